What follows belongs to an exercise in optimizing a design on an open flow for small area; a production flow would make more cautious choices. In this exercise RTL edits were held to simulation tests only and were not proved equivalent to the original. Runs are listed by start time; runs that overlapped did not see each other's results, and the first one shown may already differ from the original design. Some runs may be left out. An edit can pass the tests and still lose a function that they never use. Power and IR drop assume default switching activity.

[design/flow/design.v]
module elk_rd (
    input  wire [9:0] code,
    input  wire       rd,
    output wire       rd_out
);
    wire [2:0] n6 = code[9] + code[8] + code[7] + code[6] + code[5] + code[4];
    wire [2:0] n4 = code[3] + code[2] + code[1] + code[0];
    wire rd6 = (n6 > 3'd3)                ? 1'b1 :
               (n6 < 3'd3)                ? 1'b0 :
               (code[9:4] == 6'b000111)   ? 1'b1 :
               (code[9:4] == 6'b111000)   ? 1'b0 : rd;
    assign rd_out = (n4 > 3'd2)              ? 1'b1 :
                    (n4 < 3'd2)              ? 1'b0 :
                    (code[3:0] == 4'b0011)   ? 1'b1 :
                    (code[3:0] == 4'b1100)   ? 1'b0 : rd6;
endmodule
module elk_enc (
    input  wire [7:0] d,
    input  wire       k,
    input  wire       rd,
    output reg  [9:0] code,
    output reg        rd_out
);
    reg [5:0] s6;
    reg [3:0] s4;
    reg       rd6;
    wire      rd_out_w;
    always @(*) begin
        case (d[4:0])
            5'd0: s6 = 6'b100111;
            5'd1: s6 = 6'b011101;
            5'd2: s6 = 6'b101101;
            5'd3: s6 = 6'b110001;
            5'd4: s6 = 6'b110101;
            5'd5: s6 = 6'b101001;
            5'd6: s6 = 6'b011001;
            5'd7: s6 = 6'b111000;
            5'd8: s6 = 6'b111001;
            5'd9: s6 = 6'b100101;
            5'd10: s6 = 6'b010101;
            5'd11: s6 = 6'b110100;
            5'd12: s6 = 6'b001101;
            5'd13: s6 = 6'b101100;
            5'd14: s6 = 6'b011100;
            5'd15: s6 = 6'b010111;
            5'd16: s6 = 6'b011011;
            5'd17: s6 = 6'b100011;
            5'd18: s6 = 6'b010011;
            5'd19: s6 = 6'b110010;
            5'd20: s6 = 6'b001011;
            5'd21: s6 = 6'b101010;
            5'd22: s6 = 6'b011010;
            5'd23: s6 = 6'b111010;
            5'd24: s6 = 6'b110011;
            5'd25: s6 = 6'b100110;
            5'd26: s6 = 6'b010110;
            5'd27: s6 = 6'b110110;
            5'd28: s6 = 6'b001110;
            5'd29: s6 = 6'b101110;
            5'd30: s6 = 6'b011110;
            5'd31: s6 = 6'b101011;
            default: s6 = 6'b000000;
        endcase
        if (k && d[4:0] == 5'd28) s6 = 6'b001111;
        rd6 = rd;
        if (s6[0] + s6[1] + s6[2] + s6[3] + s6[4] + s6[5] != 3'd3)
            rd6 = ~rd;
        if (rd && (rd6 != rd || s6 == 6'b111000))
            s6 = ~s6;
        case (d[7:5])
            3'd0: s4 = 4'b1011;
            3'd1: s4 = 4'b1001;
            3'd2: s4 = 4'b0101;
            3'd3: s4 = 4'b1100;
            3'd4: s4 = 4'b1101;
            3'd5: s4 = 4'b1010;
            3'd6: s4 = 4'b0110;
            default: begin
                if (k || (!rd6 && (d[4:0] == 5'd17 || d[4:0] == 5'd18 || d[4:0] == 5'd20)) ||
                         ( rd6 && (d[4:0] == 5'd11 || d[4:0] == 5'd13 || d[4:0] == 5'd14)))
                    s4 = 4'b0111;    
                else
                    s4 = 4'b1110;    
            end
        endcase
        if (k && d[4:0] == 5'd28) begin
            code = rd ? ~{6'b001111, s4} : {6'b001111, s4};
        end else begin
            if (rd6 && ((s4[0] + s4[1] + s4[2] + s4[3] != 3'd2) || s4 == 4'b1100))
                s4 = ~s4;
            code = {s6, s4};
        end
    end
    elk_rd u_rd (.code(code), .rd(rd), .rd_out(rd_out_w));
    always @(*) rd_out = rd_out_w;
endmodule
module elk_dec (
    input  wire [9:0] code,
    input  wire       rd,
    output wire [7:0] d,
    output wire       is_data,
    output wire       is_s,       
    output wire       is_t,       
    output wire       is_i,       
    output wire       is_e,       
    output wire       rd_out
);
    reg [4:0] d5;
    reg [2:0] d3;
    reg [3:0] s4;
    always @(*) begin
        case (code[9:4])
            6'b000101: d5 = 5'd23;
            6'b000110: d5 = 5'd8;
            6'b000111: d5 = 5'd7;
            6'b001001: d5 = 5'd27;
            6'b001010: d5 = 5'd4;
            6'b001011: d5 = 5'd20;
            6'b001100: d5 = 5'd24;
            6'b001101: d5 = 5'd12;
            6'b001110: d5 = 5'd28;
            6'b001111: d5 = 5'd28;
            6'b010001: d5 = 5'd29;
            6'b010010: d5 = 5'd2;
            6'b010011: d5 = 5'd18;
            6'b010100: d5 = 5'd31;
            6'b010101: d5 = 5'd10;
            6'b010110: d5 = 5'd26;
            6'b010111: d5 = 5'd15;
            6'b011000: d5 = 5'd0;
            6'b011001: d5 = 5'd6;
            6'b011010: d5 = 5'd22;
            6'b011011: d5 = 5'd16;
            6'b011100: d5 = 5'd14;
            6'b011101: d5 = 5'd1;
            6'b011110: d5 = 5'd30;
            6'b100001: d5 = 5'd30;
            6'b100010: d5 = 5'd1;
            6'b100011: d5 = 5'd17;
            6'b100100: d5 = 5'd16;
            6'b100101: d5 = 5'd9;
            6'b100110: d5 = 5'd25;
            6'b100111: d5 = 5'd0;
            6'b101000: d5 = 5'd15;
            6'b101001: d5 = 5'd5;
            6'b101010: d5 = 5'd21;
            6'b101011: d5 = 5'd31;
            6'b101100: d5 = 5'd13;
            6'b101101: d5 = 5'd2;
            6'b101110: d5 = 5'd29;
            6'b110000: d5 = 5'd28;
            6'b110001: d5 = 5'd3;
            6'b110010: d5 = 5'd19;
            6'b110011: d5 = 5'd24;
            6'b110100: d5 = 5'd11;
            6'b110101: d5 = 5'd4;
            6'b110110: d5 = 5'd27;
            6'b111000: d5 = 5'd7;
            6'b111001: d5 = 5'd8;
            6'b111010: d5 = 5'd23;
            default: d5 = 5'd0;
        endcase
        s4 = (code[9:4] == 6'b110000) ? ~code[3:0] : code[3:0];
        case (s4)
            4'b1011, 4'b0100: d3 = 3'd0;
            4'b1001:          d3 = 3'd1;
            4'b0101:          d3 = 3'd2;
            4'b1100, 4'b0011: d3 = 3'd3;
            4'b1101, 4'b0010: d3 = 3'd4;
            4'b1010:          d3 = 3'd5;
            4'b0110:          d3 = 3'd6;
            default:          d3 = 3'd7;
        endcase
    end
    assign d = {d3, d5};
    wire [9:0] c_data, c_s, c_t, c_i, c_e;
    wire       r_data, r_s, r_t, r_i, r_e;
    elk_enc u_data (.d(d),     .k(1'b0), .rd(rd), .code(c_data), .rd_out(r_data));
    elk_enc u_s    (.d(8'hFB), .k(1'b1), .rd(rd), .code(c_s),    .rd_out(r_s));
    elk_enc u_t    (.d(8'hFD), .k(1'b1), .rd(rd), .code(c_t),    .rd_out(r_t));
    elk_enc u_i    (.d(8'hBC), .k(1'b1), .rd(rd), .code(c_i),    .rd_out(r_i));
    elk_enc u_e    (.d(8'h3C), .k(1'b1), .rd(rd), .code(c_e),    .rd_out(r_e));
    assign is_data = (code == c_data);
    assign is_s    = (code == c_s);
    assign is_t    = (code == c_t);
    assign is_i    = (code == c_i);
    assign is_e    = (code == c_e);
    elk_rd u_rd (.code(code), .rd(rd), .rd_out(rd_out));
endmodule
module elk_crc32 (
    input  wire [31:0] crc,
    input  wire [7:0]  d,
    output reg  [31:0] crc_next
);
    integer i;
    always @(*) begin
        crc_next = crc;
        for (i = 0; i < 8; i = i + 1)
            crc_next = {1'b0, crc_next[31:1]} ^ ((crc_next[0] ^ d[i]) ? 32'hEDB88320 : 32'd0);
    end
endmodule
module elkob_pcs (
    input  wire       clk,
    input  wire       rst,
    input  wire       tx_valid,
    input  wire [7:0] tx_data,
    input  wire       tx_last,
    output wire       tx_ready,
    output reg  [9:0] tx_code,
    input  wire [9:0] rx_code,
    output reg        rx_valid,
    output reg  [7:0] rx_data,
    output reg        rx_end,
    output reg        rx_crc_ok,
    output reg        rx_code_err,
    output reg        rx_echo
);
    localparam [2:0] T_BOUND = 3'd0,    
                     T_IDLED = 3'd1,    
                     T_DATA  = 3'd2,    
                     T_CRC   = 3'd3,    
                     T_END   = 3'd4,    
                     T_IDLEK = 3'd5;    
    reg  [2:0]  t_state;
    reg  [1:0]  t_crc_idx;
    reg  [31:0] t_crc;
    reg         t_rd;
    reg  [7:0]  t_byte;
    reg         t_k;
    reg  [2:0]  t_next;
    assign tx_ready = (t_state == T_DATA);
    always @(*) begin
        t_byte = 8'hBC;            
        t_k    = 1'b1;
        t_next = T_IDLED;
        case (t_state)
            T_BOUND: begin
                if (tx_valid) begin
                    t_byte = 8'hFB;    
                    t_next = T_DATA;
                end
            end
            T_IDLED: begin
                t_byte = 8'h50;        
                t_k    = 1'b0;
                t_next = T_BOUND;
            end
            T_DATA: begin
                t_byte = tx_data;
                t_k    = 1'b0;
                t_next = tx_last ? T_CRC : T_DATA;
            end
            T_CRC: begin
                t_byte = ~t_crc[8 * t_crc_idx +: 8];
                t_k    = 1'b0;
                t_next = (t_crc_idx == 2'd3) ? T_END : T_CRC;
            end
            T_END: begin
                t_byte = 8'hFD;        
                t_next = T_IDLEK;
            end
            default: begin             
                t_next = T_IDLED;
            end
        endcase
    end
    wire [9:0]  t_code;
    wire        t_rd_next;
    wire [31:0] t_crc_next;
    elk_enc   u_tx_enc (.d(t_byte), .k(t_k), .rd(t_rd), .code(t_code), .rd_out(t_rd_next));
    elk_crc32 u_tx_crc (.crc(t_crc), .d(tx_data), .crc_next(t_crc_next));
    always @(posedge clk) begin
        if (rst) begin
            t_state   <= T_BOUND;
            t_crc_idx <= 2'd0;
            t_crc     <= 32'hFFFF_FFFF;
            t_rd      <= 1'b0;
            tx_code   <= 10'd0;
        end else begin
            t_state <= t_next;
            t_rd    <= t_rd_next;
            tx_code <= t_code;
            if (t_state == T_BOUND)
                t_crc <= 32'hFFFF_FFFF;
            if (t_state == T_DATA)
                t_crc <= t_crc_next;
            if (t_state == T_CRC)
                t_crc_idx <= t_crc_idx + 2'd1;
            else
                t_crc_idx <= 2'd0;
        end
    end
    reg         r_rd;
    reg         r_in_frame;
    reg  [2:0]  r_count;           
    reg  [31:0] r_last;            
    reg  [31:0] r_crc;             
    wire [7:0]  r_d;
    wire        r_is_data, r_is_s, r_is_t, r_is_i, r_is_e, r_rd_next;
    elk_dec u_rx_dec (.code(rx_code), .rd(r_rd), .d(r_d), .is_data(r_is_data),
                      .is_s(r_is_s), .is_t(r_is_t), .is_i(r_is_i), .is_e(r_is_e),
                      .rd_out(r_rd_next));
    wire        r_err = ~(r_is_data | r_is_s | r_is_t | r_is_i | r_is_e);
    wire [31:0] r_crc_next;
    elk_crc32 u_rx_crc (.crc(r_crc), .d(r_last[31:24]), .crc_next(r_crc_next));
    wire [31:0] r_fcs  = {r_last[31:24], r_last[23:16], r_last[15:8], r_last[7:0]};
    wire [31:0] r_want = ~{r_crc[7:0], r_crc[15:8], r_crc[23:16], r_crc[31:24]};
    wire        r_good = (r_count == 3'd4) && (r_fcs == r_want);
    always @(posedge clk) begin
        if (rst) begin
            r_rd        <= 1'b0;
            r_in_frame  <= 1'b0;
            r_count     <= 3'd0;
            rx_valid    <= 1'b0;
            rx_data     <= 8'd0;
            rx_end      <= 1'b0;
            rx_crc_ok   <= 1'b0;
            rx_code_err <= 1'b0;
            rx_echo     <= 1'b0;
        end else begin
            r_rd        <= r_rd_next;
            rx_code_err <= r_err;
            rx_echo     <= r_is_e;
            rx_valid    <= 1'b0;
            rx_end      <= 1'b0;
            rx_crc_ok   <= 1'b0;
            if (r_in_frame && r_is_data) begin
                rx_valid <= 1'b1;
                rx_data  <= r_d;
                r_last   <= {r_last[23:0], r_d};
                if (r_count == 3'd4)
                    r_crc <= r_crc_next;
                else
                    r_count <= r_count + 3'd1;
            end
            if (r_in_frame && !r_is_data) begin
                rx_end     <= 1'b1;
                rx_crc_ok  <= r_is_t & r_good;
                r_in_frame <= 1'b0;
            end
            if (r_is_s) begin
                r_in_frame <= 1'b1;
                r_count    <= 3'd0;
                r_crc      <= 32'hFFFF_FFFF;
            end
        end
    end
endmodule
[design/flow/run.sh]
#!/bin/bash
# synth_recipe.tcl (not shown) runs the flow's synth.tcl, then flattens the netlist and writes it again
# the make line also repeats each setting of config.mk as NAME=value (left out here)
make -C /OpenROAD-flow-scripts/flow DESIGN_CONFIG=/design/flow/config.mk WORK_HOME=/design/flow/orfs CLKGATE_MAP_FILE= SYNTH_SCRIPT=/design/flow/synth_recipe.tcl finish
[design/flow/config.mk]
export PLATFORM = sky130hd
export DESIGN_NAME = elkob_pcs
export DESIGN_NICKNAME = elkob_pcs
export VERILOG_FILES = /design/flow/design.v
export SDC_FILE = /design/flow/constraint.sdc
export NUM_CORES = 4
export LEC_CHECK = 0
export CAP_MARGIN = 20
export CORE_MARGIN = 2
export CORE_UTILIZATION = 40
export SLEW_MARGIN = 20
[design/flow/constraint.sdc]
create_clock -name core_clock -period 11.0 [get_ports {clk}]
set_input_delay 2.2000 -clock core_clock [delete_from_list [all_inputs] [get_ports {clk}]]
set_output_delay 2.2000 -clock core_clock [all_outputs]
set_load 0.01 [all_outputs]
==> results of run 1 <==
[synth_stat cells (4+ instances only)]
| master | number |
|---|---|
| xnor2_1 | 147 |
| nand2_1 | 82 |
| dfxtp_1 | 66 |
| edfxtp_1 | 64 |
| inv_1 | 62 |
| nor2_1 | 56 |
| nand2b_1 | 52 |
| ha_1 | 51 |
| xor2_1 | 40 |
| a21oi_1 | 38 |
| o22ai_1 | 34 |
| clkbuf_1 | 27 |
| o21ai_0 | 25 |
| mux2i_1 | 21 |
| nor4_1 | 21 |
| nor3_1 | 19 |
| fa_1 | 14 |
| nand3_1 | 14 |
| nor2b_1 | 12 |
| buf_2 | 9 |
| or2_2 | 9 |
| buf_6 | 8 |
| nand4_1 | 8 |
| o211ai_1 | 8 |
| o21ai_1 | 8 |
| a21o_1 | 7 |
| o21a_1 | 7 |
| buf_4 | 6 |
| mux2_4 | 6 |
| mux4_2 | 6 |
| a211oi_1 | 5 |
| a22oi_1 | 5 |
| a311oi_1 | 5 |
| a31oi_1 | 5 |
| and2_1 | 5 |
| buf_1 | 5 |
| o211a_1 | 5 |
| or3_1 | 5 |
| a32oi_1 | 4 |
| and3_1 | 4 |
| nand3b_1 | 4 |
| nor4b_1 | 4 |
[power by group through the flow]
stage	clock [mW]	combinational [mW]	sequential (mW)
after global placement	0	0.927	0.573
after CTS	0.592	0.966	0.562
after global routing	0.613	1.10	0.566
after detailed placement	0	0.957	0.573
final	0.579	0.975	0.562
after floorplan	0	0.722	0.570
[critical path, delay by kind of cell]
family,cells,cell delay (ns)
buffers and inverters,6,0.84
AND/OR/NAND/NOR,10,1.90
XOR/XNOR,1,0.19
AO/OA/AOI/OAI,12,2.17
adder cells (fa/ha/maj),11,3.41
[timing repair]
action,in CTS,in global routing
gates resized for setup,0,9
setup endpoints to repair,0,1
setup buffers,0,1
[worst max-delay path by stage]
stage	startpoint	to	slack, ns
finish	tx_valid	t_rd$_SDFFE_PP0P_	0.57
global route	tx_valid	t_rd$_SDFFE_PP0P_	0.009
CTS	tx_valid	t_rd$_SDFFE_PP0P_	0.30
detailed placement	tx_valid	t_rd$_SDFFE_PP0P_	-0.12
global placement	tx_valid	t_rd$_SDFFE_PP0P_	0.20
floorplan	tx_valid	t_rd$_SDFFE_PP0P_	0.17
[stage by stage]
| stage | worst slack, ns | setup TNS, ns |
|---|---|---|
| 6_report | 0.5686 | 0 |
| 3_3_place_gp | 0.1960 | 0 |
| 5_1_grt | 0.008955 | 0 |
| 4_1_cts | 0.3036 | 0 |
| 2_1_floorplan | 0.1694 | 0 |
| 3_5_place_dp | -0.1196 | -0.1196 |
[per-layer routing]
| metal | global-route usage | routed length, um | share of wire |
|---|---|---|---|
| met4 | 0.04266 | 253 | 0.011 |
| met1 | 0.2657 | 11860 | 0.50 |
| met2 | 0.2926 | 11060 | 0.46 |
| met5 | 0 | 0 | 0 |
| met3 | 0.02652 | 766 | 0.032 |
[area by class of cell]
class,count,area share
Tap cell,330,0.03512
Sequential cell,130,0.2759
Multi-Input combinational cell,825,0.5490
Inverter,67,0.02160
Timing Repair Buffer,87,0.06790
Clock inverter,14,0.01405
Clock buffer,18,0.03650
[logic make-up (layout without fill, tap and decap cells)]
family	after synthesis	in the layout
AND/OR/NAND/NOR	320	320
AO/OA/AOI/OAI	217	217
XOR/XNOR	188	188
multiplexers	35	35
flip-flops	130	130
buffers and inverters	125	186
adder cells (fa/ha/maj)	65	65
==> impl_metrics.yaml, run 1 <==
synth:
  synth_comb_area_leader: "simple AND/OR/NAND/NOR gates"
  synthesis.nets: 1167
  yosysUniqueCellTypes: 106
  synth_top_area_cell: "edfxtp_1"
  netlist_area_sq_um: 10230
  synthFlopType: "dfxtp_1"
  muxShareOfSynthArea: 0.04499
  syn-instance-count: 1080
  synth_warnings: 4
  synth_seq_cells: 130
  synth_fa_ha_area_frac: 0.08973
  postSynth.asyncResetShare: 0
  syn_area_per_cell_sq_um: 9.477
  synth.area.top_cells: "edfxtp_1, dfxtp_1, xnor2_1"
  synth-simple-area-share: 0.1654
  synth_compound_area_frac: 0.1641
  synth_edf_count: 64
  seq_area_frac_synth: 0.3169
  synth_xor_area_frac: 0.1616
  synth_top_area_share: 0.1878
final_layout:
  drive_above_1_share: 0.1280
  final_cells: 1471
  syn_to_final_growth_pct: 14.87
  final_common_cell: "xnor2_1"
  final_cell_mix: "xnor2_1, nand2_1, dfxtp_1"
  num-nets-final: 1215
  antenna_cells: 0
  multi_input_area_sq_um: 6454
  reg.largest.list: "r_crc x32, r_last x32, t_crc x32"
  finalInstanceArea_sq_um: 11760
  seq_area_sq_um: 3243
  nFillCells: 2438
  post-route-util: 0.4669
detailed_routing:
  via_per_inst: 5.405
  dr.first_iter.drc_count: 476
  post-route-drc-count: 0
  dr_total_vias: 7951
  ant_nets: 0
  drt_wl_total_um: 23940
  firstDrtPassIters: 5
  wl_per_cell_um: 16.27
die:
  ios: 46
  num_rows: 58
  start_util: 0.4064
  die_w_um: 164.0
  coreArea_sq_um: 25180
  die_area_sq_um: 26880
  die_h_um: 164.0
cts:
  cts_buffer_depth: 2
  path_clk_slew_ns: 0.06
  cts_inserted_buffers: 17
  cts_sinks: 130
  cts_hold_buffers: 0
  ctsRootBufferMaster: "clkbuf_16"
  cts_tree: "built"
  htree_num_levels: 4
  clk_latency_ns: 0.42
min_path:
  hp-class: "register to register"
  whs_endpoint: "r_last[16]$_DFFE_PP_"
  hp-start: "r_last[8]$_DFFE_PP_"
  hold_depth: 0
critical_path:
  cpMostUsedCell: "ha_1"
  crit_arrival_ns: 10.72
  max_stage_delay_ns: 0.72
  r2r-end: "t_rd$_SDFFE_PP0P_"
  worst_setup_path_end_kind: "register"
  cp_slowest_cell: "or4b_2"
  rr_worst_depth: 42
  reg2reg_from: "t_crc_idx[0]$_SDFF_PP0_"
  crit_path_start_kind: "input pin"
  critPathMaxFanout: 5
  rrSetupSlack_ns: 1.61
  worstSetupPathType: "input pin to register"
  cp.required_ns: 11.29
power:
  intPower_mw: 1.332
  p_sw_frac: 0.3705
  switchingPower_mw: 0.7840
  total_power_mw: 2.116
  power_frac_seq: 0.266
  peakVddDrop_uv: 115.0
  p_comb_frac: 0.461
  power_leakage_nw: 4.340
  clkPwrFrac: 0.274
  p_per_area_nw_per_um2: 180.0
timing:
  skew_ns: 0.01659
  post-route-period-util: 0.9483
  worst_slew_pin_slew_ns: 1.023
  setup_viol: 0
  fin_crit_ns: 10.43
  max_freq_mhz: 95.86
  hold_slack_ns: 0.4709
  rsz0062_at_grt: "false"
  relSlewSlack: 0.3157
  hold_viol_final: 0
  drv_slew: 0
place:
  hpwlAfterDp_um: 17160
  globalplace.congestion: 0.8856
  dp.cells: 1438
  placed_area_sq_um: 11130
  portBuffers: 45
global_route:
  track_usage: 0.1845
  antenna_found_initial: 0
  gr-total-overflow: 0
  grt_start_max_net_pins: 61
  grt_pass1_vias: 7429
  grt_pass1_wl_um: 39590
job:
  cap_viol_max_count: 0
outcome:
  status: "complete, no violations"
==> run 2, diff against run 1 <==
==> design/flow/design.v (replaced) <==
module elk_rd (
    input  wire [9:0] code,
    input  wire       rd,
    output wire       rd6,
    output wire       rd_out
);
    reg [1:0] c6;    
    reg [1:0] c4;
    always @(*) begin
        case (code[9:4])
            6'b000111: c6 = 2'b10;
            6'b111000: c6 = 2'b01;
            6'b000000, 6'b000001, 6'b000010, 6'b000100, 6'b001000, 6'b010000, 6'b100000,
            6'b000011, 6'b000101, 6'b000110, 6'b001001, 6'b001010, 6'b001100,
            6'b010001, 6'b010010, 6'b010100, 6'b011000, 6'b100001, 6'b100010,
            6'b100100, 6'b101000, 6'b110000: c6 = 2'b01;
            6'b001011, 6'b001101, 6'b001110, 6'b010011, 6'b010101, 6'b010110,
            6'b011001, 6'b011010, 6'b011100, 6'b100011, 6'b100101, 6'b100110,
            6'b101001, 6'b101010, 6'b101100, 6'b110001, 6'b110010, 6'b110100: c6 = 2'b00;
            default: c6 = 2'b10;
        endcase
        case (code[3:0])
            4'b0011: c4 = 2'b10;
            4'b1100: c4 = 2'b01;
            4'b0000, 4'b0001, 4'b0010, 4'b0100, 4'b1000: c4 = 2'b01;
            4'b0101, 4'b0110, 4'b1001, 4'b1010: c4 = 2'b00;
            default: c4 = 2'b10;
        endcase
    end
    assign rd6    = c6[1] | (rd & ~c6[0]);
    assign rd_out = c4[1] | (rd6 & ~c4[0]);
endmodule
module elk_enc (
    input  wire [7:0] d,
    input  wire       rd,
    output wire [9:0] code,
    output wire       rd_out
);
    reg [5:0] s6;
    reg       u6;      
    reg       f6;      
    reg [3:0] s4;
    reg       u4, f4;
    wire      rd6 = rd ^ f6;
    wire      a7  = rd6 ? (d[4:0] == 5'd11 || d[4:0] == 5'd13 || d[4:0] == 5'd14)
                        : (d[4:0] == 5'd17 || d[4:0] == 5'd18 || d[4:0] == 5'd20);
    always @(*) begin
        case (d[4:0])
            5'd0:  s6 = 6'b100111;
            5'd1:  s6 = 6'b011101;
            5'd2:  s6 = 6'b101101;
            5'd3:  s6 = 6'b110001;
            5'd4:  s6 = 6'b110101;
            5'd5:  s6 = 6'b101001;
            5'd6:  s6 = 6'b011001;
            5'd7:  s6 = 6'b111000;
            5'd8:  s6 = 6'b111001;
            5'd9:  s6 = 6'b100101;
            5'd10: s6 = 6'b010101;
            5'd11: s6 = 6'b110100;
            5'd12: s6 = 6'b001101;
            5'd13: s6 = 6'b101100;
            5'd14: s6 = 6'b011100;
            5'd15: s6 = 6'b010111;
            5'd16: s6 = 6'b011011;
            5'd17: s6 = 6'b100011;
            5'd18: s6 = 6'b010011;
            5'd19: s6 = 6'b110010;
            5'd20: s6 = 6'b001011;
            5'd21: s6 = 6'b101010;
            5'd22: s6 = 6'b011010;
            5'd23: s6 = 6'b111010;
            5'd24: s6 = 6'b110011;
            5'd25: s6 = 6'b100110;
            5'd26: s6 = 6'b010110;
            5'd27: s6 = 6'b110110;
            5'd28: s6 = 6'b001110;
            5'd29: s6 = 6'b101110;
            5'd30: s6 = 6'b011110;
            default: s6 = 6'b101011;
        endcase
        case (d[4:0])
            5'd0, 5'd1, 5'd2, 5'd4, 5'd8, 5'd15, 5'd16, 5'd23, 5'd24,
            5'd27, 5'd29, 5'd30, 5'd31: f6 = 1'b1;
            default: f6 = 1'b0;
        endcase
        u6 = f6 | (d[4:0] == 5'd7);
        case (d[7:5])
            3'd0: s4 = 4'b1011;
            3'd1: s4 = 4'b1001;
            3'd2: s4 = 4'b0101;
            3'd3: s4 = 4'b1100;
            3'd4: s4 = 4'b1101;
            3'd5: s4 = 4'b1010;
            3'd6: s4 = 4'b0110;
            default: s4 = a7 ? 4'b0111 : 4'b1110;
        endcase
        f4 = (d[7:5] == 3'd0) | (d[7:5] == 3'd4) | (d[7:5] == 3'd7);
        u4 = f4 | (d[7:5] == 3'd3);
    end
    assign code   = {s6 ^ {6{rd & u6}}, s4 ^ {4{rd6 & u4}}};
    assign rd_out = rd6 ^ f4;
endmodule
module elk_dec (
    input  wire [9:0] code,
    input  wire       rd,
    output reg  [7:0] d,
    output wire       is_data,
    output wire       is_s,       
    output wire       is_t,       
    output wire       is_e,       
    output wire       is_ctl,     
    output wire       rd_out
);
    wire [5:0] c6 = code[9:4];
    wire [3:0] c4 = code[3:0];
    wire       e  = code[5];
    wire       i  = code[4];
    wire       rd6;
    elk_rd u_rd (.code(code), .rd(rd), .rd6(rd6), .rd_out(rd_out));
    reg v6;
    always @(*) begin
        case (c6)
            6'b110001, 6'b101001, 6'b011001, 6'b100101, 6'b010101, 6'b110100,
            6'b001101, 6'b101100, 6'b011100, 6'b100011, 6'b010011, 6'b110010,
            6'b001011, 6'b101010, 6'b011010, 6'b100110, 6'b010110, 6'b001110: v6 = 1'b1;
            6'b111000: v6 = ~rd;
            6'b000111: v6 = rd;
            6'b100111, 6'b011101, 6'b101101, 6'b110101, 6'b111001, 6'b010111,
            6'b011011, 6'b111010, 6'b110011, 6'b110110, 6'b101110, 6'b011110,
            6'b101011: v6 = ~rd;
            6'b011000, 6'b100010, 6'b010010, 6'b001010, 6'b000110, 6'b101000,
            6'b100100, 6'b000101, 6'b001100, 6'b001001, 6'b010001, 6'b100001,
            6'b010100: v6 = rd;
            default: v6 = 1'b0;
        endcase
    end
    reg v4;
    always @(*) begin
        case (c4)
            4'b1001, 4'b0101, 4'b1010, 4'b0110: v4 = 1'b1;
            4'b1100: v4 = ~rd6;
            4'b0011: v4 = rd6;
            4'b1011, 4'b1101: v4 = ~rd6;
            4'b1110: v4 = ~rd6 & ~(e & i);
            4'b0111: v4 = ~rd6 &  (e & i);
            4'b0100, 4'b0010: v4 = rd6;
            4'b0001: v4 = rd6 &  (e | i);
            4'b1000: v4 = rd6 & ~(e | i);
            default: v4 = 1'b0;
        endcase
    end
    assign is_data = v6 & v4;
    assign is_s = code == (rd ? 10'b0010010111 : 10'b1101101000);
    assign is_t = code == (rd ? 10'b0100010111 : 10'b1011101000);
    assign is_e = code == (rd ? 10'b1100000110 : 10'b0011111001);
    wire   is_i = code == (rd ? 10'b1100000101 : 10'b0011111010);
    assign is_ctl = is_s | is_t | is_e | is_i;
    always @(*) begin
        case (c6)
            6'b100111, 6'b011000: d[4:0] = 5'd0;
            6'b011101, 6'b100010: d[4:0] = 5'd1;
            6'b101101, 6'b010010: d[4:0] = 5'd2;
            6'b110001:            d[4:0] = 5'd3;
            6'b110101, 6'b001010: d[4:0] = 5'd4;
            6'b101001:            d[4:0] = 5'd5;
            6'b011001:            d[4:0] = 5'd6;
            6'b111000, 6'b000111: d[4:0] = 5'd7;
            6'b111001, 6'b000110: d[4:0] = 5'd8;
            6'b100101:            d[4:0] = 5'd9;
            6'b010101:            d[4:0] = 5'd10;
            6'b110100:            d[4:0] = 5'd11;
            6'b001101:            d[4:0] = 5'd12;
            6'b101100:            d[4:0] = 5'd13;
            6'b011100:            d[4:0] = 5'd14;
            6'b010111, 6'b101000: d[4:0] = 5'd15;
            6'b011011, 6'b100100: d[4:0] = 5'd16;
            6'b100011:            d[4:0] = 5'd17;
            6'b010011:            d[4:0] = 5'd18;
            6'b110010:            d[4:0] = 5'd19;
            6'b001011:            d[4:0] = 5'd20;
            6'b101010:            d[4:0] = 5'd21;
            6'b011010:            d[4:0] = 5'd22;
            6'b111010, 6'b000101: d[4:0] = 5'd23;
            6'b110011, 6'b001100: d[4:0] = 5'd24;
            6'b100110:            d[4:0] = 5'd25;
            6'b010110:            d[4:0] = 5'd26;
            6'b110110, 6'b001001: d[4:0] = 5'd27;
            6'b001110:            d[4:0] = 5'd28;
            6'b101110, 6'b010001: d[4:0] = 5'd29;
            6'b011110, 6'b100001: d[4:0] = 5'd30;
            6'b101011, 6'b010100: d[4:0] = 5'd31;
            default:              d[4:0] = {c6[1], c6[2], c6[3], c6[4], c6[5]};
        endcase
        case (c4)
            4'b1011, 4'b0100: d[7:5] = 3'd0;
            4'b1001:          d[7:5] = 3'd1;
            4'b0101:          d[7:5] = 3'd2;
            4'b1100, 4'b0011: d[7:5] = 3'd3;
            4'b1101, 4'b0010: d[7:5] = 3'd4;
            4'b1010:          d[7:5] = 3'd5;
            4'b0110:          d[7:5] = 3'd6;
            4'b1110, 4'b0001, 4'b0111, 4'b1000: d[7:5] = 3'd7;
            default:          d[7:5] = 3'd7;
        endcase
    end
endmodule
module elk_crc32 (
    input  wire [31:8] crc,
    input  wire [7:0]  t,
    output reg  [31:0] crc_next
);
    integer i;
    reg [31:0] f;
    always @(*) begin
        f = {24'd0, t};
        for (i = 0; i < 8; i = i + 1)
            f = {1'b0, f[31:1]} ^ (f[0] ? 32'hEDB88320 : 32'd0);
        crc_next = {8'd0, crc[31:8]} ^ f;
    end
endmodule
module elkob_pcs (
    input  wire       clk,
    input  wire       rst,
    input  wire       tx_valid,
    input  wire [7:0] tx_data,
    input  wire       tx_last,
    output wire       tx_ready,
    output reg  [9:0] tx_code,
    input  wire [9:0] rx_code,
    output reg        rx_valid,
    output reg  [7:0] rx_data,
    output reg        rx_end,
    output reg        rx_crc_ok,
    output reg        rx_code_err,
    output reg        rx_echo
);
    localparam [3:0] T_BOUND = 4'd0,    
                     T_IDLED = 4'd1,    
                     T_DATA  = 4'd2,    
                     T_END   = 4'd4,    
                     T_IDLEK = 4'd5,    
                     T_CRC0  = 4'd8,    
                     T_CRC3  = 4'd11;
    reg  [3:0]  t_state;
    reg  [31:0] t_crc;       
    reg         t_rd;
    wire        t_data = (t_state == T_DATA);
    wire        t_crcs = t_state[3];
    assign tx_ready = t_data;
    wire [7:0]  t_byte = t_data ? tx_data : ~t_crc[7:0];
    wire [9:0]  t_dcode;
    wire        t_drd;
    elk_enc u_tx_enc (.d(t_byte), .rd(t_rd), .code(t_dcode), .rd_out(t_drd));
    reg  [3:0]  t_next;
    reg  [9:0]  t_code;
    reg         t_rd_next;
    always @(*) begin
        t_code    = t_dcode;
        t_rd_next = t_drd;
        t_next    = T_IDLED;
        case (t_state)
            T_BOUND: begin
                if (tx_valid) begin
                    t_code    = t_rd ? 10'b0010010111 : 10'b1101101000;    
                    t_rd_next = t_rd;
                    t_next    = T_DATA;
                end else begin
                    t_code    = t_rd ? 10'b1100000101 : 10'b0011111010;    
                    t_rd_next = ~t_rd;
                end
            end
            T_IDLED: begin
                t_code    = t_rd ? 10'b1001000101 : 10'b0110110101;        
                t_rd_next = ~t_rd;
                t_next    = T_BOUND;
            end
            T_DATA:  t_next = tx_last ? T_CRC0 : T_DATA;
            T_END: begin
                t_code    = t_rd ? 10'b0100010111 : 10'b1011101000;        
                t_rd_next = t_rd;
                t_next    = T_IDLEK;
            end
            T_IDLEK: begin
                t_code    = t_rd ? 10'b1100000101 : 10'b0011111010;        
                t_rd_next = ~t_rd;
            end
            default: t_next = (t_state == T_CRC3) ? T_END : t_state + 4'd1;
        endcase
    end
    wire [31:0] t_crc_next;
    elk_crc32 u_tx_crc (.crc(t_crc[31:8]), .t(t_data ? t_crc[7:0] ^ tx_data : 8'd0),
                        .crc_next(t_crc_next));
    always @(posedge clk) begin
        t_crc <= (t_state == T_BOUND) ? 32'hFFFF_FFFF : t_crc_next;
        if (rst) begin
            t_state <= T_BOUND;
            t_rd    <= 1'b0;
            tx_code <= 10'd0;
        end else begin
            t_state <= t_next;
            t_rd    <= t_rd_next;
            tx_code <= t_code;
        end
    end
    reg         r_rd;
    reg         r_in_frame;
    reg  [31:0] r_crc;
    wire [7:0]  r_d;
    wire        r_is_data, r_is_s, r_is_t, r_is_e, r_is_ctl, r_rd_next;
    elk_dec u_rx_dec (.code(rx_code), .rd(r_rd), .d(r_d), .is_data(r_is_data),
                      .is_s(r_is_s), .is_t(r_is_t), .is_e(r_is_e), .is_ctl(r_is_ctl),
                      .rd_out(r_rd_next));
    wire [31:0] r_crc_next;
    elk_crc32 u_rx_crc (.crc(r_crc[31:8]), .t(r_crc[7:0] ^ r_d), .crc_next(r_crc_next));
    always @(posedge clk) begin
        r_crc   <= r_is_s ? 32'hFFFF_FFFF : r_crc_next;
        rx_data <= r_d;
        if (rst) begin
            r_rd        <= 1'b0;
            r_in_frame  <= 1'b0;
            rx_valid    <= 1'b0;
            rx_end      <= 1'b0;
            rx_crc_ok   <= 1'b0;
            rx_code_err <= 1'b0;
            rx_echo     <= 1'b0;
        end else begin
            r_rd        <= r_rd_next;
            r_in_frame  <= r_is_s | (r_in_frame & r_is_data);
            rx_valid    <= r_in_frame & r_is_data;
            rx_end      <= r_in_frame & ~r_is_data;
            rx_crc_ok   <= r_is_t & (r_crc == 32'hDEBB20E3);
            rx_code_err <= ~(r_is_data | r_is_ctl);
            rx_echo     <= r_is_e;
        end
    end
endmodule
==> run 2 against run 1 <==
  * Via count shrank 33%
  * Register-to-register slack gained 5.4 ns
  * Global-route usage shrank 1.1 points
  * Routed wire length shrank 38%
  * Sequential power grew 6.6%
  * Non-clock buffer count shrank 35
  * Critical path type unchanged
  * Critical endpoint is now r_crc[20]$_SDFF_PP1_
==> impl_metrics.yaml, run 2 <==
outcome:
  status: "complete, no violations"
timing:
  post-route-period-util: 0.4927
  max_freq_mhz: 184.5
  setup_ws_ns: 5.580
  fin_crit_ns: 5.420
  hold_slack_ns: 0.4652
  rsz0062_at_grt: "false"
  fin_setup_tns_ns: 0
  setup_viol: 0
  drv_slew: 0
  hold_viol_final: 0
  relSlewSlack: 0.3283
  worst_slew_pin_slew_ns: 1.004
  skew_ns: 0.01127
final_layout:
  final_cell_mix: "nand2_1, dfxtp_1, xnor2_1"
  antenna_cells: 0
  syn_to_final_growth_pct: 13.05
  reg.largest.list: "r_crc x32, t_crc x32, tx_code x10"
  num-nets-final: 848
  drive_above_1_share: 0.06265
  final_common_cell: "nand2_1"
critical_path:
  cp_slowest_cell: "clkdlybuf4s50_1"
  crit_chain: "clkdlybuf4s50_1, xnor2_1, mux2i_1, mux2_4, a221oi_4, xnor3_2, xor3_2, xnor3_1, nand2_1"
  worst_setup_path_end_kind: "register"
  worstSetupPathType: "input pin to register"
  cp.required_ns: 11.30
  critPathMaxFanout: 29
  max_stage_delay_ns: 1.13
  crit_arrival_ns: 5.72
  crit_path_start_kind: "input pin"
cts:
  path_clk_slew_ns: 0.07
  htree_num_levels: 3
  cts_buffer_depth: 2
  cts_tree: "built"
  ctsRootBufferMaster: "clkbuf_16"
  cts_resized: 0
  cts_setup_buffers: 0
  cts_sinks: 94
  clk_latency_ns: 0.35
  cts_hold_buffers: 0
  cts_inserted_buffers: 9
synth:
  synth_compound_area_frac: 0.1702
  syn-instance-count: 798
  synth_warnings: 5
  muxShareOfSynthArea: 0.03381
  synth_comb_area_leader: "XOR/XNOR gates"
  synth_xor_area_frac: 0.2306
  synth_fa_ha_area_frac: 0.03513
  synth_top_area_share: 0.2840
  netlist_area_sq_um: 6625
  yosysUniqueCellTypes: 85
  synth-simple-area-share: 0.1934
  synth.area.top_cells: "dfxtp_1, xnor2_1, xor2_1"
  synth_edf_count: 0
  synth_seq_cells: 94
  synth_top_area_cell: "dfxtp_1"
  syn_area_per_cell_sq_um: 8.302
  synthFlopType: "dfxtp_1"
  postSynth.asyncResetShare: 0
  seq_area_frac_synth: 0.2840
  yosysMostFrequentCell: "nand2_1"
  synthTopCellsByCount: "nand2_1, dfxtp_1, xnor2_1, xor2_1, nor2_1"
  synthesis.nets: 837
global_route:
  grt_pass1_wl_um: 24780
  gr-total-overflow: 0
  track_usage: 0.1732
  grt_start_max_net_pins: 38
  grt_pass1_vias: 4897
  antenna_found_initial: 0
die:
  num_rows: 47
  coreArea_sq_um: 16410
  die_w_um: 132.7
  ios: 46
  die_area_sq_um: 17610
  start_util: 0.4038
  die_h_um: 132.7
job:
  cap_viol_max_count: 0
place:
  hpwlAfterDp_um: 10630
  pre_cts_ws_ns: 5.254
  globalplace.congestion: 0.8531
  portBuffers: 45
detailed_routing:
  dr.first_iter.drc_count: 368
  dr_total_vias: 5333
  drt_wl_total_um: 14920
  firstDrtPassIters: 4
  wl_per_cell_um: 14.43
  ant_nets: 0
  via_per_inst: 5.158
  post-route-drc-count: 0
power:
  peakVddDrop_uv: 149.9
  p_per_area_nw_per_um2: 359.3
  power_leakage_nw: 2.983
min_path:
  hp-class: "register to register"
-- run 2: final timing paths --
path	start	end	slack, ns	depth (start not counted)
max	rx_code[9]	r_crc[20]$_SDFF_PP1_	5.58	9
min	t_crc[15]$_SDFF_PP1_	t_crc[7]$_SDFF_PP1_	0.47	2
max reg2reg	t_state[0]$_SDFF_PP0_	tx_code[1]$_SDFF_PP0_	7.00	14
min reg2reg	t_crc[15]$_SDFF_PP1_	t_crc[7]$_SDFF_PP1_	0.47	2
-- run 2: through the flow --
step | power (mW) | instance area [sq um] | std cells | utilization
after floorplan | 2.052 | 6625 | 798 | -
after global placement | 2.364 | 7177 | 1018 | 0.4374
after detailed placement | 2.372 | 7177 | 1018 | 0.4374
after CTS | 2.715 | 7488 | 1034 | 0.4564
after global routing | 2.922 | 7490 | 1034 | 0.4565
final | 2.691 | 7490 | 1034 | 0.4565
-- run 2: layer usage --
metal | global-route usage | routed length, um | vias up
met2 | 0.2706 | 6691 | 85
met1 | 0.2451 | 7667 | 2465
met3 | 0.03602 | 451 | 9
met4 | 0.04122 | 113 | 0
met5 | 0 | 0 | -
li1 | - | - | 2774
-- run 2: cell type report --
type / instances / area (sq um)
clock buffer: 9 / 225.2
timing repair buffer: 52 / 503.0
tap: 220 / 275.3
clock inverter: 7 / 86.33
fill: 1615 / 8917
inverter: 32 / 120.1
sequential: 94 / 1882
multi-input combinational: 620 / 4398
-- run 2: kinds of logic after synthesis --
family                   Yosys count
adder cells (fa/ha/maj)           19
AND/OR/NAND/NOR                  270
flip-flops                        94
AO/OA/AOI/OAI                    164
XOR/XNOR                         148
multiplexers                      19
buffers and inverters             84
-- run 2: report_power, final --
| part | total (mW) | internal [mW] | switching [mW] |
|---|---|---|---|
| Combinational | 1.76 | 0.867 | 0.894 |
| Sequential | 0.599 | 0.507 | 0.0919 |
| Clock | 0.331 | 0.182 | 0.149 |
| Total | 2.69 | 1.56 | 1.14 |
-- run 2: critical path: cells and delay by family --
| kind | cells | cell delay (ns) |
|---|---|---|
| muxes | 2 | 0.41 |
| and+or+nand+nor | 1 | 0.07 |
| AOI/OAI and AO/OA | 1 | 0.37 |
| xor gates and xnor gates | 4 | 1.53 |
| buffers and inverters | 1 | 1.13 |
==> run 3, diff against run 2 <==
--- a/design/flow/config.mk
+++ b/design/flow/config.mk
@@ -7,5 +7,5 @@
 export LEC_CHECK = 0
 export CAP_MARGIN = 20
 export CORE_MARGIN = 2
-export CORE_UTILIZATION = 40
+export CORE_UTILIZATION = 70
 export SLEW_MARGIN = 20
==> run 3 against run 2 <==
  * Via count up 5.7%
  * Area after synthesis unchanged
  * Clock skew up 0.0014 ns
  * Fmax down 1.7%
  * First-iteration DRC count down 21%
  * Largest cell class unchanged
  * Sequential power up 0.8%
  * Synthesized cell count unchanged
  * Still clean
  * Register-to-register slack about the same
  * Global-route usage up 14 points
  * Critical path type unchanged
  * Clock-buffer cell count unchanged
==> impl_metrics.yaml, run 3 <==
timing:
  rsz0062_at_grt: "false"
  fin_setup_tns_ns: 0
  setup_viol: 0
  skew_ns: 0.01264
  max_freq_mhz: 181.3
  drv_slew: 0
  fin_crit_ns: 5.515
  relSlewSlack: 0.2890
  post-route-period-util: 0.5014
  worst_slew_pin_slew_ns: 1.063
  hold_viol_final: 0
place:
  dp.cells: 907
  portBuffers: 45
  hpwlAfterDp_um: 11130
  globalplace.congestion: 0.9584
detailed_routing:
  drt_wl_total_um: 15210
  firstDrtPassIters: 6
  dr_total_vias: 5635
  dr.first_iter.drc_count: 291
  post-route-drc-count: 0
  ant_nets: 0
  wl_per_cell_um: 16.50
  via_per_inst: 6.112
global_route:
  grt_pass1_wl_um: 25490
  track_usage: 0.3087
  grt_start_max_net_pins: 38
  grt_pass1_vias: 5353
  antenna_found_initial: 0
  gr-total-overflow: 0
power:
  p_per_area_nw_per_um2: 366.3
  peakVddDrop_uv: 331.4
  power_leakage_nw: 2.909
cts:
  cts_tree: "built"
  cts_inserted_buffers: 9
  path_clk_slew_ns: 0.10
  htree_num_levels: 3
  cts_setup_buffers: 0
  clk_latency_ns: 0.37
  cts_resized: 0
  cts_buffer_depth: 2
  cts_sinks: 94
  cts_hold_buffers: 0
  ctsRootBufferMaster: "clkbuf_8"
synth:
  synth_warnings: 5
  seq_area_frac_synth: 0.2840
  synthFlopType: "dfxtp_1"
  syn-instance-count: 798
  synth_comb_area_leader: "XOR/XNOR gates"
  yosysUniqueCellTypes: 85
  synthTopCellsByCount: "nand2_1, dfxtp_1, xnor2_1, xor2_1, nor2_1"
  synth-simple-area-share: 0.1934
  synth_edf_count: 0
  netlist_area_sq_um: 6625
  yosysMostFrequentCell: "nand2_1"
  synth_top_area_cell: "dfxtp_1"
  postSynth.asyncResetShare: 0
  syn_area_per_cell_sq_um: 8.302
  synth_fa_ha_area_frac: 0.03513
  synth.area.top_cells: "dfxtp_1, xnor2_1, xor2_1"
  synth_xor_area_frac: 0.2306
  synthesis.nets: 837
  synth_top_area_share: 0.2840
  muxShareOfSynthArea: 0.03381
  synth_seq_cells: 94
  synth_compound_area_frac: 0.1702
die:
  die_w_um: 101.3
  start_util: 0.7204
  ios: 46
  die_area_sq_um: 10260
  die_h_um: 101.3
  coreArea_sq_um: 9196
  num_rows: 35
final_layout:
  syn_to_final_growth_pct: 8.763
  final_common_cell: "nand2_1"
  antenna_cells: 0
  post-route-util: 0.7835
  final_cell_mix: "nand2_1, dfxtp_1, xnor2_1"
  reg.largest.list: "r_crc x32, t_crc x32, tx_code x10"
  drive_above_1_share: 0.05919
  num-nets-final: 846
  final_cells: 922
critical_path:
  cp.required_ns: 11.21
  crit_arrival_ns: 5.72
  critPathMaxFanout: 29
  worst_setup_path_end_kind: "register"
  worstSetupPathType: "input pin to register"
  crit_path_start_kind: "input pin"
job:
  cap_viol_max_count: 0
min_path:
  hp-class: "register to register"
outcome:
  status: "complete, no violations"
==> run 3: path summary, 6_finish.rpt <==
kind	slack, ns	startpoint	depth (start not counted)	endpoint
max	5.48	rx_code[9]	9	r_crc[23]$_SDFF_PP1_
min	0.47	t_crc[14]$_SDFF_PP1_	2	t_crc[6]$_SDFF_PP1_
max reg2reg	7.01	t_state[0]$_SDFF_PP0_	15	tx_code[3]$_SDFF_PP0_
min reg2reg	0.47	t_crc[14]$_SDFF_PP1_	2	t_crc[6]$_SDFF_PP1_
==> run 3: cell type report <==
class / count / area [sq um]
multi-input combinational: 620 / 4398
clock buffer: 9 / 123.9
timing repair buffer: 50 / 488.0
tap: 111 / 138.9
clock inverter: 6 / 55.05
sequential: 94 / 1882
fill: 624 / 1991
inverter: 32 / 120.1
==> run 3: metrics by stage <==
stage | hold slack, ns | worst slack [ns] | area (sq um) | total power, mW
after floorplan | 0.4176 | 6.440 | 6625 | 2.052
after global placement | 0.4431 | 5.300 | 7025 | 2.309
after detailed placement | 0.4500 | 5.140 | 7025 | 2.401
after CTS | 0.4681 | 5.502 | 7204 | 2.637
after global routing | 0.4810 | 5.300 | 7206 | 2.848
final | 0.4670 | 5.485 | 7206 | 2.639
==> run 3: kinds of logic after synthesis <==
logic type / after synthesis
simple gates: 270
compound gates: 164
xor+xnor: 148
flops: 94
buf+inv: 84
mux: 19
fa+ha+maj: 19
==> run 3: worst max-delay path: stages <==
cell and delay, ns:
clkdlybuf4s50_1 1.12, xnor2_1 0.21, mux2i_1 0.10, mux2_4 0.29, a221oi_4 0.40, xnor3_2 0.49, xor3_2 0.50, xnor3_1 0.32
nand2_1 0.08
==> run 3: power by group <==
group	switching [mW]	total, mW	internal (mW)
Combinational	0.947	1.82	0.869
Sequential	0.0969	0.604	0.507
Clock	0.133	0.219	0.0857
==> run 3: routing by layer <==
layer,track usage,up-vias,wire (um)
li1,-,2756,-
met1,0.4101,2663,6608
met2,0.5176,182,7500
met3,0.03865,34,767
met4,0.1133,0,336
met5,0,-,0
==> run 4, diff against run 3 <==
==> design/flow/design.v (replaced) <==
module elkob_pcs(clk, rst, tx_valid, tx_data, tx_last, tx_ready, tx_code, rx_code, rx_valid, rx_data, rx_end, rx_crc_ok, rx_code_err, rx_echo);
  input clk;
  wire clk;
  input rst;
  wire rst;
  input tx_valid;
  wire tx_valid;
  input [7:0] tx_data;
  wire [7:0] tx_data;
  input tx_last;
  wire tx_last;
  output tx_ready;
  wire tx_ready;
  output [9:0] tx_code;
  reg [9:0] tx_code;
  input [9:0] rx_code;
  wire [9:0] rx_code;
  output rx_valid;
  reg rx_valid;
  output [7:0] rx_data;
  reg [7:0] rx_data;
  output rx_end;
  reg rx_end;
  output rx_crc_ok;
  reg rx_crc_ok;
  output rx_code_err;
  reg rx_code_err;
  output rx_echo;
  reg rx_echo;
  wire _0000_;
  wire _0001_;
  wire _0002_;
  wire _0003_;
  wire _0004_;
  wire _0005_;
  wire _0006_;
  wire _0007_;
  wire _0008_;
  wire _0009_;
  wire _0010_;
  wire _0011_;
  wire _0012_;
  wire _0013_;
  wire _0014_;
  wire _0015_;
  wire _0016_;
  wire _0017_;
  wire _0018_;
  wire _0019_;
  wire _0020_;
  wire _0021_;
  wire _0022_;
  wire _0023_;
  wire _0024_;
  wire _0025_;
  wire _0026_;
  wire _0027_;
  wire _0028_;
  wire _0029_;
  wire _0030_;
  wire _0031_;
  wire _0032_;
  wire _0033_;
  wire _0034_;
  wire _0035_;
  wire _0036_;
  wire _0037_;
  wire _0038_;
  wire _0039_;
  wire _0040_;
  wire _0041_;
  wire _0042_;
  wire _0043_;
  wire _0044_;
  wire _0045_;
  wire _0046_;
  wire _0047_;
  wire _0048_;
  wire _0049_;
  wire _0050_;
  wire _0051_;
  wire _0052_;
  wire _0053_;
  wire _0054_;
  wire _0055_;
  wire _0056_;
  wire _0057_;
  wire _0058_;
  wire _0059_;
  wire _0060_;
  wire _0061_;
  wire _0062_;
  wire _0063_;
  wire _0064_;
  wire _0065_;
  wire _0066_;
  wire _0067_;
  wire _0068_;
  wire _0069_;
  wire _0070_;
  wire _0071_;
  wire _0072_;
  wire _0073_;
  wire _0074_;
  wire _0075_;
  wire _0076_;
  wire _0077_;
  wire _0078_;
  wire _0079_;
  wire _0080_;
  wire _0081_;
  wire _0082_;
  wire _0083_;
  wire _0084_;
  wire _0085_;
  wire _0086_;
  wire _0087_;
  wire _0088_;
  wire _0089_;
  wire _0090_;
  wire _0091_;
  wire _0092_;
  wire _0093_;
  wire _0094_;
  wire _0095_;
  wire _0096_;
  wire _0097_;
  wire _0098_;
  wire _0099_;
  wire _0100_;
  wire _0101_;
  wire _0102_;
  wire _0103_;
  wire _0104_;
  wire _0105_;
  wire _0106_;
  wire _0107_;
  wire _0108_;
  wire _0109_;
  wire _0110_;
  wire _0111_;
  wire _0112_;
  wire _0113_;
  wire _0114_;
  wire _0115_;
  wire _0116_;
  wire _0117_;
  wire _0118_;
  wire _0119_;
  wire _0120_;
  wire _0121_;
  wire _0122_;
  wire _0123_;
  wire _0124_;
  wire _0125_;
  wire _0126_;
  wire _0127_;
  wire _0128_;
  wire _0129_;
  wire _0130_;
  wire _0131_;
  wire _0132_;
  wire _0133_;
  wire _0134_;
  wire _0135_;
  wire _0136_;
  wire _0137_;
  wire _0138_;
  wire _0139_;
  wire _0140_;
  wire _0141_;
  wire _0142_;
  wire _0143_;
  wire _0144_;
  wire _0145_;
  wire _0146_;
  wire _0147_;
  wire _0148_;
  wire _0149_;
  wire _0150_;
  wire _0151_;
  wire _0152_;
  wire _0153_;
  wire _0154_;
  wire _0155_;
  wire _0156_;
  wire _0157_;
  wire _0158_;
  wire _0159_;
  wire _0160_;
  wire _0161_;
  wire _0162_;
  wire _0163_;
  wire _0164_;
  wire _0165_;
  wire _0166_;
  wire _0167_;
  wire _0168_;
  wire _0169_;
  wire _0170_;
  wire _0171_;
  wire _0172_;
  wire _0173_;
  wire _0174_;
  wire _0175_;
  wire _0176_;
  wire _0177_;
  wire _0178_;
  wire _0179_;
  wire _0180_;
  wire _0181_;
  wire _0182_;
  wire _0183_;
  wire _0184_;
  wire _0185_;
  wire _0186_;
  wire _0187_;
  wire _0188_;
  wire _0189_;
  wire _0190_;
  wire _0191_;
  wire _0192_;
  wire _0193_;
  wire _0194_;
  wire _0195_;
  wire _0196_;
  wire _0197_;
  wire _0198_;
  wire _0199_;
  wire _0200_;
  wire _0201_;
  wire _0202_;
  wire _0203_;
  wire _0204_;
  wire _0205_;
  wire _0206_;
  wire _0207_;
  wire _0208_;
  wire _0209_;
  wire _0210_;
  wire _0211_;
  wire _0212_;
  wire _0213_;
  wire _0214_;
  wire _0215_;
  wire _0216_;
  wire _0217_;
  wire _0218_;
  wire _0219_;
  wire _0220_;
  wire _0221_;
  wire _0222_;
  wire _0223_;
  wire _0224_;
  wire _0225_;
  wire _0226_;
  wire _0227_;
  wire _0228_;
  wire _0229_;
  wire _0230_;
  wire _0231_;
  wire _0232_;
  wire _0233_;
  wire _0234_;
  wire _0235_;
  wire _0236_;
  wire _0237_;
  wire _0238_;
  wire _0239_;
  wire _0240_;
  wire _0241_;
  wire _0242_;
  wire _0243_;
  wire _0244_;
  wire _0245_;
  wire _0246_;
  wire _0247_;
  wire _0248_;
  wire _0249_;
  wire _0250_;
  wire _0251_;
  wire _0252_;
  wire _0253_;
  wire _0254_;
  wire _0255_;
  wire _0256_;
  wire _0257_;
  wire _0258_;
  wire _0259_;
  wire _0260_;
  wire _0261_;
  wire _0262_;
  wire _0263_;
  wire _0264_;
  wire _0265_;
  wire _0266_;
  wire _0267_;
  wire _0268_;
  wire _0269_;
  wire _0270_;
  wire _0271_;
  wire _0272_;
  wire _0273_;
  wire _0274_;
  wire _0275_;
  wire _0276_;
  wire _0277_;
  wire _0278_;
  wire _0279_;
  wire _0280_;
  wire _0281_;
  wire _0282_;
  wire _0283_;
  wire _0284_;
  wire _0285_;
  wire _0286_;
  wire _0287_;
  wire _0288_;
  wire _0289_;
  wire _0290_;
  wire _0291_;
  wire _0292_;
  wire _0293_;
  wire _0294_;
  wire _0295_;
  wire _0296_;
  wire _0297_;
  wire _0298_;
  wire _0299_;
  wire _0300_;
  wire _0301_;
  wire _0302_;
  wire _0303_;
  wire _0304_;
  wire _0305_;
  wire _0306_;
  wire _0307_;
  wire _0308_;
  wire _0309_;
  wire _0310_;
  wire _0311_;
  wire _0312_;
  wire _0313_;
  wire _0314_;
  wire _0315_;
  wire _0316_;
  wire _0317_;
  wire _0318_;
  wire _0319_;
  wire _0320_;
  wire _0321_;
  wire _0322_;
  wire _0323_;
  wire _0324_;
  wire _0325_;
  wire _0326_;
  wire _0327_;
  wire _0328_;
  wire _0329_;
  wire _0330_;
  wire _0331_;
  wire _0332_;
  wire _0333_;
  wire _0334_;
  wire _0335_;
  wire _0336_;
  wire _0337_;
  wire _0338_;
  wire _0339_;
  wire _0340_;
  wire _0341_;
  wire _0342_;
  wire _0343_;
  wire _0344_;
  wire _0345_;
  wire _0346_;
  wire _0347_;
  wire _0348_;
  wire _0349_;
  wire _0350_;
  wire _0351_;
  wire _0352_;
  wire _0353_;
  wire _0354_;
  wire _0355_;
  wire _0356_;
  wire _0357_;
  wire _0358_;
  wire _0359_;
  wire _0360_;
  wire _0361_;
  wire _0362_;
  wire _0363_;
  wire _0364_;
  wire _0365_;
  wire _0366_;
  wire _0367_;
  wire _0368_;
  wire _0369_;
  wire _0370_;
  wire _0371_;
  wire _0372_;
  wire _0373_;
  wire _0374_;
  wire _0375_;
  wire _0376_;
  wire _0377_;
  wire _0378_;
  wire _0379_;
  wire _0380_;
  wire _0381_;
  wire _0382_;
  wire _0383_;
  wire _0384_;
  wire _0385_;
  wire _0386_;
  wire _0387_;
  wire _0388_;
  wire _0389_;
  wire _0390_;
  wire _0391_;
  wire _0392_;
  wire _0393_;
  wire _0394_;
  wire _0395_;
  wire _0396_;
  wire _0397_;
  wire _0398_;
  wire _0399_;
  wire _0400_;
  wire _0401_;
  wire _0402_;
  wire _0403_;
  wire _0404_;
  wire _0405_;
  wire _0406_;
  wire _0407_;
  wire _0408_;
  wire _0409_;
  wire _0410_;
  wire _0411_;
  wire _0412_;
  wire _0413_;
  wire _0414_;
  wire _0415_;
  wire _0416_;
  wire _0417_;
  wire _0418_;
  wire _0419_;
  wire _0420_;
  wire _0421_;
  wire _0422_;
  wire _0423_;
  wire _0424_;
  wire _0425_;
  wire _0426_;
  wire _0427_;
  wire _0428_;
  wire _0429_;
  wire _0430_;
  wire _0431_;
  wire _0432_;
  wire _0433_;
  wire _0434_;
  wire _0435_;
  wire _0436_;
  wire _0437_;
  wire _0438_;
  wire _0439_;
  wire _0440_;
  wire _0441_;
  wire _0442_;
  wire _0443_;
  wire _0444_;
  wire _0445_;
  wire _0446_;
  wire _0447_;
  wire _0448_;
  wire _0449_;
  wire _0450_;
  wire _0451_;
  wire _0452_;
  wire _0453_;
  wire _0454_;
  wire _0455_;
  wire _0456_;
  wire _0457_;
  wire _0458_;
  wire _0459_;
  wire _0460_;
  wire _0461_;
  wire _0462_;
  wire _0463_;
  wire _0464_;
  wire _0465_;
  wire _0466_;
  wire _0467_;
  wire _0468_;
  wire _0469_;
  wire _0470_;
  wire _0471_;
  wire _0472_;
  wire _0473_;
  wire _0474_;
  wire _0475_;
  wire _0476_;
  wire _0477_;
  wire _0478_;
  wire _0479_;
  wire _0480_;
  wire _0481_;
  wire _0482_;
  wire _0483_;
  wire _0484_;
  wire _0485_;
  wire _0486_;
  wire _0487_;
  wire _0488_;
  wire _0489_;
  wire _0490_;
  wire _0491_;
  wire _0492_;
  wire _0493_;
  wire _0494_;
  wire _0495_;
  wire _0496_;
  wire _0497_;
  wire _0498_;
  wire _0499_;
  wire _0500_;
  wire _0501_;
  wire _0502_;
  wire _0503_;
  wire _0504_;
  wire _0505_;
  wire _0506_;
  wire _0507_;
  wire _0508_;
  wire _0509_;
  wire _0510_;
  wire _0511_;
  wire _0512_;
  wire _0513_;
  wire _0514_;
  wire _0515_;
  wire _0516_;
  wire _0517_;
  wire _0518_;
  wire _0519_;
  wire _0520_;
  wire _0521_;
  wire _0522_;
  wire _0523_;
  wire _0524_;
  wire _0525_;
  wire _0526_;
  wire _0527_;
  wire _0528_;
  wire _0529_;
  wire _0530_;
  wire _0531_;
  wire _0532_;
  wire _0533_;
  wire _0534_;
  wire _0535_;
  wire _0536_;
  wire _0537_;
  wire _0538_;
  wire _0539_;
  wire _0540_;
  wire _0541_;
  wire _0542_;
  wire _0543_;
  wire _0544_;
  wire _0545_;
  wire _0546_;
  wire _0547_;
  wire _0548_;
  wire _0549_;
  wire _0550_;
  wire _0551_;
  wire _0552_;
  wire _0553_;
  wire _0554_;
  wire _0555_;
  wire _0556_;
  wire _0557_;
  wire _0558_;
  wire _0559_;
  wire _0560_;
  wire _0561_;
  wire _0562_;
  wire _0563_;
  wire _0564_;
  wire _0565_;
  wire _0566_;
  wire _0567_;
  wire _0568_;
  wire _0569_;
  wire _0570_;
  wire _0571_;
  wire _0572_;
  wire _0573_;
  wire _0574_;
  wire _0575_;
  wire _0576_;
  wire _0577_;
  wire _0578_;
  wire _0579_;
  wire _0580_;
  wire _0581_;
  wire _0582_;
  wire _0583_;
  wire _0584_;
  wire _0585_;
  wire _0586_;
  wire _0587_;
  wire _0588_;
  wire _0589_;
  wire _0590_;
  wire _0591_;
  wire _0592_;
  wire _0593_;
  wire _0594_;
  wire _0595_;
  wire _0596_;
  wire _0597_;
  wire _0598_;
  wire _0599_;
  wire _0600_;
  wire _0601_;
  wire _0602_;
  wire _0603_;
  wire _0604_;
  wire _0605_;
  wire _0606_;
  wire _0607_;
  wire _0608_;
  wire _0609_;
  wire _0610_;
  wire _0611_;
  wire _0612_;
  wire _0613_;
  wire _0614_;
  wire _0615_;
  wire _0616_;
  wire _0617_;
  wire _0618_;
  wire _0619_;
  wire _0620_;
  wire _0621_;
  wire _0622_;
  wire _0623_;
  wire _0624_;
  wire _0625_;
  wire _0626_;
  wire _0627_;
  wire _0628_;
  wire _0629_;
  wire _0630_;
  wire _0631_;
  wire _0632_;
  wire _0633_;
  wire _0634_;
  wire _0635_;
  wire _0636_;
  wire _0637_;
  wire _0638_;
  wire _0639_;
  wire _0640_;
  wire _0641_;
  wire _0642_;
  wire _0643_;
  wire _0644_;
  wire _0645_;
  wire _0646_;
  wire _0647_;
  wire _0648_;
  wire _0649_;
  wire _0650_;
  wire _0651_;
  wire _0652_;
  wire _0653_;
  wire _0654_;
  wire _0655_;
  wire _0656_;
  wire _0657_;
  wire _0658_;
  wire _0659_;
  wire _0660_;
  wire _0661_;
  wire _0662_;
  wire _0663_;
  wire _0664_;
  wire _0665_;
  wire _0666_;
  wire _0667_;
  wire _0668_;
  wire _0669_;
  wire _0670_;
  wire _0671_;
  wire _0672_;
  wire _0673_;
  wire _0674_;
  wire _0675_;
  wire _0676_;
  wire _0677_;
  wire _0678_;
  wire _0679_;
  wire _0680_;
  wire _0681_;
  wire _0682_;
  wire _0683_;
  wire _0684_;
  wire _0685_;
  wire _0686_;
  wire _0687_;
  wire _0688_;
  wire _0689_;
  wire _0690_;
  wire _0691_;
  wire _0692_;
  wire _0693_;
  wire _0694_;
  wire _0695_;
  wire _0696_;
  wire _0697_;
  wire _0698_;
  wire _0699_;
  wire _0700_;
  wire _0701_;
  wire _0702_;
  wire _0703_;
  wire _0704_;
  wire _0705_;
  wire _0706_;
  wire _0707_;
  wire _0708_;
  wire _0709_;
  wire _0710_;
  wire _0711_;
  wire _0712_;
  wire _0713_;
  wire _0714_;
  wire _0715_;
  wire _0716_;
  wire _0717_;
  wire _0718_;
  wire _0719_;
  wire _0720_;
  wire _0721_;
  wire _0722_;
  wire _0723_;
  wire _0724_;
  wire _0725_;
  wire _0726_;
  wire _0727_;
  wire _0728_;
  wire _0729_;
  wire _0730_;
  wire _0731_;
  wire _0732_;
  wire _0733_;
  wire _0734_;
  wire _0735_;
  wire _0736_;
  wire _0737_;
  wire _0738_;
  wire _0739_;
  wire _0740_;
  wire _0741_;
  wire _0742_;
  wire _0743_;
  wire _0744_;
  wire _0745_;
  wire _0746_;
  wire _0747_;
  wire _0748_;
  wire _0749_;
  wire _0750_;
  wire _0751_;
  wire _0752_;
  wire _0753_;
  wire _0754_;
  wire _0755_;
  wire _0756_;
  wire _0757_;
  wire _0758_;
  wire _0759_;
  wire _0760_;
  wire _0761_;
  wire _0762_;
  wire _0763_;
  wire _0764_;
  wire _0765_;
  wire _0766_;
  wire _0767_;
  wire _0768_;
  wire _0769_;
  wire _0770_;
  wire _0771_;
  wire _0772_;
  wire _0773_;
  wire _0774_;
  wire _0775_;
  wire _0776_;
  wire _0777_;
  wire _0778_;
  wire _0779_;
  wire _0780_;
  wire _0781_;
  wire _0782_;
  wire _0783_;
  wire _0784_;
  wire _0785_;
  wire _0786_;
  wire _0787_;
  wire _0788_;
  wire _0789_;
  wire _0790_;
  wire _0791_;
  wire _0792_;
  wire _0793_;
  wire _0794_;
  wire _0795_;
  wire _0796_;
  wire _0797_;
  wire _0798_;
  wire _0799_;
  wire _0800_;
  wire _0801_;
  wire _0802_;
  wire _0803_;
  wire _0804_;
  wire _0805_;
  wire _0806_;
  wire _0807_;
  wire _0808_;
  wire _0809_;
  wire _0810_;
  wire _0811_;
  wire _0812_;
  wire _0813_;
  wire _0814_;
  wire _0815_;
  wire _0816_;
  wire _0817_;
  wire _0818_;
  wire _0819_;
  wire _0820_;
  wire _0821_;
  wire _0822_;
  reg [31:0] r_crc;
  wire [7:0] r_d;
  reg r_in_frame;
  reg r_rd;
  reg [31:0] t_crc;
  reg t_crcs;
  reg t_rd;
  wire [3:0] t_state;
  assign _0102_ = ~rx_code[5];
  assign _0103_ = rx_code[6] & rx_code[4];
  assign _0104_ = rx_code[6] | rx_code[4];
  assign _0105_ = _0103_ | ~(_0104_);
  assign _0106_ = _0102_ & ~(_0105_);
  assign _0107_ = rx_code[4] & ~(rx_code[5]);
  assign _0108_ = _0105_ & ~(_0107_);
  assign _0109_ = ~(_0108_ | _0106_);
  assign _0110_ = rx_code[8] & rx_code[6];
  assign _0111_ = _0110_ & ~(rx_code[9]);
  assign _0112_ = _0111_ & ~(_0109_);
  assign _0113_ = ~rx_code[6];
  assign _0114_ = ~(rx_code[9] & rx_code[8]);
  assign _0115_ = _0114_ | _0113_;
  assign _0116_ = ~(rx_code[9] | rx_code[8]);
  assign _0117_ = _0116_ | ~(_0114_);
  assign _0118_ = _0113_ & ~(_0117_);
  assign _0119_ = _0115_ & ~(_0118_);
  assign _0120_ = _0107_ & ~(_0119_);
  assign _0121_ = ~rx_code[9];
  assign _0122_ = rx_code[7] & ~(_0107_);
  assign _0123_ = _0122_ & ~(_0121_);
  assign _0124_ = rx_code[5] & ~(rx_code[4]);
  assign _0125_ = rx_code[5] & ~(rx_code[8]);
  assign _0126_ = ~(_0125_ | _0124_);
  assign _0127_ = rx_code[7] & ~(_0126_);
  assign _0128_ = rx_code[7] & ~(rx_code[6]);
  assign _0129_ = rx_code[8] | rx_code[4];
  assign _0130_ = _0128_ & ~(_0129_);
  assign _0131_ = _0116_ & _0103_;
  assign _0132_ = _0131_ | _0130_;
  assign _0133_ = _0132_ | _0127_;
  assign _0134_ = _0133_ | _0123_;
  assign _0135_ = _0134_ | _0120_;
  assign r_d[2] = _0135_ | _0112_;
  assign _0136_ = _0103_ & ~(rx_code[7]);
  assign _0137_ = ~(_0128_ & _0107_);
  assign _0138_ = _0137_ & ~(_0136_);
  assign _0139_ = _0121_ & ~(_0138_);
  assign _0140_ = rx_code[5] & ~(rx_code[9]);
  assign _0141_ = rx_code[4] & ~(_0140_);
  assign _0142_ = rx_code[7] | ~(rx_code[8]);
  assign _0143_ = ~(_0142_ | _0141_);
  assign _0144_ = _0128_ & ~(_0102_);
  assign _0145_ = _0144_ & _0141_;
  assign _0146_ = _0145_ | _0143_;
  assign _0147_ = _0107_ & ~(_0121_);
  assign _0148_ = rx_code[7] | rx_code[6];
  assign _0149_ = _0147_ & ~(_0148_);
  assign _0150_ = rx_code[5] | ~(rx_code[7]);
  assign _0151_ = _0150_ | _0121_;
  assign _0152_ = _0105_ & ~(_0151_);
  assign _0153_ = _0152_ | _0149_;
  assign _0154_ = _0153_ | _0146_;
  assign _0155_ = _0154_ | _0139_;
  assign _0156_ = _0124_ | rx_code[6];
  assign _0157_ = ~rx_code[8];
  assign _0158_ = _0107_ | _0157_;
  assign _0159_ = _0156_ & ~(_0158_);
  assign r_d[1] = _0159_ | _0155_;
  assign _0160_ = rx_code[3] | ~(rx_code[0]);
  assign _0161_ = ~(rx_code[0] | rx_code[1]);
  assign _0162_ = _0161_ & rx_code[3];
  assign _0163_ = _0160_ & ~(_0162_);
  assign _0164_ = rx_code[2] | ~(rx_code[3]);
  assign _0165_ = rx_code[1] ^ rx_code[2];
  assign _0166_ = _0164_ & ~(_0165_);
  assign _0167_ = _0163_ & ~(_0166_);
  assign r_d[6] = ~_0167_;
  assign _0168_ = rx_code[0] & rx_code[1];
  assign _0169_ = _0168_ & _0164_;
  assign _0170_ = ~(rx_code[1] | rx_code[2]);
  assign _0171_ = rx_code[3] & ~(rx_code[0]);
  assign _0172_ = _0171_ | _0170_;
  assign r_d[5] = _0172_ | _0169_;
  assign _0173_ = t_crcs | t_state[0];
  assign _0174_ = _0173_ | t_state[2];
  assign tx_ready = t_state[1] & ~(_0174_);
  assign _0175_ = rx_code[7] | ~(rx_code[6]);
  assign _0176_ = _0116_ & ~(_0175_);
  assign _0177_ = ~(_0176_ | _0130_);
  assign _0178_ = rx_code[4] & ~(_0125_);
  assign _0179_ = _0178_ | rx_code[6];
  assign _0180_ = _0124_ | _0122_;
  assign _0181_ = _0179_ & ~(_0180_);
  assign _0182_ = rx_code[9] & ~(_0181_);
  assign _0183_ = ~(_0110_ & rx_code[7]);
  assign _0184_ = _0175_ & ~(_0128_);
  assign _0185_ = _0157_ & ~(_0184_);
  assign _0186_ = _0183_ & ~(_0185_);
  assign _0187_ = _0107_ & ~(_0186_);
  assign _0188_ = _0106_ & ~(_0142_);
  assign _0189_ = rx_code[5] & ~(_0115_);
  assign _0190_ = _0189_ | _0188_;
  assign _0191_ = _0190_ | _0187_;
  assign _0192_ = _0191_ | _0182_;
  assign _0193_ = _0192_ | _0177_;
  assign _0194_ = _0117_ | rx_code[7];
  assign _0195_ = ~rx_code[7];
  assign _0196_ = _0116_ & ~(_0195_);
  assign _0197_ = _0194_ & ~(_0196_);
  assign _0198_ = _0176_ | rx_code[5];
  assign _0199_ = _0197_ & ~(_0198_);
  assign _0200_ = _0103_ & ~(_0150_);
  assign _0201_ = _0105_ & ~(_0194_);
  assign _0202_ = _0201_ | _0200_;
  assign _0203_ = _0202_ | _0199_;
  assign r_d[4] = _0193_ & ~(_0203_);
  assign _0204_ = _0140_ & _0136_;
  assign _0205_ = ~(_0204_ | _0192_);
  assign r_d[0] = ~_0205_;
  assign _0206_ = _0114_ | rx_code[7];
  assign _0207_ = rx_code[7] & ~(_0117_);
  assign _0208_ = _0206_ & ~(_0207_);
  assign _0209_ = _0208_ | ~(_0107_);
  assign _0210_ = _0104_ & ~(_0144_);
  assign _0211_ = rx_code[8] & ~(_0210_);
  assign _0212_ = rx_code[9] & ~(rx_code[5]);
  assign _0213_ = _0212_ | rx_code[4];
  assign _0214_ = rx_code[8] | rx_code[7];
  assign _0215_ = _0214_ | _0147_;
  assign _0216_ = _0213_ & ~(_0215_);
  assign _0217_ = _0113_ & ~(_0212_);
  assign _0218_ = _0217_ & ~(_0141_);
  assign _0219_ = _0218_ | _0216_;
  assign _0220_ = _0219_ | _0211_;
  assign r_d[3] = _0209_ & ~(_0220_);
  assign _0221_ = ~(rx_code[0] | rx_code[2]);
  assign _0222_ = rx_code[3] & rx_code[2];
  assign _0223_ = _0222_ & rx_code[0];
  assign _0224_ = _0223_ | _0221_;
  assign _0225_ = ~(_0224_ | _0166_);
  assign r_d[7] = ~_0225_;
  assign _0226_ = t_crc[5] ^ tx_data[5];
  assign _0227_ = ~_0226_;
  assign _0228_ = tx_ready & ~(_0227_);
  assign _0229_ = t_crc[0] ^ tx_data[0];
  assign _0230_ = t_crc[1] ^ tx_data[1];
  assign _0231_ = ~(_0230_ ^ _0229_);
  assign _0232_ = tx_ready & ~(_0231_);
  assign _0233_ = _0232_ ^ t_crc[21];
  assign _0234_ = _0233_ & ~(_0228_);
  assign _0235_ = ~t_state[1];
  assign _0236_ = _0235_ & ~(_0174_);
  assign _0237_ = _0228_ & ~(_0233_);
  assign _0238_ = _0237_ | _0236_;
  assign _0000_ = _0238_ | _0234_;
  assign _0239_ = ~_0229_;
  assign _0240_ = tx_ready & ~(_0239_);
  assign _0241_ = t_crc[4] ^ tx_data[4];
  assign _0242_ = _0240_ & ~(_0241_);
  assign _0243_ = _0174_ | _0235_;
  assign _0244_ = _0241_ & ~(_0243_);
  assign _0245_ = _0244_ & ~(_0229_);
  assign _0246_ = _0245_ | _0242_;
  assign _0247_ = _0246_ | _0236_;
  assign _0248_ = _0247_ & ~(t_crc[20]);
  assign _0249_ = t_crc[20] & ~(_0246_);
  assign _0001_ = _0249_ | _0248_;
  assign _0250_ = t_crc[3] ^ tx_data[3];
  assign _0251_ = _0250_ & ~(_0243_);
  assign _0252_ = _0236_ | t_crc[19];
  assign _0253_ = _0252_ & ~(_0251_);
  assign _0254_ = _0251_ & ~(t_crc[19]);
  assign _0002_ = _0254_ | _0253_;
  assign _0255_ = t_crc[2] ^ tx_data[2];
  assign _0256_ = _0255_ & ~(_0243_);
  assign _0257_ = t_crc[18] & ~(_0256_);
  assign _0258_ = ~_0236_;
  assign _0259_ = _0258_ & ~(_0256_);
  assign _0260_ = ~(_0259_ | t_crc[18]);
  assign _0003_ = _0260_ | _0257_;
  assign _0261_ = t_crc[7] ^ tx_data[7];
  assign _0262_ = _0261_ & ~(_0243_);
  assign _0263_ = _0236_ | t_crc[17];
  assign _0264_ = _0263_ | _0262_;
  assign _0265_ = _0262_ & t_crc[17];
  assign _0004_ = _0264_ & ~(_0265_);
  assign _0266_ = ~(_0261_ ^ _0230_);
  assign _0267_ = tx_ready & ~(_0266_);
  assign _0268_ = ~_0267_;
  assign _0269_ = t_crc[6] ^ tx_data[6];
  assign _0270_ = ~(tx_ready & t_crc[16]);
  assign _0271_ = ~(_0270_ & _0269_);
  assign _0272_ = t_crc[16] & ~(_0269_);
  assign _0273_ = _0271_ & ~(_0272_);
  assign _0274_ = _0273_ | _0268_;
  assign _0275_ = _0258_ & ~(_0267_);
  assign _0015_ = ~_0275_;
  assign _0276_ = _0273_ & ~(_0015_);
  assign _0277_ = _0174_ & ~(t_crc[16]);
  assign _0278_ = _0277_ | _0276_;
  assign _0005_ = _0274_ & ~(_0278_);
  assign _0279_ = ~(_0269_ ^ _0229_);
  assign _0280_ = ~_0279_;
  assign _0281_ = _0228_ & ~(_0280_);
  assign _0282_ = tx_ready & ~(_0279_);
  assign _0283_ = _0282_ & ~(_0226_);
  assign _0284_ = ~(_0283_ | _0281_);
  assign _0285_ = _0284_ & ~(_0236_);
  assign _0286_ = ~(_0285_ | t_crc[15]);
  assign _0287_ = _0284_ & t_crc[15];
  assign _0006_ = _0287_ | _0286_;
  assign _0288_ = ~(_0241_ ^ _0226_);
  assign _0289_ = tx_ready & ~(_0288_);
  assign _0290_ = _0236_ | t_crc[14];
  assign _0291_ = _0290_ & ~(_0289_);
  assign _0292_ = _0289_ & ~(t_crc[14]);
  assign _0007_ = _0292_ | _0291_;
  assign _0293_ = ~t_crc[13];
  assign _0294_ = ~(_0250_ ^ _0241_);
  assign _0295_ = _0294_ | _0243_;
  assign _0296_ = _0266_ & ~(_0295_);
  assign _0297_ = ~_0294_;
  assign _0298_ = _0267_ & ~(_0297_);
  assign _0299_ = ~(_0298_ | _0296_);
  assign _0300_ = _0299_ & ~(_0293_);
  assign _0301_ = _0293_ & ~(_0299_);
  assign _0302_ = _0301_ | _0236_;
  assign _0008_ = _0302_ | _0300_;
  assign _0303_ = ~(_0255_ ^ _0250_);
  assign _0304_ = tx_ready & ~(_0303_);
  assign _0305_ = _0282_ ^ t_crc[12];
  assign _0306_ = _0305_ | _0236_;
  assign _0307_ = _0306_ & ~(_0304_);
  assign _0308_ = _0304_ & ~(_0305_);
  assign _0009_ = _0308_ | _0307_;
  assign _0309_ = ~(_0255_ ^ _0230_);
  assign _0310_ = ~(_0309_ | t_crc[11]);
  assign _0311_ = tx_ready & ~(_0309_);
  assign _0312_ = t_crc[11] & ~(_0311_);
  assign _0313_ = ~(_0312_ | _0310_);
  assign _0314_ = _0227_ & ~(_0236_);
  assign _0315_ = ~(_0314_ & _0313_);
  assign _0316_ = _0228_ & ~(_0313_);
  assign _0317_ = _0174_ & ~(t_crc[11]);
  assign _0318_ = _0317_ | _0316_;
  assign _0010_ = _0315_ & ~(_0318_);
  assign _0319_ = _0232_ ^ t_crc[10];
  assign _0320_ = _0319_ | _0236_;
  assign _0321_ = _0320_ & ~(_0244_);
  assign _0322_ = _0244_ & ~(_0319_);
  assign _0011_ = _0322_ | _0321_;
  assign _0323_ = _0240_ & ~(_0250_);
  assign _0324_ = _0251_ & ~(_0229_);
  assign _0325_ = _0324_ | _0323_;
  assign _0326_ = _0325_ | _0236_;
  assign _0327_ = _0326_ & ~(t_crc[9]);
  assign _0328_ = t_crc[9] & ~(_0325_);
  assign _0012_ = _0328_ | _0327_;
  assign _0329_ = t_crc[8] & ~(_0256_);
  assign _0330_ = ~(_0259_ | t_crc[8]);
  assign _0013_ = _0330_ | _0329_;
  assign _0331_ = ~rst;
  assign _0332_ = t_state[0] & ~(t_state[2]);
  assign _0333_ = ~t_rd;
  assign _0334_ = ~(t_crcs | t_state[1]);
  assign _0335_ = ~(_0334_ & _0333_);
  assign _0336_ = ~(_0236_ & tx_valid);
  assign _0337_ = _0336_ & _0335_;
  assign _0338_ = _0333_ & ~(_0336_);
  assign _0339_ = ~(_0338_ | _0337_);
  assign _0340_ = ~(_0339_ & _0332_);
  assign _0341_ = ~(tx_valid | t_state[2]);
  assign _0342_ = _0341_ | t_state[0];
  assign _0343_ = _0334_ & ~(_0333_);
  assign _0344_ = _0343_ | _0342_;
  assign _0345_ = ~(_0335_ | _0332_);
  assign _0346_ = _0342_ & ~(_0345_);
  assign _0347_ = _0344_ & ~(_0346_);
  assign _0348_ = _0340_ & ~(_0347_);
  assign _0349_ = t_crc[3] & ~(tx_ready);
  assign _0350_ = tx_ready & ~(tx_data[3]);
  assign _0351_ = _0350_ | _0349_;
  assign _0352_ = ~(_0243_ & t_crc[4]);
  assign _0353_ = tx_ready & ~(tx_data[4]);
  assign _0354_ = _0352_ & ~(_0353_);
  assign _0355_ = _0351_ & ~(_0354_);
  assign _0356_ = t_crc[0] & ~(tx_ready);
  assign _0357_ = tx_ready & ~(tx_data[0]);
  assign _0358_ = _0357_ | _0356_;
  assign _0359_ = _0358_ | _0355_;
  assign _0360_ = ~(_0243_ & t_crc[1]);
  assign _0361_ = tx_ready & ~(tx_data[1]);
  assign _0362_ = _0360_ & ~(_0361_);
  assign _0363_ = ~(_0243_ & t_crc[2]);
  assign _0364_ = tx_ready & ~(tx_data[2]);
  assign _0365_ = _0364_ | ~(_0363_);
  assign _0366_ = _0365_ & ~(_0362_);
  assign _0367_ = ~_0366_;
  assign _0368_ = _0365_ | ~(_0362_);
  assign _0369_ = _0358_ & ~(_0366_);
  assign _0370_ = _0369_ | _0351_;
  assign _0371_ = _0358_ & _0355_;
  assign _0372_ = _0370_ & ~(_0371_);
  assign _0373_ = _0368_ & ~(_0372_);
  assign _0374_ = _0367_ & ~(_0373_);
  assign _0375_ = _0374_ | ~(_0359_);
  assign _0376_ = _0354_ & ~(_0351_);
  assign _0377_ = ~_0358_;
  assign _0378_ = _0368_ & ~(_0377_);
  assign _0379_ = _0378_ | _0366_;
  assign _0380_ = _0376_ & ~(_0379_);
  assign _0381_ = _0375_ & ~(_0380_);
  assign _0382_ = ~(_0368_ | _0359_);
  assign _0383_ = _0381_ & ~(_0382_);
  assign _0384_ = _0383_ ^ _0333_;
  assign _0385_ = t_crc[5] & ~(tx_ready);
  assign _0386_ = tx_ready & ~(tx_data[5]);
  assign _0387_ = ~(_0386_ | _0385_);
  assign _0388_ = ~(_0243_ & t_crc[6]);
  assign _0389_ = tx_ready & ~(tx_data[6]);
  assign _0390_ = _0388_ & ~(_0389_);
  assign _0391_ = _0390_ | _0387_;
  assign _0392_ = ~(_0390_ & _0387_);
  assign _0393_ = _0392_ & _0391_;
  assign _0394_ = t_crc[7] & ~(tx_ready);
  assign _0395_ = tx_ready & ~(tx_data[7]);
  assign _0396_ = ~(_0395_ | _0394_);
  assign _0397_ = _0387_ & ~(_0396_);
  assign _0398_ = _0397_ | _0393_;
  assign _0399_ = _0384_ & ~(_0398_);
  assign _0400_ = ~_0334_;
  assign _0401_ = _0398_ & ~(_0384_);
  assign _0402_ = _0401_ | ~(_0400_);
  assign _0403_ = _0402_ | _0399_;
  assign _0404_ = _0403_ & _0348_;
  assign _0014_ = _0331_ & ~(_0404_);
  assign _0405_ = t_state[0] & t_state[1];
  assign _0406_ = t_crcs & ~(_0405_);
  assign _0407_ = tx_last & ~(_0243_);
  assign _0408_ = ~(_0407_ | _0406_);
  assign _0409_ = _0331_ & ~(_0408_);
  assign _0410_ = t_state[2] & ~(rst);
  assign _0411_ = t_crcs | ~(_0405_);
  assign _0412_ = _0410_ & ~(_0411_);
  assign _0016_ = _0412_ | _0409_;
  assign _0413_ = _0377_ & ~(_0368_);
  assign _0414_ = _0381_ & ~(_0413_);
  assign _0415_ = t_rd & ~(_0414_);
  assign _0416_ = _0415_ & _0400_;
  assign _0417_ = _0351_ & ~(_0379_);
  assign _0418_ = ~_0351_;
  assign _0419_ = _0418_ & ~(_0413_);
  assign _0420_ = _0354_ & ~(_0419_);
  assign _0421_ = _0358_ & ~(_0370_);
  assign _0422_ = _0421_ | _0420_;
  assign _0423_ = ~(_0422_ | _0417_);
  assign _0424_ = _0423_ | _0358_;
  assign _0425_ = _0373_ | ~(_0400_);
  assign _0426_ = _0424_ & ~(_0425_);
  assign _0427_ = _0348_ & ~(_0426_);
  assign _0428_ = _0427_ | _0416_;
  assign _0429_ = _0427_ & _0416_;
  assign _0430_ = _0429_ | rst;
  assign _0017_ = _0428_ & ~(_0430_);
  assign _0431_ = _0167_ ^ r_d[1];
  assign _0432_ = ~(_0431_ ^ r_d[2]);
  assign _0433_ = ~(_0432_ ^ r_crc[4]);
  assign _0434_ = _0433_ ^ r_d[3];
  assign _0435_ = ~(_0196_ | _0189_);
  assign _0436_ = ~r_rd;
  assign _0437_ = rx_code[3] | ~(rx_code[2]);
  assign _0438_ = _0437_ | _0436_;
  assign _0439_ = ~(_0168_ & rx_code[4]);
  assign _0440_ = ~(_0439_ | _0438_);
  assign _0441_ = _0436_ & ~(_0164_);
  assign _0442_ = rx_code[4] | ~(_0161_);
  assign _0443_ = _0441_ & ~(_0442_);
  assign _0444_ = ~(_0443_ | _0440_);
  assign _0445_ = _0444_ | _0435_;
  assign _0446_ = _0155_ & ~(_0445_);
  assign _0018_ = ~(_0446_ | _0434_);
  assign _0447_ = _0104_ | _0102_;
  assign _0448_ = _0447_ & ~(_0106_);
  assign _0449_ = _0448_ | _0208_;
  assign _0450_ = _0109_ & ~(_0197_);
  assign _0451_ = _0449_ & ~(_0450_);
  assign _0452_ = _0451_ | _0436_;
  assign _0453_ = rx_code[4] | rx_code[5];
  assign _0454_ = _0183_ & ~(_0453_);
  assign _0455_ = rx_code[4] & rx_code[5];
  assign _0456_ = _0455_ & ~(_0195_);
  assign _0457_ = _0456_ | rx_code[8];
  assign _0458_ = _0113_ & ~(_0457_);
  assign _0459_ = ~(_0458_ | _0454_);
  assign _0460_ = _0110_ | rx_code[7];
  assign _0461_ = _0460_ | _0455_;
  assign _0462_ = ~(_0461_ & _0459_);
  assign _0463_ = _0451_ & ~(_0462_);
  assign _0464_ = _0452_ & ~(_0463_);
  assign _0465_ = _0453_ | rx_code[1];
  assign _0466_ = _0161_ & ~(rx_code[3]);
  assign _0467_ = _0465_ & ~(_0466_);
  assign _0468_ = ~(rx_code[3] | rx_code[2]);
  assign _0469_ = _0468_ | _0222_;
  assign _0470_ = _0469_ | _0467_;
  assign _0471_ = _0161_ | ~(_0468_);
  assign _0472_ = _0465_ & ~(_0471_);
  assign _0473_ = _0470_ & ~(_0472_);
  assign _0474_ = _0473_ | _0464_;
  assign _0475_ = ~(_0222_ | _0168_);
  assign _0476_ = _0475_ | _0464_;
  assign _0477_ = ~(_0222_ & rx_code[1]);
  assign _0478_ = _0455_ & ~(_0477_);
  assign _0479_ = _0169_ & ~(_0455_);
  assign _0480_ = ~(_0468_ | _0161_);
  assign _0481_ = ~(_0480_ | _0222_);
  assign _0482_ = _0481_ | _0479_;
  assign _0483_ = _0482_ | _0478_;
  assign _0484_ = _0476_ & ~(_0483_);
  assign _0485_ = _0474_ & ~(_0484_);
  assign _0486_ = _0459_ | ~(_0207_);
  assign _0487_ = _0448_ & _0176_;
  assign _0488_ = ~(_0448_ | _0197_);
  assign _0489_ = _0488_ | _0487_;
  assign _0490_ = _0486_ & ~(_0489_);
  assign _0491_ = _0490_ | _0436_;
  assign _0492_ = _0208_ | ~(_0109_);
  assign _0493_ = ~_0455_;
  assign _0494_ = _0201_ & ~(_0493_);
  assign _0495_ = _0114_ | ~(_0128_);
  assign _0496_ = _0493_ & ~(_0495_);
  assign _0497_ = _0496_ | _0494_;
  assign _0498_ = _0492_ & ~(_0497_);
  assign _0499_ = _0436_ & ~(_0498_);
  assign _0500_ = _0499_ | ~(_0451_);
  assign _0501_ = _0491_ & ~(_0500_);
  assign _0502_ = _0501_ | _0485_;
  assign _0503_ = rst | ~(r_in_frame);
  assign _0025_ = ~(_0503_ | _0502_);
  assign _0504_ = _0446_ & ~(rst);
  assign _0019_ = _0504_ | _0025_;
  assign _0505_ = _0468_ | _0464_;
  assign _0506_ = ~(_0505_ & _0475_);
  assign _0507_ = _0161_ | rst;
  assign _0020_ = _0506_ & ~(_0507_);
  assign _0508_ = ~(_0441_ & _0131_);
  assign _0509_ = _0457_ & ~(_0508_);
  assign _0510_ = _0438_ | _0206_;
  assign _0511_ = _0464_ & ~(_0510_);
  assign _0512_ = _0511_ | _0509_;
  assign _0513_ = r_rd & rx_code[0];
  assign _0514_ = rx_code[1] & ~(r_rd);
  assign _0515_ = _0514_ | _0513_;
  assign _0516_ = _0515_ | _0507_;
  assign _0021_ = _0512_ & ~(_0516_);
  assign _0517_ = ~(_0168_ | _0161_);
  assign _0518_ = _0517_ & _0512_;
  assign _0519_ = ~(_0188_ & _0118_);
  assign _0520_ = ~(_0492_ | _0129_);
  assign _0521_ = _0520_ | ~(_0519_);
  assign _0522_ = _0521_ & ~(_0444_);
  assign _0523_ = _0446_ | rst;
  assign _0524_ = _0523_ | _0522_;
  assign _0525_ = _0524_ | _0518_;
  assign _0022_ = _0502_ & ~(_0525_);
  assign _0526_ = r_crc[18] | ~(r_crc[23]);
  assign _0527_ = _0526_ | rst;
  assign _0528_ = ~(r_crc[31] & r_crc[30]);
  assign _0529_ = r_crc[8] | r_crc[9];
  assign _0530_ = _0529_ | _0528_;
  assign _0531_ = r_crc[27] | ~(r_crc[26]);
  assign _0532_ = r_crc[29] | r_crc[28];
  assign _0533_ = _0532_ | _0531_;
  assign _0534_ = _0533_ | _0530_;
  assign _0535_ = _0534_ | _0527_;
  assign _0536_ = r_crc[0] | ~(r_crc[3]);
  assign _0537_ = r_crc[1] | r_crc[4];
  assign _0538_ = r_crc[10] | ~(r_crc[2]);
  assign _0539_ = _0538_ | _0537_;
  assign _0540_ = _0539_ | _0536_;
  assign _0541_ = ~(r_crc[14] & r_crc[13]);
  assign _0542_ = r_crc[15] | ~(r_crc[7]);
  assign _0543_ = _0542_ | _0541_;
  assign _0544_ = r_crc[11] | ~(r_crc[6]);
  assign _0545_ = r_crc[12] | ~(r_crc[5]);
  assign _0546_ = _0545_ | _0544_;
  assign _0547_ = _0546_ | _0543_;
  assign _0548_ = r_crc[22] | ~(r_crc[21]);
  assign _0549_ = r_crc[24] | ~(r_crc[25]);
  assign _0550_ = _0549_ | _0548_;
  assign _0551_ = ~(r_crc[17] & r_crc[16]);
  assign _0552_ = r_crc[20] | r_crc[19];
  assign _0553_ = _0552_ | _0551_;
  assign _0554_ = _0553_ | _0550_;
  assign _0555_ = _0554_ | _0547_;
  assign _0556_ = _0555_ | _0540_;
  assign _0557_ = _0556_ | _0535_;
  assign _0023_ = _0522_ & ~(_0557_);
  assign _0024_ = _0502_ & ~(_0503_);
  assign _0558_ = _0163_ & ~(_0517_);
  assign _0559_ = _0165_ & ~(_0558_);
  assign _0560_ = _0559_ ^ r_d[5];
  assign _0561_ = r_d[4] ^ r_crc[5];
  assign _0562_ = _0561_ ^ r_d[2];
  assign _0563_ = _0562_ ^ _0560_;
  assign _0564_ = _0480_ & _0475_;
  assign _0565_ = ~(_0205_ ^ r_crc[6]);
  assign _0566_ = _0565_ ^ _0564_;
  assign _0567_ = _0566_ ^ _0563_;
  assign _0026_ = _0567_ | _0446_;
  assign _0568_ = ~(r_d[2] ^ r_crc[0]);
  assign _0569_ = _0568_ ^ r_d[3];
  assign _0570_ = _0569_ & ~(_0446_);
  assign _0027_ = ~_0570_;
  assign _0571_ = ~(_0559_ ^ r_crc[7]);
  assign _0572_ = _0571_ ^ _0205_;
  assign _0573_ = _0572_ ^ r_d[3];
  assign _0028_ = _0573_ & ~(_0446_);
  assign _0574_ = ~(_0563_ ^ _0434_);
  assign _0575_ = _0574_ & ~(_0446_);
  assign _0576_ = ~_0569_;
  assign _0577_ = _0205_ ^ r_crc[2];
  assign _0578_ = _0577_ ^ _0432_;
  assign _0579_ = _0578_ ^ _0576_;
  assign _0580_ = _0579_ & _0575_;
  assign _0581_ = ~(_0574_ | _0446_);
  assign _0582_ = _0581_ & ~(_0579_);
  assign _0029_ = _0582_ | _0580_;
  assign _0583_ = _0225_ ^ r_crc[3];
  assign _0584_ = _0583_ ^ _0432_;
  assign _0030_ = ~(_0584_ | _0446_);
  assign _0031_ = ~_0581_;
  assign _0585_ = _0566_ & ~(_0446_);
  assign _0586_ = ~(_0568_ ^ r_crc[1]);
  assign _0587_ = _0585_ & ~(_0586_);
  assign _0588_ = _0566_ | _0446_;
  assign _0589_ = _0586_ & ~(_0588_);
  assign _0032_ = _0589_ | _0587_;
  assign _0590_ = r_crc[31] | ~(_0578_);
  assign _0591_ = r_crc[31] & ~(_0578_);
  assign _0592_ = _0591_ | _0446_;
  assign _0033_ = _0590_ & ~(_0592_);
  assign _0593_ = _0573_ ^ r_crc[30];
  assign _0594_ = _0593_ | _0027_;
  assign _0595_ = ~(_0569_ | _0446_);
  assign _0596_ = _0595_ & _0593_;
  assign _0034_ = _0594_ & ~(_0596_);
  assign _0597_ = r_d[3] ^ r_crc[1];
  assign _0598_ = _0597_ ^ _0566_;
  assign _0599_ = ~(_0584_ ^ r_crc[29]);
  assign _0600_ = _0599_ & ~(_0598_);
  assign _0601_ = _0598_ & ~(_0599_);
  assign _0602_ = _0601_ | _0446_;
  assign _0035_ = _0602_ | _0600_;
  assign _0603_ = _0597_ ^ r_crc[28];
  assign _0604_ = _0603_ ^ _0584_;
  assign _0036_ = ~(_0604_ | _0446_);
  assign _0605_ = ~(_0563_ ^ r_crc[27]);
  assign _0606_ = _0605_ & _0595_;
  assign _0607_ = _0570_ & ~(_0605_);
  assign _0037_ = _0607_ | _0606_;
  assign _0608_ = _0563_ & ~(_0446_);
  assign _0609_ = _0573_ ^ r_crc[26];
  assign _0610_ = _0608_ & ~(_0609_);
  assign _0611_ = ~(_0563_ | _0446_);
  assign _0612_ = _0611_ & _0609_;
  assign _0038_ = _0612_ | _0610_;
  assign _0613_ = _0572_ ^ r_crc[1];
  assign _0614_ = _0566_ ^ _0434_;
  assign _0615_ = ~(_0614_ ^ r_crc[25]);
  assign _0616_ = _0615_ & ~(_0613_);
  assign _0617_ = _0613_ & ~(_0615_);
  assign _0618_ = _0617_ | _0446_;
  assign _0039_ = _0618_ | _0616_;
  assign _0619_ = ~(_0567_ ^ r_crc[24]);
  assign _0620_ = _0570_ & ~(_0619_);
  assign _0621_ = _0619_ & _0595_;
  assign _0040_ = _0621_ | _0620_;
  assign _0041_ = r_crc[23] & ~(_0446_);
  assign _0622_ = ~(_0584_ ^ r_crc[22]);
  assign _0623_ = _0622_ | _0588_;
  assign _0624_ = _0622_ & _0585_;
  assign _0042_ = _0623_ & ~(_0624_);
  assign _0625_ = ~(_0597_ ^ r_crc[21]);
  assign _0626_ = _0608_ & ~(_0625_);
  assign _0627_ = ~(_0625_ & _0611_);
  assign _0043_ = _0627_ & ~(_0626_);
  assign _0628_ = ~(_0584_ ^ r_crc[20]);
  assign _0629_ = _0595_ & ~(_0628_);
  assign _0630_ = _0628_ & ~(_0027_);
  assign _0044_ = _0630_ | _0629_;
  assign _0631_ = r_crc[19] | ~(_0434_);
  assign _0632_ = r_crc[19] & ~(_0434_);
  assign _0633_ = _0632_ | _0446_;
  assign _0045_ = _0631_ & ~(_0633_);
  assign _0046_ = r_crc[18] & ~(_0446_);
  assign _0634_ = _0597_ & ~(r_crc[17]);
  assign _0635_ = r_crc[17] & ~(_0597_);
  assign _0636_ = _0635_ | _0446_;
  assign _0047_ = _0636_ | _0634_;
  assign _0637_ = _0595_ | r_crc[16];
  assign _0638_ = r_crc[16] & ~(_0570_);
  assign _0048_ = _0637_ & ~(_0638_);
  assign _0639_ = ~(_0573_ ^ r_crc[15]);
  assign _0640_ = _0639_ & _0575_;
  assign _0641_ = _0581_ & ~(_0639_);
  assign _0049_ = _0641_ | _0640_;
  assign _0642_ = ~(_0583_ ^ r_crc[14]);
  assign _0643_ = _0642_ ^ _0577_;
  assign _0644_ = _0643_ ^ _0614_;
  assign _0050_ = _0644_ | _0446_;
  assign _0645_ = _0567_ & ~(r_crc[13]);
  assign _0646_ = r_crc[13] & ~(_0567_);
  assign _0647_ = _0646_ | _0446_;
  assign _0051_ = _0647_ | _0645_;
  assign _0648_ = _0595_ | r_crc[12];
  assign _0649_ = r_crc[12] & ~(_0570_);
  assign _0052_ = _0648_ & ~(_0649_);
  assign _0650_ = r_crc[11] | ~(_0579_);
  assign _0651_ = r_crc[11] & ~(_0579_);
  assign _0652_ = _0651_ | _0446_;
  assign _0053_ = _0650_ & ~(_0652_);
  assign _0653_ = _0598_ ^ r_crc[10];
  assign _0654_ = _0653_ ^ _0578_;
  assign _0054_ = ~(_0654_ | _0446_);
  assign _0655_ = ~(_0578_ ^ r_crc[9]);
  assign _0656_ = _0655_ | _0588_;
  assign _0657_ = _0655_ & _0585_;
  assign _0055_ = _0656_ & ~(_0657_);
  assign _0658_ = ~(_0613_ ^ r_crc[8]);
  assign _0659_ = _0658_ & _0608_;
  assign _0660_ = _0611_ & ~(_0658_);
  assign _0056_ = _0660_ | _0659_;
  assign _0661_ = _0334_ & ~(rst);
  assign _0662_ = _0339_ ^ _0332_;
  assign _0663_ = _0661_ & ~(_0662_);
  assign _0664_ = ~(_0362_ | _0359_);
  assign _0665_ = _0365_ & ~(_0371_);
  assign _0666_ = _0371_ | _0362_;
  assign _0667_ = _0376_ & ~(_0358_);
  assign _0668_ = _0667_ | _0365_;
  assign _0669_ = _0668_ | ~(_0666_);
  assign _0670_ = _0669_ & ~(_0665_);
  assign _0671_ = ~(_0670_ | _0664_);
  assign _0672_ = _0671_ | _0415_;
  assign _0673_ = _0334_ | rst;
  assign _0674_ = _0671_ & _0415_;
  assign _0675_ = _0674_ | _0673_;
  assign _0676_ = _0672_ & ~(_0675_);
  assign _0057_ = _0676_ | _0663_;
  assign _0677_ = _0376_ | ~(_0359_);
  assign _0678_ = ~(_0677_ & _0365_);
  assign _0679_ = _0359_ | _0354_;
  assign _0680_ = _0665_ | ~(_0362_);
  assign _0681_ = _0679_ & ~(_0680_);
  assign _0682_ = _0666_ & ~(_0681_);
  assign _0683_ = _0678_ & ~(_0682_);
  assign _0684_ = _0683_ | ~(_0416_);
  assign _0685_ = _0415_ | ~(_0400_);
  assign _0686_ = _0683_ & ~(_0685_);
  assign _0687_ = _0686_ | _0339_;
  assign _0688_ = _0684_ & ~(_0687_);
  assign _0058_ = _0331_ & ~(_0688_);
  assign _0689_ = _0332_ | _0333_;
  assign _0690_ = ~(_0332_ & _0333_);
  assign _0691_ = ~(_0690_ & _0661_);
  assign _0692_ = _0689_ & ~(_0691_);
  assign _0693_ = ~(_0423_ & _0415_);
  assign _0694_ = ~(_0423_ | _0415_);
  assign _0695_ = _0694_ | _0673_;
  assign _0696_ = _0693_ & ~(_0695_);
  assign _0059_ = _0696_ | _0692_;
  assign _0697_ = _0355_ & ~(_0358_);
  assign _0698_ = _0366_ & ~(_0418_);
  assign _0699_ = ~(_0413_ | _0354_);
  assign _0700_ = _0699_ & ~(_0698_);
  assign _0701_ = ~(_0700_ | _0697_);
  assign _0702_ = _0701_ | _0685_;
  assign _0703_ = _0701_ & _0415_;
  assign _0704_ = _0343_ | rst;
  assign _0705_ = _0704_ | _0703_;
  assign _0060_ = _0702_ & ~(_0705_);
  assign _0706_ = _0354_ | ~(_0379_);
  assign _0707_ = ~(_0706_ & _0377_);
  assign _0708_ = _0707_ | ~(_0373_);
  assign _0709_ = _0417_ & ~(_0699_);
  assign _0710_ = ~(_0369_ & _0418_);
  assign _0711_ = _0706_ & ~(_0710_);
  assign _0712_ = _0711_ | _0709_;
  assign _0713_ = _0708_ & ~(_0712_);
  assign _0714_ = _0416_ & ~(_0713_);
  assign _0715_ = _0713_ & ~(_0685_);
  assign _0716_ = _0715_ | _0714_;
  assign _0717_ = _0348_ & ~(_0716_);
  assign _0061_ = _0331_ & ~(_0717_);
  assign _0718_ = _0393_ | ~(_0384_);
  assign _0719_ = _0354_ | ~(_0384_);
  assign _0720_ = _0719_ | _0716_;
  assign _0721_ = _0383_ & ~(t_rd);
  assign _0722_ = ~(_0721_ & _0354_);
  assign _0723_ = _0716_ & ~(_0722_);
  assign _0724_ = ~(_0396_ & _0387_);
  assign _0725_ = _0724_ | _0723_;
  assign _0726_ = _0720_ & ~(_0725_);
  assign _0727_ = _0397_ | ~(_0390_);
  assign _0728_ = _0727_ | _0726_;
  assign _0729_ = _0718_ | ~(_0728_);
  assign _0730_ = _0718_ & ~(_0728_);
  assign _0731_ = _0730_ | ~(_0400_);
  assign _0732_ = _0729_ & ~(_0731_);
  assign _0733_ = ~(_0732_ | _0345_);
  assign _0062_ = _0331_ & ~(_0733_);
  assign _0734_ = _0331_ & ~(_0345_);
  assign _0735_ = _0391_ | _0384_;
  assign _0736_ = _0384_ & ~(_0392_);
  assign _0737_ = _0735_ & ~(_0736_);
  assign _0738_ = ~(_0737_ ^ _0396_);
  assign _0739_ = _0738_ | _0387_;
  assign _0740_ = _0390_ & ~(_0736_);
  assign _0741_ = _0740_ | ~(_0400_);
  assign _0742_ = _0739_ & ~(_0741_);
  assign _0063_ = _0734_ & ~(_0742_);
  assign _0743_ = _0738_ & ~(_0334_);
  assign _0744_ = ~(_0743_ | _0347_);
  assign _0064_ = _0331_ & ~(_0744_);
  assign _0745_ = ~(_0736_ | _0393_);
  assign _0746_ = _0745_ & _0403_;
  assign _0747_ = _0396_ & ~(_0745_);
  assign _0748_ = _0747_ | _0746_;
  assign _0749_ = _0748_ | _0726_;
  assign _0750_ = _0726_ & ~(_0718_);
  assign _0751_ = _0750_ | ~(_0400_);
  assign _0752_ = _0749_ & ~(_0751_);
  assign _0065_ = _0734_ & ~(_0752_);
  assign _0753_ = t_state[0] & ~(_0406_);
  assign _0754_ = _0410_ & ~(_0753_);
  assign _0755_ = _0673_ | t_state[2];
  assign _0756_ = _0753_ & ~(_0755_);
  assign _0066_ = _0756_ | _0754_;
  assign _0757_ = ~(t_state[0] | t_state[1]);
  assign _0758_ = ~(_0757_ | _0753_);
  assign _0759_ = _0758_ & ~(_0407_);
  assign _0760_ = _0336_ & ~(_0759_);
  assign _0067_ = _0331_ & ~(_0760_);
  assign _0761_ = ~(_0334_ & t_state[2]);
  assign _0762_ = tx_ready | t_state[0];
  assign _0763_ = _0336_ & ~(_0762_);
  assign _0764_ = _0761_ & ~(_0763_);
  assign _0068_ = _0331_ & ~(_0764_);
  assign _0765_ = _0282_ & _0266_;
  assign _0766_ = _0267_ & ~(_0280_);
  assign _0767_ = ~(_0766_ | _0765_);
  assign _0069_ = ~(_0767_ & _0258_);
  assign _0070_ = _0284_ ^ _0275_;
  assign _0768_ = _0289_ & ~(_0280_);
  assign _0769_ = ~_0288_;
  assign _0770_ = _0282_ & ~(_0769_);
  assign _0771_ = _0770_ | _0236_;
  assign _0071_ = _0771_ | _0768_;
  assign _0772_ = _0314_ | _0174_;
  assign _0072_ = _0772_ ^ _0299_;
  assign _0773_ = _0294_ ^ _0255_;
  assign _0774_ = _0773_ | _0243_;
  assign _0775_ = _0774_ & _0069_;
  assign _0776_ = _0767_ & ~(_0774_);
  assign _0073_ = _0776_ | _0775_;
  assign _0777_ = ~_0309_;
  assign _0778_ = _0251_ & ~(_0777_);
  assign _0779_ = _0311_ & ~(_0250_);
  assign _0780_ = ~(_0779_ | _0778_);
  assign _0781_ = _0284_ & ~(_0780_);
  assign _0782_ = _0780_ & ~(_0285_);
  assign _0074_ = _0782_ | _0781_;
  assign _0783_ = _0256_ & _0231_;
  assign _0784_ = _0232_ & ~(_0255_);
  assign _0785_ = ~(_0784_ | _0783_);
  assign _0786_ = ~(_0289_ & _0266_);
  assign _0787_ = _0267_ & ~(_0769_);
  assign _0788_ = _0786_ & ~(_0787_);
  assign _0789_ = _0788_ | _0785_;
  assign _0790_ = ~(_0785_ & _0258_);
  assign _0791_ = _0788_ & ~(_0790_);
  assign _0075_ = _0789_ & ~(_0791_);
  assign _0792_ = _0231_ & ~(_0295_);
  assign _0793_ = _0232_ & ~(_0297_);
  assign _0794_ = ~(_0793_ | _0792_);
  assign _0795_ = _0794_ ^ _0767_;
  assign _0796_ = _0795_ & ~(t_crc[31]);
  assign _0797_ = t_crc[31] & ~(_0795_);
  assign _0798_ = _0797_ | _0236_;
  assign _0076_ = _0798_ | _0796_;
  assign _0799_ = _0303_ | _0239_;
  assign _0800_ = ~(_0304_ | _0240_);
  assign _0801_ = _0799_ & ~(_0800_);
  assign _0802_ = ~(_0801_ ^ _0284_);
  assign _0803_ = _0802_ & ~(t_crc[30]);
  assign _0804_ = t_crc[30] & ~(_0802_);
  assign _0805_ = _0804_ | _0236_;
  assign _0077_ = _0805_ | _0803_;
  assign _0806_ = _0311_ & ~(_0769_);
  assign _0807_ = _0289_ & ~(_0777_);
  assign _0808_ = ~(_0807_ | _0806_);
  assign _0809_ = _0808_ ^ t_crc[29];
  assign _0810_ = _0809_ | _0268_;
  assign _0811_ = _0809_ & ~(_0015_);
  assign _0078_ = _0810_ & ~(_0811_);
  assign _0812_ = _0795_ & ~(t_crc[28]);
  assign _0813_ = t_crc[28] & ~(_0795_);
  assign _0814_ = _0813_ | _0236_;
  assign _0079_ = _0814_ | _0812_;
  assign _0815_ = _0802_ ^ t_crc[27];
  assign _0816_ = _0815_ & ~(_0267_);
  assign _0817_ = _0015_ & ~(_0815_);
  assign _0080_ = _0817_ | _0816_;
  assign _0818_ = _0282_ ^ t_crc[26];
  assign _0819_ = _0818_ & _0808_;
  assign _0820_ = ~(_0818_ | _0808_);
  assign _0821_ = _0820_ | _0236_;
  assign _0081_ = _0821_ | _0819_;
  assign _0822_ = _0228_ ^ t_crc[25];
  assign _0086_ = ~_0822_;
  assign _0087_ = _0086_ & ~(_0794_);
  assign _0088_ = _0794_ & ~(_0086_);
  assign _0089_ = _0088_ | _0236_;
  assign _0082_ = _0089_ | _0087_;
  assign _0090_ = _0773_ & _0240_;
  assign _0091_ = _0239_ & ~(_0774_);
  assign _0092_ = _0091_ | _0090_;
  assign _0093_ = _0092_ | _0236_;
  assign _0094_ = _0093_ & ~(t_crc[24]);
  assign _0095_ = t_crc[24] & ~(_0092_);
  assign _0083_ = _0095_ | _0094_;
  assign _0096_ = _0780_ ^ t_crc[23];
  assign _0097_ = _0096_ | _0268_;
  assign _0098_ = _0096_ & ~(_0015_);
  assign _0084_ = _0097_ & ~(_0098_);
  assign _0099_ = _0282_ ^ t_crc[22];
  assign _0100_ = _0099_ | _0790_;
  assign _0101_ = _0099_ & ~(_0785_);
  assign _0085_ = _0100_ & ~(_0101_);
  always @(posedge clk)
    t_rd <= _0014_;
  always @(posedge clk)
    t_crc[0] <= _0013_;
  always @(posedge clk)
    t_crc[1] <= _0012_;
  always @(posedge clk)
    t_crc[2] <= _0011_;
  always @(posedge clk)
    t_crc[3] <= _0010_;
  always @(posedge clk)
    t_crc[4] <= _0009_;
  always @(posedge clk)
    t_crc[5] <= _0008_;
  always @(posedge clk)
    t_crc[6] <= _0007_;
  always @(posedge clk)
    t_crc[7] <= _0006_;
  always @(posedge clk)
    t_crc[8] <= _0005_;
  always @(posedge clk)
    t_crc[9] <= _0004_;
  always @(posedge clk)
    t_crc[10] <= _0003_;
  always @(posedge clk)
    t_crc[11] <= _0002_;
  always @(posedge clk)
    t_crc[12] <= _0001_;
  always @(posedge clk)
    t_crc[13] <= _0000_;
  always @(posedge clk)
    t_crc[14] <= _0085_;
  always @(posedge clk)
    t_crc[15] <= _0084_;
  always @(posedge clk)
    t_crc[16] <= _0083_;
  always @(posedge clk)
    t_crc[17] <= _0082_;
  always @(posedge clk)
    t_crc[18] <= _0081_;
  always @(posedge clk)
    t_crc[19] <= _0080_;
  always @(posedge clk)
    t_crc[20] <= _0079_;
  always @(posedge clk)
    t_crc[21] <= _0078_;
  always @(posedge clk)
    t_crc[22] <= _0077_;
  always @(posedge clk)
    t_crc[23] <= _0076_;
  always @(posedge clk)
    t_crc[24] <= _0075_;
  always @(posedge clk)
    t_crc[25] <= _0074_;
  always @(posedge clk)
    t_crc[26] <= _0073_;
  always @(posedge clk)
    t_crc[27] <= _0072_;
  always @(posedge clk)
    t_crc[28] <= _0071_;
  always @(posedge clk)
    t_crc[29] <= _0070_;
  always @(posedge clk)
    t_crc[30] <= _0069_;
  always @(posedge clk)
    t_crc[31] <= _0015_;
  reg \t_state_reg[0] ;
  always @(posedge clk)
    \t_state_reg[0]  <= _0068_;
  assign t_state[0] = \t_state_reg[0] ;
  reg \t_state_reg[1] ;
  always @(posedge clk)
    \t_state_reg[1]  <= _0067_;
  assign t_state[1] = \t_state_reg[1] ;
  reg \t_state_reg[2] ;
  always @(posedge clk)
    \t_state_reg[2]  <= _0066_;
  assign t_state[2] = \t_state_reg[2] ;
  always @(posedge clk)
    t_crcs <= _0016_;
  always @(posedge clk)
    tx_code[0] <= _0065_;
  always @(posedge clk)
    tx_code[1] <= _0064_;
  always @(posedge clk)
    tx_code[2] <= _0063_;
  always @(posedge clk)
    tx_code[3] <= _0062_;
  always @(posedge clk)
    tx_code[4] <= _0061_;
  always @(posedge clk)
    tx_code[5] <= _0060_;
  always @(posedge clk)
    tx_code[6] <= _0059_;
  always @(posedge clk)
    tx_code[7] <= _0058_;
  always @(posedge clk)
    tx_code[8] <= _0057_;
  always @(posedge clk)
    tx_code[9] <= _0017_;
  always @(posedge clk)
    r_crc[0] <= _0056_;
  always @(posedge clk)
    r_crc[1] <= _0055_;
  always @(posedge clk)
    r_crc[2] <= _0054_;
  always @(posedge clk)
    r_crc[3] <= _0053_;
  always @(posedge clk)
    r_crc[4] <= _0052_;
  always @(posedge clk)
    r_crc[5] <= _0051_;
  always @(posedge clk)
    r_crc[6] <= _0050_;
  always @(posedge clk)
    r_crc[7] <= _0049_;
  always @(posedge clk)
    r_crc[8] <= _0048_;
  always @(posedge clk)
    r_crc[9] <= _0047_;
  always @(posedge clk)
    r_crc[10] <= _0046_;
  always @(posedge clk)
    r_crc[11] <= _0045_;
  always @(posedge clk)
    r_crc[12] <= _0044_;
  always @(posedge clk)
    r_crc[13] <= _0043_;
  always @(posedge clk)
    r_crc[14] <= _0042_;
  always @(posedge clk)
    r_crc[15] <= _0041_;
  always @(posedge clk)
    r_crc[16] <= _0040_;
  always @(posedge clk)
    r_crc[17] <= _0039_;
  always @(posedge clk)
    r_crc[18] <= _0038_;
  always @(posedge clk)
    r_crc[19] <= _0037_;
  always @(posedge clk)
    r_crc[20] <= _0036_;
  always @(posedge clk)
    r_crc[21] <= _0035_;
  always @(posedge clk)
    r_crc[22] <= _0034_;
  always @(posedge clk)
    r_crc[23] <= _0033_;
  always @(posedge clk)
    r_crc[24] <= _0032_;
  always @(posedge clk)
    r_crc[25] <= _0031_;
  always @(posedge clk)
    r_crc[26] <= _0030_;
  always @(posedge clk)
    r_crc[27] <= _0029_;
  always @(posedge clk)
    r_crc[28] <= _0028_;
  always @(posedge clk)
    r_crc[29] <= _0027_;
  always @(posedge clk)
    r_crc[30] <= _0026_;
  always @(posedge clk)
    r_crc[31] <= _0018_;
  always @(posedge clk)
    r_in_frame <= _0019_;
  always @(posedge clk)
    r_rd <= _0020_;
  always @(posedge clk)
    rx_echo <= _0021_;
  always @(posedge clk)
    rx_code_err <= _0022_;
  always @(posedge clk)
    rx_crc_ok <= _0023_;
  always @(posedge clk)
    rx_end <= _0024_;
  always @(posedge clk)
    rx_valid <= _0025_;
  always @(posedge clk)
    rx_data[0] <= r_d[0];
  always @(posedge clk)
    rx_data[1] <= r_d[1];
  always @(posedge clk)
    rx_data[2] <= r_d[2];
  always @(posedge clk)
    rx_data[3] <= r_d[3];
  always @(posedge clk)
    rx_data[4] <= r_d[4];
  always @(posedge clk)
    rx_data[5] <= r_d[5];
  always @(posedge clk)
    rx_data[6] <= r_d[6];
  always @(posedge clk)
    rx_data[7] <= r_d[7];
  assign t_state[3] = t_crcs;
endmodule
--- a/design/flow/config.mk
+++ b/design/flow/config.mk
@@ -5,7 +5,10 @@
 export SDC_FILE = /design/flow/constraint.sdc
 export NUM_CORES = 4
 export LEC_CHECK = 0
+export ABC_AREA = 1
 export CAP_MARGIN = 20
 export CORE_MARGIN = 2
 export CORE_UTILIZATION = 70
+export CTS_BUF_LIST = sky130_fd_sc_hd__clkbuf_8
+export CTS_CLUSTER_SIZE = 20
 export SLEW_MARGIN = 20
==> run 4 against run 3 <==
  * Non-clock buffer count shrank 4
  * Fmax grew 6.3%
  * Still clean
  * Final area shrank 12%
  * Clock skew grew 0.0036 ns
  * Die area shrank 15%
  * Total power shrank 18%
  * Combinational power shrank 25%
  * Flip-flop and latch count is the same
  * Highest routed layer unchanged
  * Critical path depth grew 4
  * First-iteration DRC count grew 45%
  * Largest cell class unchanged
  * Register-to-register slack gained 0.75 ns
  * Final cell count grew 2.5%
==> impl_metrics.yaml, run 4 <==
synth:
  synthesis.nets: 829
  netlist_area_sq_um: 5602
  postSynth.asyncResetShare: 0
  synth_seq_cells: 94
  synthTopCellsByCount: "nand2_1, inv_1, dfxtp_1, nor2_1, o21ai_0"
  synth_top_area_share: 0.3359
  syn-instance-count: 789
  synth.area.top_cells: "dfxtp_1, nand2_1, inv_1"
  synthFlopType: "dfxtp_1"
  syn_area_per_cell_sq_um: 7.100
  synth_warnings: 1
  synth_edf_count: 0
  seq_area_frac_synth: 0.3359
  synth_top_area_cell: "dfxtp_1"
  yosysMostFrequentCell: "nand2_1"
  yosysUniqueCellTypes: 54
global_route:
  antenna_found_initial: 0
  grt_pass1_vias: 5599
  grt_pass1_wl_um: 24870
  grt_start_max_net_pins: 27
  gr-total-overflow: 0
  track_usage: 0.3568
final_layout:
  drive_above_1_share: 0.06643
  post-route-util: 0.8201
  nFillCells: 506
  final_cell_mix: "nand2_1, inv_1, dfxtp_1"
  final_cells: 945
  finalInstanceArea_sq_um: 6337
  reg.largest.list: "r_crc x32, t_crc x32, tx_code x10"
  final_common_cell: "nand2_1"
  num-nets-final: 878
  syn_to_final_growth_pct: 13.13
  antenna_cells: 0
cts:
  cts_resized: 0
  cts_tree: "built"
  path_clk_slew_ns: 0.10
  cts_setup_buffers: 0
  htree_num_levels: 3
  cts_hold_buffers: 0
  ctsRootBufferMaster: "clkbuf_8"
  clk_latency_ns: 0.36
  cts_buffer_depth: 2
  cts_inserted_buffers: 9
  cts_sinks: 94
die:
  num_rows: 32
  die_h_um: 93.46
  ios: 46
  die_area_sq_um: 8734
  start_util: 0.7249
  die_w_um: 93.46
  coreArea_sq_um: 7727
detailed_routing:
  met3_length_um: 1408
  ant_nets: 0
  firstDrtPassIters: 5
  post-route-drc-count: 0
  met1_length_um: 5782
  wl_per_cell_um: 15.95
  dr_total_vias: 5653
  via_per_inst: 5.982
  wl_met2_um: 7243
  drt_wl_total_um: 15070
  top_layer_used: "met4"
  dr.first_iter.drc_count: 421
critical_path:
  critPathMaxFanout: 9
  crit_chain: "clkdlybuf4s50_1, inv_1, ha_1, inv_1, nor2_1, nand3_1, nand2_1, nor4_2, nand2_2, xor2_1, xor2_1, xor2_1, mux2i_1"
  cp_top_family: "XOR/XNOR gates"
  max_stage_delay_ns: 0.66
  crit_arrival_ns: 5.49
  cp_slowest_cell: "clkdlybuf4s50_1"
  cpMostUsedCell: "xor2_1"
  worst_setup_path_end_kind: "register"
  crit_path_start_kind: "input pin"
  path_buf_inv: 3
  cp.required_ns: 11.30
  worstSetupPathType: "input pin to register"
timing:
  hold_viol_final: 0
  post-route-period-util: 0.4718
  max_freq_mhz: 192.7
  setup_ws_ns: 5.811
  worst_slew_pin_slew_ns: 0.6725
  fin_setup_tns_ns: 0
  setup_viol: 0
  skew_ns: 0.01624
  fin_crit_ns: 5.189
  relSlewSlack: 0.5469
  drv_slew: 0
  hold_slack_ns: 0.4513
  rsz0062_at_grt: "false"
power:
  total_power_mw: 2.169
  peakVddDrop_uv: 219.4
  p_per_area_nw_per_um2: 342.2
  power_leakage_nw: 2.939
place:
  placed_area_sq_um: 6152
  portBuffers: 45
  dp.cells: 929
  hpwlAfterDp_um: 11190
  globalplace.congestion: 1.005
  pre_cts_ws_ns: 5.496
outcome:
  status: "complete, no violations"
min_path:
  hp-class: "register to register"
job:
  cap_viol_max_count: 0
run 4: cells by family after synthesis:
| family | share of synthesized area |
|---|---|
| simple gates | 0.2555 |
| flops | 0.3359 |
| xor+xnor | 0.1153 |
| compound gates | 0.1622 |
| fa+ha+maj | 0.04021 |
| buf+inv | 0.08734 |
| mux | 0.003574 |
run 4: area by class of cell:
| type | instances | area, sq um | area share |
|---|---|---|---|
| inverter | 121 | 454.2 | 0.07167 |
| clock inverter | 6 | 47.55 | 0.007502 |
| clock buffer | 10 | 137.6 | 0.02172 |
| timing repair buffer | 46 | 457.9 | 0.07226 |
| sequential | 94 | 1882 | 0.2969 |
| tap | 102 | 127.6 | 0.02014 |
| multi-input combinational | 566 | 3231 | 0.5098 |
run 4: final timing paths:
check	startpoint	slack, ns	cells past startpoint	endpoint
worst max-delay path	rx_code[6]	5.81	13	r_crc[7]$_DFF_P_
worst min-delay path	t_crc[18]$_DFF_P_	0.45	1	t_crc[10]$_DFF_P_
worst max register to register	t_state_reg[0]$_DFF_P_	7.76	22	tx_code[0]$_DFF_P_
worst min register to register	t_crc[18]$_DFF_P_	0.45	1	t_crc[10]$_DFF_P_
run 4: power breakdown:
part           total, mW  switching, mW  internal (mW)
combinational       1.36          0.867          0.491
clock              0.219          0.129         0.0900
sequential         0.591         0.0916          0.500
run 4: layer usage:
layer	up-vias	GRT usage
met5	-	0
met1	2546	0.4262
met3	77	0.06044
li1	2662	-
met2	368	0.6223
met4	0	0.1667
==> run 5, diff against run 4 <==
--- a/design/flow/config.mk
+++ b/design/flow/config.mk
@@ -9,6 +9,4 @@
 export CAP_MARGIN = 20
 export CORE_MARGIN = 2
 export CORE_UTILIZATION = 70
-export CTS_BUF_LIST = sky130_fd_sc_hd__clkbuf_8
-export CTS_CLUSTER_SIZE = 20
 export SLEW_MARGIN = 20
==> run 5 against run 4 <==
  * Hold slack hardly changed
  * Final area stayed put
  * Clock power hardly changed
  * Final cell count stayed put
  * Register-to-register slack hardly changed
  * Core utilization stayed put
  * First-iteration DRC count stayed put
  * Fmax hardly changed
  * Non-clock buffer count stayed put
  * Sequential power hardly changed
  * Via count is 0.14% higher
  * Clock-buffer cell count is 1 higher
  * Critical path type unchanged
==> impl_metrics.yaml, run 5 <==
outcome:
  status: "complete, no violations"
cts:
  cts_setup_buffers: 0
  cts_hold_buffers: 0
  cts_sinks: 94
  ctsRootBufferMaster: "clkbuf_8"
  clk_latency_ns: 0.36
  path_clk_slew_ns: 0.10
  cts_buffer_depth: 2
  cts_tree: "built"
  cts_resized: 0
  htree_num_levels: 3
  cts_inserted_buffers: 9
synth:
  synthFlopType: "dfxtp_1"
  syn-instance-count: 789
  syn_area_per_cell_sq_um: 7.100
  synth_top_area_share: 0.3359
  yosysUniqueCellTypes: 54
  yosysMostFrequentCell: "nand2_1"
  seq_area_frac_synth: 0.3359
  synth_edf_count: 0
  postSynth.asyncResetShare: 0
  synth_warnings: 1
  synth.area.top_cells: "dfxtp_1, nand2_1, inv_1"
  synth_top_area_cell: "dfxtp_1"
  synthesis.nets: 829
  synthTopCellsByCount: "nand2_1, inv_1, dfxtp_1, nor2_1, o21ai_0"
  netlist_area_sq_um: 5602
  synth_seq_cells: 94
min_path:
  hp-class: "register to register"
  hp-start: "t_crc[18]$_DFF_P_"
detailed_routing:
  met3_length_um: 1409
  wl_met2_um: 7269
  dr.first_iter.drc_count: 421
  top_layer_used: "met4"
  via_per_inst: 5.990
  ant_nets: 0
  drt_wl_total_um: 15100
  dr_total_vias: 5661
  wl_per_cell_um: 15.98
  post-route-drc-count: 0
  met1_length_um: 5814
  firstDrtPassIters: 5
final_layout:
  antenna_cells: 0
  reg.largest.list: "r_crc x32, t_crc x32, tx_code x10"
  syn_to_final_growth_pct: 13.13
  num-nets-final: 878
  drive_above_1_share: 0.06643
  multi_input_area_sq_um: 3231
  seq_area_sq_um: 1882
  final_cell_mix: "nand2_1, inv_1, dfxtp_1"
  nFillCells: 506
  final_common_cell: "nand2_1"
timing:
  rsz0062_at_grt: "false"
  fin_setup_tns_ns: 0
  drv_slew: 0
  relSlewSlack: 0.5452
  skew_ns: 0.01632
  setup_ws_ns: 5.811
  post-route-period-util: 0.4717
  fin_crit_ns: 5.189
  worst_slew_pin_slew_ns: 0.6751
  setup_viol: 0
  max_freq_mhz: 192.7
  hold_viol_final: 0
place:
  hpwlAfterDp_um: 11190
  pre_cts_ws_ns: 5.496
  portBuffers: 45
  globalplace.congestion: 1.005
critical_path:
  reg2reg_from: "t_state_reg[0]$_DFF_P_"
  crit_path_start_kind: "input pin"
  path_buf_inv: 3
  critPathMaxFanout: 9
  cp_slowest_cell: "clkdlybuf4s50_1"
  max_stage_delay_ns: 0.66
  crit_arrival_ns: 5.49
  cpMostUsedCell: "xor2_1"
  worst_setup_path_end_kind: "register"
  cp_top_family: "XOR/XNOR gates"
  critical_path.startpoint: "rx_code[6]"
  crit_chain: "clkdlybuf4s50_1, inv_1, ha_1, inv_1, nor2_1, nand3_1, nand2_1, nor4_2, nand2_2, xor2_1, xor2_1, xor2_1, mux2i_1"
  worstSetupPathType: "input pin to register"
  cp.required_ns: 11.30
power:
  peakVddDrop_uv: 219.4
  power_leakage_nw: 2.934
  p_per_area_nw_per_um2: 342.7
global_route:
  grt_start_max_net_pins: 27
  antenna_found_initial: 0
  gr-total-overflow: 0
  grt_pass1_wl_um: 24870
  track_usage: 0.3568
  grt_pass1_vias: 5599
die:
  die_area_sq_um: 8734
  start_util: 0.7249
  num_rows: 32
  die_w_um: 93.46
  coreArea_sq_um: 7727
  ios: 46
  die_h_um: 93.46
job:
  cap_viol_max_count: 0
==> run 5: cell counts after synthesis <==
Identical to the previous run, type by type.
==> run 5: final timing paths <==
path                              to  slack, ns  cells after the start
setup / recovery    r_crc[7]$_DFF_P_       5.81                     13
hold / removal     t_crc[10]$_DFF_P_       0.45                      1
setup reg to reg  tx_code[0]$_DFF_P_       7.75                     21
hold reg to reg    t_crc[10]$_DFF_P_       0.45                      1
==> run 5: cells by family after synthesis <==
group | Yosys count | share of synthesized area
compound gates | 158 | 0.1622
xor+xnor | 66 | 0.1153
fa+ha+maj | 18 | 0.04021
buf+inv | 129 | 0.08734
flops | 94 | 0.3359
mux | 2 | 0.003574
simple gates | 322 | 0.2555
==> run 5: routing by layer <==
layer / vias up / track usage
li1: 2663 / -
met1: 2557 / 0.4262
met2: 369 / 0.6223
met3: 72 / 0.06044
met4: 0 / 0.1667
met5: - / 0
==> run 5: through the flow <==
stage	instances	power, mW	instance area [sq um]	hold WS [ns]	utilization
4_1_cts	945	2.133	6337	0.4504	0.8201
2_1_floorplan	789	1.566	5602	0.4068	-
3_3_place_gp	929	1.828	6152	0.4114	0.7961
5_1_grt	945	2.343	6337	0.4675	0.8201
6_report	945	2.172	6337	0.4514	0.8201
3_5_place_dp	929	1.901	6152	0.4241	0.7961
==> run 5: area by class of cell <==
class	instances	area share
well taps	102	0.02014
repair buffers	46	0.07226
flip-flops and latches	94	0.2969
inverters	121	0.07167
clock buffers	11	0.02231
clock inverters	5	0.006910
multi-input cells	566	0.5098
==> run 5: power breakdown <==
| group | total, mW | switching [mW] | leakage (nW) | internal [mW] |
|---|---|---|---|---|
| sequential | 0.591 | 0.0919 | 0.787 | 0.500 |
| combinational | 1.36 | 0.868 | 2.06 | 0.491 |
| clock | 0.221 | 0.130 | 0.0877 | 0.0910 |
| total | 2.17 | 1.09 | 2.93 | 1.08 |
==> run 6, diff against run 5 <==
==> design/flow/design.v (replaced) <==
module elk_rd (
    input  wire [9:0] code,
    input  wire       rd,
    output wire       rd6,
    output wire       rd_out
);
    reg [1:0] c6;    
    reg [1:0] c4;
    always @(*) begin
        case (code[9:4])
            6'b000111: c6 = 2'b10;
            6'b111000: c6 = 2'b01;
            6'b000000, 6'b000001, 6'b000010, 6'b000100, 6'b001000, 6'b010000, 6'b100000,
            6'b000011, 6'b000101, 6'b000110, 6'b001001, 6'b001010, 6'b001100,
            6'b010001, 6'b010010, 6'b010100, 6'b011000, 6'b100001, 6'b100010,
            6'b100100, 6'b101000, 6'b110000: c6 = 2'b01;
            6'b001011, 6'b001101, 6'b001110, 6'b010011, 6'b010101, 6'b010110,
            6'b011001, 6'b011010, 6'b011100, 6'b100011, 6'b100101, 6'b100110,
            6'b101001, 6'b101010, 6'b101100, 6'b110001, 6'b110010, 6'b110100: c6 = 2'b00;
            default: c6 = 2'b10;
        endcase
        case (code[3:0])
            4'b0011: c4 = 2'b10;
            4'b1100: c4 = 2'b01;
            4'b0000, 4'b0001, 4'b0010, 4'b0100, 4'b1000: c4 = 2'b01;
            4'b0101, 4'b0110, 4'b1001, 4'b1010: c4 = 2'b00;
            default: c4 = 2'b10;
        endcase
    end
    assign rd6    = c6[1] | (rd & ~c6[0]);
    assign rd_out = c4[1] | (rd6 & ~c4[0]);
endmodule
module elk_enc (
    input  wire [7:0] d,
    input  wire       rd,
    output wire [9:0] code,
    output wire       rd_out
);
    reg [5:0] s6;
    reg       u6;      
    reg       f6;      
    reg [3:0] s4;
    reg       u4, f4;
    wire      rd6 = rd ^ f6;
    wire      a7  = rd6 ? (d[4:0] == 5'd11 || d[4:0] == 5'd13 || d[4:0] == 5'd14)
                        : (d[4:0] == 5'd17 || d[4:0] == 5'd18 || d[4:0] == 5'd20);
    always @(*) begin
        case (d[4:0])
            5'd0:  s6 = 6'b100111;
            5'd1:  s6 = 6'b011101;
            5'd2:  s6 = 6'b101101;
            5'd3:  s6 = 6'b110001;
            5'd4:  s6 = 6'b110101;
            5'd5:  s6 = 6'b101001;
            5'd6:  s6 = 6'b011001;
            5'd7:  s6 = 6'b111000;
            5'd8:  s6 = 6'b111001;
            5'd9:  s6 = 6'b100101;
            5'd10: s6 = 6'b010101;
            5'd11: s6 = 6'b110100;
            5'd12: s6 = 6'b001101;
            5'd13: s6 = 6'b101100;
            5'd14: s6 = 6'b011100;
            5'd15: s6 = 6'b010111;
            5'd16: s6 = 6'b011011;
            5'd17: s6 = 6'b100011;
            5'd18: s6 = 6'b010011;
            5'd19: s6 = 6'b110010;
            5'd20: s6 = 6'b001011;
            5'd21: s6 = 6'b101010;
            5'd22: s6 = 6'b011010;
            5'd23: s6 = 6'b111010;
            5'd24: s6 = 6'b110011;
            5'd25: s6 = 6'b100110;
            5'd26: s6 = 6'b010110;
            5'd27: s6 = 6'b110110;
            5'd28: s6 = 6'b001110;
            5'd29: s6 = 6'b101110;
            5'd30: s6 = 6'b011110;
            default: s6 = 6'b101011;
        endcase
        case (d[4:0])
            5'd0, 5'd1, 5'd2, 5'd4, 5'd8, 5'd15, 5'd16, 5'd23, 5'd24,
            5'd27, 5'd29, 5'd30, 5'd31: f6 = 1'b1;
            default: f6 = 1'b0;
        endcase
        u6 = f6 | (d[4:0] == 5'd7);
        case (d[7:5])
            3'd0: s4 = 4'b1011;
            3'd1: s4 = 4'b1001;
            3'd2: s4 = 4'b0101;
            3'd3: s4 = 4'b1100;
            3'd4: s4 = 4'b1101;
            3'd5: s4 = 4'b1010;
            3'd6: s4 = 4'b0110;
            default: s4 = a7 ? 4'b0111 : 4'b1110;
        endcase
        f4 = (d[7:5] == 3'd0) | (d[7:5] == 3'd4) | (d[7:5] == 3'd7);
        u4 = f4 | (d[7:5] == 3'd3);
    end
    assign code   = {s6 ^ {6{rd & u6}}, s4 ^ {4{rd6 & u4}}};
    assign rd_out = rd6 ^ f4;
endmodule
module elk_dec (
    input  wire [9:0] code,
    input  wire       rd,
    output reg  [7:0] d,
    output wire       is_data,
    output wire       is_s,       
    output wire       is_t,       
    output wire       is_e,       
    output wire       is_ctl,     
    output wire       rd_out
);
    wire [5:0] c6 = code[9:4];
    wire [3:0] c4 = code[3:0];
    wire       e  = code[5];
    wire       i  = code[4];
    wire       rd6;
    elk_rd u_rd (.code(code), .rd(rd), .rd6(rd6), .rd_out(rd_out));
    reg v6;
    always @(*) begin
        case (c6)
            6'b110001, 6'b101001, 6'b011001, 6'b100101, 6'b010101, 6'b110100,
            6'b001101, 6'b101100, 6'b011100, 6'b100011, 6'b010011, 6'b110010,
            6'b001011, 6'b101010, 6'b011010, 6'b100110, 6'b010110, 6'b001110: v6 = 1'b1;
            6'b111000: v6 = ~rd;
            6'b000111: v6 = rd;
            6'b100111, 6'b011101, 6'b101101, 6'b110101, 6'b111001, 6'b010111,
            6'b011011, 6'b111010, 6'b110011, 6'b110110, 6'b101110, 6'b011110,
            6'b101011: v6 = ~rd;
            6'b011000, 6'b100010, 6'b010010, 6'b001010, 6'b000110, 6'b101000,
            6'b100100, 6'b000101, 6'b001100, 6'b001001, 6'b010001, 6'b100001,
            6'b010100: v6 = rd;
            default: v6 = 1'b0;
        endcase
    end
    reg v4;
    always @(*) begin
        case (c4)
            4'b1001, 4'b0101, 4'b1010, 4'b0110: v4 = 1'b1;
            4'b1100: v4 = ~rd6;
            4'b0011: v4 = rd6;
            4'b1011, 4'b1101: v4 = ~rd6;
            4'b1110: v4 = ~rd6 & ~(e & i);
            4'b0111: v4 = ~rd6 &  (e & i);
            4'b0100, 4'b0010: v4 = rd6;
            4'b0001: v4 = rd6 &  (e | i);
            4'b1000: v4 = rd6 & ~(e | i);
            default: v4 = 1'b0;
        endcase
    end
    assign is_data = v6 & v4;
    assign is_s = code == (rd ? 10'b0010010111 : 10'b1101101000);
    assign is_t = code == (rd ? 10'b0100010111 : 10'b1011101000);
    assign is_e = code == (rd ? 10'b1100000110 : 10'b0011111001);
    wire   is_i = code == (rd ? 10'b1100000101 : 10'b0011111010);
    assign is_ctl = is_s | is_t | is_e | is_i;
    always @(*) begin
        case (c6)
            6'b100111, 6'b011000: d[4:0] = 5'd0;
            6'b011101, 6'b100010: d[4:0] = 5'd1;
            6'b101101, 6'b010010: d[4:0] = 5'd2;
            6'b110001:            d[4:0] = 5'd3;
            6'b110101, 6'b001010: d[4:0] = 5'd4;
            6'b101001:            d[4:0] = 5'd5;
            6'b011001:            d[4:0] = 5'd6;
            6'b111000, 6'b000111: d[4:0] = 5'd7;
            6'b111001, 6'b000110: d[4:0] = 5'd8;
            6'b100101:            d[4:0] = 5'd9;
            6'b010101:            d[4:0] = 5'd10;
            6'b110100:            d[4:0] = 5'd11;
            6'b001101:            d[4:0] = 5'd12;
            6'b101100:            d[4:0] = 5'd13;
            6'b011100:            d[4:0] = 5'd14;
            6'b010111, 6'b101000: d[4:0] = 5'd15;
            6'b011011, 6'b100100: d[4:0] = 5'd16;
            6'b100011:            d[4:0] = 5'd17;
            6'b010011:            d[4:0] = 5'd18;
            6'b110010:            d[4:0] = 5'd19;
            6'b001011:            d[4:0] = 5'd20;
            6'b101010:            d[4:0] = 5'd21;
            6'b011010:            d[4:0] = 5'd22;
            6'b111010, 6'b000101: d[4:0] = 5'd23;
            6'b110011, 6'b001100: d[4:0] = 5'd24;
            6'b100110:            d[4:0] = 5'd25;
            6'b010110:            d[4:0] = 5'd26;
            6'b110110, 6'b001001: d[4:0] = 5'd27;
            6'b001110:            d[4:0] = 5'd28;
            6'b101110, 6'b010001: d[4:0] = 5'd29;
            6'b011110, 6'b100001: d[4:0] = 5'd30;
            6'b101011, 6'b010100: d[4:0] = 5'd31;
            default:              d[4:0] = {c6[1], c6[2], c6[3], c6[4], c6[5]};
        endcase
        case (c4)
            4'b1011, 4'b0100: d[7:5] = 3'd0;
            4'b1001:          d[7:5] = 3'd1;
            4'b0101:          d[7:5] = 3'd2;
            4'b1100, 4'b0011: d[7:5] = 3'd3;
            4'b1101, 4'b0010: d[7:5] = 3'd4;
            4'b1010:          d[7:5] = 3'd5;
            4'b0110:          d[7:5] = 3'd6;
            4'b1110, 4'b0001, 4'b0111, 4'b1000: d[7:5] = 3'd7;
            default:          d[7:5] = 3'd7;
        endcase
    end
endmodule
module elk_crc32 (
    input  wire [31:8] crc,
    input  wire [7:0]  t,
    output reg  [31:0] crc_next
);
    integer i;
    reg [31:0] f;
    always @(*) begin
        f = {24'd0, t};
        for (i = 0; i < 8; i = i + 1)
            f = {1'b0, f[31:1]} ^ (f[0] ? 32'hEDB88320 : 32'd0);
        crc_next = {8'd0, crc[31:8]} ^ f;
    end
endmodule
module elk_crc32q (
    input  wire [31:0] z,
    input  wire [7:0]  qd,
    output wire [31:0] z_next
);
    wire [7:0] w = z[7:0] ^ qd;
    assign z_next[0] = z[8] ^ w[1] ^ w[5] ^ w[7];
    assign z_next[1] = z[9] ^ w[2] ^ w[6];
    assign z_next[2] = z[10] ^ w[1] ^ w[2] ^ w[6];
    assign z_next[3] = z[11] ^ w[0] ^ w[2];
    assign z_next[4] = z[12] ^ w[0];
    assign z_next[5] = z[13] ^ w[5] ^ w[6];
    assign z_next[6] = z[14] ^ w[2] ^ w[3] ^ w[4] ^ w[6];
    assign z_next[7] = z[15] ^ w[4] ^ w[5] ^ w[7];
    assign z_next[8] = z[16] ^ w[0];
    assign z_next[9] = z[17] ^ w[1];
    assign z_next[10] = z[18];
    assign z_next[11] = z[19] ^ w[4];
    assign z_next[12] = z[20] ^ w[0] ^ w[3];
    assign z_next[13] = z[21] ^ w[1] ^ w[5];
    assign z_next[14] = z[22] ^ w[3] ^ w[6];
    assign z_next[15] = z[23];
    assign z_next[16] = z[24] ^ w[0] ^ w[5] ^ w[6];
    assign z_next[17] = z[25] ^ w[1] ^ w[4] ^ w[6] ^ w[7];
    assign z_next[18] = z[26] ^ w[5] ^ w[7];
    assign z_next[19] = z[27] ^ w[0] ^ w[5];
    assign z_next[20] = z[28] ^ w[1] ^ w[3];
    assign z_next[21] = z[29] ^ w[1] ^ w[3] ^ w[6];
    assign z_next[22] = z[30] ^ w[0] ^ w[7];
    assign z_next[23] = z[31] ^ w[2];
    assign z_next[24] = w[0] ^ w[1] ^ w[6];
    assign z_next[25] = w[4] ^ w[5];
    assign z_next[26] = w[3];
    assign z_next[27] = w[0] ^ w[2] ^ w[4] ^ w[5];
    assign z_next[28] = w[7];
    assign z_next[29] = w[0];
    assign z_next[30] = w[5] ^ w[6];
    assign z_next[31] = w[4];
endmodule
module elk_crc32q_in (
    input  wire [7:0] d,
    output wire [7:0] qd
);
    assign qd[0] = d[2] ^ d[3];
    assign qd[1] = d[3];
    assign qd[2] = d[0] ^ d[1] ^ d[2] ^ d[6];
    assign qd[3] = d[1] ^ d[2] ^ d[6] ^ d[7];
    assign qd[4] = d[1] ^ d[2] ^ d[3] ^ d[6];
    assign qd[5] = d[2] ^ d[4] ^ d[5] ^ d[6] ^ d[7];
    assign qd[6] = d[0] ^ d[5] ^ d[6];
    assign qd[7] = d[0] ^ d[3] ^ d[6] ^ d[7];
endmodule
module elkob_pcs (
    input  wire       clk,
    input  wire       rst,
    input  wire       tx_valid,
    input  wire [7:0] tx_data,
    input  wire       tx_last,
    output wire       tx_ready,
    output reg  [9:0] tx_code,
    input  wire [9:0] rx_code,
    output reg        rx_valid,
    output reg  [7:0] rx_data,
    output reg        rx_end,
    output reg        rx_crc_ok,
    output reg        rx_code_err,
    output reg        rx_echo
);
    localparam [3:0] T_BOUND = 4'd0,    
                     T_IDLED = 4'd1,    
                     T_DATA  = 4'd2,    
                     T_END   = 4'd4,    
                     T_IDLEK = 4'd5,    
                     T_CRC0  = 4'd8,    
                     T_CRC3  = 4'd11;
    reg  [3:0]  t_state;
    reg  [31:0] t_crc;       
    reg         t_rd;
    wire        t_data = (t_state == T_DATA);
    wire        t_crcs = t_state[3];
    assign tx_ready = t_data;
    wire [7:0]  t_byte = t_data ? tx_data : ~t_crc[7:0];
    wire [9:0]  t_dcode;
    wire        t_drd;
    elk_enc u_tx_enc (.d(t_byte), .rd(t_rd), .code(t_dcode), .rd_out(t_drd));
    reg  [3:0]  t_next;
    reg  [9:0]  t_code;
    reg         t_rd_next;
    always @(*) begin
        t_code    = t_dcode;
        t_rd_next = t_drd;
        t_next    = T_IDLED;
        case (t_state)
            T_BOUND: begin
                if (tx_valid) begin
                    t_code    = t_rd ? 10'b0010010111 : 10'b1101101000;    
                    t_rd_next = t_rd;
                    t_next    = T_DATA;
                end else begin
                    t_code    = t_rd ? 10'b1100000101 : 10'b0011111010;    
                    t_rd_next = ~t_rd;
                end
            end
            T_IDLED: begin
                t_code    = t_rd ? 10'b1001000101 : 10'b0110110101;        
                t_rd_next = ~t_rd;
                t_next    = T_BOUND;
            end
            T_DATA:  t_next = tx_last ? T_CRC0 : T_DATA;
            T_END: begin
                t_code    = t_rd ? 10'b0100010111 : 10'b1011101000;        
                t_rd_next = t_rd;
                t_next    = T_IDLEK;
            end
            T_IDLEK: begin
                t_code    = t_rd ? 10'b1100000101 : 10'b0011111010;        
                t_rd_next = ~t_rd;
            end
            default: t_next = (t_state == T_CRC3) ? T_END : t_state + 4'd1;
        endcase
    end
    wire [31:0] t_crc_next;
    elk_crc32 u_tx_crc (.crc(t_crc[31:8]), .t(t_data ? t_crc[7:0] ^ tx_data : 8'd0),
                        .crc_next(t_crc_next));
    always @(posedge clk) begin
        t_crc <= (t_state == T_BOUND) ? 32'hFFFF_FFFF : t_crc_next;
        if (rst) begin
            t_state <= T_BOUND;
            t_rd    <= 1'b0;
            tx_code <= 10'd0;
        end else begin
            t_state <= t_next;
            t_rd    <= t_rd_next;
            tx_code <= t_code;
        end
    end
    reg         r_rd;
    reg         r_in_frame;
    reg  [31:0] r_crc;
    wire [7:0]  r_d;
    wire        r_is_data, r_is_s, r_is_t, r_is_e, r_is_ctl, r_rd_next;
    elk_dec u_rx_dec (.code(rx_code), .rd(r_rd), .d(r_d), .is_data(r_is_data),
                      .is_s(r_is_s), .is_t(r_is_t), .is_e(r_is_e), .is_ctl(r_is_ctl),
                      .rd_out(r_rd_next));
    wire [7:0]  r_qd;
    wire [31:0] r_crc_next;
    elk_crc32q_in u_rx_q (.d(r_d), .qd(r_qd));
    elk_crc32q u_rx_crc (.z(r_crc), .qd(r_qd), .z_next(r_crc_next));
    always @(posedge clk) begin
        r_crc   <= r_is_s ? 32'h6262_6262 : r_crc_next;    
        rx_data <= r_d;
        if (rst) begin
            r_rd        <= 1'b0;
            r_in_frame  <= 1'b0;
            rx_valid    <= 1'b0;
            rx_end      <= 1'b0;
            rx_crc_ok   <= 1'b0;
            rx_code_err <= 1'b0;
            rx_echo     <= 1'b0;
        end else begin
            r_rd        <= r_rd_next;
            r_in_frame  <= r_is_s | (r_in_frame & r_is_data);
            rx_valid    <= r_in_frame & r_is_data;
            rx_end      <= r_in_frame & ~r_is_data;
            rx_crc_ok   <= r_is_t & (r_crc == 32'hC6A3_60EC);    
            rx_code_err <= ~(r_is_data | r_is_ctl);
            rx_echo     <= r_is_e;
        end
    end
endmodule
==> design/flow/flow/run.sh (new file) <==
#!/bin/bash
# Own flow: the standard synthesis, then the combinational logic between
# the registers is optimised again for area with ABC (&deepsyn) and mapped to
# the same library; registers (names, cells) are kept as they are. Then the
# standard layout steps run on the new netlist.
set -euo pipefail
W=$PWD
F=$W/flow
R=$W/orfs/results/$FLOW_PLATFORM/elkob_pcs/base
LIB=$FLOW_HOME/platforms/$FLOW_PLATFORM/lib/sky130_fd_sc_hd__tt_025C_1v80.lib

bash standard.sh synth > $W/synth_standard.log 2>&1

python3 $F/mkmodels.py $LIB > $W/cellmodels.v 2> $W/mkmodels.log
cp $R/1_2_yosys.v $W/1_2_yosys_standard.v
DONT_USE=$(grep -o -- "-dont_use [A-Za-z0-9_]*" $W/orfs/logs/$FLOW_PLATFORM/elkob_pcs/base/1_2_yosys.log | sort -u | tr '\n' ' ')
printf 'strash\n&get -n\n&deepsyn -T %s\n&put\ndch -f\nmap -a\ntopo\nstime -p\n' "${DEEPSYN_T:-120}" > $W/reopt.abc
cat > $W/reopt.ys <<EOT
read_verilog $W/cellmodels.v
read_verilog $W/1_2_yosys_standard.v
hierarchy -top $FLOW_TOP
tee -q -o $W/reopt_before.txt stat -liberty $LIB
flatten
techmap
opt -fast -purge
abc -script $W/reopt.abc -liberty $LIB $DONT_USE
opt_clean -purge
setundef -zero
splitnets
opt_clean -purge
hilomap -singleton -hicell sky130_fd_sc_hd__conb_1 HI -locell sky130_fd_sc_hd__conb_1 LO
insbuf -buf sky130_fd_sc_hd__buf_4 A X
opt_clean -purge
tee -o $W/reopt_after.txt stat -liberty $LIB
write_verilog -nohex -nodec -noattr $W/1_2_yosys_reopt.v
EOT
yosys -q -l $W/reopt_yosys.log -s $W/reopt.ys
yosys -q -l $W/reopt_check.log -p "read_verilog -lib $W/cellmodels.v; read_verilog $W/1_2_yosys_reopt.v; hierarchy -top $FLOW_TOP; check -assert"

cp $W/1_2_yosys_reopt.v $R/1_2_yosys.v
rm -f $R/1_synth.odb $R/1_synth.sdc
# every port still gets its own buffer, the smallest one
BUFFER_PORTS_ARGS="-buffer_cell sky130_fd_sc_hd__buf_1" bash standard.sh finish > $W/finish_standard.log 2>&1
==> design/flow/flow/mkmodels.py (new file) <==
import re,sys
s=open(sys.argv[1]).read()
out=[]
# crude liberty parse: find cells, their pins with direction and function
for m in re.finditer(r'\n\s*cell\s*\(\s*"?(\w+)"?\s*\)\s*\{',s):
    name=m.group(1); start=m.end()
    # find matching brace
    depth=1;i=start
    while depth:
        c=s[i]
        if c=='{':depth+=1
        elif c=='}':depth-=1
        i+=1
    body=s[start:i]
    seq = 'ff (' in body or 'latch (' in body or 'statetable' in body
    pins=[]
    for p in re.finditer(r'\n\s*pin\s*\(\s*"?(\w+)"?\s*\)\s*\{',body):
        pst=p.end(); d=1;j=pst
        while d:
            c=body[j]
            if c=='{':d+=1
            elif c=='}':d-=1
            j+=1
        pb=body[pst:j]
        dirm=re.search(r'direction\s*:\s*"?(\w+)"?',pb)
        fm=re.search(r'function\s*:\s*"([^"]*)"',pb)
        pins.append((p.group(1),dirm.group(1) if dirm else None,fm.group(1) if fm else None))
    if seq:
        seen=set(); ports=[]
        for p in pins:
            if p[1] in ('input','output') and p[0] not in seen:
                seen.add(p[0]); ports.append(f"{p[1]} {p[0]}")
        out.append(f"(* blackbox *) module {name}({', '.join(ports)}); endmodule")
        continue
    outs=[p for p in pins if p[1]=='output' and p[2]]
    ins=[p for p in pins if p[1]=='input']
    if not outs: continue
    ports=[f"input {p[0]}" for p in ins]+[f"output {p[0]}" for p in outs]
    lines=[f"module {name}({', '.join(ports)});"]
    for o in outs:
        f=o[2].replace('!','~').replace('*','&').replace('+','|')
        f=re.sub(r"(\w+)'", r"~\1", f)
        lines.append(f"  assign {o[0]} = {f};")
    lines.append("endmodule")
    out.append("\n".join(lines))
print("\n".join(out))
==> design/flow/standard.sh (new file) <==
#!/bin/bash
# synth_recipe.tcl (not shown) runs the flow's synth.tcl, then flattens the netlist and writes it again
# the make line also repeats each setting of config.mk as NAME=value (left out here)
make -C /OpenROAD-flow-scripts/flow DESIGN_CONFIG=/design/flow/config.mk WORK_HOME=/design/flow/orfs CLKGATE_MAP_FILE= SYNTH_SCRIPT=/design/flow/synth_recipe.tcl "${@:-finish}"
--- a/design/flow/config.mk
+++ b/design/flow/config.mk
@@ -5,7 +5,6 @@
 export SDC_FILE = /design/flow/constraint.sdc
 export NUM_CORES = 4
 export LEC_CHECK = 0
-export ABC_AREA = 1
 export CAP_MARGIN = 20
 export CORE_MARGIN = 2
 export CORE_UTILIZATION = 70
removed: design/flow/run.sh
==> run 6 against run 5 <==
  * Via count shrank 5.9%
  * Clock-buffer cell count shrank 2
  * Routed wire length shrank 10%
  * Worst setup slack lost 0.42 ns
  * Largest cell class unchanged
  * Final cell count shrank 5.8%
  * Flip-flop and latch count is the same
  * Largest power group unchanged
  * Still clean on timing, DRC and antenna
  * Final area shrank 13%
  * Fmax shrank 7.6%
  * Non-clock buffer count is the same
  * Global-route usage shrank 0.75 points
==> impl_metrics.yaml, run 6 <==
die:
  die_area_sq_um: 7902
  die_h_um: 88.90
  coreArea_sq_um: 6869
  start_util: 0.7344
  die_w_um: 88.90
  num_rows: 30
  ios: 46
critical_path:
  max_stage_delay_ns: 0.31
  critPathMaxFanout: 9
  worst_setup_path_end_kind: "register"
  cpMostUsedCell: "clkinv_1"
  rr_worst_depth: 21
  cp_slowest_cell: "buf_1"
  cp.required_ns: 11.26
  worstSetupPathType: "input pin to register"
  crit_arrival_ns: 5.87
  r2r-end: "tx_code[2]$_SDFF_PP0_"
  crit_chain: "buf_1, clkinv_1, nor2_1, clkinv_1, nor2_1, clkinv_1, a21oi_1, clkinv_1, nand3_1, xor2_1, or2_2, nand2_1, xor2_1, clkinv_1, nor2_1, clkinv_1, o21ai_0, or2_2, a21oi_1"
  reg2reg_from: "t_state[2]$_SDFF_PP0_"
  crit_path_start_kind: "input pin"
  rrSetupSlack_ns: 5.59
timing:
  setup_ws_ns: 5.387
  fin_setup_tns_ns: 0
  rsz0062_at_grt: "false"
  max_freq_mhz: 178.2
  relSlewSlack: 0.4525
  fin_crit_ns: 5.613
  skew_ns: 0.01194
  worst_slew_pin_slew_ns: 0.8192
  post-route-period-util: 0.5102
  drv_slew: 0
  hold_slack_ns: 0.4321
  hold_viol_final: 0
  setup_viol: 0
cts:
  ctsRootBufferMaster: "clkbuf_8"
  path_clk_slew_ns: 0.10
  clk_latency_ns: 0.37
  htree_num_levels: 3
  cts_tree: "built"
  cts_setup_buffers: 0
  cts_hold_buffers: 0
  cts_buffer_depth: 2
  cts_inserted_buffers: 9
  cts_sinks: 94
  cts_resized: 0
min_path:
  hold_depth: 2
  hp-class: "register to register"
  hp-start: "r_crc[18]$_SDFF_PP0_"
  whs_endpoint: "r_crc[10]$_SDFF_PP0_"
global_route:
  gr-total-overflow: 0
  grt_pass1_vias: 4874
  grt_pass1_wl_um: 21620
  antenna_found_initial: 0
  grt_start_max_net_pins: 28
  track_usage: 0.3494
synth:
  synth_warnings: 5
  netlist_area_sq_um: 5045
  syn-instance-count: 732
  synthesis.nets: 754
  syn_area_per_cell_sq_um: 6.892
place:
  hpwlAfterDp_um: 9999
  globalplace.congestion: 0.9815
  placed_area_sq_um: 5341
  portBuffers: 45
  dp.cells: 874
  pre_cts_ws_ns: 5.222
detailed_routing:
  firstDrtPassIters: 5
  wl_per_cell_um: 15.25
  ant_nets: 0
  post-route-drc-count: 0
  dr.first_iter.drc_count: 418
  via_per_inst: 5.987
  dr_total_vias: 5328
  drt_wl_total_um: 13570
job:
  cap_viol_max_count: 0
power:
  p_per_area_nw_per_um2: 360.2
  peakVddDrop_uv: 235.1
  total_power_mw: 1.993
  power_leakage_nw: 2.204
final_layout:
  final_cell_mix: "nand2_1, nor2_1, o21ai_0"
  syn_to_final_growth_pct: 9.648
  antenna_cells: 0
  drive_above_1_share: 0.04282
  final_common_cell: "nand2_1"
  post-route-util: 0.8053
  final_cells: 890
  finalInstanceArea_sq_um: 5532
  num-nets-final: 811
  reg.largest.list: "r_crc x32, t_crc x32, tx_code x10"
outcome:
  status: "complete, no violations"
## run 6: area by class of cell
| type | count | area (sq um) |
|---|---|---|
| clock buffer | 9 | 123.9 |
| sequential | 94 | 1882 |
| clock inverter | 7 | 66.31 |
| fill | 502 | 1338 |
| tap | 96 | 120.1 |
| inverter | 95 | 356.6 |
| multi-input combinational | 543 | 2806 |
| timing repair buffer | 46 | 176.4 |
## run 6: worst max path at each step
stage                          start  slack [ns]  cells past startpoint                     to
2_1_floorplan             rx_code[6]        6.09                     18    r_crc[2]$_SDFF_PP0_
3_3_place_gp              rx_code[4]        5.50                     19    r_crc[2]$_SDFF_PP0_
3_5_place_dp              rx_code[4]        5.22                     19    r_crc[3]$_SDFF_PP0_
4_1_cts                   rx_code[4]        5.48                     19    r_crc[2]$_SDFF_PP0_
5_1_grt        t_state[2]$_SDFF_PP0_        4.99                     18  tx_code[8]$_SDFF_PP0_
6_report                  rx_code[4]        5.39                     19    r_crc[3]$_SDFF_PP0_
## run 6: layer usage
metal,share of wire,global-route usage,vias up
met5,0,0,-
met4,0.039,0.1543,0
met3,0.084,0.05817,61
met2,0.49,0.6262,348
met1,0.39,0.4091,2355
li1,-,-,2564
## run 6: critical path, delay by kind of cell
kind            cells  cell delay (ns)
buf+inv             7             1.19
simple gates        7             1.57
xor+xnor            2             0.39
compound gates      3             0.52
## run 6: report_power, final
| group | total [mW] | internal (mW) | switching (mW) |
|---|---|---|---|
| logic | 1.18 | 0.398 | 0.777 |
| registers | 0.596 | 0.500 | 0.0956 |
| clock network | 0.222 | 0.0872 | 0.134 |
| total | 1.99 | 0.986 | 1.01 |
==> run 7, diff against run 6 <==
--- a/design/flow/flow/run.sh
+++ b/design/flow/flow/run.sh
@@ -14,7 +14,7 @@
 python3 $F/mkmodels.py $LIB > $W/cellmodels.v 2> $W/mkmodels.log
 cp $R/1_2_yosys.v $W/1_2_yosys_standard.v
 DONT_USE=$(grep -o -- "-dont_use [A-Za-z0-9_]*" $W/orfs/logs/$FLOW_PLATFORM/elkob_pcs/base/1_2_yosys.log | sort -u | tr '\n' ' ')
-printf 'strash\n&get -n\n&deepsyn -T %s\n&put\ndch -f\nmap -a\ntopo\nstime -p\n' "${DEEPSYN_T:-120}" > $W/reopt.abc
+printf 'strash\n&get -n\n&deepsyn -T %s\n&dch -f\n&nf -a -R 1000\n&put\ntopo\nstime -p\n' "${DEEPSYN_T:-60}" > $W/reopt.abc
 cat > $W/reopt.ys <<EOT
 read_verilog $W/cellmodels.v
 read_verilog $W/1_2_yosys_standard.v
--- a/design/flow/config.mk
+++ b/design/flow/config.mk
@@ -7,5 +7,5 @@
 export LEC_CHECK = 0
 export CAP_MARGIN = 20
 export CORE_MARGIN = 2
-export CORE_UTILIZATION = 70
+export CORE_UTILIZATION = 80
 export SLEW_MARGIN = 20
==> run 7 against run 6 <==
  * Non-clock buffer count decreased by 1
  * Critical path type unchanged
  * Core utilization increased by 9.6 points
  * Global-route usage increased by 6.6 points
  * Clock power increased by 3%
  * Critical endpoint is now r_crc[2]$_SDFF_PP0_
  * Worst setup slack improved by 0.12 ns
==> impl_metrics.yaml, run 7 <==
critical_path:
  reg2reg_from: "t_state[2]$_SDFF_PP0_"
  rr_worst_depth: 17
  crit_end: "r_crc[2]$_SDFF_PP0_"
  worstSetupPathType: "input pin to register"
  critPathMaxFanout: 13
  crit_path_start_kind: "input pin"
  r2r-end: "tx_code[8]$_SDFF_PP0_"
  rrSetupSlack_ns: 6.08
  worst_setup_path_end_kind: "register"
  critical_path.startpoint: "rx_code[9]"
  crit_arrival_ns: 5.79
  cp.required_ns: 11.30
detailed_routing:
  drt_wl_total_um: 13660
  dr.first_iter.drc_count: 514
  dr_total_vias: 4960
  firstDrtPassIters: 5
  post-route-drc-count: 0
  ant_nets: 0
  wl_per_cell_um: 18.81
  via_per_inst: 6.832
global_route:
  gr-total-overflow: 0
  antenna_found_initial: 0
  track_usage: 0.4155
  grt_pass1_wl_um: 21280
  grt_start_max_net_pins: 38
  grt_pass1_vias: 4566
timing:
  post-route-period-util: 0.4991
  max_freq_mhz: 182.2
  relSlewSlack: 0.3328
  drv_slew: 0
  skew_ns: 0.01710
  worst_slew_pin_slew_ns: 1.001
  fin_setup_tns_ns: 0
  fin_crit_ns: 5.490
  setup_viol: 0
  rsz0062_at_grt: "false"
  hold_viol_final: 0
place:
  globalplace.congestion: 1.037
  portBuffers: 45
  hpwlAfterDp_um: 9151
  placed_area_sq_um: 5114
cts:
  cts_tree: "built"
  htree_num_levels: 3
  cts_inserted_buffers: 9
  ctsRootBufferMaster: "clkbuf_8"
  cts_buffer_depth: 2
  cts_sinks: 94
  path_clk_slew_ns: 0.11
  cts_setup_buffers: 0
  cts_hold_buffers: 0
  clk_latency_ns: 0.39
  cts_resized: 0
synth:
  syn-instance-count: 590
  netlist_area_sq_um: 4851
  synthesis.nets: 612
  synth_warnings: 5
  syn_area_per_cell_sq_um: 8.222
final_layout:
  antenna_cells: 0
  post-route-util: 0.9011
  syn_to_final_growth_pct: 9.337
  final_cell_mix: "dfxtp_1, o21ai_0, nand2_1"
  reg.largest.list: "r_crc x32, t_crc x32, tx_code x10"
  finalInstanceArea_sq_um: 5304
  final_common_cell: "dfxtp_1"
  nFillCells: 295
  drive_above_1_share: 0.02458
  num-nets-final: 668
die:
  die_h_um: 81.87
  die_area_sq_um: 6703
  coreArea_sq_um: 5886
  start_util: 0.8242
  die_w_um: 81.87
  ios: 46
  num_rows: 28
power:
  power_leakage_nw: 1.974
  peakVddDrop_uv: 318.7
  p_per_area_nw_per_um2: 392.2
job:
  cap_viol_max_count: 0
outcome:
  status: "complete, no violations"
min_path:
  hp-class: "register to register"
[run 7: how the worst min path moves through the flow]
stage                                    start                    to  cells after the start
after floorplan           t_crc[28]$_SDFF_PP1_  t_crc[20]$_SDFF_PP1_                      1
after CTS                  t_crc[8]$_SDFF_PP1_   t_crc[0]$_SDFF_PP1_                      1
after global routing       t_crc[8]$_SDFF_PP1_   t_crc[0]$_SDFF_PP1_                      1
after detailed placement  t_crc[24]$_SDFF_PP1_  t_crc[16]$_SDFF_PP1_                      1
after global placement    t_crc[28]$_SDFF_PP1_  t_crc[20]$_SDFF_PP1_                      1
final                     t_crc[31]$_SDFF_PP1_  t_crc[23]$_SDFF_PP1_                      1
[run 7: through the flow]
stage	cells	total power, mW	setup slack, ns	hold WS (ns)
final	726	2.080	5.510	0.4439
after global routing	726	2.212	5.307	0.4635
after CTS	726	2.031	5.599	0.4398
after detailed placement	710	1.777	5.243	0.4224
after global placement	710	1.691	5.558	0.4134
after floorplan	590	1.495	6.326	0.4068
[run 7: area by class of cell]
cell class	count	area (sq um)	share of cell area
clock buffer	9	123.9	0.02335
clock inverter	7	66.31	0.01250
inverter	5	18.77	0.003539
multi-input combinational	491	2950	0.5563
sequential	94	1882	0.3548
tap	75	93.84	0.01769
timing repair buffer	45	168.9	0.03185
[run 7: per-layer routing]
layer | part of all wire | global-route usage | vias to the layer above
li1 | - | - | 2244
met1 | 0.38 | 0.4724 | 2283
met2 | 0.49 | 0.7130 | 338
met3 | 0.079 | 0.09451 | 95
met4 | 0.049 | 0.2383 | 0
met5 | 0 | 0 | -
[run 7: worst max-delay path, cell delays in order]
cell and delay [ns]:
buf_1 0.41, or2_0 0.35, nand2_1 0.17, o211a_1 0.24, o31a_1 0.28, a21oi_1 0.74
xnor2_1 0.35, xor2_1 0.52, xor2_1 0.26, mux2i_1 0.26
[run 7: where the power goes]
| part | internal (mW) | switching, mW |
|---|---|---|
| sequential | 0.506 | 0.123 |
| clock | 0.0873 | 0.141 |
| combinational | 0.453 | 0.770 |
| total | 1.05 | 1.03 |
==> run 8, diff against run 7 <==
--- a/design/flow/config.mk
+++ b/design/flow/config.mk
@@ -8,4 +8,6 @@
 export CAP_MARGIN = 20
 export CORE_MARGIN = 2
 export CORE_UTILIZATION = 80
+export CTS_CLUSTER_DIAMETER = 200
+export CTS_CLUSTER_SIZE = 50
 export SLEW_MARGIN = 20
==> run 8 against run 7 <==
  * Register-to-register slack about the same
  * Flip-flop and latch count is the same
  * Combinational power barely moved
  * Highest routed layer unchanged
==> impl_metrics.yaml, run 8 <==
synth:
  syn_area_per_cell_sq_um: 8.222
  syn-instance-count: 590
  synthesis.nets: 612
  synth_warnings: 5
  netlist_area_sq_um: 4851
die:
  die_area_sq_um: 6703
  die_w_um: 81.87
  die_h_um: 81.87
  num_rows: 28
  ios: 46
  coreArea_sq_um: 5886
  start_util: 0.8242
power:
  power_frac_seq: 0.303
  power_leakage_nw: 1.974
  peakVddDrop_uv: 318.7
  clkPwrFrac: 0.110
  p_sw_frac: 0.4972
  p_comb_frac: 0.588
  p_per_area_nw_per_um2: 392.2
  intPower_mw: 1.046
  switchingPower_mw: 1.034
cts:
  cts_tree: "built"
  path_clk_slew_ns: 0.11
  cts_sinks: 94
  cts_inserted_buffers: 9
  cts_buffer_depth: 2
  cts_hold_buffers: 0
  clk_latency_ns: 0.39
  ctsRootBufferMaster: "clkbuf_8"
  htree_num_levels: 3
  cts_setup_buffers: 0
  cts_resized: 0
timing:
  relSlewSlack: 0.3328
  worst_slew_pin_slew_ns: 1.001
  fin_setup_tns_ns: 0
  skew_ns: 0.01710
  max_freq_mhz: 182.2
  drv_slew: 0
  hold_slack_ns: 0.4439
  fin_crit_ns: 5.490
  post-route-period-util: 0.4991
  rsz0062_at_grt: "false"
  hold_viol_final: 0
  setup_viol: 0
job:
  cap_viol_max_count: 0
critical_path:
  rrSetupSlack_ns: 6.08
  r2r-end: "tx_code[8]$_SDFF_PP0_"
  crit_path_start_kind: "input pin"
  worst_setup_path_end_kind: "register"
  cp.required_ns: 11.30
  critPathMaxFanout: 13
  rr_worst_depth: 17
  worstSetupPathType: "input pin to register"
  reg2reg_from: "t_state[2]$_SDFF_PP0_"
  crit_arrival_ns: 5.79
place:
  placed_area_sq_um: 5114
  globalplace.congestion: 1.037
  portBuffers: 45
  hpwlAfterDp_um: 9151
detailed_routing:
  dr_total_vias: 4960
  via_per_inst: 6.832
  drt_wl_total_um: 13660
  wl_per_cell_um: 18.81
  ant_nets: 0
  dr.first_iter.drc_count: 514
  post-route-drc-count: 0
  firstDrtPassIters: 5
global_route:
  gr-total-overflow: 0
  grt_start_max_net_pins: 38
  grt_pass1_wl_um: 21280
  grt_pass1_vias: 4566
  antenna_found_initial: 0
  track_usage: 0.4155
min_path:
  hp-class: "register to register"
  hp-start: "t_crc[31]$_SDFF_PP1_"
  hold_depth: 1
  whs_endpoint: "t_crc[23]$_SDFF_PP1_"
final_layout:
  antenna_cells: 0
  nFillCells: 295
  final_common_cell: "dfxtp_1"
  seq_area_sq_um: 1882
  finalInstanceArea_sq_um: 5304
  num-nets-final: 668
  reg.largest.list: "r_crc x32, t_crc x32, tx_code x10"
  final_cell_mix: "dfxtp_1, o21ai_0, nand2_1"
  multi_input_area_sq_um: 2950
  syn_to_final_growth_pct: 9.337
  post-route-util: 0.9011
  drive_above_1_share: 0.02458
outcome:
  status: "complete, no violations"
[run 8: final cells by class]
type,count,share of cell area
multi-input combinational,491,0.5563
inverter,5,0.003539
sequential,94,0.3548
clock buffer,9,0.02335
clock inverter,7,0.01250
timing repair buffer,45,0.03185
tap,75,0.01769
[run 8: metal layers]
metal  routed length [um]  GRT usage
met1                 5188     0.4724
met2                 6721     0.7130
met3                 1078    0.09451
met4                  668     0.2383
met5                    0          0
[run 8: how the worst max path moves through the flow]
stage / from / to / slack, ns
floorplan: rx_code[9] / r_crc[17]$_SDFF_PP1_ / 6.33
global placement: rx_code[7] / r_crc[17]$_SDFF_PP1_ / 5.56
detailed placement: rx_code[7] / r_crc[2]$_SDFF_PP0_ / 5.24
CTS: rx_code[7] / r_crc[2]$_SDFF_PP0_ / 5.60
global route: rx_code[9] / r_crc[2]$_SDFF_PP0_ / 5.31
finish: rx_code[9] / r_crc[2]$_SDFF_PP0_ / 5.51
[run 8: worst max-delay path, cell delays in order]
cell,delay (ns)
buf_1,0.41
or2_0,0.35
nand2_1,0.17
o211a_1,0.24
o31a_1,0.28
a21oi_1,0.74
xnor2_1,0.35
xor2_1,0.52
xor2_1,0.26
mux2i_1,0.26
[run 8: power by group through the flow]
stage | Sequential [mW] | Clock [mW] | Combinational, mW
5_1_grt | 0.642 | 0.238 | 1.33
3_5_place_dp | 0.625 | 0 | 1.15
6_report | 0.629 | 0.229 | 1.22
4_1_cts | 0.623 | 0.221 | 1.19
2_1_floorplan | 0.599 | 0 | 0.895
3_3_place_gp | 0.619 | 0 | 1.07
[run 8: through the flow]
step	power [mW]	cells	worst slack [ns]
after CTS	2.031	726	5.599
after detailed placement	1.777	710	5.243
after floorplan	1.495	590	6.326
after global routing	2.212	726	5.307
after global placement	1.691	710	5.558
final	2.080	726	5.510

[what the ideal ports hide]
No port has a modelled driver above. Below, the same layouts with a new extraction and two added sets of constraints. Step 1, drivers: a clkbuf_16 drives clk and a buf_2 each remaining input, both assumed. Step 2 moves the port delays by t, midway between the first and last clock arrival at a register: inputs arrive t later, outputs are due t later. That takes back most of the time a late clock gives input paths. a / b / c = ideal ports / drivers / drivers and shift; a / b = the first two.
| run | t, ns | setup WS [ns] | hold slack, ns | worst setup path after step 2 |
|---|---|---|---|---|
| run 1 | 0.457 | 0.569 / 0.591 / 0.134 | 0.471 / 0.471 / 0.471 | input to register |
| run 2 | 0.392 | 5.580 / 5.601 / 5.210 | 0.465 / 0.465 / 0.465 | input to register |
| run 3 | 0.400 | 5.485 / 5.496 / 5.096 | 0.467 / 0.467 / 0.467 | input to register |
| run 4 | 0.393 | 5.811 / 5.822 / 5.429 | 0.451 / 0.451 / 0.451 | input to register |
| run 5 | 0.394 | 5.811 / 5.823 / 5.429 | 0.451 / 0.451 / 0.451 | input to register |
| run 6 | 0.393 | 5.387 / 5.396 / 5.003 | 0.432 / 0.432 / 0.432 | input to register |
| run 7 | 0.410 | 5.510 / 5.521 / 5.110 | 0.444 / 0.444 / 0.444 | input to register |
| run 8 | 0.410 | 5.510 / 5.521 / 5.110 | 0.444 / 0.444 / 0.444 | input to register |
After both steps every run listed still meets setup and hold. For run 1, which loses most, drivers alone change the setup slack by +0.022 ns; drivers and shift together by -0.435 ns.
